This is an optimization exercise on Yosys and OpenROAD, whose aim is small area, a short achievable clock period and few clock cycles, not a production implementation. Function was checked by simulation only, so behaviour that the tests miss may differ from the original. Runs are listed by start time; runs that overlapped did not see each other's results, and the first one shown may already differ from the original design. The series may have gaps, and a smaller design here may also do less where the tests do not look. Power figures rest on the tool's default switching activity, not on a simulated workload.

**flow/run.sh**
```bash
#!/bin/bash
# synth_recipe.tcl (not shown) runs the flow's synth.tcl, then flattens the netlist and writes it again
# the make line also repeats each setting of config.mk as NAME=value (left out here)
make -C /OpenROAD-flow-scripts/flow DESIGN_CONFIG=/design/flow/config.mk WORK_HOME=/design/flow/orfs CLKGATE_MAP_FILE= SYNTH_SCRIPT=/design/flow/synth_recipe.tcl finish
```
**flow/constraint.sdc**
```tcl
create_clock -name core_clock -period 11.0 [get_ports {clk}]
set_input_delay 2.2000 -clock core_clock [delete_from_list [all_inputs] [get_ports {clk}]]
set_output_delay 2.2000 -clock core_clock [all_outputs]
set_load 0.01 [all_outputs]
```
**flow/design.v**
```verilog
module aes_sbox (
    input  wire [7:0] a,
    output reg  [7:0] y
);
    always @(*) begin
        case (a)
            8'h00: y = 8'h63;
            8'h01: y = 8'h7c;
            8'h02: y = 8'h77;
            8'h03: y = 8'h7b;
            8'h04: y = 8'hf2;
            8'h05: y = 8'h6b;
            8'h06: y = 8'h6f;
            8'h07: y = 8'hc5;
            8'h08: y = 8'h30;
            8'h09: y = 8'h01;
            8'h0a: y = 8'h67;
            8'h0b: y = 8'h2b;
            8'h0c: y = 8'hfe;
            8'h0d: y = 8'hd7;
            8'h0e: y = 8'hab;
            8'h0f: y = 8'h76;
            8'h10: y = 8'hca;
            8'h11: y = 8'h82;
            8'h12: y = 8'hc9;
            8'h13: y = 8'h7d;
            8'h14: y = 8'hfa;
            8'h15: y = 8'h59;
            8'h16: y = 8'h47;
            8'h17: y = 8'hf0;
            8'h18: y = 8'had;
            8'h19: y = 8'hd4;
            8'h1a: y = 8'ha2;
            8'h1b: y = 8'haf;
            8'h1c: y = 8'h9c;
            8'h1d: y = 8'ha4;
            8'h1e: y = 8'h72;
            8'h1f: y = 8'hc0;
            8'h20: y = 8'hb7;
            8'h21: y = 8'hfd;
            8'h22: y = 8'h93;
            8'h23: y = 8'h26;
            8'h24: y = 8'h36;
            8'h25: y = 8'h3f;
            8'h26: y = 8'hf7;
            8'h27: y = 8'hcc;
            8'h28: y = 8'h34;
            8'h29: y = 8'ha5;
            8'h2a: y = 8'he5;
            8'h2b: y = 8'hf1;
            8'h2c: y = 8'h71;
            8'h2d: y = 8'hd8;
            8'h2e: y = 8'h31;
            8'h2f: y = 8'h15;
            8'h30: y = 8'h04;
            8'h31: y = 8'hc7;
            8'h32: y = 8'h23;
            8'h33: y = 8'hc3;
            8'h34: y = 8'h18;
            8'h35: y = 8'h96;
            8'h36: y = 8'h05;
            8'h37: y = 8'h9a;
            8'h38: y = 8'h07;
            8'h39: y = 8'h12;
            8'h3a: y = 8'h80;
            8'h3b: y = 8'he2;
            8'h3c: y = 8'heb;
            8'h3d: y = 8'h27;
            8'h3e: y = 8'hb2;
            8'h3f: y = 8'h75;
            8'h40: y = 8'h09;
            8'h41: y = 8'h83;
            8'h42: y = 8'h2c;
            8'h43: y = 8'h1a;
            8'h44: y = 8'h1b;
            8'h45: y = 8'h6e;
            8'h46: y = 8'h5a;
            8'h47: y = 8'ha0;
            8'h48: y = 8'h52;
            8'h49: y = 8'h3b;
            8'h4a: y = 8'hd6;
            8'h4b: y = 8'hb3;
            8'h4c: y = 8'h29;
            8'h4d: y = 8'he3;
            8'h4e: y = 8'h2f;
            8'h4f: y = 8'h84;
            8'h50: y = 8'h53;
            8'h51: y = 8'hd1;
            8'h52: y = 8'h00;
            8'h53: y = 8'hed;
            8'h54: y = 8'h20;
            8'h55: y = 8'hfc;
            8'h56: y = 8'hb1;
            8'h57: y = 8'h5b;
            8'h58: y = 8'h6a;
            8'h59: y = 8'hcb;
            8'h5a: y = 8'hbe;
            8'h5b: y = 8'h39;
            8'h5c: y = 8'h4a;
            8'h5d: y = 8'h4c;
            8'h5e: y = 8'h58;
            8'h5f: y = 8'hcf;
            8'h60: y = 8'hd0;
            8'h61: y = 8'hef;
            8'h62: y = 8'haa;
            8'h63: y = 8'hfb;
            8'h64: y = 8'h43;
            8'h65: y = 8'h4d;
            8'h66: y = 8'h33;
            8'h67: y = 8'h85;
            8'h68: y = 8'h45;
            8'h69: y = 8'hf9;
            8'h6a: y = 8'h02;
            8'h6b: y = 8'h7f;
            8'h6c: y = 8'h50;
            8'h6d: y = 8'h3c;
            8'h6e: y = 8'h9f;
            8'h6f: y = 8'ha8;
            8'h70: y = 8'h51;
            8'h71: y = 8'ha3;
            8'h72: y = 8'h40;
            8'h73: y = 8'h8f;
            8'h74: y = 8'h92;
            8'h75: y = 8'h9d;
            8'h76: y = 8'h38;
            8'h77: y = 8'hf5;
            8'h78: y = 8'hbc;
            8'h79: y = 8'hb6;
            8'h7a: y = 8'hda;
            8'h7b: y = 8'h21;
            8'h7c: y = 8'h10;
            8'h7d: y = 8'hff;
            8'h7e: y = 8'hf3;
            8'h7f: y = 8'hd2;
            8'h80: y = 8'hcd;
            8'h81: y = 8'h0c;
            8'h82: y = 8'h13;
            8'h83: y = 8'hec;
            8'h84: y = 8'h5f;
            8'h85: y = 8'h97;
            8'h86: y = 8'h44;
            8'h87: y = 8'h17;
            8'h88: y = 8'hc4;
            8'h89: y = 8'ha7;
            8'h8a: y = 8'h7e;
            8'h8b: y = 8'h3d;
            8'h8c: y = 8'h64;
            8'h8d: y = 8'h5d;
            8'h8e: y = 8'h19;
            8'h8f: y = 8'h73;
            8'h90: y = 8'h60;
            8'h91: y = 8'h81;
            8'h92: y = 8'h4f;
            8'h93: y = 8'hdc;
            8'h94: y = 8'h22;
            8'h95: y = 8'h2a;
            8'h96: y = 8'h90;
            8'h97: y = 8'h88;
            8'h98: y = 8'h46;
            8'h99: y = 8'hee;
            8'h9a: y = 8'hb8;
            8'h9b: y = 8'h14;
            8'h9c: y = 8'hde;
            8'h9d: y = 8'h5e;
            8'h9e: y = 8'h0b;
            8'h9f: y = 8'hdb;
            8'ha0: y = 8'he0;
            8'ha1: y = 8'h32;
            8'ha2: y = 8'h3a;
            8'ha3: y = 8'h0a;
            8'ha4: y = 8'h49;
            8'ha5: y = 8'h06;
            8'ha6: y = 8'h24;
            8'ha7: y = 8'h5c;
            8'ha8: y = 8'hc2;
            8'ha9: y = 8'hd3;
            8'haa: y = 8'hac;
            8'hab: y = 8'h62;
            8'hac: y = 8'h91;
            8'had: y = 8'h95;
            8'hae: y = 8'he4;
            8'haf: y = 8'h79;
            8'hb0: y = 8'he7;
            8'hb1: y = 8'hc8;
            8'hb2: y = 8'h37;
            8'hb3: y = 8'h6d;
            8'hb4: y = 8'h8d;
            8'hb5: y = 8'hd5;
            8'hb6: y = 8'h4e;
            8'hb7: y = 8'ha9;
            8'hb8: y = 8'h6c;
            8'hb9: y = 8'h56;
            8'hba: y = 8'hf4;
            8'hbb: y = 8'hea;
            8'hbc: y = 8'h65;
            8'hbd: y = 8'h7a;
            8'hbe: y = 8'hae;
            8'hbf: y = 8'h08;
            8'hc0: y = 8'hba;
            8'hc1: y = 8'h78;
            8'hc2: y = 8'h25;
            8'hc3: y = 8'h2e;
            8'hc4: y = 8'h1c;
            8'hc5: y = 8'ha6;
            8'hc6: y = 8'hb4;
            8'hc7: y = 8'hc6;
            8'hc8: y = 8'he8;
            8'hc9: y = 8'hdd;
            8'hca: y = 8'h74;
            8'hcb: y = 8'h1f;
            8'hcc: y = 8'h4b;
            8'hcd: y = 8'hbd;
            8'hce: y = 8'h8b;
            8'hcf: y = 8'h8a;
            8'hd0: y = 8'h70;
            8'hd1: y = 8'h3e;
            8'hd2: y = 8'hb5;
            8'hd3: y = 8'h66;
            8'hd4: y = 8'h48;
            8'hd5: y = 8'h03;
            8'hd6: y = 8'hf6;
            8'hd7: y = 8'h0e;
            8'hd8: y = 8'h61;
            8'hd9: y = 8'h35;
            8'hda: y = 8'h57;
            8'hdb: y = 8'hb9;
            8'hdc: y = 8'h86;
            8'hdd: y = 8'hc1;
            8'hde: y = 8'h1d;
            8'hdf: y = 8'h9e;
            8'he0: y = 8'he1;
            8'he1: y = 8'hf8;
            8'he2: y = 8'h98;
            8'he3: y = 8'h11;
            8'he4: y = 8'h69;
            8'he5: y = 8'hd9;
            8'he6: y = 8'h8e;
            8'he7: y = 8'h94;
            8'he8: y = 8'h9b;
            8'he9: y = 8'h1e;
            8'hea: y = 8'h87;
            8'heb: y = 8'he9;
            8'hec: y = 8'hce;
            8'hed: y = 8'h55;
            8'hee: y = 8'h28;
            8'hef: y = 8'hdf;
            8'hf0: y = 8'h8c;
            8'hf1: y = 8'ha1;
            8'hf2: y = 8'h89;
            8'hf3: y = 8'h0d;
            8'hf4: y = 8'hbf;
            8'hf5: y = 8'he6;
            8'hf6: y = 8'h42;
            8'hf7: y = 8'h68;
            8'hf8: y = 8'h41;
            8'hf9: y = 8'h99;
            8'hfa: y = 8'h2d;
            8'hfb: y = 8'h0f;
            8'hfc: y = 8'hb0;
            8'hfd: y = 8'h54;
            8'hfe: y = 8'hbb;
            8'hff: y = 8'h16;
            default: y = 8'h00;
        endcase
    end
endmodule
module aes256_enc (
    input  wire         clk,
    input  wire         rst,
    input  wire         start,       
    input  wire [255:0] key,
    input  wire [127:0] block_in,
    output reg          busy,
    output reg          done,        
    output reg  [127:0] result
);
    reg [127:0] state;
    reg [255:0] kwin;                
    reg [3:0]   round;
    wire [127:0] sub;
    genvar i;
    generate
        for (i = 0; i < 16; i = i + 1) begin : g_sb
            aes_sbox u_sb (.a(state[127 - 8*i -: 8]), .y(sub[127 - 8*i -: 8]));
        end
    endgenerate
    function [127:0] shift_rows(input [127:0] s);
        integer r, c;
        begin
            for (c = 0; c < 4; c = c + 1)
                for (r = 0; r < 4; r = r + 1)
                    shift_rows[127 - 8*(4*c + r) -: 8] = s[127 - 8*(4*((c + r) % 4) + r) -: 8];
        end
    endfunction
    function [7:0] xt(input [7:0] b);
        xt = {b[6:0], 1'b0} ^ (b[7] ? 8'h1b : 8'h00);
    endfunction
    function [127:0] mix_columns(input [127:0] s);
        integer c;
        reg [7:0] a0, a1, a2, a3;
        begin
            for (c = 0; c < 4; c = c + 1) begin
                a0 = s[127 - 32*c -: 8];
                a1 = s[119 - 32*c -: 8];
                a2 = s[111 - 32*c -: 8];
                a3 = s[103 - 32*c -: 8];
                mix_columns[127 - 32*c -: 8] = xt(a0) ^ xt(a1) ^ a1 ^ a2 ^ a3;
                mix_columns[119 - 32*c -: 8] = a0 ^ xt(a1) ^ xt(a2) ^ a2 ^ a3;
                mix_columns[111 - 32*c -: 8] = a0 ^ a1 ^ xt(a2) ^ xt(a3) ^ a3;
                mix_columns[103 - 32*c -: 8] = xt(a0) ^ a0 ^ a1 ^ a2 ^ xt(a3);
            end
        end
    endfunction
    wire [31:0] last_w = kwin[31:0];
    wire [31:0] sw_in  = round[0] ? last_w : {last_w[23:0], last_w[31:24]};
    wire [31:0] sw_out;
    generate
        for (i = 0; i < 4; i = i + 1) begin : g_ksb
            aes_sbox u_ksb (.a(sw_in[8*i +: 8]), .y(sw_out[8*i +: 8]));
        end
    endgenerate
    reg [7:0] rcon;
    always @(*) begin
        case (round[3:1])
            3'd1: rcon = 8'h01;
            3'd2: rcon = 8'h02;
            3'd3: rcon = 8'h04;
            3'd4: rcon = 8'h08;
            3'd5: rcon = 8'h10;
            3'd6: rcon = 8'h20;
            default: rcon = 8'h40;
        endcase
    end
    wire [31:0] t  = round[0] ? sw_out : (sw_out ^ {rcon, 24'h0});
    wire [31:0] n0 = kwin[255:224] ^ t;
    wire [31:0] n1 = kwin[223:192] ^ n0;
    wire [31:0] n2 = kwin[191:160] ^ n1;
    wire [31:0] n3 = kwin[159:128] ^ n2;
    wire [127:0] new_words = {n0, n1, n2, n3};
    wire [127:0] rk = (round == 4'd1) ? kwin[127:0] : new_words;
    wire [127:0] sr = shift_rows(sub);
    wire [127:0] rnd_out = ((round == 4'd14) ? sr : mix_columns(sr)) ^ rk;
    always @(posedge clk) begin
        if (rst) begin
            busy  <= 1'b0;
            done  <= 1'b0;
            round <= 4'd0;
        end else begin
            done <= 1'b0;
            if (!busy) begin
                if (start) begin
                    state <= block_in ^ key[255:128];
                    kwin  <= key;
                    round <= 4'd1;
                    busy  <= 1'b1;
                end
            end else begin
                state <= rnd_out;
                if (round != 4'd1)
                    kwin <= {kwin[127:0], new_words};
                if (round == 4'd14) begin
                    busy   <= 1'b0;
                    done   <= 1'b1;
                    result <= rnd_out;
                end
                round <= round + 4'd1;
            end
        end
    end
endmodule
module gcm_top (
    input  wire         clk,
    input  wire         rst,
    input  wire         cmd_valid,
    output wire         cmd_ready,
    input  wire [2:0]   cmd_op,
    input  wire [255:0] cmd_data,
    input  wire [4:0]   cmd_nbytes,
    output reg          out_valid,
    output reg          out_tag,
    output reg  [127:0] out_data
);
    localparam OP_KEY = 3'd0, OP_START = 3'd1, OP_AAD = 3'd2, OP_TEXT = 3'd3, OP_FINISH = 3'd4;
    localparam S_IDLE   = 3'd0,
               S_H      = 3'd1,    
               S_J0     = 3'd2,    
               S_CTR    = 3'd3,    
               S_GHASH  = 3'd4,    
               S_TAG    = 3'd5;    
    reg [2:0]   st;
    reg [255:0] key;
    reg [127:0] h;
    reg [127:0] ej0;
    reg [127:0] ctr;
    reg [127:0] y;
    reg [63:0]  len_a, len_c;
    reg         decrypt;
    reg         finishing;
    reg [127:0] blk;
    reg [4:0]   nbytes;
    reg [127:0] gx, gz, gv;
    reg [6:0]   gcnt;
    reg          aes_start;
    reg  [127:0] aes_in;
    wire         aes_busy, aes_done;
    wire [127:0] aes_out;
    aes256_enc u_aes (
        .clk(clk), .rst(rst), .start(aes_start), .key(key), .block_in(aes_in),
        .busy(aes_busy), .done(aes_done), .result(aes_out)
    );
    assign cmd_ready = (st == S_IDLE) && !aes_start;
    function [127:0] byte_mask(input [4:0] n);
        integer k;
        begin
            for (k = 0; k < 16; k = k + 1)
                byte_mask[127 - 8*k -: 8] = (k < n) ? 8'hFF : 8'h00;
        end
    endfunction
    wire [4:0]   cmd_n  = (cmd_nbytes == 5'd0 || cmd_nbytes > 5'd16) ? 5'd16 : cmd_nbytes;
    wire [127:0] tmask  = byte_mask(nbytes);
    wire [127:0] ctext  = (blk ^ aes_out) & tmask;           
    wire [127:0] hashed = decrypt ? (blk & tmask) : ctext;   
    always @(posedge clk) begin
        if (rst) begin
            st        <= S_IDLE;
            aes_start <= 1'b0;
            out_valid <= 1'b0;
            out_tag   <= 1'b0;
            finishing <= 1'b0;
        end else begin
            aes_start <= 1'b0;
            out_valid <= 1'b0;
            case (st)
                S_IDLE: begin
                    if (cmd_valid && cmd_ready) begin
                        case (cmd_op)
                            OP_KEY: begin
                                key       <= cmd_data;
                                aes_in    <= 128'h0;
                                aes_start <= 1'b1;
                                st        <= S_H;
                            end
                            OP_START: begin
                                decrypt   <= cmd_data[96];
                                ctr       <= {cmd_data[95:0], 32'd2};
                                y         <= 128'h0;
                                len_a     <= 64'h0;
                                len_c     <= 64'h0;
                                aes_in    <= {cmd_data[95:0], 32'd1};
                                aes_start <= 1'b1;
                                st        <= S_J0;
                            end
                            OP_AAD: begin
                                len_a     <= len_a + 64'd128;
                                gx        <= y ^ cmd_data[127:0];
                                gz        <= 128'h0;
                                gv        <= h;
                                gcnt      <= 7'd0;
                                finishing <= 1'b0;
                                st        <= S_GHASH;
                            end
                            OP_TEXT: begin
                                blk       <= cmd_data[127:0];
                                nbytes    <= cmd_n;
                                len_c     <= len_c + {56'h0, cmd_n, 3'b000};
                                aes_in    <= ctr;
                                ctr       <= {ctr[127:32], ctr[31:0] + 32'd1};
                                aes_start <= 1'b1;
                                st        <= S_CTR;
                            end
                            OP_FINISH: begin
                                gx        <= y ^ {len_a, len_c};
                                gz        <= 128'h0;
                                gv        <= h;
                                gcnt      <= 7'd0;
                                finishing <= 1'b1;
                                st        <= S_GHASH;
                            end
                            default: ;
                        endcase
                    end
                end
                S_H: begin
                    if (aes_done) begin
                        h  <= aes_out;
                        st <= S_IDLE;
                    end
                end
                S_J0: begin
                    if (aes_done) begin
                        ej0 <= aes_out;
                        st  <= S_IDLE;
                    end
                end
                S_CTR: begin
                    if (aes_done) begin
                        out_valid <= 1'b1;
                        out_tag   <= 1'b0;
                        out_data  <= ctext;
                        gx        <= y ^ hashed;
                        gz        <= 128'h0;
                        gv        <= h;
                        gcnt      <= 7'd0;
                        finishing <= 1'b0;
                        st        <= S_GHASH;
                    end
                end
                S_GHASH: begin
                    gz   <= gx[127] ? (gz ^ gv) : gz;
                    gv   <= gv[0] ? ((gv >> 1) ^ {8'hE1, 120'h0}) : (gv >> 1);
                    gx   <= {gx[126:0], 1'b0};
                    gcnt <= gcnt + 7'd1;
                    if (gcnt == 7'd127) begin
                        y  <= gx[127] ? (gz ^ gv) : gz;
                        st <= finishing ? S_TAG : S_IDLE;
                    end
                end
                S_TAG: begin
                    out_valid <= 1'b1;
                    out_tag   <= 1'b1;
                    out_data  <= y ^ ej0;
                    st        <= S_IDLE;
                end
                default: st <= S_IDLE;
            endcase
        end
    end
endmodule
```
**flow/config.mk**
```make
export PLATFORM = sky130hd
export DESIGN_NAME = gcm_top
export DESIGN_NICKNAME = gcm_top
export VERILOG_FILES = /design/flow/design.v
export SDC_FILE = /design/flow/constraint.sdc
export NUM_CORES = 8
export LEC_CHECK = 0
export CAP_MARGIN = 20
export CORE_MARGIN = 2
export CORE_UTILIZATION = 40
export SLEW_MARGIN = 20
```
==> results of run 1 <==
critical path, delay by kind of cell, from the launching register on:
kind,cells,cell delay (ns)
DFF,1,0.89
and+or+nand+nor,6,2.25
xor gates and xnor gates,3,1.27
buffers and inverters,4,1.45
AOI/OAI and AO/OA,7,3.10
adders and majority gates,1,0.57
state kept, by name, summed over array words and instances (netlist names), 3 cells and up:
| register | cells |
|---|---|
| y | 128 |
| gv | 128 |
| blk | 128 |
| st | 3 |
| h | 128 |
| u_aes.g_sb.u_sb.y | 128 |
| gz | 128 |
| len_c | 61 |
| out_data | 128 |
| key | 256 |
| u_aes.result | 128 |
| ej0 | 128 |
| gx | 128 |
| ctr | 128 |
| nbytes | 5 |
| aes_in | 128 |
| u_aes.round | 4 |
| u_aes.state | 128 |
| u_aes.kwin | 256 |
| len_a | 57 |
| gcnt | 7 |
final cells by class:
cell class	count	area, um2
Antenna cell	72	180
Clock buffer	329	7250
Clock inverter	166	1880
Fill cell	42900	242000
Inverter	215	822
Multi-Input combinational cell	15800	100000
Sequential cell	2320	68300
Tap cell	5880	7360
Timing Repair Buffer	1220	10600
stage by stage:
step	std cells	hold slack [ns]
finish	26000	0.463
global route	25900	0.479
CTS	25900	0.466
detailed placement	25400	0.497
global placement	25400	0.495
floorplan	20100	0.480
logic make-up after synthesis:
| group | after synthesis | synth area share |
|---|---|---|
| AND/OR/NAND/NOR | 6772 | 0.174 |
| AO/OA/AOI/OAI | 6326 | 0.239 |
| flip-flops | 2320 | 0.387 |
| buffers and inverters | 1958 | 0.0481 |
| XOR/XNOR | 1745 | 0.0914 |
| multiplexers | 644 | 0.0397 |
| adder cells (fa/ha/maj) | 293 | 0.0208 |
layer usage:
metal / up-vias / global-route usage / share of wire
li1: 74500 / - / -
met1: 87800 / 0.529 / 0.37
met2: 15500 / 0.569 / 0.40
met3: 3249 / 0.135 / 0.14
met4: 60 / 0.268 / 0.084
met5: - / 0.000760 / 0.00053
cells in the final DEF, fill, tap and decap left out, types with 289 or more instances in the layout:
| cell | count |
|---|---|
| a21oi_1 | 1434 |
| nor3_1 | 440 |
| nor2_1 | 2013 |
| o21ai_0 | 1342 |
| buf_4 | 781 |
| clkdlybuf4s50_1 | 391 |
| o211ai_1 | 348 |
| a211oi_1 | 289 |
| mux2i_1 | 373 |
| nand2_1 | 2278 |
| xor2_1 | 517 |
| xnor2_1 | 1157 |
| edfxtp_1 | 2179 |
| ha_1 | 292 |
| nand3_1 | 623 |
| o22ai_1 | 462 |
| a31oi_1 | 316 |
worst paths after layout:
path / cells after the start / from / end / slack (ns)
min reg2reg: 2 / h[84] / gv[84] / 0.46
max reg2reg: 21 / u_aes.round[0] / u_aes.g_sb[8].u_sb.y[0] / 1.29
min: 2 / h[84] / gv[84] / 0.46
max: 21 / u_aes.round[0] / u_aes.g_sb[8].u_sb.y[0] / 1.29
where the power goes:
group	switching (W)	internal (W)	total [W]
clock network	0.00419	0.00548	0.00967
registers	0.000911	0.0106	0.0116
logic	0.0173	0.00652	0.0238
==> impl_metrics.toml, run 1 <==
[status]
status = "complete, no violations"

[grt]
antenna_found_initial = 104
grt_max_degree = 153
grt_use_total = 0.406
grt_pass1_vias = 163000
grt_pass1_wl_um = 1310000
gr-total-overflow = 0

[cts]
numCtsBuffers = 275
clk_pin_slew_ns = 0.06
postCtsSetupRepairBufs = 0
cts.repair.resized = 0
insertion_delay_ns = 0.98
numClockSinks = 2320
cts_tree = "built"
hold_buffers = 0
htreeDepth = 5
cts.root.buffer_cell = "clkbuf_16"
clock_path_buffers = 4

[timing]
post-route-min-period_ns = 9.71
tns_ns = 0
fmax_mhz = 103
worst_slack_ns = 1.29
setup_violations = 0
hold_violations = 0
skew_ns = 0.0769
fin_crit_sh = 0.883
rsz0062_at_grt = "false"
worstMarginPinSlew_ns = 1.34
final_max_slew_viol_count = 0
relSlewSlack = 0.102

[worst_setup_path]
crit_top_cell = "buf_4"
crit_path_end_kind = "flip-flop"
crit_path_start_kind = "flip-flop"
worstPathMaxFanout = 60
cpPeakStageDelay_ns = 1.01
worstSetupPathType = "flip-flop to flip-flop"
cp_cell_sequence = "buf_4 -> nor2b_1 -> buf_4 -> a2bb2oi_1 -> buf_4 -> o221ai_1 -> a32oi_1 -> and4_1 -> nor3_2 -> xnor2_1 -> xnor2_2 -> xnor2_1 -> a221o_1 -> buf_4 -> ha_1 -> nor2_1 -> o21ai_0 -> and3_1 -> o31ai_1 -> a32oi_1 -> and3_1"
crit_required_ns = 11.89
slowest_stage = "o221ai_1"
cp.arrival_ns = 10.60

[layout]
final_area_um2 = 197000
drive_gt1_frac = 0.0936
finish.utilization = 0.449
area_growth_pct = 11.7
nets = 20400

[yosys]
synth.yosys.seq_area_share = 0.387
syn_area_per_cell_um2 = 8.79
synthCells = 20100
synth_ff_type = "edfxtp_1"
synth_edf_count = 2179
synth_top_area_cell = "edfxtp_1"
synth.most_common_cell = "nand2_1"
synth_top_area_share = 0.371
synth_area_um2 = 176000
ys_warn_count = 3
synthArstFlopShare = 0
syn_nets = 20600
synth_commonest_cells = "nand2_1, edfxtp_1, nor2_1, a21oi_1, o21ai_0"
yosysUniqueCellTypes = 144
ys_ff_latch = 2320
yosys-top-cells-area = "edfxtp_1, xnor2_1, nand2_1"

[power_and_ir_drop]
peakVddDrop_uv = 289
p_leak_nw = 67.5
power.total_w = 0.0450
p_per_area_nw_per_um2 = 229

[route]
detail_route.wirelength_um = 948000
drt_iter0_drc = 33800
viasPerCell = 6.97
detail_route.first_pass.iterations = 14
wire_per_inst_um = 36.5
drc = 0
ant_nets = 0
via_count = 181000

[placed_design]
gp_congestion = 1.11
place_ws_ns = 1.86
post-dp-hpwl_um = 690000
placement.io_buffers = 397
post_dp_cell_area_um2 = 187000

[die]
io_pins = 398
dieHeight_um = 668
dieArea_um2 = 446000
coreArea_um2 = 438000
die_x_um = 668
rows = 243
initial_core_util = 0.402

[job]
cap_violations = 0

[min_path]
min_path_type = "flip-flop to flip-flop"
Testbench counts, summed over its fixed seeds: cycles 234,579.
==> run 2, diff against run 1 <==
==> flow/design.v (replaced) <==
module aes_sbox (
    input  wire [7:0] a,
    output wire [7:0] y
);
    wire U0, U1, U2, U3, U4, U5, U6, U7;
    assign {U0, U1, U2, U3, U4, U5, U6, U7} = a;
    wire T1, T2, T3, T4, T5, T6, T7, T8, T9, T10, T11, T12;
    wire T13, T14, T15, T16, T17, T18, T19, T20, T21, T22, T23, T24;
    wire T25, T26, T27, M1, M2, M3, M4, M5, M6, M7, M8, M9;
    wire M10, M11, M12, M13, M14, M15, M16, M17, M18, M19, M20, M21;
    wire M22, M23, M24, M25, M26, M27, M28, M29, M30, M31, M32, M33;
    wire M34, M35, M36, M37, M38, M39, M40, M41, M42, M43, M44, M45;
    wire M46, M47, M48, M49, M50, M51, M52, M53, M54, M55, M56, M57;
    wire M58, M59, M60, M61, M62, M63, L0, L1, L2, L3, L4, L5;
    wire L6, L7, L8, L9, L10, L11, L12, L13, L14, L15, L16, L17;
    wire L18, L19, L20, L21, L22, L23, L24, L25, L26, L27, L28, L29;
    wire S0, S1, S2, S3, S4, S5, S6, S7;
    assign T1 = U0 ^ U3;
    assign T2 = U0 ^ U5;
    assign T3 = U0 ^ U6;
    assign T4 = U3 ^ U5;
    assign T5 = U4 ^ U6;
    assign T6 = T1 ^ T5;
    assign T7 = U1 ^ U2;
    assign T8 = U7 ^ T6;
    assign T9 = U7 ^ T7;
    assign T10 = T6 ^ T7;
    assign T11 = U1 ^ U5;
    assign T12 = U2 ^ U5;
    assign T13 = T3 ^ T4;
    assign T14 = T6 ^ T11;
    assign T15 = T5 ^ T11;
    assign T16 = T5 ^ T12;
    assign T17 = T9 ^ T16;
    assign T18 = U3 ^ U7;
    assign T19 = T7 ^ T18;
    assign T20 = T1 ^ T19;
    assign T21 = U6 ^ U7;
    assign T22 = T7 ^ T21;
    assign T23 = T2 ^ T22;
    assign T24 = T2 ^ T10;
    assign T25 = T20 ^ T17;
    assign T26 = T3 ^ T16;
    assign T27 = T1 ^ T12;
    assign M1 = T13 & T6;
    assign M2 = T23 & T8;
    assign M3 = T14 ^ M1;
    assign M4 = T19 & U7;
    assign M5 = M4 ^ M1;
    assign M6 = T3 & T16;
    assign M7 = T22 & T9;
    assign M8 = T26 ^ M6;
    assign M9 = T20 & T17;
    assign M10 = M9 ^ M6;
    assign M11 = T1 & T15;
    assign M12 = T4 & T27;
    assign M13 = M12 ^ M11;
    assign M14 = T2 & T10;
    assign M15 = M14 ^ M11;
    assign M16 = M3 ^ M2;
    assign M17 = M5 ^ T24;
    assign M18 = M8 ^ M7;
    assign M19 = M10 ^ M15;
    assign M20 = M16 ^ M13;
    assign M21 = M17 ^ M15;
    assign M22 = M18 ^ M13;
    assign M23 = M19 ^ T25;
    assign M24 = M22 ^ M23;
    assign M25 = M22 & M20;
    assign M26 = M21 ^ M25;
    assign M27 = M20 ^ M21;
    assign M28 = M23 ^ M25;
    assign M29 = M28 & M27;
    assign M30 = M26 & M24;
    assign M31 = M20 & M23;
    assign M32 = M27 & M31;
    assign M33 = M27 ^ M25;
    assign M34 = M21 & M22;
    assign M35 = M24 & M34;
    assign M36 = M24 ^ M25;
    assign M37 = M21 ^ M29;
    assign M38 = M32 ^ M33;
    assign M39 = M23 ^ M30;
    assign M40 = M35 ^ M36;
    assign M41 = M38 ^ M40;
    assign M42 = M37 ^ M39;
    assign M43 = M37 ^ M38;
    assign M44 = M39 ^ M40;
    assign M45 = M42 ^ M41;
    assign M46 = M44 & T6;
    assign M47 = M40 & T8;
    assign M48 = M39 & U7;
    assign M49 = M43 & T16;
    assign M50 = M38 & T9;
    assign M51 = M37 & T17;
    assign M52 = M42 & T15;
    assign M53 = M45 & T27;
    assign M54 = M41 & T10;
    assign M55 = M44 & T13;
    assign M56 = M40 & T23;
    assign M57 = M39 & T19;
    assign M58 = M43 & T3;
    assign M59 = M38 & T22;
    assign M60 = M37 & T20;
    assign M61 = M42 & T1;
    assign M62 = M45 & T4;
    assign M63 = M41 & T2;
    assign L0 = M61 ^ M62;
    assign L1 = M50 ^ M56;
    assign L2 = M46 ^ M48;
    assign L3 = M47 ^ M55;
    assign L4 = M54 ^ M58;
    assign L5 = M49 ^ M61;
    assign L6 = M62 ^ L5;
    assign L7 = M46 ^ L3;
    assign L8 = M51 ^ M59;
    assign L9 = M52 ^ M53;
    assign L10 = M53 ^ L4;
    assign L11 = M60 ^ L2;
    assign L12 = M48 ^ M51;
    assign L13 = M50 ^ L0;
    assign L14 = M52 ^ M61;
    assign L15 = M55 ^ L1;
    assign L16 = M56 ^ L0;
    assign L17 = M57 ^ L1;
    assign L18 = M58 ^ L8;
    assign L19 = M63 ^ L4;
    assign L20 = L0 ^ L1;
    assign L21 = L1 ^ L7;
    assign L22 = L3 ^ L12;
    assign L23 = L18 ^ L2;
    assign L24 = L15 ^ L9;
    assign L25 = L6 ^ L10;
    assign L26 = L7 ^ L9;
    assign L27 = L8 ^ L10;
    assign L28 = L11 ^ L14;
    assign L29 = L11 ^ L17;
    assign S0 = L6 ^ L24;
    assign S1 = ~(L16 ^ L26);
    assign S2 = ~(L19 ^ L28);
    assign S3 = L6 ^ L21;
    assign S4 = L20 ^ L22;
    assign S5 = L25 ^ L29;
    assign S6 = ~(L13 ^ L27);
    assign S7 = ~(L6 ^ L23);
    assign y = {S0, S1, S2, S3, S4, S5, S6, S7};
endmodule
module aes_ring #(parameter TW = 3) (
    input  wire          clk,
    input  wire          rst,
    output wire          free,        
    input  wire          ins_v,
    input  wire [127:0]  ins_blk,     
    input  wire [255:0]  ins_key,     
    input  wire [TW-1:0] ins_tag,
    output wire          out_v,       
    output wire [127:0]  out_blk,
    output wire [TW-1:0] out_tag
);
    reg [127:0]  st  [0:6];
    reg [255:0]  kw  [0:6];
    reg          v   [0:6];
    reg          ps  [0:6];
    reg [TW-1:0] tg  [0:6];
    wire recirc = v[6] & ~ps[6];
    assign free    = ~recirc;
    assign out_v   = v[6] & ps[6];
    assign out_blk = st[6];
    assign out_tag = tg[6];
    function [7:0] xt(input [7:0] b);
        xt = {b[6:0], 1'b0} ^ (b[7] ? 8'h1b : 8'h00);
    endfunction
    function [127:0] shift_rows(input [127:0] s);
        integer r, c;
        begin
            for (c = 0; c < 4; c = c + 1)
                for (r = 0; r < 4; r = r + 1)
                    shift_rows[127 - 8*(4*c + r) -: 8] = s[127 - 8*(4*((c + r) % 4) + r) -: 8];
        end
    endfunction
    function [127:0] mix_columns(input [127:0] s);
        integer c;
        reg [7:0] a0, a1, a2, a3, t;
        begin
            for (c = 0; c < 4; c = c + 1) begin
                a0 = s[127 - 32*c -: 8];
                a1 = s[119 - 32*c -: 8];
                a2 = s[111 - 32*c -: 8];
                a3 = s[103 - 32*c -: 8];
                mix_columns[127 - 32*c -: 8] = xt(a0 ^ a1) ^ a1 ^ (a2 ^ a3);
                mix_columns[119 - 32*c -: 8] = xt(a1 ^ a2) ^ a2 ^ (a3 ^ a0);
                mix_columns[111 - 32*c -: 8] = xt(a2 ^ a3) ^ a3 ^ (a0 ^ a1);
                mix_columns[103 - 32*c -: 8] = xt(a3 ^ a0) ^ a0 ^ (a1 ^ a2);
            end
        end
    endfunction
    genvar s, i;
    generate
        for (s = 0; s < 7; s = s + 1) begin : g_st
            wire [127:0]  in_st;
            wire [255:0]  in_kw;
            wire          in_v, in_ps;
            wire [TW-1:0] in_tg;
            if (s == 0) begin : g_in0
                assign in_st = recirc ? st[6] : ins_blk;
                assign in_kw = recirc ? kw[6] : ins_key;
                assign in_v  = recirc | ins_v;
                assign in_ps = recirc;
                assign in_tg = recirc ? tg[6] : ins_tag;
            end else begin : g_in
                assign in_st = st[s-1];
                assign in_kw = kw[s-1];
                assign in_v  = v[s-1];
                assign in_ps = ps[s-1];
                assign in_tg = tg[s-1];
            end
            wire [127:0] sub;
            for (i = 0; i < 16; i = i + 1) begin : g_sb
                aes_sbox u_sb (.a(in_st[127 - 8*i -: 8]), .y(sub[127 - 8*i -: 8]));
            end
            wire [127:0] sr = shift_rows(sub);
            wire [127:0] rnd;
            if (s == 6) begin : g_last
                assign rnd = in_ps ? sr : mix_columns(sr);    
            end else begin : g_mid
                assign rnd = mix_columns(sr);
            end
            wire [127:0] out_st = rnd ^ in_kw[127:0];
            wire [31:0] sw;
            for (i = 0; i < 4; i = i + 1) begin : g_ksb
                aes_sbox u_ksb (.a(in_kw[8*i +: 8]), .y(sw[8*i +: 8]));
            end
            wire [31:0] sw_rot = {sw[23:0], sw[31:24]};
            localparam [7:0] RC0 = 8'h01 << ((s + 2) / 2 - 1);
            localparam [7:0] RC1 = 8'h01 << ((s + 9) / 2 - 1);
            wire [31:0] t0 = (s % 2 == 0) ? (sw_rot ^ {RC0, 24'h0}) : sw;
            wire [31:0] t1 = (s % 2 == 1) ? (sw_rot ^ {RC1, 24'h0}) : sw;
            wire [31:0] t  = (s == 6) ? t0 : (in_ps ? t1 : t0);
            wire [31:0] w0 = in_kw[255:224], w1 = in_kw[223:192], w2 = in_kw[191:160], w3 = in_kw[159:128];
            wire [31:0] w01 = w0 ^ w1;
            wire [31:0] n0 = w0 ^ t;
            wire [31:0] n1 = w01 ^ t;
            wire [31:0] n2 = (w01 ^ w2) ^ t;
            wire [31:0] n3 = (w01 ^ (w2 ^ w3)) ^ t;
            always @(posedge clk) begin
                st[s] <= out_st;
                kw[s] <= {in_kw[127:0], n0, n1, n2, n3};
                ps[s] <= in_ps;
                tg[s] <= in_tg;
                if (rst) v[s] <= 1'b0;
                else     v[s] <= in_v;
            end
        end
    endgenerate
endmodule
module gcm_top (
    input  wire         clk,
    input  wire         rst,
    input  wire         cmd_valid,
    output wire         cmd_ready,
    input  wire [2:0]   cmd_op,
    input  wire [255:0] cmd_data,
    input  wire [4:0]   cmd_nbytes,
    output reg          out_valid,
    output reg          out_tag,
    output reg  [127:0] out_data
);
    localparam OP_KEY = 3'd0, OP_START = 3'd1, OP_AAD = 3'd2, OP_TEXT = 3'd3, OP_FINISH = 3'd4;
    localparam D = 13;                  
    localparam K_CTR = 2'd0, K_J0 = 2'd1, K_H = 2'd2;
    reg         s1_v;
    reg [2:0]   s1_op;
    reg [255:0] s1_d;
    reg [4:0]   s1_n;
    reg [255:0] key;
    reg [95:0]  ivk;           
    reg [31:0]  ctr;           
    reg         decrypt;
    reg         hq, jq;        
    reg         h_fly, j_fly;  
    reg         h_ok, ej0_ok;
    reg [127:0] h, ej0;
    reg         spec;          
    reg         ep;            
    reg [3:0]   fly;           
    reg [3:0]   cnt, rd, wr;   
    reg [127:0] ks [0:D-1];
    reg [56:0]  len_a;         
    reg [60:0]  len_c;         
    reg [127:0] gin;
    reg         gin_v, gin_fin;
    reg [127:0] y;
    reg         yclr, tagp;
    wire is_key  = s1_op == OP_KEY;
    wire is_st   = s1_op == OP_START;
    wire is_aad  = s1_op == OP_AAD;
    wire is_text = s1_op == OP_TEXT;
    wire is_fin  = s1_op == OP_FINISH;
    wire can = is_key  ? (~hq & ~h_fly) :
               is_st   ? (~jq & ~j_fly) :
               is_aad  ? h_ok :
               is_text ? (h_ok & (cnt != 4'd0) & ~tagp) :
               is_fin  ? (h_ok & ej0_ok) : 1'b1;
    wire take = s1_v & can;
    assign cmd_ready = ~s1_v | can;
    wire t_key  = take & is_key;
    wire t_st   = take & is_st;
    wire t_aad  = take & is_aad;
    wire t_text = take & is_text;
    wire t_fin  = take & is_fin;
    wire         r_free, r_ov;
    wire [127:0] r_out;
    wire [2:0]   r_otag;
    wire ins_h   = hq;
    wire ins_j   = ~hq & jq;
    wire ins_c   = ~hq & ~jq & spec & ({1'b0, cnt} + {1'b0, fly} < D) & ~t_st;
    wire ins_v   = ins_h | ins_j | ins_c;
    wire do_ins  = ins_v & r_free;
    wire [95:0]  ins_hi = ins_h ? key[255:160] : ivk;
    wire [31:0]  ins_lo = (ins_h ? 32'd0 : ins_j ? 32'd1 : ctr) ^ key[159:128];
    wire [2:0]   ins_tag = {ep, ins_h ? K_H : ins_j ? K_J0 : K_CTR};
    aes_ring #(.TW(3)) u_ring (
        .clk(clk), .rst(rst), .free(r_free), .ins_v(ins_v), .ins_blk({ins_hi, ins_lo}),
        .ins_key(key), .ins_tag(ins_tag), .out_v(r_ov), .out_blk(r_out), .out_tag(r_otag)
    );
    wire o_h   = r_ov & (r_otag[1:0] == K_H);
    wire o_j   = r_ov & (r_otag[1:0] == K_J0);
    wire o_c   = r_ov & (r_otag[1:0] == K_CTR) & (r_otag[2] == ep);
    wire push  = o_c & ~t_st;
    function [127:0] byte_mask(input [4:0] n);
        integer k;
        begin
            for (k = 0; k < 16; k = k + 1)
                byte_mask[127 - 8*k -: 8] = (k < n) ? 8'hFF : 8'h00;
        end
    endfunction
    wire [4:0]   n_eff = (s1_n == 5'd0 || s1_n > 5'd16) ? 5'd16 : s1_n;
    wire [127:0] tmask = byte_mask(n_eff);
    wire [127:0] kstr  = ks[rd];
    wire [127:0] ctext = (s1_d[127:0] ^ kstr) & tmask;
    wire [127:0] ptext = s1_d[127:0] & tmask;
    wire [127:0] gm;
    gf128_mul u_mul (.a(y ^ gin), .b(h), .z(gm));
    integer q;
    always @(posedge clk) begin
        if (cmd_ready) begin
            s1_op <= cmd_op;
            s1_d  <= cmd_data;
            s1_n  <= cmd_nbytes;
        end
        if (t_key) key <= s1_d;
        if (t_st) begin
            ivk     <= s1_d[95:0] ^ key[255:160];
            decrypt <= s1_d[96];
        end
        if (t_st)
            ctr <= 32'd2;
        else if (do_ins & ins_c)
            ctr <= ctr + 32'd1;
        if (push) ks[wr] <= r_out;
        if (o_h) h <= r_out;
        if (o_j) ej0 <= r_out;
        gin_fin <= t_fin;
        if (t_aad)  gin <= s1_d[127:0];
        if (t_text) gin <= decrypt ? ptext : ctext;
        if (t_fin)  gin <= {len_a, 7'd0, len_c, 3'd0};
        if (t_st) begin
            len_a <= 57'd0;
            len_c <= 61'd0;
        end else begin
            if (t_aad)  len_a <= len_a + 57'd1;
            if (t_text) len_c <= len_c + {56'd0, n_eff};
        end
        if (gin_v)     y <= gm;
        else if (yclr) y <= 128'd0;
        if (t_text)    out_data <= ctext;
        else if (tagp) out_data <= y ^ ej0;
        out_tag <= tagp;
        if (rst) begin
            s1_v      <= 1'b0;
            hq        <= 1'b0;
            jq        <= 1'b0;
            h_fly     <= 1'b0;
            j_fly     <= 1'b0;
            h_ok      <= 1'b0;
            ej0_ok    <= 1'b0;
            spec      <= 1'b0;
            ep        <= 1'b0;
            fly       <= 4'd0;
            cnt       <= 4'd0;
            rd        <= 4'd0;
            wr        <= 4'd0;
            gin_v     <= 1'b0;
            yclr      <= 1'b0;
            tagp      <= 1'b0;
            out_valid <= 1'b0;
        end else begin
            if (cmd_ready) s1_v <= cmd_valid;
            if (t_key) hq <= 1'b1;
            else if (do_ins & ins_h) hq <= 1'b0;
            if (t_st) jq <= 1'b1;
            else if (do_ins & ins_j) jq <= 1'b0;
            if (do_ins & ins_h) h_fly <= 1'b1;
            else if (o_h) h_fly <= 1'b0;
            if (do_ins & ins_j) j_fly <= 1'b1;
            else if (o_j) j_fly <= 1'b0;
            if (t_key) h_ok <= 1'b0;
            else if (o_h) h_ok <= 1'b1;
            if (t_st) ej0_ok <= 1'b0;
            else if (o_j) ej0_ok <= 1'b1;
            if (t_st) spec <= 1'b1;
            else if (t_fin) spec <= 1'b0;
            if (t_st) ep <= ~ep;
            if (t_st)
                fly <= 4'd0;
            else
                fly <= fly + {3'd0, do_ins & ins_c} - {3'd0, o_c};
            if (t_st) begin
                cnt <= 4'd0;
                rd  <= wr;
            end else begin
                cnt <= cnt + {3'd0, push} - {3'd0, t_text};
                if (push)   wr <= (wr == D - 1) ? 4'd0 : wr + 4'd1;
                if (t_text) rd <= (rd == D - 1) ? 4'd0 : rd + 4'd1;
            end
            gin_v <= t_aad | t_text | t_fin;
            yclr  <= t_st;
            tagp  <= gin_v & gin_fin;
            out_valid <= t_text | tagp;
        end
    end
endmodule
module clmul #(parameter N = 128) (
    input  wire [N-1:0]   a,
    input  wire [N-1:0]   b,
    output wire [2*N-2:0] p
);
    generate
        if (N <= 8) begin : g_school
            reg [2*N-2:0] r;
            integer i, j;
            always @(*) begin
                r = {(2*N-1){1'b0}};
                for (i = 0; i < N; i = i + 1)
                    for (j = 0; j < N; j = j + 1)
                        r[i+j] = r[i+j] ^ (a[i] & b[j]);
            end
            assign p = r;
        end else begin : g_kara
            localparam H = N / 2;
            wire [2*H-2:0] p0, p1, p2;
            clmul #(H) u_lo  (.a(a[H-1:0]), .b(b[H-1:0]), .p(p0));
            clmul #(H) u_hi  (.a(a[N-1:H]), .b(b[N-1:H]), .p(p2));
            clmul #(H) u_mid (.a(a[H-1:0] ^ a[N-1:H]), .b(b[H-1:0] ^ b[N-1:H]), .p(p1));
            wire [2*H-2:0] m = p1 ^ (p0 ^ p2);
            assign p = {p2, 1'b0, p0} ^ {{(H-1){1'b0}}, m, {H{1'b0}}};
        end
    endgenerate
endmodule
module gf128_mul (
    input  wire [127:0] a,
    input  wire [127:0] b,
    output wire [127:0] z
);
    wire [127:0] ar, br, zr;
    wire [254:0] p;
    genvar i;
    generate
        for (i = 0; i < 128; i = i + 1) begin : g_rev
            assign ar[i] = a[127 - i];
            assign br[i] = b[127 - i];
            assign z[127 - i] = zr[i];
        end
    endgenerate
    clmul #(128) u_mul (.a(ar), .b(br), .p(p));
    wire [126:0] hi = p[254:128];
    wire [133:0] f  = ({7'b0, hi} ^ {6'b0, hi, 1'b0}) ^ ({5'b0, hi, 2'b0} ^ {hi, 7'b0});
    wire [5:0]   g  = f[133:128];
    wire [12:0]  gf = ({7'b0, g} ^ {6'b0, g, 1'b0}) ^ ({5'b0, g, 2'b0} ^ {g, 7'b0});
    assign zr = (p[127:0] ^ f[127:0]) ^ {115'b0, gf};
endmodule
==> impl_metrics.toml, run 2 <==
[die]
initial_core_util = 0.401
dieHeight_um = 1160
io_pins = 398
rows = 424
coreArea_um2 = 1330000
dieArea_um2 = 1340000
die_x_um = 1160

[worst_setup_path]
crit_required_ns = 12.01
cp.arrival_ns = 10.04
worstPathMaxFanout = 44
worstSetupPathType = "flip-flop to flip-flop"
crit_path_start_kind = "flip-flop"
crit_path_end_kind = "flip-flop"

[timing]
fmax_mhz = 111
setup_violations = 0
worstMarginPinSlew_ns = 1.96
skew_ns = 0.137
tns_ns = 0
post-route-min-period_ns = 9.03
fin_crit_sh = 0.821
rsz0062_at_grt = "false"
final_max_slew_viol_count = 21
relSlewSlack = -0.317
fin_hold_ws_ns = 0.325
hold_violations = 0

[route]
detail_route.first_pass.iterations = 8
wire_per_inst_um = 36.2
drt_iter0_drc = 61800
viasPerCell = 5.88
drc = 0
ant_nets = 0
via_count = 464000
detail_route.wirelength_um = 2860000

[cts]
htreeDepth = 6
clock_path_buffers = 5
postCtsSetupRepairBufs = 0
numCtsBuffers = 681
cts.root.buffer_cell = "clkbuf_16"
insertion_delay_ns = 1.26
numClockSinks = 5829
clk_pin_slew_ns = 0.06
cts_tree = "built"
hold_buffers = 0
cts.repair.resized = 0

[placed_design]
post-dp-hpwl_um = 2310000
dp_cells = 76600
placement.io_buffers = 397
gp_congestion = 1.15

[layout]
fillers = 130000
final_common_cell = "xnor2_1"
finish.utilization = 0.449
nets = 60200
largest_reg_flops = 1792
largestRegisters = "u_ring.kw: 1792 flops, ks: 1664 flops, u_ring.st: 896 flops"
area_growth_pct = 11.9
drive_gt1_frac = 0.0877
layout.cells.non_filler = 79000
top_register = "u_ring.kw"
layout_common_cells = "xnor2_1, nor2_1, xor2_1"

[grt]
grt_use_total = 0.408
grt_max_degree = 115
antenna_found_initial = 551
grt_pass1_vias = 420000
gr-total-overflow = 0
grt_pass1_wl_um = 3760000

[yosys]
synth.most_common_cell = "xnor2_1"
synth_ff_type = "dfxtp_1"
yosysUniqueCellTypes = 144
yosys-top-cells-area = "xnor2_1, edfxtp_1, dfxtp_1"
synth_commonest_cells = "xnor2_1, nor2_1, xor2_1, nand2_1, dfxtp_1"
synth_edf_count = 2911
synth.yosys.seq_area_share = 0.273
synthCells = 59000
syn_area_per_cell_um2 = 9.05
synthArstFlopShare = 0
syn_nets = 59600
synth_area_um2 = 534000
synth_top_area_share = 0.250
synth_top_area_cell = "xnor2_1"
ys_warn_count = 8
ys_ff_latch = 5829

[min_path]
min_path_type = "flip-flop to flip-flop"

[job]
cap_violations = 3

[status]
status = "complete, but fails checks"
so_faults = "capacitance limit, slew limit"
run 2: critical path, cell delays in order (launching register included):
cell and delay (ns):
dfxtp_4 0.80, buf_12 0.39, buf_4 0.41, mux2_2 0.38, mux2i_1 0.54, xnor3_1 0.74
xnor2_1 0.55, ha_1 0.35, xor2_1 0.18, and3_1 0.19, a211oi_1 0.38, or2_2 0.38
nand2_1 0.16, o211ai_1 0.50, and2b_1 0.29, xor3_1 0.41, xor2_2 0.23, xnor2_1 0.56
xnor2_2 0.29, xnor3_1 0.49, xnor3_1 0.52
run 2: final timing paths:
path,from,end,slack [ns],cells past startpoint
worst min-delay path,u_ring.tg[4][1],u_ring.tg[5][1],0.32,0
worst max-delay path,hq,u_ring.st[0][68],1.97,20
worst min register to register,u_ring.tg[4][1],u_ring.tg[5][1],0.32,0
worst max register to register,hq,u_ring.st[0][68],1.97,20
run 2: cells by family after synthesis:
| kind of cell | count (synthesis) | share of synthesized area |
|---|---|---|
| AOI/OAI and AO/OA | 9145 | 0.111 |
| xor gates and xnor gates | 22600 | 0.410 |
| adders and majority gates | 443 | 0.00982 |
| buffers and inverters | 3601 | 0.0264 |
| DFF | 5829 | 0.273 |
| muxes | 1745 | 0.0445 |
| and+or+nand+nor | 15700 | 0.125 |
run 2: area by class of cell:
class | count | area, um2 | share of cell area
well taps | 17700 | 22100 | 0.0370
clock inverters | 373 | 4780 | 0.00800
flip-flops and latches | 5829 | 146000 | 0.244
multi-input cells | 49600 | 378000 | 0.633
inverters | 803 | 3050 | 0.00510
diodes | 1137 | 2850 | 0.00476
repair buffers | 2703 | 21800 | 0.0365
clock buffers | 886 | 18700 | 0.0313
run 2: through the flow:
step / cell area [um2] / worst slack [ns]
after global routing: 596000 / 1.83
after global placement: 570000 / 2.31
after CTS: 594000 / 2.18
final: 597000 / 1.97
after detailed placement: 570000 / 2.27
after floorplan: 534000 / 0.444
run 2: metal layers:
layer | part of all wire | vias up | track usage
met5 | 0.00067 | - | 0.00462
met4 | 0.13 | 154 | 0.429
met3 | 0.10 | 7420 | 0.122
met2 | 0.41 | 27700 | 0.581
met1 | 0.36 | 226000 | 0.470
li1 | - | 203000 | -
Testbench counts for the RTL of run 2, summed over its fixed seeds: cycles 2,735.
Power of run 2 is not shown: default switching activity piles up to over one toggle a cycle in this logic, so the estimate is an artifact.
==> run 3, diff against run 2 <==
--- a/flow/design.v
+++ b/flow/design.v
@@ -147,3 +147,3 @@
 endmodule
-module aes_ring #(parameter TW = 3) (
+module aes_ring #(parameter TW = 2) (
     input  wire          clk,
@@ -155,18 +155,14 @@
     input  wire [TW-1:0] ins_tag,
-    output wire          out_v,       
-    output wire [127:0]  out_blk,
-    output wire [TW-1:0] out_tag
+    output reg           out_v,       
+    output reg  [127:0]  out_blk,
+    output reg  [TW-1:0] out_tag
 );
-    reg [127:0]  st  [0:6];
-    reg [255:0]  kw  [0:6];
-    reg          v   [0:6];
-    reg          ps  [0:6];
-    reg [TW-1:0] tg  [0:6];
-    wire recirc = v[6] & ~ps[6];
-    assign free    = ~recirc;
-    assign out_v   = v[6] & ps[6];
-    assign out_blk = st[6];
-    assign out_tag = tg[6];
-    function [7:0] xt(input [7:0] b);
-        xt = {b[6:0], 1'b0} ^ (b[7] ? 8'h1b : 8'h00);
+    reg [127:0]  xs [0:6];
+    reg [255:0]  xk [0:6];
+    reg          xv [0:6];
+    reg          xp [0:6];
+    reg [TW-1:0] xt [0:6];
+    assign free = ~(xv[6] & ~xp[6]);
+    function [7:0] xtime(input [7:0] b);
+        xtime = {b[6:0], 1'b0} ^ (b[7] ? 8'h1b : 8'h00);
     endfunction
@@ -182,3 +178,3 @@
         integer c;
-        reg [7:0] a0, a1, a2, a3, t;
+        reg [7:0] a0, a1, a2, a3;
         begin
@@ -189,6 +185,6 @@
                 a3 = s[103 - 32*c -: 8];
-                mix_columns[127 - 32*c -: 8] = xt(a0 ^ a1) ^ a1 ^ (a2 ^ a3);
-                mix_columns[119 - 32*c -: 8] = xt(a1 ^ a2) ^ a2 ^ (a3 ^ a0);
-                mix_columns[111 - 32*c -: 8] = xt(a2 ^ a3) ^ a3 ^ (a0 ^ a1);
-                mix_columns[103 - 32*c -: 8] = xt(a3 ^ a0) ^ a0 ^ (a1 ^ a2);
+                mix_columns[127 - 32*c -: 8] = xtime(a0 ^ a1) ^ a1 ^ (a2 ^ a3);
+                mix_columns[119 - 32*c -: 8] = xtime(a1 ^ a2) ^ a2 ^ (a3 ^ a0);
+                mix_columns[111 - 32*c -: 8] = xtime(a2 ^ a3) ^ a3 ^ (a0 ^ a1);
+                mix_columns[103 - 32*c -: 8] = xtime(a3 ^ a0) ^ a0 ^ (a1 ^ a2);
             end
@@ -199,19 +195,5 @@
         for (s = 0; s < 7; s = s + 1) begin : g_st
-            wire [127:0]  in_st;
-            wire [255:0]  in_kw;
-            wire          in_v, in_ps;
-            wire [TW-1:0] in_tg;
-            if (s == 0) begin : g_in0
-                assign in_st = recirc ? st[6] : ins_blk;
-                assign in_kw = recirc ? kw[6] : ins_key;
-                assign in_v  = recirc | ins_v;
-                assign in_ps = recirc;
-                assign in_tg = recirc ? tg[6] : ins_tag;
-            end else begin : g_in
-                assign in_st = st[s-1];
-                assign in_kw = kw[s-1];
-                assign in_v  = v[s-1];
-                assign in_ps = ps[s-1];
-                assign in_tg = tg[s-1];
-            end
+            wire [127:0] in_st = xs[s];
+            wire [255:0] in_kw = xk[s];
+            wire         in_ps = xp[s];
             wire [127:0] sub;
@@ -220,10 +202,4 @@
             end
-            wire [127:0] sr = shift_rows(sub);
-            wire [127:0] rnd;
-            if (s == 6) begin : g_last
-                assign rnd = in_ps ? sr : mix_columns(sr);    
-            end else begin : g_mid
-                assign rnd = mix_columns(sr);
-            end
-            wire [127:0] out_st = rnd ^ in_kw[127:0];
+            wire [127:0] sr     = shift_rows(sub);
+            wire [127:0] out_st = mix_columns(sr) ^ in_kw[127:0];
             wire [31:0] sw;
@@ -244,9 +220,29 @@
             wire [31:0] n3 = (w01 ^ (w2 ^ w3)) ^ t;
-            always @(posedge clk) begin
-                st[s] <= out_st;
-                kw[s] <= {in_kw[127:0], n0, n1, n2, n3};
-                ps[s] <= in_ps;
-                tg[s] <= in_tg;
-                if (rst) v[s] <= 1'b0;
-                else     v[s] <= in_v;
+            wire [255:0] out_kw = {in_kw[127:0], n0, n1, n2, n3};
+            if (s < 6) begin : g_mid
+                always @(posedge clk) begin
+                    xs[s+1] <= out_st;
+                    xk[s+1] <= out_kw;
+                    xp[s+1] <= in_ps;
+                    xt[s+1] <= xt[s];
+                    if (rst) xv[s+1] <= 1'b0;
+                    else     xv[s+1] <= xv[s];
+                end
+            end else begin : g_last
+                wire recirc = xv[6] & ~in_ps;
+                always @(posedge clk) begin
+                    xs[0] <= recirc ? out_st : ins_blk;
+                    xk[0] <= recirc ? out_kw : ins_key;
+                    xp[0] <= recirc;
+                    xt[0] <= recirc ? xt[6] : ins_tag;
+                    out_blk <= sr ^ in_kw[127:0];
+                    out_tag <= xt[6];
+                    if (rst) begin
+                        xv[0] <= 1'b0;
+                        out_v <= 1'b0;
+                    end else begin
+                        xv[0] <= recirc | ins_v;
+                        out_v <= xv[6] & in_ps;
+                    end
+                end
             end
@@ -268,8 +264,12 @@
     localparam OP_KEY = 3'd0, OP_START = 3'd1, OP_AAD = 3'd2, OP_TEXT = 3'd3, OP_FINISH = 3'd4;
-    localparam D = 13;                  
+    localparam D  = 16;                 
+    localparam Q  = 8;                  
     localparam K_CTR = 2'd0, K_J0 = 2'd1, K_H = 2'd2;
-    reg         s1_v;
-    reg [2:0]   s1_op;
-    reg [255:0] s1_d;
-    reg [4:0]   s1_n;
+    reg         rdy;
+    reg         s1_v, sk_v;
+    reg [2:0]   s1_op, sk_op;
+    reg [255:0] s1_d, sk_d;
+    reg [4:0]   s1_n, sk_n;
+    assign cmd_ready = rdy;
+    wire xfer = cmd_valid & rdy;
     reg [255:0] key;
@@ -277,12 +277,18 @@
     reg [31:0]  ctr;           
-    reg         decrypt;
     reg         hq, jq;        
-    reg         h_fly, j_fly;  
-    reg         h_ok, ej0_ok;
+    reg         f_spec;        
+    reg         f_open;        
+    reg signed [5:0] f_dlt;    
+    reg [5:0]   fly;           
+    reg [5:0]   cnt;           
+    reg [4:0]   rd, wr;
+    reg [127:0] ks  [0:D-1];
+    reg [1:0]   ksk [0:D-1];
+    reg [2:0]   cq_op [0:Q-1];
+    reg [127:0] cq_d  [0:Q-1];
+    reg [4:0]   cq_n  [0:Q-1];
+    reg [3:0]   cq_cnt;
+    reg [2:0]   cq_rd, cq_wr;
+    reg         decrypt;
     reg [127:0] h, ej0;
-    reg         spec;          
-    reg         ep;            
-    reg [3:0]   fly;           
-    reg [3:0]   cnt, rd, wr;   
-    reg [127:0] ks [0:D-1];
     reg [56:0]  len_a;         
@@ -292,27 +298,27 @@
     reg [127:0] y;
-    reg         yclr, tagp;
-    wire is_key  = s1_op == OP_KEY;
-    wire is_st   = s1_op == OP_START;
-    wire is_aad  = s1_op == OP_AAD;
-    wire is_text = s1_op == OP_TEXT;
-    wire is_fin  = s1_op == OP_FINISH;
-    wire can = is_key  ? (~hq & ~h_fly) :
-               is_st   ? (~jq & ~j_fly) :
-               is_aad  ? h_ok :
-               is_text ? (h_ok & (cnt != 4'd0) & ~tagp) :
-               is_fin  ? (h_ok & ej0_ok) : 1'b1;
-    wire take = s1_v & can;
-    assign cmd_ready = ~s1_v | can;
-    wire t_key  = take & is_key;
-    wire t_st   = take & is_st;
-    wire t_aad  = take & is_aad;
-    wire t_text = take & is_text;
-    wire t_fin  = take & is_fin;
+    reg         tagp;
+    wire s1_key = s1_op == OP_KEY;
+    wire s1_st  = s1_op == OP_START;
+    wire s1_txt = s1_op == OP_TEXT;
+    wire s1_fin = s1_op == OP_FINISH;
+    wire s1_use = s1_op <= OP_FINISH;        
+    wire f_done = ~f_open & ~f_dlt[5];       
+    wire cq_full = cq_cnt == Q;
+    wire s1_can = ~s1_use | (~cq_full & (s1_key ? (f_done & ~hq & ~jq) :
+                                         s1_st  ? (f_done & ~jq) : 1'b1));
+    wire s1_go  = s1_v & s1_can;
+    wire enq    = s1_go & s1_use;
+    wire s1_free = ~s1_v | s1_can;
+    wire e_key  = s1_go & s1_key;
+    wire e_st   = s1_go & s1_st;
+    wire e_txt  = s1_go & s1_txt;
+    wire e_fin  = s1_go & s1_fin;
     wire         r_free, r_ov;
     wire [127:0] r_out;
-    wire [2:0]   r_otag;
+    wire [1:0]   r_otag;
+    wire room    = ({1'b0, cnt} + {1'b0, fly}) < D;
     wire ins_h   = hq;
     wire ins_j   = ~hq & jq;
-    wire ins_c   = ~hq & ~jq & spec & ({1'b0, cnt} + {1'b0, fly} < D) & ~t_st;
-    wire ins_v   = ins_h | ins_j | ins_c;
+    wire ins_c   = ~hq & ~jq & (f_open | f_dlt[5]);
+    wire ins_v   = (ins_h | ins_j | ins_c) & room;
     wire do_ins  = ins_v & r_free;
@@ -320,4 +326,4 @@
     wire [31:0]  ins_lo = (ins_h ? 32'd0 : ins_j ? 32'd1 : ctr) ^ key[159:128];
-    wire [2:0]   ins_tag = {ep, ins_h ? K_H : ins_j ? K_J0 : K_CTR};
-    aes_ring #(.TW(3)) u_ring (
+    wire [1:0]   ins_tag = ins_h ? K_H : ins_j ? K_J0 : K_CTR;
+    aes_ring #(.TW(2)) u_ring (
         .clk(clk), .rst(rst), .free(r_free), .ins_v(ins_v), .ins_blk({ins_hi, ins_lo}),
@@ -325,6 +331,23 @@
     );
-    wire o_h   = r_ov & (r_otag[1:0] == K_H);
-    wire o_j   = r_ov & (r_otag[1:0] == K_J0);
-    wire o_c   = r_ov & (r_otag[1:0] == K_CTR) & (r_otag[2] == ep);
-    wire push  = o_c & ~t_st;
+    wire [2:0]   c_op  = cq_op[cq_rd];
+    wire [127:0] c_d   = cq_d[cq_rd];
+    wire [4:0]   c_n   = cq_n[cq_rd];
+    wire         c_v   = cq_cnt != 4'd0;
+    wire         k_v   = cnt != 6'd0;
+    wire [127:0] k_d   = ks[rd];
+    wire [1:0]   k_k   = ksk[rd];
+    wire c_key = c_op == OP_KEY;
+    wire c_st  = c_op == OP_START;
+    wire c_aad = c_op == OP_AAD;
+    wire c_txt = c_op == OP_TEXT;
+    wire c_fin = c_op == OP_FINISH;
+    wire junk  = c_v & (c_key | c_st) & k_v & (k_k == K_CTR);
+    wire x_key = c_v & c_key & k_v & (k_k == K_H);
+    wire x_st  = c_v & c_st & k_v & (k_k == K_J0) & ~(gin_v & gin_fin) & ~tagp;
+    wire x_aad = c_v & c_aad;
+    wire x_txt = c_v & c_txt & k_v & ~tagp;
+    wire x_fin = c_v & c_fin;
+    wire deq   = x_key | x_st | x_aad | x_txt | x_fin;
+    wire pop   = junk | x_key | x_st | x_txt;
+    wire push  = r_ov;
     function [127:0] byte_mask(input [4:0] n);
@@ -336,22 +359,22 @@
     endfunction
-    wire [4:0]   n_eff = (s1_n == 5'd0 || s1_n > 5'd16) ? 5'd16 : s1_n;
+    wire [4:0]   n_eff = (c_n == 5'd0 || c_n > 5'd16) ? 5'd16 : c_n;
     wire [127:0] tmask = byte_mask(n_eff);
-    wire [127:0] kstr  = ks[rd];
-    wire [127:0] ctext = (s1_d[127:0] ^ kstr) & tmask;
-    wire [127:0] ptext = s1_d[127:0] & tmask;
+    wire [127:0] ctext = (c_d ^ k_d) & tmask;
+    wire [127:0] ptext = c_d & tmask;
     wire [127:0] gm;
     gf128_mul u_mul (.a(y ^ gin), .b(h), .z(gm));
-    integer q;
     always @(posedge clk) begin
-        if (cmd_ready) begin
-            s1_op <= cmd_op;
-            s1_d  <= cmd_data;
-            s1_n  <= cmd_nbytes;
-        end
-        if (t_key) key <= s1_d;
-        if (t_st) begin
-            ivk     <= s1_d[95:0] ^ key[255:160];
-            decrypt <= s1_d[96];
+        if (s1_free) begin
+            s1_op <= sk_v ? sk_op : cmd_op;
+            s1_d  <= sk_v ? sk_d  : cmd_data;
+            s1_n  <= sk_v ? sk_n  : cmd_nbytes;
+        end
+        if (~sk_v) begin
+            sk_op <= cmd_op;
+            sk_d  <= cmd_data;
+            sk_n  <= cmd_nbytes;
         end
-        if (t_st)
+        if (e_key) key <= s1_d;
+        if (e_st) ivk <= s1_d[95:0] ^ key[255:160];
+        if (e_st)
             ctr <= 32'd2;
@@ -359,10 +382,21 @@
             ctr <= ctr + 32'd1;
-        if (push) ks[wr] <= r_out;
-        if (o_h) h <= r_out;
-        if (o_j) ej0 <= r_out;
-        gin_fin <= t_fin;
-        if (t_aad)  gin <= s1_d[127:0];
-        if (t_text) gin <= decrypt ? ptext : ctext;
-        if (t_fin)  gin <= {len_a, 7'd0, len_c, 3'd0};
-        if (t_st) begin
+        if (enq) begin
+            cq_op[cq_wr] <= s1_op;
+            cq_d[cq_wr]  <= s1_d[127:0];
+            cq_n[cq_wr]  <= s1_n;
+        end
+        if (push) begin
+            ks[wr]  <= r_out;
+            ksk[wr] <= r_otag;
+        end
+        if (x_key) h <= k_d;
+        if (x_st) begin
+            ej0     <= k_d;
+            decrypt <= c_d[96];
+        end
+        gin_fin <= x_fin;
+        if (x_aad) gin <= c_d;
+        if (x_txt) gin <= decrypt ? ptext : ctext;
+        if (x_fin) gin <= {len_a, 7'd0, len_c, 3'd0};
+        if (x_st) begin
             len_a <= 57'd0;
@@ -370,8 +404,8 @@
         end else begin
-            if (t_aad)  len_a <= len_a + 57'd1;
-            if (t_text) len_c <= len_c + {56'd0, n_eff};
+            if (x_aad) len_a <= len_a + 57'd1;
+            if (x_txt) len_c <= len_c + {56'd0, n_eff};
         end
         if (gin_v)     y <= gm;
-        else if (yclr) y <= 128'd0;
-        if (t_text)    out_data <= ctext;
+        else if (x_st) y <= 128'd0;
+        if (x_txt)     out_data <= ctext;
         else if (tagp) out_data <= y ^ ej0;
@@ -380,16 +414,17 @@
             s1_v      <= 1'b0;
+            sk_v      <= 1'b0;
+            rdy       <= 1'b0;
             hq        <= 1'b0;
             jq        <= 1'b0;
-            h_fly     <= 1'b0;
-            j_fly     <= 1'b0;
-            h_ok      <= 1'b0;
-            ej0_ok    <= 1'b0;
-            spec      <= 1'b0;
-            ep        <= 1'b0;
-            fly       <= 4'd0;
-            cnt       <= 4'd0;
-            rd        <= 4'd0;
-            wr        <= 4'd0;
+            f_spec    <= 1'b0;
+            f_open    <= 1'b0;
+            f_dlt     <= 6'sd0;
+            fly       <= 6'd0;
+            cnt       <= 6'd0;
+            rd        <= 5'd0;
+            wr        <= 5'd0;
+            cq_cnt    <= 4'd0;
+            cq_rd     <= 3'd0;
+            cq_wr     <= 3'd0;
             gin_v     <= 1'b0;
-            yclr      <= 1'b0;
             tagp      <= 1'b0;
@@ -397,34 +432,27 @@
         end else begin
-            if (cmd_ready) s1_v <= cmd_valid;
-            if (t_key) hq <= 1'b1;
+            if (s1_free) s1_v <= sk_v | xfer;
+            sk_v <= ~s1_free & (sk_v | xfer);
+            rdy  <= ~(~s1_free & (sk_v | xfer));
+            if (e_key) hq <= 1'b1;
             else if (do_ins & ins_h) hq <= 1'b0;
-            if (t_st) jq <= 1'b1;
+            if (e_st) jq <= 1'b1;
             else if (do_ins & ins_j) jq <= 1'b0;
-            if (do_ins & ins_h) h_fly <= 1'b1;
-            else if (o_h) h_fly <= 1'b0;
-            if (do_ins & ins_j) j_fly <= 1'b1;
-            else if (o_j) j_fly <= 1'b0;
-            if (t_key) h_ok <= 1'b0;
-            else if (o_h) h_ok <= 1'b1;
-            if (t_st) ej0_ok <= 1'b0;
-            else if (o_j) ej0_ok <= 1'b1;
-            if (t_st) spec <= 1'b1;
-            else if (t_fin) spec <= 1'b0;
-            if (t_st) ep <= ~ep;
-            if (t_st)
-                fly <= 4'd0;
+            if (e_st) f_spec <= 1'b1;
+            else if (e_fin | e_txt) f_spec <= 1'b0;
+            if (e_st) f_open <= 1'b1;
+            else if (e_fin) f_open <= 1'b0;
+            if (e_st)
+                f_dlt <= 6'sd0;
             else
-                fly <= fly + {3'd0, do_ins & ins_c} - {3'd0, o_c};
-            if (t_st) begin
-                cnt <= 4'd0;
-                rd  <= wr;
-            end else begin
-                cnt <= cnt + {3'd0, push} - {3'd0, t_text};
-                if (push)   wr <= (wr == D - 1) ? 4'd0 : wr + 4'd1;
-                if (t_text) rd <= (rd == D - 1) ? 4'd0 : rd + 4'd1;
-            end
-            gin_v <= t_aad | t_text | t_fin;
-            yclr  <= t_st;
+                f_dlt <= f_dlt + {5'd0, do_ins & ins_c} - {5'd0, e_txt};
+            fly <= fly + {5'd0, do_ins} - {5'd0, r_ov};
+            cnt <= cnt + {5'd0, push} - {5'd0, pop};
+            if (push) wr <= (wr == D - 1) ? 5'd0 : wr + 5'd1;
+            if (pop)  rd <= (rd == D - 1) ? 5'd0 : rd + 5'd1;
+            cq_cnt <= cq_cnt + {3'd0, enq} - {3'd0, deq};
+            if (enq) cq_wr <= cq_wr + 3'd1;
+            if (deq) cq_rd <= cq_rd + 3'd1;
+            gin_v <= x_aad | x_txt | x_fin;
             tagp  <= gin_v & gin_fin;
-            out_valid <= t_text | tagp;
+            out_valid <= x_txt | tagp;
         end
--- a/flow/config.mk
+++ b/flow/config.mk
@@ -7,5 +7,6 @@
 export LEC_CHECK = 0
-export CAP_MARGIN = 20
+export CAP_MARGIN = 40
 export CORE_MARGIN = 2
 export CORE_UTILIZATION = 40
-export SLEW_MARGIN = 20
+export SETUP_SLACK_MARGIN = 4
+export SLEW_MARGIN = 40
==> impl_metrics.toml, run 3 <==
[die]
io_pins = 398
dieArea_um2 = 1560000
initial_core_util = 0.401
die_x_um = 1250
coreArea_um2 = 1550000
rows = 457
dieHeight_um = 1250

[worst_setup_path]
crit_path_end_kind = "flip-flop"
cp.arrival_ns = 8.39
crit_required_ns = 11.98
crit_path_start_kind = "flip-flop"
worstSetupPathType = "flip-flop to flip-flop"
rrSetupSlack_ns = 3.58
worstPathMaxFanout = 7
reg2reg_depth = 17

[yosys]
synth_comb_area_leader = "XOR/XNOR gates"
synth_ff_type = "edfxtp_1"
synth_top_area_cell = "edfxtp_1"
synth_top_area_share = 0.214
synth.most_common_cell = "xnor2_1"
synth-compound-area-share = 0.111
synth.yosys.seq_area_share = 0.321
synthSimpleGateAreaFrac = 0.115
syn_area_per_cell_um2 = 9.69
yosysUniqueCellTypes = 128
yosys-top-cells-area = "edfxtp_1, xnor2_1, dfxtp_1"
ys_ff_latch = 7742
synthArstFlopShare = 0
syn_nets = 64600
synth_area_um2 = 620000
muxShareOfSynthArea = 0.0552
synth_edf_count = 4415
synth-xor-area-share = 0.363
ys_warn_count = 8
yosys.area_share.adder = 0.00868
synthCells = 64000
synth_commonest_cells = "xnor2_1, nor2_1, xor2_1, nand2_1, edfxtp_1"

[route]
wire_per_inst_um = 35.7
detail_route.first_pass.iterations = 10
ant_nets = 0
viasPerCell = 6.02
drc = 0
drt_iter0_drc = 81900
detail_route.wirelength_um = 3090000
via_count = 522000

[timing]
skew_ns = 0.208
setup_violations = 0
worst_slack_ns = 3.58
fmax_mhz = 135
relSlewSlack = 0.234
worstMarginPinSlew_ns = 1.14
fin_hold_ws_ns = 0.284
fin_crit_sh = 0.674
tns_ns = 0
final_max_slew_viol_count = 0
hold_violations = 0
rsz0062_at_grt = "true"
post-route-min-period_ns = 7.42

[layout]
largestRegisters = "ks: 2048 flops, u_ring.xk: 1792 flops, cq_d: 1024 flops"
final_common_cell = "xnor2_1"
largest_reg_flops = 2048
drive_gt1_frac = 0.125
finish.utilization = 0.456
top_register = "ks"
area_growth_pct = 13.7
layout_common_cells = "xnor2_1, nor2_1, xor2_1"
nets = 64900

[placed_design]
post-dp-hpwl_um = 2440000
placement.io_buffers = 397
place_ws_ns = 3.34
gp_congestion = 1.09

[cts]
clk_pin_slew_ns = 0.06
numCtsBuffers = 845
cts_tree = "built"
htreeDepth = 6
hold_buffers = 0
insertion_delay_ns = 1.35
numClockSinks = 7742
cts.root.buffer_cell = "clkbuf_16"
clock_path_buffers = 5

[grt]
antenna_found_initial = 584
grt_max_degree = 182
grt_pass1_vias = 465000
gr-total-overflow = 0
grt_use_total = 0.377
grt_pass1_wl_um = 4080000

[status]
status = "complete, no violations"

[job]
cap_violations = 0

[min_path]
worstHoldPathCells = 0
min_path_type = "flip-flop to flip-flop"
[run 3: logic make-up (layout without fill, tap and decap cells)]
kind of cell,Yosys count,in the layout
compound gates,10600,10600
buf+inv,4109,5187
other cells,0,876
xor+xnor,22300,22300
mux,2234,2234
simple gates,16600,16600
fa+ha+maj,451,451
flops,7742,7742
[run 3: layer usage]
layer  global-route usage  share of wire  up-vias
li1                     -              -   223000
met3                0.152           0.14     5988
met1                0.507           0.40   258000
met5               0.0159         0.0016        -
met4                0.244          0.077      246
met2                0.493           0.38    34100
[run 3: final timing paths]
path / startpoint / end
worst max-delay path: y[3] / y[90]
worst min-delay path: u_ring.xt[2][1] / u_ring.xt[3][1]
worst max register to register: y[3] / y[90]
worst min register to register: u_ring.xt[2][1] / u_ring.xt[3][1]
[run 3: area by class of cell]
type	instances	area (um2)
Antenna cell	876	2190
Multi-Input combinational cell	52200	420000
Clock inverter	434	5950
Timing Repair Buffer	2986	24900
Sequential cell	7742	200000
Fill cell	146000	842000
Inverter	617	2340
Tap cell	20700	25800
Clock buffer	1150	23700
[run 3: stage by stage]
| step | cells | instance area (um2) |
|---|---|---|
| after global routing | 86200 | 704000 |
| after detailed placement | 84100 | 667000 |
| after CTS | 85700 | 697000 |
| after global placement | 84000 | 659000 |
| final | 86600 | 705000 |
| after floorplan | 64000 | 620000 |
[run 3: timing repair]
action,4_1_cts,5_1_grt
setup buffers,8,26
gates resized for setup,163,479
cloned,0,1
pin swaps,3,16
endpoints found under the setup margin,304,638
[run 3: critical path, cell delays in order, from the launching register on]
cell,delay [ns]
edfxtp_1,0.52
xor2_4,0.35
buf_4,0.33
buf_4,0.24
nand2_1,0.08
xor2_1,0.15
xnor2_1,0.29
xnor3_1,0.45
xnor2_2,0.81
xnor2_1,0.37
xnor2_4,0.61
xnor2_1,0.21
xnor2_1,0.26
xnor2_1,0.78
xnor2_1,0.25
xor2_1,0.62
xnor2_1,0.43
and2_1,0.28
Testbench counts for the RTL of run 3, summed over its fixed seeds: cycles 2,449.
Power of run 3 is left out for the same reason.
==> run 4, diff against run 3 <==
--- a/flow/design.v
+++ b/flow/design.v
@@ -147,2 +147,159 @@
 endmodule
+module aes_sbox_a (
+    input  wire [7:0]  a,
+    output wire [21:0] m
+);
+    wire U0, U1, U2, U3, U4, U5, U6, U7;
+    assign {U0, U1, U2, U3, U4, U5, U6, U7} = a;
+    wire T1, T2, T3, T4, T5, T6, T7, T8, T9, T10, T11, T12;
+    wire T13, T14, T15, T16, T17, T18, T19, T20, T21, T22, T23, T24;
+    wire T25, T26, T27, M1, M2, M3, M4, M5, M6, M7, M8, M9;
+    wire M10, M11, M12, M13, M14, M15, M16, M17, M18, M19, M20, M21;
+    wire M22, M23, M24, M25, M26, M27, M28, M29, M30, M31, M32, M33;
+    wire M34, M35, M36, M37, M38, M39, M40;
+    assign T1 = U0 ^ U3;
+    assign T2 = U0 ^ U5;
+    assign T3 = U0 ^ U6;
+    assign T4 = U3 ^ U5;
+    assign T5 = U4 ^ U6;
+    assign T6 = T1 ^ T5;
+    assign T7 = U1 ^ U2;
+    assign T8 = U7 ^ T6;
+    assign T9 = U7 ^ T7;
+    assign T10 = T6 ^ T7;
+    assign T11 = U1 ^ U5;
+    assign T12 = U2 ^ U5;
+    assign T13 = T3 ^ T4;
+    assign T14 = T6 ^ T11;
+    assign T15 = T5 ^ T11;
+    assign T16 = T5 ^ T12;
+    assign T17 = T9 ^ T16;
+    assign T18 = U3 ^ U7;
+    assign T19 = T7 ^ T18;
+    assign T20 = T1 ^ T19;
+    assign T21 = U6 ^ U7;
+    assign T22 = T7 ^ T21;
+    assign T23 = T2 ^ T22;
+    assign T24 = T2 ^ T10;
+    assign T25 = T20 ^ T17;
+    assign T26 = T3 ^ T16;
+    assign T27 = T1 ^ T12;
+    assign M1 = T13 & T6;
+    assign M2 = T23 & T8;
+    assign M3 = T14 ^ M1;
+    assign M4 = T19 & U7;
+    assign M5 = M4 ^ M1;
+    assign M6 = T3 & T16;
+    assign M7 = T22 & T9;
+    assign M8 = T26 ^ M6;
+    assign M9 = T20 & T17;
+    assign M10 = M9 ^ M6;
+    assign M11 = T1 & T15;
+    assign M12 = T4 & T27;
+    assign M13 = M12 ^ M11;
+    assign M14 = T2 & T10;
+    assign M15 = M14 ^ M11;
+    assign M16 = M3 ^ M2;
+    assign M17 = M5 ^ T24;
+    assign M18 = M8 ^ M7;
+    assign M19 = M10 ^ M15;
+    assign M20 = M16 ^ M13;
+    assign M21 = M17 ^ M15;
+    assign M22 = M18 ^ M13;
+    assign M23 = M19 ^ T25;
+    assign M24 = M22 ^ M23;
+    assign M25 = M22 & M20;
+    assign M26 = M21 ^ M25;
+    assign M27 = M20 ^ M21;
+    assign M28 = M23 ^ M25;
+    assign M29 = M28 & M27;
+    assign M30 = M26 & M24;
+    assign M31 = M20 & M23;
+    assign M32 = M27 & M31;
+    assign M33 = M27 ^ M25;
+    assign M34 = M21 & M22;
+    assign M35 = M24 & M34;
+    assign M36 = M24 ^ M25;
+    assign M37 = M21 ^ M29;
+    assign M38 = M32 ^ M33;
+    assign M39 = M23 ^ M30;
+    assign M40 = M35 ^ M36;
+    assign m = {M37, M38, M39, M40, T6, T8, U7, T16, T9, T17, T15, T27, T10, T13, T23, T19, T3, T22, T20, T1, T4, T2};
+endmodule
+module aes_sbox_b (
+    input  wire [21:0] m,
+    output wire [7:0]  y
+);
+    wire M37, M38, M39, M40, T6, T8, U7, T16, T9, T17, T15, T27;
+    wire T10, T13, T23, T19, T3, T22, T20, T1, T4, T2;
+    assign {M37, M38, M39, M40, T6, T8, U7, T16, T9, T17, T15, T27, T10, T13, T23, T19, T3, T22, T20, T1, T4, T2} = m;
+    wire M41, M42, M43, M44, M45, M46, M47, M48, M49, M50, M51, M52;
+    wire M53, M54, M55, M56, M57, M58, M59, M60, M61, M62, M63, L0;
+    wire L1, L2, L3, L4, L5, L6, L7, L8, L9, L10, L11, L12;
+    wire L13, L14, L15, L16, L17, L18, L19, L20, L21, L22, L23, L24;
+    wire L25, L26, L27, L28, L29;
+    wire S0, S1, S2, S3, S4, S5, S6, S7;
+    assign M41 = M38 ^ M40;
+    assign M42 = M37 ^ M39;
+    assign M43 = M37 ^ M38;
+    assign M44 = M39 ^ M40;
+    assign M45 = M42 ^ M41;
+    assign M46 = M44 & T6;
+    assign M47 = M40 & T8;
+    assign M48 = M39 & U7;
+    assign M49 = M43 & T16;
+    assign M50 = M38 & T9;
+    assign M51 = M37 & T17;
+    assign M52 = M42 & T15;
+    assign M53 = M45 & T27;
+    assign M54 = M41 & T10;
+    assign M55 = M44 & T13;
+    assign M56 = M40 & T23;
+    assign M57 = M39 & T19;
+    assign M58 = M43 & T3;
+    assign M59 = M38 & T22;
+    assign M60 = M37 & T20;
+    assign M61 = M42 & T1;
+    assign M62 = M45 & T4;
+    assign M63 = M41 & T2;
+    assign L0 = M61 ^ M62;
+    assign L1 = M50 ^ M56;
+    assign L2 = M46 ^ M48;
+    assign L3 = M47 ^ M55;
+    assign L4 = M54 ^ M58;
+    assign L5 = M49 ^ M61;
+    assign L6 = M62 ^ L5;
+    assign L7 = M46 ^ L3;
+    assign L8 = M51 ^ M59;
+    assign L9 = M52 ^ M53;
+    assign L10 = M53 ^ L4;
+    assign L11 = M60 ^ L2;
+    assign L12 = M48 ^ M51;
+    assign L13 = M50 ^ L0;
+    assign L14 = M52 ^ M61;
+    assign L15 = M55 ^ L1;
+    assign L16 = M56 ^ L0;
+    assign L17 = M57 ^ L1;
+    assign L18 = M58 ^ L8;
+    assign L19 = M63 ^ L4;
+    assign L20 = L0 ^ L1;
+    assign L21 = L1 ^ L7;
+    assign L22 = L3 ^ L12;
+    assign L23 = L18 ^ L2;
+    assign L24 = L15 ^ L9;
+    assign L25 = L6 ^ L10;
+    assign L26 = L7 ^ L9;
+    assign L27 = L8 ^ L10;
+    assign L28 = L11 ^ L14;
+    assign L29 = L11 ^ L17;
+    assign S0 = L6 ^ L24;
+    assign S1 = ~(L16 ^ L26);
+    assign S2 = ~(L19 ^ L28);
+    assign S3 = L6 ^ L21;
+    assign S4 = L20 ^ L22;
+    assign S5 = L25 ^ L29;
+    assign S6 = ~(L13 ^ L27);
+    assign S7 = ~(L6 ^ L23);
+    assign y = {S0, S1, S2, S3, S4, S5, S6, S7};
+endmodule
 module aes_ring #(parameter TW = 2) (
@@ -153,4 +310,6 @@
     input  wire [127:0]  ins_blk,     
-    input  wire [255:0]  ins_key,     
     input  wire [TW-1:0] ins_tag,
+    input  wire          key_go,      
+    input  wire [255:0]  key,
+    output wire          key_busy,    
     output reg           out_v,       
@@ -159,4 +318,4 @@
 );
+    localparam MW = 16 * 22;
     reg [127:0]  xs [0:6];
-    reg [255:0]  xk [0:6];
     reg          xv [0:6];
@@ -164,3 +323,8 @@
     reg [TW-1:0] xt [0:6];
-    assign free = ~(xv[6] & ~xp[6]);
+    reg [MW-1:0] ms [0:6];
+    reg          mv [0:6];
+    reg          mp [0:6];
+    reg [TW-1:0] mt [0:6];
+    reg [127:0]  rk [1:14];
+    assign free = ~(mv[6] & ~mp[6]);
     function [7:0] xtime(input [7:0] b);
@@ -195,46 +359,36 @@
         for (s = 0; s < 7; s = s + 1) begin : g_st
-            wire [127:0] in_st = xs[s];
-            wire [255:0] in_kw = xk[s];
-            wire         in_ps = xp[s];
+            wire [MW-1:0] m;
+            for (i = 0; i < 16; i = i + 1) begin : g_sa
+                aes_sbox_a u_sa (.a(xs[s][127 - 8*i -: 8]), .m(m[MW - 1 - 22*i -: 22]));
+            end
+            always @(posedge clk) begin
+                ms[s] <= m;
+                mp[s] <= xp[s];
+                mt[s] <= xt[s];
+                if (rst) mv[s] <= 1'b0;
+                else     mv[s] <= xv[s];
+            end
             wire [127:0] sub;
             for (i = 0; i < 16; i = i + 1) begin : g_sb
-                aes_sbox u_sb (.a(in_st[127 - 8*i -: 8]), .y(sub[127 - 8*i -: 8]));
+                aes_sbox_b u_sb (.m(ms[s][MW - 1 - 22*i -: 22]), .y(sub[127 - 8*i -: 8]));
             end
-            wire [127:0] sr     = shift_rows(sub);
-            wire [127:0] out_st = mix_columns(sr) ^ in_kw[127:0];
-            wire [31:0] sw;
-            for (i = 0; i < 4; i = i + 1) begin : g_ksb
-                aes_sbox u_ksb (.a(in_kw[8*i +: 8]), .y(sw[8*i +: 8]));
-            end
-            wire [31:0] sw_rot = {sw[23:0], sw[31:24]};
-            localparam [7:0] RC0 = 8'h01 << ((s + 2) / 2 - 1);
-            localparam [7:0] RC1 = 8'h01 << ((s + 9) / 2 - 1);
-            wire [31:0] t0 = (s % 2 == 0) ? (sw_rot ^ {RC0, 24'h0}) : sw;
-            wire [31:0] t1 = (s % 2 == 1) ? (sw_rot ^ {RC1, 24'h0}) : sw;
-            wire [31:0] t  = (s == 6) ? t0 : (in_ps ? t1 : t0);
-            wire [31:0] w0 = in_kw[255:224], w1 = in_kw[223:192], w2 = in_kw[191:160], w3 = in_kw[159:128];
-            wire [31:0] w01 = w0 ^ w1;
-            wire [31:0] n0 = w0 ^ t;
-            wire [31:0] n1 = w01 ^ t;
-            wire [31:0] n2 = (w01 ^ w2) ^ t;
-            wire [31:0] n3 = (w01 ^ (w2 ^ w3)) ^ t;
-            wire [255:0] out_kw = {in_kw[127:0], n0, n1, n2, n3};
+            wire [127:0] sr  = shift_rows(sub);
+            wire [127:0] rkr = mp[s] ? rk[s + 8] : rk[s + 1];
+            wire [127:0] o   = mix_columns(sr) ^ rkr;
             if (s < 6) begin : g_mid
                 always @(posedge clk) begin
-                    xs[s+1] <= out_st;
-                    xk[s+1] <= out_kw;
-                    xp[s+1] <= in_ps;
-                    xt[s+1] <= xt[s];
+                    xs[s+1] <= o;
+                    xp[s+1] <= mp[s];
+                    xt[s+1] <= mt[s];
                     if (rst) xv[s+1] <= 1'b0;
-                    else     xv[s+1] <= xv[s];
+                    else     xv[s+1] <= mv[s];
                 end
             end else begin : g_last
-                wire recirc = xv[6] & ~in_ps;
+                wire recirc = mv[6] & ~mp[6];
                 always @(posedge clk) begin
-                    xs[0] <= recirc ? out_st : ins_blk;
-                    xk[0] <= recirc ? out_kw : ins_key;
-                    xp[0] <= recirc;
-                    xt[0] <= recirc ? xt[6] : ins_tag;
-                    out_blk <= sr ^ in_kw[127:0];
-                    out_tag <= xt[6];
+                    xs[0]   <= recirc ? o : ins_blk;
+                    xp[0]   <= recirc;
+                    xt[0]   <= recirc ? mt[6] : ins_tag;
+                    out_blk <= sr ^ rk[14];
+                    out_tag <= mt[6];
                     if (rst) begin
@@ -244,3 +398,3 @@
                         xv[0] <= recirc | ins_v;
-                        out_v <= xv[6] & in_ps;
+                        out_v <= mv[6] & mp[6];
                     end
@@ -250,2 +404,46 @@
     endgenerate
+    reg  [4:0]   kc;
+    reg  [255:0] kw;                  
+    reg  [87:0]  km;
+    assign key_busy = kc != 5'd0;
+    wire [87:0]  kmn;
+    wire [31:0]  ksw;
+    generate
+        for (i = 0; i < 4; i = i + 1) begin : g_ks
+            aes_sbox_a u_ka (.a(kw[8*i +: 8]), .m(kmn[22*i +: 22]));
+            aes_sbox_b u_kb (.m(km[22*i +: 22]), .y(ksw[8*i +: 8]));
+        end
+    endgenerate
+    wire [3:0]  kk   = kc[4:1] + 4'd1;    
+    reg  [7:0]  rcon;
+    always @(*) begin
+        case (kk[3:1])
+            3'd1: rcon = 8'h01;
+            3'd2: rcon = 8'h02;
+            3'd3: rcon = 8'h04;
+            3'd4: rcon = 8'h08;
+            3'd5: rcon = 8'h10;
+            3'd6: rcon = 8'h20;
+            default: rcon = 8'h40;
+        endcase
+    end
+    wire [31:0] kt = kk[0] ? ksw : ({ksw[23:0], ksw[31:24]} ^ {rcon, 24'h0});
+    wire [31:0] w0 = kw[255:224], w1 = kw[223:192], w2 = kw[191:160], w3 = kw[159:128];
+    wire [31:0] w01 = w0 ^ w1;
+    wire [127:0] knew = {w0 ^ kt, w01 ^ kt, (w01 ^ w2) ^ kt, (w01 ^ (w2 ^ w3)) ^ kt};
+    integer r;
+    always @(posedge clk) begin
+        if (key_go) kw <= key;
+        else if (kc[0] && kc != 5'd1) kw <= {kw[127:0], knew};
+        km <= kmn;
+        if (kc == 5'd1) rk[1] <= kw[127:0];
+        for (r = 2; r <= 14; r = r + 1)
+            if (kc == 2*r - 1) rk[r] <= knew;
+        if (rst)
+            kc <= 5'd0;
+        else if (key_go)
+            kc <= 5'd1;
+        else if (kc != 5'd0)
+            kc <= (kc == 5'd27) ? 5'd0 : kc + 5'd1;
+    end
 endmodule
@@ -264,4 +462,4 @@
     localparam OP_KEY = 3'd0, OP_START = 3'd1, OP_AAD = 3'd2, OP_TEXT = 3'd3, OP_FINISH = 3'd4;
-    localparam D  = 16;                 
-    localparam Q  = 8;                  
+    localparam D  = 20;                 
+    localparam Q  = 16;                  
     localparam K_CTR = 2'd0, K_J0 = 2'd1, K_H = 2'd2;
@@ -280,3 +478,3 @@
     reg         f_open;        
-    reg signed [5:0] f_dlt;    
+    reg signed [6:0] f_dlt;    
     reg [5:0]   fly;           
@@ -289,4 +487,4 @@
     reg [4:0]   cq_n  [0:Q-1];
-    reg [3:0]   cq_cnt;
-    reg [2:0]   cq_rd, cq_wr;
+    reg [5:0]   cq_cnt;
+    reg [4:0]   cq_rd, cq_wr;
     reg         decrypt;
@@ -296,5 +494,3 @@
     reg [127:0] gin;
-    reg         gin_v, gin_fin;
-    reg [127:0] y;
-    reg         tagp;
+    reg         gin_v, gin_last, gin_h2;
     wire s1_key = s1_op == OP_KEY;
@@ -304,5 +500,6 @@
     wire s1_use = s1_op <= OP_FINISH;        
-    wire f_done = ~f_open & ~f_dlt[5];       
+    wire f_done = ~f_open & ~f_dlt[6];       
     wire cq_full = cq_cnt == Q;
-    wire s1_can = ~s1_use | (~cq_full & (s1_key ? (f_done & ~hq & ~jq) :
+    wire k_busy;
+    wire s1_can = ~s1_use | (~cq_full & (s1_key ? (f_done & ~hq & ~jq & ~k_busy) :
                                          s1_st  ? (f_done & ~jq) : 1'b1));
@@ -321,3 +518,3 @@
     wire ins_j   = ~hq & jq;
-    wire ins_c   = ~hq & ~jq & (f_open | f_dlt[5]);
+    wire ins_c   = ~hq & ~jq & (f_open | f_dlt[6]);
     wire ins_v   = (ins_h | ins_j | ins_c) & room;
@@ -329,3 +526,4 @@
         .clk(clk), .rst(rst), .free(r_free), .ins_v(ins_v), .ins_blk({ins_hi, ins_lo}),
-        .ins_key(key), .ins_tag(ins_tag), .out_v(r_ov), .out_blk(r_out), .out_tag(r_otag)
+        .ins_tag(ins_tag), .key_go(do_ins & ins_h), .key(key), .key_busy(k_busy),
+        .out_v(r_ov), .out_blk(r_out), .out_tag(r_otag)
     );
@@ -334,3 +532,3 @@
     wire [4:0]   c_n   = cq_n[cq_rd];
-    wire         c_v   = cq_cnt != 4'd0;
+    wire         c_v   = cq_cnt != 6'd0;
     wire         k_v   = cnt != 6'd0;
@@ -344,6 +542,8 @@
     wire junk  = c_v & (c_key | c_st) & k_v & (k_k == K_CTR);
-    wire x_key = c_v & c_key & k_v & (k_k == K_H);
-    wire x_st  = c_v & c_st & k_v & (k_k == K_J0) & ~(gin_v & gin_fin) & ~tagp;
+    wire g_busy;
+    wire g_idle = ~gin_v & ~g_busy;
+    wire x_key = c_v & c_key & k_v & (k_k == K_H) & g_idle;
+    wire x_st  = c_v & c_st & k_v & (k_k == K_J0) & g_idle;
     wire x_aad = c_v & c_aad;
-    wire x_txt = c_v & c_txt & k_v & ~tagp;
+    wire x_txt = c_v & c_txt & k_v;
     wire x_fin = c_v & c_fin;
@@ -363,4 +563,9 @@
     wire [127:0] ptext = c_d & tmask;
-    wire [127:0] gm;
-    gf128_mul u_mul (.a(y ^ gin), .b(h), .z(gm));
+    wire         g_last;
+    wire [127:0] g_sum;
+    ghash_pipe u_gh (
+        .clk(clk), .rst(rst), .clr(x_key | x_st), .in_v(gin_v), .in_x(gin),
+        .in_last(gin_last), .in_h2(gin_h2), .h(h), .busy(g_busy),
+        .o_last(g_last), .o_sum(g_sum)
+    );
     always @(posedge clk) begin
@@ -396,3 +601,5 @@
         end
-        gin_fin <= x_fin;
+        gin_last <= x_fin | x_key;
+        gin_h2   <= x_key;
+        if (x_key) gin <= k_d;
         if (x_aad) gin <= c_d;
@@ -407,7 +614,5 @@
         end
-        if (gin_v)     y <= gm;
-        else if (x_st) y <= 128'd0;
-        if (x_txt)     out_data <= ctext;
-        else if (tagp) out_data <= y ^ ej0;
-        out_tag <= tagp;
+        if (x_txt)       out_data <= ctext;
+        else if (g_last) out_data <= g_sum ^ ej0;
+        out_tag <= g_last;
         if (rst) begin
@@ -420,3 +625,3 @@
             f_open    <= 1'b0;
-            f_dlt     <= 6'sd0;
+            f_dlt     <= 7'sd0;
             fly       <= 6'd0;
@@ -425,7 +630,6 @@
             wr        <= 5'd0;
-            cq_cnt    <= 4'd0;
-            cq_rd     <= 3'd0;
-            cq_wr     <= 3'd0;
+            cq_cnt    <= 6'd0;
+            cq_rd     <= 5'd0;
+            cq_wr     <= 5'd0;
             gin_v     <= 1'b0;
-            tagp      <= 1'b0;
             out_valid <= 1'b0;
@@ -444,5 +648,5 @@
             if (e_st)
-                f_dlt <= 6'sd0;
+                f_dlt <= 7'sd0;
             else
-                f_dlt <= f_dlt + {5'd0, do_ins & ins_c} - {5'd0, e_txt};
+                f_dlt <= f_dlt + {6'd0, do_ins & ins_c} - {6'd0, e_txt};
             fly <= fly + {5'd0, do_ins} - {5'd0, r_ov};
@@ -451,8 +655,7 @@
             if (pop)  rd <= (rd == D - 1) ? 5'd0 : rd + 5'd1;
-            cq_cnt <= cq_cnt + {3'd0, enq} - {3'd0, deq};
-            if (enq) cq_wr <= cq_wr + 3'd1;
-            if (deq) cq_rd <= cq_rd + 3'd1;
-            gin_v <= x_aad | x_txt | x_fin;
-            tagp  <= gin_v & gin_fin;
-            out_valid <= x_txt | tagp;
+            cq_cnt <= cq_cnt + {5'd0, enq} - {5'd0, deq};
+            if (enq) cq_wr <= (cq_wr == Q - 1) ? 5'd0 : cq_wr + 5'd1;
+            if (deq) cq_rd <= (cq_rd == Q - 1) ? 5'd0 : cq_rd + 5'd1;
+            gin_v <= x_key | x_aad | x_txt | x_fin;
+            out_valid <= x_txt | g_last;
         end
@@ -460,3 +663,3 @@
 endmodule
-module clmul #(parameter N = 128) (
+module clmul #(parameter N = 16) (
     input  wire [N-1:0]   a,
@@ -487,9 +690,59 @@
 endmodule
-module gf128_mul (
-    input  wire [127:0] a,
-    input  wire [127:0] b,
-    output wire [127:0] z
+module kpre #(parameter N = 128, parameter L = 27) (
+    input  wire [N-1:0]    a,
+    input  wire [N-1:0]    b,
+    output wire [16*L-1:0] la,
+    output wire [16*L-1:0] lb
 );
-    wire [127:0] ar, br, zr;
-    wire [254:0] p;
+    generate
+        if (N == 16) begin : g_leaf
+            assign la = a;
+            assign lb = b;
+        end else begin : g_node
+            localparam H = N / 2, LH = L / 3;
+            kpre #(H, LH) u_lo  (.a(a[H-1:0]), .b(b[H-1:0]),
+                                 .la(la[16*LH-1:0]), .lb(lb[16*LH-1:0]));
+            kpre #(H, LH) u_hi  (.a(a[N-1:H]), .b(b[N-1:H]),
+                                 .la(la[32*LH-1:16*LH]), .lb(lb[32*LH-1:16*LH]));
+            kpre #(H, LH) u_mid (.a(a[H-1:0] ^ a[N-1:H]), .b(b[H-1:0] ^ b[N-1:H]),
+                                 .la(la[48*LH-1:32*LH]), .lb(lb[48*LH-1:32*LH]));
+        end
+    endgenerate
+endmodule
+module kpost #(parameter N = 128, parameter L = 27) (
+    input  wire [31*L-1:0] lp,
+    output wire [2*N-2:0]  p
+);
+    generate
+        if (N == 16) begin : g_leaf
+            assign p = lp;
+        end else begin : g_node
+            localparam H = N / 2, LH = L / 3;
+            wire [2*H-2:0] p0, p1, p2;
+            kpost #(H, LH) u_lo  (.lp(lp[31*LH-1:0]),       .p(p0));
+            kpost #(H, LH) u_hi  (.lp(lp[62*LH-1:31*LH]),   .p(p2));
+            kpost #(H, LH) u_mid (.lp(lp[93*LH-1:62*LH]),   .p(p1));
+            wire [2*H-2:0] m = p1 ^ (p0 ^ p2);
+            assign p = {p2, 1'b0, p0} ^ {{(H-1){1'b0}}, m, {H{1'b0}}};
+        end
+    endgenerate
+endmodule
+module ghash_pipe (
+    input  wire         clk,
+    input  wire         rst,
+    input  wire         clr,        
+    input  wire         in_v,       
+    input  wire [127:0] in_x,
+    input  wire         in_last,    
+    input  wire         in_h2,      
+    input  wire [127:0] h,
+    output wire         busy,       
+    output reg          o_last,     
+    output wire [127:0] o_sum       
+);
+    reg [127:0] y0, y1, h2;
+    reg         par;                
+    wire [127:0] a  = (par ? y1 : y0) ^ in_x;
+    wire [127:0] b  = in_last ? h : h2;
+    wire [127:0] ar, br;
     genvar i;
@@ -499,6 +752,16 @@
             assign br[i] = b[127 - i];
-            assign z[127 - i] = zr[i];
         end
     endgenerate
-    clmul #(128) u_mul (.a(ar), .b(br), .p(p));
+    wire [16*27-1:0] la, lb;
+    kpre #(128, 27) u_pre (.a(ar), .b(br), .la(la), .lb(lb));
+    wire [31*27-1:0] lp;
+    generate
+        for (i = 0; i < 27; i = i + 1) begin : g_leaf
+            clmul #(16) u_m (.a(la[16*i +: 16]), .b(lb[16*i +: 16]), .p(lp[31*i +: 31]));
+        end
+    endgenerate
+    reg [31*27-1:0] s_lp;
+    reg             s_v, s_par, s_last, s_h2;
+    wire [254:0] p;
+    kpost #(128, 27) u_post (.lp(s_lp), .p(p));
     wire [126:0] hi = p[254:128];
@@ -507,3 +770,32 @@
     wire [12:0]  gf = ({7'b0, g} ^ {6'b0, g, 1'b0}) ^ ({5'b0, g, 2'b0} ^ {g, 7'b0});
-    assign zr = (p[127:0] ^ f[127:0]) ^ {115'b0, gf};
+    wire [127:0] zr = (p[127:0] ^ f[127:0]) ^ {115'b0, gf};
+    wire [127:0] z;
+    generate
+        for (i = 0; i < 128; i = i + 1) begin : g_zrev
+            assign z[127 - i] = zr[i];
+        end
+    endgenerate
+    assign busy  = s_v;
+    assign o_sum = y0 ^ y1;
+    always @(posedge clk) begin
+        s_lp   <= lp;
+        s_par  <= par;
+        s_last <= in_last;
+        s_h2   <= in_h2;
+        if (s_v & s_h2)               h2 <= z;
+        if (s_v & ~s_h2 & ~s_par)     y0 <= z;
+        else if (clr)                 y0 <= 128'd0;
+        if (s_v & ~s_h2 & s_par)      y1 <= z;
+        else if (clr)                 y1 <= 128'd0;
+        if (rst) begin
+            s_v    <= 1'b0;
+            par    <= 1'b0;
+            o_last <= 1'b0;
+        end else begin
+            s_v    <= in_v;
+            o_last <= s_v & s_last & ~s_h2;
+            if (clr)       par <= 1'b0;
+            else if (in_v) par <= ~par;
+        end
+    end
 endmodule
==> flow/flow/run.sh (new file) <==
#!/bin/bash
set -euo pipefail
bash standard.sh SETUP_SLACK_MARGIN=6.5 finish > flow.log 2>&1
==> flow/standard.sh (new file) <==
#!/bin/bash
# synth_recipe.tcl (not shown) runs the flow's synth.tcl, then flattens the netlist and writes it again
# the make line also repeats each setting of config.mk as NAME=value (left out here)
make -C /OpenROAD-flow-scripts/flow DESIGN_CONFIG=/design/flow/config.mk WORK_HOME=/design/flow/orfs CLKGATE_MAP_FILE= SYNTH_SCRIPT=/design/flow/synth_recipe.tcl "${@:-finish}"
--- a/flow/config.mk
+++ b/flow/config.mk
@@ -7,2 +7,3 @@
 export LEC_CHECK = 0
+export ABC_CLOCK_PERIOD_IN_PS = 5000
 export CAP_MARGIN = 40
@@ -10,3 +11,2 @@
 export CORE_UTILIZATION = 40
-export SETUP_SLACK_MARGIN = 4
 export SLEW_MARGIN = 40
removed: flow/run.sh
==> impl_metrics.toml, run 4 <==
[worst_setup_path]
cpPeakStageDelay_ns = 1.04
slowest_stage = "edfxtp_1"
worstSetupPathType = "flip-flop to output port"
crit_path_end_kind = "output port"
worstPathMaxFanout = 12
cp_cell_sequence = "buf_2"
reg2reg_from = "u_gh.s_lp[49]"
cp.arrival_ns = 2.67
crit_required_ns = 8.80
critPathBufInv = 1
crit_start = "out_data[18]"
crit_path_start_kind = "flip-flop"
critical_path.top_delay_family = "flip-flops"

[job]
cap_violations = 0

[yosys]
synth.yosys.seq_area_share = 0.511
synth_edf_count = 8327
synth.most_common_cell = "xnor2_1"
ys_warn_count = 22
synth_commonest_cells = "xnor2_1, edfxtp_1, nand2_1, xor2_1, dfxtp_1"
yosys-top-cells-area = "edfxtp_1, xnor2_1, dfxtp_1"
syn_area_per_cell_um2 = 11.8
synth_area_um2 = 684000
ys_ff_latch = 13300
synth_top_area_share = 0.366
syn_nets = 58600
synthArstFlopShare = 0
synthCells = 58100
synth_top_area_cell = "edfxtp_1"
yosysUniqueCellTypes = 71
synth_ff_type = "edfxtp_1"

[layout]
nets = 60300
final_common_cell = "xnor2_1"
layout.cells.non_filler = 85000
layout_common_cells = "xnor2_1, edfxtp_1, nand2_1"
area_growth_pct = 15.5
drive_gt1_frac = 0.128
largest_reg_flops = 2560
top_register = "ks"
finish.utilization = 0.463
largestRegisters = "ks: 2560 flops, u_ring.ms: 2464 flops, cq_d: 2048 flops"
fillers = 154000

[route]
wire_per_inst_um = 30.3
detail_route.wirelength_um = 2570000
ant_nets = 0
drt_iter0_drc = 62900
drc = 0
viasPerCell = 5.33
via_count = 453000
detail_route.first_pass.iterations = 9

[die]
die_x_um = 1310
initial_core_util = 0.401
rows = 480
dieArea_um2 = 1720000
io_pins = 398
coreArea_um2 = 1710000
dieHeight_um = 1310

[timing]
worstMarginPinSlew_ns = 1.09
rsz0062_at_grt = "true"
fmax_mhz = 205
fin_crit_sh = 0.443
relSlewSlack = 0.275
final_max_slew_viol_count = 0
skew_ns = 0.184
fin_hold_ws_ns = 0.323
hold_violations = 0
post-route-min-period_ns = 4.87
worst_slack_ns = 6.13
setup_violations = 0

[cts]
insertion_delay_ns = 1.39
numCtsBuffers = 1500
clk_pin_slew_ns = 0.06
clock_path_buffers = 6
cts_tree = "built"
cts.root.buffer_cell = "clkbuf_16"
numClockSinks = 13300
htreeDepth = 7

[placed_design]
post-dp-hpwl_um = 1880000
placement.io_buffers = 397
dp_cells = 80700
gp_congestion = 1.03
place_ws_ns = 4.47

[min_path]
min_path_type = "flip-flop to flip-flop"
min_from = "u_ring.mt[5][0]"

[grt]
gr-total-overflow = 0
grt_pass1_wl_um = 3450000
grt_max_degree = 190
grt_pass1_vias = 419000
antenna_found_initial = 385
grt_use_total = 0.286

[status]
status = "complete, no violations"
run 4: cell count changes after synthesis, sizes merged, moves of 994 or more:
cell	before	now
nor2	7477	2760
xnor3	1579	92
edfxtp	4415	8327
xor2	5687	6681
nand2	4793	7831
o21ai	2372	1133
a21oi	2828	1341
dfxtp	3327	4972
run 4: area by class of cell:
class	count	area, um2	area share
clock inverter	707	7710	0.00976
timing repair buffer	2300	21900	0.0277
inverter	1223	4660	0.00590
multi-input combinational	41500	332000	0.421
sequential	13300	350000	0.443
antenna	1389	3480	0.00440
clock buffer	1981	41800	0.0529
tap	22700	28300	0.0359
run 4: kinds of logic (layout without fill, tap and decap cells):
group / after synthesis / in the layout / share of synthesized area
adder cells (fa/ha/maj): 294 / 294 / 0.00543
multiplexers: 3646 / 3646 / 0.0808
XOR/XNOR: 21200 / 21200 / 0.276
AO/OA/AOI/OAI: 4021 / 4021 / 0.0344
buffers and inverters: 3335 / 6211 / 0.0188
other: 0 / 1389 / 0
AND/OR/NAND/NOR: 12200 / 12200 / 0.0729
flip-flops: 13300 / 13300 / 0.511
run 4: worst paths after layout:
path / depth (start not counted) / slack, ns / endpoint
worst max register to register: 13 / 6.28 / u_gh.y0[123]
worst min-delay path: 0 / 0.32 / u_ring.xt[6][0]
worst min register to register: 0 / 0.32 / u_ring.xt[6][0]
worst max-delay path: 1 / 6.13 / out_data[18]
run 4: stage by stage:
step | area [um2] | TNS [ns]
finish | 790000 | 0
global route | 789000 | 0
CTS | 783000 | 0
detailed placement | 730000 | 0
global placement | 724000 | 0
floorplan | 684000 | -3567.46
run 4: routing by layer:
| metal | vias to the layer above | wire length (um) | GRT usage |
|---|---|---|---|
| met5 | - | 916 | 0.000247 |
| met4 | 62 | 178000 | 0.175 |
| met3 | 4531 | 277000 | 0.0652 |
| met2 | 24500 | 1080000 | 0.410 |
| met1 | 225000 | 1040000 | 0.394 |
| li1 | 200000 | - | - |
run 4: repair_timing:
item / in CTS / in global routing
endpoints found under the setup margin: 3702 / 1260
gates resized for setup: 802 / 316
hold buffers: 0 / 0
setup buffers: 105 / 68
gates cloned: 25 / 11
pin swaps: 62 / 67
Testbench counts for the RTL of run 4, summed over its fixed seeds: cycles 2,771.
Power of run 4 is left out for the same reason.
==> run 5, diff against run 4 <==
--- a/flow/design.v
+++ b/flow/design.v
@@ -314,5 +314,5 @@
     output wire          key_busy,    
-    output reg           out_v,       
-    output reg  [127:0]  out_blk,
-    output reg  [TW-1:0] out_tag
+    output wire          out_v,       
+    output wire [127:0]  out_blk,
+    output wire [TW-1:0] out_tag
 );
@@ -387,2 +387,5 @@
                 wire recirc = mv[6] & ~mp[6];
+                assign out_v   = mv[6] & mp[6];
+                assign out_blk = sr ^ rk[14];
+                assign out_tag = mt[6];
                 always @(posedge clk) begin
@@ -391,11 +394,4 @@
                     xt[0]   <= recirc ? mt[6] : ins_tag;
-                    out_blk <= sr ^ rk[14];
-                    out_tag <= mt[6];
-                    if (rst) begin
-                        xv[0] <= 1'b0;
-                        out_v <= 1'b0;
-                    end else begin
-                        xv[0] <= recirc | ins_v;
-                        out_v <= mv[6] & mp[6];
-                    end
+                    if (rst) xv[0] <= 1'b0;
+                    else     xv[0] <= recirc | ins_v;
                 end
@@ -463,3 +459,3 @@
     localparam D  = 20;                 
-    localparam Q  = 16;                  
+    localparam Q  = 20;                  
     localparam K_CTR = 2'd0, K_J0 = 2'd1, K_H = 2'd2;
@@ -614,4 +610,3 @@
         end
-        if (x_txt)       out_data <= ctext;
-        else if (g_last) out_data <= g_sum ^ ej0;
+        out_data <= x_txt ? ctext : (g_sum ^ ej0);    
         out_tag <= g_last;
==> impl_metrics.toml, run 5 <==
[timing]
rsz0062_at_grt = "true"
post-route-min-period_ns = 4.75
fmax_mhz = 211
hold_violations = 0
fin_hold_ws_ns = 0.236
worst_slack_ns = 6.25
final_max_slew_viol_count = 0
setup_violations = 0
worstMarginPinSlew_ns = 1.07
fin_crit_sh = 0.432
relSlewSlack = 0.281
skew_ns = 0.192

[die]
coreArea_um2 = 1750000
dieArea_um2 = 1760000
die_x_um = 1330
dieHeight_um = 1330
initial_core_util = 0.401
rows = 486
io_pins = 398

[layout]
finish.utilization = 0.465
layout_common_cells = "xnor2_1, edfxtp_1, nand2_1"
layout.cells.non_filler = 85900
largestRegisters = "cq_d: 2560 flops, ks: 2560 flops, u_ring.ms: 2464 flops"
drive_gt1_frac = 0.138
area_growth_pct = 16.1
final_common_cell = "xnor2_1"
nets = 61400

[placed_design]
gp_congestion = 1.05
post-dp-hpwl_um = 1970000
dp_cells = 82100
place_ws_ns = 4.03
placement.io_buffers = 397

[yosys]
synthArstFlopShare = 0
yosys-top-cells-area = "edfxtp_1, xnor2_1, dfxtp_1"
ys_warn_count = 22
yosys.area_share.adder = 0.00531
synth.most_common_cell = "xnor2_1"
ys_ff_latch = 13700
synth_area_um2 = 702000
synth_edf_count = 8743
synth_ff_type = "edfxtp_1"
synth-xor-area-share = 0.270
synth.yosys.seq_area_share = 0.516
synth_top_area_cell = "edfxtp_1"
syn_nets = 59500
synth-compound-area-share = 0.0330
synth_comb_area_leader = "XOR/XNOR gates"
synthCells = 58900
syn_area_per_cell_um2 = 11.9
synthSimpleGateAreaFrac = 0.0720
yosysUniqueCellTypes = 81
muxShareOfSynthArea = 0.0850
synth_top_area_share = 0.374
synth_commonest_cells = "xnor2_1, edfxtp_1, nand2_1, xor2_1, dfxtp_1"

[route]
viasPerCell = 5.43
ant_nets = 0
wire_per_inst_um = 31.5
detail_route.first_pass.iterations = 6
via_count = 467000
drc = 0
drt_iter0_drc = 63700
detail_route.wirelength_um = 2700000

[worst_setup_path]
worst_r2r_endpoint = "len_c[59]"
crit_path_start_kind = "flip-flop"
cp.arrival_ns = 6.03
reg2reg_depth = 22
endpoint = "len_c[59]"
crit_path_end_kind = "flip-flop"
rrSetupSlack_ns = 6.25
crit_required_ns = 12.29
worstSetupPathType = "flip-flop to flip-flop"
worstPathMaxFanout = 7

[cts]
clk_pin_slew_ns = 0.06
numCtsBuffers = 1555
hold_buffers = 0
numClockSinks = 13700
htreeDepth = 7
cts.root.buffer_cell = "clkbuf_16"
insertion_delay_ns = 1.39
clock_path_buffers = 6
cts_tree = "built"

[grt]
grt_use_total = 0.295
grt_max_degree = 149
antenna_found_initial = 363
grt_pass1_wl_um = 3620000
grt_pass1_vias = 435000
gr-total-overflow = 0

[min_path]
worstHoldPathCells = 0
min_path_type = "flip-flop to flip-flop"

[job]
cap_violations = 0

[status]
status = "complete, no violations"
-- run 5: repair_timing --
item | in CTS | in global routing
gates resized for setup | 834 | 345
pin swaps | 70 | 74
setup buffers | 162 | 87
cloned | 35 | 10
endpoints found under the setup margin | 4759 | 1806
endpoints found under the hold margin | 0 | 0
-- run 5: cell families after synthesis --
kind of cell | Yosys count
adder cells (fa/ha/maj) | 295
buffers and inverters | 3366
AND/OR/NAND/NOR | 12400
multiplexers | 3891
flip-flops | 13700
XOR/XNOR | 21200
AO/OA/AOI/OAI | 3952
-- run 5: how the worst min path moves through the flow --
stage                    startpoint         endpoint  slack (ns)
finish              u_ring.xt[0][0]  u_ring.mt[0][0]        0.24
global placement    u_ring.xt[6][0]  u_ring.mt[6][0]        0.31
CTS                 u_ring.xt[0][0]  u_ring.mt[0][0]        0.24
detailed placement     u_ring.xp[1]     u_ring.mp[1]        0.31
global route        u_ring.xt[0][0]  u_ring.mt[0][0]        0.24
floorplan                    gin_h2        u_gh.s_h2        0.31
-- run 5: stage by stage --
stage	area, um2	setup TNS [ns]
6_report	815000	0
5_1_grt	814000	0
4_1_cts	809000	0
3_5_place_dp	752000	0
3_3_place_gp	745000	0
2_1_floorplan	702000	-3039.38
-- run 5: layer usage --
layer  wire length [um]  up-vias  global-route usage
li1                   -   203000                   -
met1            1090000   234000               0.401
met2            1140000    25300               0.429
met3             309000     4555              0.0823
met4             166000      114               0.156
met5                897        -                   0
-- run 5: cell type report --
class,instances,area (um2)
fill,158000,935000
multi-input combinational,41800,341000
timing repair buffer,2497,24700
inverter,1213,4620
antenna,711,1780
clock buffer,2065,43300
sequential,13700,362000
clock inverter,717,7590
tap,23200,29000
timing repair inverter,2,17.5
-- run 5: critical path: stages, from the launching register on --
cell and delay, ns:
dfxtp_4 0.38, buf_12 0.11, buf_16 0.11, buf_16 0.12, buf_12 0.11, mux4_2 0.49, mux4_2 0.51, mux2i_4 0.50
ha_4 0.33, buf_6 0.12, nor2_4 0.16, ha_4 0.22, a21o_1 0.18, a21oi_2 0.21, nor2b_4 0.07, o21ai_2 0.16
nand2b_1 0.10, and2_4 0.24, nand3_4 0.11, nor2_4 0.06, and2_4 0.17, xnor2_2 0.15, nor2_1 0.05
Testbench counts for the RTL of run 5, summed over its fixed seeds: cycles 2,649.
Power of run 5 is left out for the same reason.
==> run 6, diff against run 5 <==
--- a/flow/design.v
+++ b/flow/design.v
@@ -482,3 +482,5 @@
     reg [127:0] cq_d  [0:Q-1];
-    reg [4:0]   cq_n  [0:Q-1];
+    reg [4:0]   cq_n  [0:Q-1];     
+    reg [56:0]  len_a;         
+    reg [60:0]  len_c;         
     reg [5:0]   cq_cnt;
@@ -487,4 +489,2 @@
     reg [127:0] h, ej0;
-    reg [56:0]  len_a;         
-    reg [60:0]  len_c;         
     reg [127:0] gin;
@@ -508,2 +508,3 @@
     wire e_fin  = s1_go & s1_fin;
+    wire e_aad  = s1_go & (s1_op == OP_AAD);
     wire         r_free, r_ov;
@@ -548,2 +549,9 @@
     wire push  = r_ov;
+    function [63:0] incr64(input [63:0] v);
+        integer k;
+        begin
+            for (k = 0; k < 64; k = k + 1)
+                incr64[k] = v[k] ^ (&(v | ~((64'd1 << k) - 64'd1)));
+        end
+    endfunction
     function [127:0] byte_mask(input [4:0] n);
@@ -555,6 +563,10 @@
     endfunction
-    wire [4:0]   n_eff = (c_n == 5'd0 || c_n > 5'd16) ? 5'd16 : c_n;
-    wire [127:0] tmask = byte_mask(n_eff);
+    wire [127:0] tmask = byte_mask(c_n);
     wire [127:0] ctext = (c_d ^ k_d) & tmask;
     wire [127:0] ptext = c_d & tmask;
+    wire [4:0]   n_eff = (s1_n == 5'd0 || s1_n > 5'd16) ? 5'd16 : s1_n;
+    wire [63:0]  inc_a = incr64({7'd0, len_a});
+    wire [5:0]   lc_lo = {1'b0, len_c[4:0]} + {1'b0, n_eff};
+    wire [63:0]  inc_c = incr64({8'd0, len_c[60:5]});
+    wire [55:0]  lc_hi = lc_lo[5] ? inc_c[55:0] : len_c[60:5];
     wire         g_last;
@@ -585,4 +597,4 @@
             cq_op[cq_wr] <= s1_op;
-            cq_d[cq_wr]  <= s1_d[127:0];
-            cq_n[cq_wr]  <= s1_n;
+            cq_d[cq_wr]  <= s1_fin ? {len_a, 7'd0, len_c, 3'd0} : s1_d[127:0];
+            cq_n[cq_wr]  <= n_eff;
         end
@@ -600,6 +612,5 @@
         if (x_key) gin <= k_d;
-        if (x_aad) gin <= c_d;
+        if (x_aad | x_fin) gin <= c_d;
         if (x_txt) gin <= decrypt ? ptext : ctext;
-        if (x_fin) gin <= {len_a, 7'd0, len_c, 3'd0};
-        if (x_st) begin
+        if (e_st) begin
             len_a <= 57'd0;
@@ -607,4 +618,4 @@
         end else begin
-            if (x_aad) len_a <= len_a + 57'd1;
-            if (x_txt) len_c <= len_c + {56'd0, n_eff};
+            if (e_aad) len_a <= inc_a[56:0];
+            if (e_txt) len_c <= {lc_hi, lc_lo[4:0]};
         end
==> flow/flow/run.sh (replaced) <==
#!/bin/bash
set -euo pipefail
bash standard.sh SETUP_SLACK_MARGIN=6.8 finish > flow.log 2>&1
--- a/flow/config.mk
+++ b/flow/config.mk
@@ -10,3 +10,4 @@
 export CORE_MARGIN = 2
-export CORE_UTILIZATION = 40
+export CORE_UTILIZATION = 55
+export PLACE_DENSITY = 0.7
 export SLEW_MARGIN = 40
==> impl_metrics.toml, run 6 <==
[status]
status = "complete, but fails checks"
so_faults = "antenna rules"

[yosys]
synth.yosys.seq_area_share = 0.516
synth_edf_count = 8753
yosysUniqueCellTypes = 82
ys_warn_count = 22
syn_area_per_cell_um2 = 12.0
ys_ff_latch = 13700
synth_top_area_share = 0.374
synth_top_area_cell = "edfxtp_1"
synthArstFlopShare = 0
syn_nets = 59200
synth.most_common_cell = "xnor2_1"
synthCells = 58600
yosys-top-cells-area = "edfxtp_1, xnor2_1, dfxtp_1"
synth_ff_type = "edfxtp_1"
synth_area_um2 = 702000
synth_commonest_cells = "xnor2_1, edfxtp_1, nand2_1, xor2_1, dfxtp_1"

[cts]
numCtsBuffers = 1499
cts_tree = "built"
hold_buffers = 0
clock_path_buffers = 6
cts.root.buffer_cell = "clkbuf_16"
numClockSinks = 13700
insertion_delay_ns = 1.40
htreeDepth = 7
clk_pin_slew_ns = 0.07

[timing]
relSlewSlack = 0.232
hold_violations = 0
setup_violations = 0
final_max_slew_viol_count = 0
fmax_mhz = 223
rsz0062_at_grt = "true"
worstMarginPinSlew_ns = 1.15
fin_crit_sh = 0.408
skew_ns = 0.139
post-route-min-period_ns = 4.49

[grt]
grt_pass1_wl_um = 3700000
grt_max_degree = 128
grt_pass1_vias = 444000
gr-total-overflow = 0
antenna_found_initial = 408
grt_use_total = 0.418

[worst_setup_path]
worst_r2r_endpoint = "cq_cnt[4]"
worstPathMaxFanout = 6
crit_path_start_kind = "flip-flop"
worstSetupPathType = "flip-flop to flip-flop"
crit_path_end_kind = "flip-flop"
reg2reg_depth = 21
rrSetupSlack_ns = 6.51
endpoint = "cq_cnt[4]"
crit_required_ns = 12.20
cp.arrival_ns = 5.69

[layout]
layout.cells.non_filler = 79900
nets = 61700
largestRegisters = "cq_d: 2560 flops, ks: 2560 flops, u_ring.ms: 2464 flops"
final_common_cell = "xnor2_1"
area_growth_pct = 16.5
drive_gt1_frac = 0.157
regArea_um2 = 363000
fillers = 95900
layout_common_cells = "xnor2_1, edfxtp_1, nand2_1"
multi_input_area_um2 = 347000
finish.utilization = 0.642

[route]
viasPerCell = 6.06
detail_route.first_pass.iterations = 7
ant_nets = 1
drc = 0
via_count = 484000
drt_iter0_drc = 75600
wire_per_inst_um = 35.1
detail_route.wirelength_um = 2800000

[die]
initial_core_util = 0.551
rows = 415
coreArea_um2 = 1270000
io_pins = 398
dieArea_um2 = 1290000
dieHeight_um = 1130
die_x_um = 1130

[placed_design]
post-dp-hpwl_um = 1980000
gp_congestion = 1.10
dp_cells = 75800
placement.io_buffers = 397

[min_path]
min_path_type = "flip-flop to flip-flop"
min_from = "u_ring.mt[1][1]"
worstHoldPathCells = 0

[job]
cap_violations = 0
[run 6: cell types whose count changed in the layout (fill, tap and decap cells not counted), sizes merged, moves of 36 or more]
cell,delta
dlygate4sd2,-128
a32oi,-62
nand2,-63
nor2,-91
a21oi,-107
xnor2,-55
o22ai,+125
mux2,+117
o21a,-40
diode,+50
clkbuf,-57
buf,+587
o21ai,+37
o221ai,-36
[run 6: worst max-delay path: stages, from the launching register on]
cell and delay, ns:
dfxtp_4 0.37, buf_12 0.13, mux4_2 0.56, mux4_2 0.60, mux2i_4 0.33, buf_6 0.18, xor2_4 0.18, nor3_4 0.08
buf_12 0.17, nor2_4 0.25, nand2_8 0.12, ha_4 0.26, inv_2 0.06, ha_4 0.12, inv_2 0.04, fa_2 0.36
inv_2 0.06, a21oi_2 0.04, nor2_1 0.11, nor2_1 0.07, xor2_1 0.18, nor2_1 0.06
[run 6: area by class of cell]
type	count	area share
flip-flops and latches	13700	0.443
multi-input cells	41600	0.424
clock buffers	1981	0.0508
repair buffers	3026	0.0393
well taps	16900	0.0258
clock inverters	683	0.00866
inverters	1201	0.00564
diodes	761	0.00233
repair inverters	2	0.0000168
[run 6: kinds of logic (layout without fill, tap and decap cells)]
| kind of cell | Yosys count | count (layout) | synth area share |
|---|---|---|---|
| AO/OA/AOI/OAI | 3865 | 3865 | 0.0320 |
| XOR/XNOR | 21200 | 21200 | 0.271 |
| adder cells (fa/ha/maj) | 306 | 306 | 0.00551 |
| buffers and inverters | 3294 | 6893 | 0.0185 |
| flip-flops | 13700 | 13700 | 0.516 |
| multiplexers | 3984 | 3984 | 0.0865 |
| other | 0 | 761 | 0 |
| AND/OR/NAND/NOR | 12300 | 12300 | 0.0710 |
[run 6: repair_timing]
item / 4_1_cts / 5_1_grt
gates resized for setup: 1990 / 743
setup endpoints to repair: 6093 / 2468
gates cloned: 69 / 36
pin swaps: 128 / 140
setup buffers: 284 / 290
[run 6: metal layers]
metal / GRT usage / routed length [um] / vias to the layer above
li1: - / - / 203000
met4: 0.269 / 219000 / 124
met3: 0.171 / 428000 / 7053
met2: 0.570 / 1130000 / 35500
met1: 0.550 / 1030000 / 238000
met5: 0.00926 / 2280 / -
[run 6: how the worst min path moves through the flow]
stage | end | slack, ns
2_1_floorplan | u_gh.s_h2 | 0.31
3_3_place_gp | u_ring.mt[2][1] | 0.31
3_5_place_dp | u_ring.mp[3] | 0.31
4_1_cts | u_ring.xt[2][1] | 0.31
5_1_grt | u_ring.xt[2][1] | 0.32
6_report | u_ring.xt[2][1] | 0.32
[run 6: per-stage QoR]
step                 TNS, ns  hold slack [ns]  area, um2  setup WS (ns)
floorplan           -3038.77            0.310     702000         -11.87
global placement           0            0.310     740000           4.38
detailed placement         0            0.312     747000           4.67
CTS                        0            0.312     807000           6.61
global route               0            0.318     817000           6.47
finish                     0            0.319     818000           6.51
Testbench counts for the RTL of run 6, summed over its fixed seeds: cycles 2,649.
Power of run 6 is left out for the same reason.
==> run 7, diff against run 6 <==
--- a/flow/config.mk
+++ b/flow/config.mk
@@ -10,4 +10,3 @@
 export CORE_MARGIN = 2
-export CORE_UTILIZATION = 55
-export PLACE_DENSITY = 0.7
+export CORE_UTILIZATION = 40
 export SLEW_MARGIN = 40
==> impl_metrics.toml, run 7 <==
[placed_design]
placement.io_buffers = 397
post_dp_cell_area_um2 = 754000
post-dp-hpwl_um = 2050000
gp_congestion = 1.06
dp_cells = 82100

[layout]
area_growth_pct = 17.4
drive_gt1_frac = 0.157
largestRegisters = "cq_d: 2560 flops, ks: 2560 flops, u_ring.ms: 2464 flops"
final_area_um2 = 825000
fillers = 156000
nets = 61600
final_common_cell = "xnor2_1"
layout.cells.non_filler = 86000
layout_common_cells = "xnor2_1, edfxtp_1, nand2_1"

[cts]
clk_pin_slew_ns = 0.07
hold_buffers = 0
cts_tree = "built"
numClockSinks = 13700
htreeDepth = 7
cts.root.buffer_cell = "clkbuf_16"
numCtsBuffers = 1528
insertion_delay_ns = 1.39
clock_path_buffers = 6

[timing]
worstMarginPinSlew_ns = 1.13
fin_crit_sh = 0.405
rsz0062_at_grt = "true"
hold_violations = 0
fmax_mhz = 225
final_max_slew_viol_count = 0
setup_violations = 0
relSlewSlack = 0.243
post-route-min-period_ns = 4.45
skew_ns = 0.158

[yosys]
synth_area_um2 = 702000
yosysUniqueCellTypes = 82
synth_top_area_share = 0.374
syn_area_per_cell_um2 = 12.0
synth.yosys.seq_area_share = 0.516
synth_commonest_cells = "xnor2_1, edfxtp_1, nand2_1, xor2_1, dfxtp_1"
ys_warn_count = 22
synth_top_area_cell = "edfxtp_1"
syn_nets = 59200
synth_ff_type = "edfxtp_1"
synthCells = 58600
yosys-top-cells-area = "edfxtp_1, xnor2_1, dfxtp_1"
synthArstFlopShare = 0
synth.most_common_cell = "xnor2_1"
synth_edf_count = 8753
ys_ff_latch = 13700

[route]
detail_route.first_pass.iterations = 6
drt_iter0_drc = 65000
wire_per_inst_um = 32.4
drc = 0
via_count = 469000
detail_route.wirelength_um = 2780000
ant_nets = 0
viasPerCell = 5.45

[grt]
grt_use_total = 0.304
grt_max_degree = 142
antenna_found_initial = 365
gr-total-overflow = 0
grt_pass1_wl_um = 3700000
grt_pass1_vias = 435000

[die]
dieHeight_um = 1330
rows = 486
initial_core_util = 0.401
coreArea_um2 = 1750000
die_x_um = 1330
io_pins = 398
dieArea_um2 = 1770000

[worst_setup_path]
slowest_stage = "xor2_1"
crit_path_start_kind = "flip-flop"
crit_path_end_kind = "flip-flop"
crit_required_ns = 12.05
worstSetupPathType = "flip-flop to flip-flop"
cpPeakStageDelay_ns = 0.61
rrSetupSlack_ns = 6.55
cp_cell_sequence = "xnor2_2 -> xnor2_1 -> xnor2_2 -> xnor2_1 -> xor2_1 -> xnor2_2 -> xnor2_1 -> xnor2_1 -> xnor2_2 -> nor2_1"
cp.arrival_ns = 5.50
worstPathMaxFanout = 3
critical_path.top_delay_family = "XOR/XNOR gates"
critPathBufInv = 0

[job]
cap_violations = 0

[status]
status = "complete, no violations"

[min_path]
min_path_type = "flip-flop to flip-flop"
## run 7: path summary, 6_finish.rpt
path,startpoint,end,depth (start not counted)
worst max-delay path,u_gh.s_lp[97],u_gh.y1[107],10
worst min register to register,gin_h2,u_gh.s_h2,0
worst min-delay path,gin_h2,u_gh.s_h2,0
worst max register to register,u_gh.s_lp[97],u_gh.y1[107],10
## run 7: cell type report
cell class | instances | area, um2 | share of cell area
Tap cell | 23200 | 29000 | 0.0352
Multi-Input combinational cell | 41600 | 346000 | 0.420
Sequential cell | 13700 | 363000 | 0.440
Clock inverter | 748 | 7550 | 0.00915
Inverter | 1201 | 4570 | 0.00555
Clock buffer | 1993 | 42200 | 0.0512
Timing Repair Buffer | 2956 | 31100 | 0.0377
Antenna cell | 577 | 1440 | 0.00175
## run 7: timing repair
action,in CTS,in global routing
gates cloned,34,18
resized for setup,2144,628
setup buffers,323,226
endpoints found under the setup margin,6272,1616
pin swaps,126,100
## run 7: metrics by stage
step           setup slack [ns]   util  setup TNS (ns)  hold slack (ns)
5_1_grt                    6.61  0.471               0            0.323
6_report                   6.55  0.471               0            0.301
4_1_cts                    6.60  0.466               0            0.321
3_3_place_gp               4.70  0.426               0            0.311
3_5_place_dp               4.67  0.431               0            0.312
2_1_floorplan            -11.87      -        -3038.77            0.310
## run 7: per-layer routing
metal  wire, um  GRT usage
met1    1120000      0.414
met3     336000     0.0923
met5        727          0
met2    1150000      0.429
met4     181000      0.169
## run 7: kinds of logic (layout without fill, tap and decap cells)
group,Yosys count,count (layout),share of synthesized area
AOI/OAI and AO/OA,3865,3865,0.0320
xor gates and xnor gates,21200,21200,0.271
and+or+nand+nor,12300,12300,0.0710
DFF,13700,13700,0.516
buffers and inverters,3294,6898,0.0185
muxes,3984,3984,0.0865
adders and majority gates,306,306,0.00551
other,0,577,0
Power of run 7 is left out for the same reason.
==> run 8, diff against run 7 <==
==> flow/flow/run.sh (replaced) <==
#!/bin/bash
set -euo pipefail
bash standard.sh SETUP_SLACK_MARGIN=7.3 finish > flow.log 2>&1
--- a/flow/config.mk
+++ b/flow/config.mk
@@ -10,3 +10,4 @@
 export CORE_MARGIN = 2
-export CORE_UTILIZATION = 40
+export CORE_UTILIZATION = 55
+export PLACE_DENSITY = 0.7
 export SLEW_MARGIN = 40
==> impl_metrics.toml, run 8 <==
[layout]
nets = 63700
layout_common_cells = "xnor2_1, edfxtp_1, nand2_1"
largestRegisters = "cq_d: 2560 flops, ks: 2560 flops, u_ring.ms: 2464 flops"
final_common_cell = "xnor2_1"
area_growth_pct = 23.6
drive_gt1_frac = 0.222
layout.cells.non_filler = 82000

[die]
dieHeight_um = 1130
io_pins = 398
rows = 415
coreArea_um2 = 1270000
initial_core_util = 0.551
die_x_um = 1130
dieArea_um2 = 1290000

[yosys]
ys_warn_count = 22
yosysUniqueCellTypes = 82
synth.yosys.seq_area_share = 0.516
ys_ff_latch = 13700
synthArstFlopShare = 0
synth_commonest_cells = "xnor2_1, edfxtp_1, nand2_1, xor2_1, dfxtp_1"
synth.most_common_cell = "xnor2_1"
synth_top_area_share = 0.374
syn_area_per_cell_um2 = 12.0
synthCells = 58600
synth_area_um2 = 702000
yosys-top-cells-area = "edfxtp_1, xnor2_1, dfxtp_1"
synth_ff_type = "edfxtp_1"
synth_edf_count = 8753
syn_nets = 59200
synth_top_area_cell = "edfxtp_1"

[worst_setup_path]
crit_required_ns = 12.12
crit_path_start_kind = "flip-flop"
reg2reg_depth = 9
crit_path_end_kind = "flip-flop"
worst_r2r_endpoint = "gin[97]"
worstSetupPathType = "flip-flop to flip-flop"
worstPathMaxFanout = 58
rrSetupSlack_ns = 6.30
cp.arrival_ns = 5.83

[route]
detail_route.wirelength_um = 2980000
drc = 0
drt_iter0_drc = 81300
viasPerCell = 6.18
via_count = 507000
ant_nets = 0
detail_route.first_pass.iterations = 11
wire_per_inst_um = 36.3

[grt]
grt_max_degree = 128
antenna_found_initial = 444
grt_use_total = 0.434
grt_pass1_vias = 458000
gr-total-overflow = 0
grt_pass1_wl_um = 3830000

[timing]
skew_ns = 0.197
post-route-min-period_ns = 4.70
final_max_slew_viol_count = 0
fmax_mhz = 213
rsz0062_at_grt = "true"
relSlewSlack = 0.0407
hold_violations = 0
fin_crit_sh = 0.427
setup_violations = 0
worstMarginPinSlew_ns = 1.41

[placed_design]
dp_cells = 75800
post-dp-hpwl_um = 1980000
gp_congestion = 1.10
placement.io_buffers = 397

[cts]
hold_buffers = 0
insertion_delay_ns = 1.45
cts_tree = "built"
numCtsBuffers = 1499
cts.root.buffer_cell = "clkbuf_16"
htreeDepth = 7
clk_pin_slew_ns = 0.06
clock_path_buffers = 6
numClockSinks = 13700

[min_path]
worstHoldPathCells = 0
min_from = "u_ring.xt[5][0]"
min_to = "u_ring.mt[5][0]"
min_path_type = "flip-flop to flip-flop"

[status]
status = "complete, no violations"

[job]
cap_violations = 0
-- run 8: cell types whose count changed in the layout (fill, tap and decap cells not counted), moves of 194 or more --
cell,previous run,this run
o22ai_2,2,196
diode_2,577,845
xor2_4,194,449
buf_4,1789,2703
xnor2_1,13326,12245
xor2_2,408,668
xor2_1,6028,5513
buf_6,359,821
o22ai_1,560,333
xnor2_2,852,1648
buf_12,287,699
xnor2_4,274,559
-- run 8: layer usage --
metal | routed length [um] | vias to the layer above | global-route usage
met5 | 7620 | - | 0.00885
met4 | 268000 | 229 | 0.305
met3 | 485000 | 10100 | 0.197
met2 | 1180000 | 40600 | 0.584
met1 | 1040000 | 249000 | 0.554
li1 | - | 207000 | -
-- run 8: worst max path at each step --
stage                       startpoint           end  cells past startpoint
after global routing         flip-flop       gin[97]                      9
after detailed placement     flip-flop     cq_cnt[4]                     20
after global placement       flip-flop     cq_cnt[4]                     20
after floorplan           u_ring.kc[1]  u_ring.kw[0]                      7
after CTS                    flip-flop     cq_cnt[4]                     22
final                        flip-flop       gin[97]                      9
-- run 8: worst max-delay path, cell delays in order (launching register included) --
cell     delay [ns]
dfxtp_4        0.44
buf_16         0.17
buf_6          0.53
buf_6          0.61
mux4_2         0.44
mux4_2         0.50
mux2i_2        1.09
inv_1          0.21
o21ai_0        0.29
o22ai_2        0.12
-- run 8: cell families after synthesis --
logic type,after synthesis,synth area share
adders and majority gates,306,0.00551
and+or+nand+nor,12300,0.0710
DFF,13700,0.516
AOI/OAI and AO/OA,3865,0.0320
xor gates and xnor gates,21200,0.271
muxes,3984,0.0865
buffers and inverters,3294,0.0185
-- run 8: metrics by stage --
| step | utilization | cell area (um2) | hold slack [ns] | worst slack [ns] | setup TNS, ns |
|---|---|---|---|---|---|
| final | 0.681 | 868000 | 0.313 | 6.30 | 0 |
| after global routing | 0.680 | 867000 | 0.318 | 6.31 | 0 |
| after CTS | 0.658 | 839000 | 0.312 | 6.70 | 0 |
| after detailed placement | 0.586 | 747000 | 0.312 | 4.67 | 0 |
| after global placement | 0.580 | 740000 | 0.310 | 4.38 | 0 |
| after floorplan | - | 702000 | 0.310 | -11.87 | -3038.77 |
-- run 8: what timing repair did --
| action | 4_1_cts | 5_1_grt |
|---|---|---|
| setup buffers | 1530 | 897 |
| hold endpoints to repair | 0 | 0 |
| gates resized for setup | 4879 | 2712 |
| cloned | 196 | 67 |
| pin swaps | 766 | 1255 |
| setup endpoints to repair | 8793 | 4083 |
-- run 8: layout make-up --
type | instances | area [um2]
clock inverter | 683 | 7080
sequential | 13700 | 363000
inverter | 1201 | 4670
fill | 88700 | 407000
antenna | 845 | 2110
tap | 16900 | 21100
timing repair buffer | 5025 | 58600
clock buffer | 1981 | 41500
timing repair inverter | 4 | 60.1
multi-input combinational | 41700 | 370000
Power of run 8 is left out for the same reason.
==> run 9, diff against run 8 <==
--- a/flow/design.v
+++ b/flow/design.v
@@ -611,5 +611,3 @@
         gin_h2   <= x_key;
-        if (x_key) gin <= k_d;
-        if (x_aad | x_fin) gin <= c_d;
-        if (x_txt) gin <= decrypt ? ptext : ctext;
+        gin <= x_key ? k_d : ~x_txt ? c_d : decrypt ? ptext : ctext;
         if (e_st) begin
@@ -749,4 +747,5 @@
     reg [127:0] y0, y1, h2;
+    reg         e0, e1;             
     reg         par;                
-    wire [127:0] a  = (par ? y1 : y0) ^ in_x;
+    wire [127:0] a  = (par ? (e1 ? 128'd0 : y1) : (e0 ? 128'd0 : y0)) ^ in_x;
     wire [127:0] b  = in_last ? h : h2;
@@ -784,3 +783,3 @@
     assign busy  = s_v;
-    assign o_sum = y0 ^ y1;
+    assign o_sum = (e0 ? 128'd0 : y0) ^ (e1 ? 128'd0 : y1);
     always @(posedge clk) begin
@@ -792,5 +791,3 @@
         if (s_v & ~s_h2 & ~s_par)     y0 <= z;
-        else if (clr)                 y0 <= 128'd0;
         if (s_v & ~s_h2 & s_par)      y1 <= z;
-        else if (clr)                 y1 <= 128'd0;
         if (rst) begin
@@ -798,2 +795,4 @@
             par    <= 1'b0;
+            e0     <= 1'b1;
+            e1     <= 1'b1;
             o_last <= 1'b0;
@@ -802,2 +801,6 @@
             o_last <= s_v & s_last & ~s_h2;
+            if (s_v & ~s_h2 & ~s_par)    e0 <= 1'b0;
+            else if (clr)                e0 <= 1'b1;
+            if (s_v & ~s_h2 & s_par)     e1 <= 1'b0;
+            else if (clr)                e1 <= 1'b1;
             if (clr)       par <= 1'b0;
==> impl_metrics.toml, run 9 <==
[yosys]
synth.most_common_cell = "xnor2_1"
synth_top_area_cell = "edfxtp_1"
synth_commonest_cells = "xnor2_1, edfxtp_1, nor2_1, xor2_1, dfxtp_1"
synth.yosys.seq_area_share = 0.514
syn_nets = 59500
synth_top_area_share = 0.369
syn_area_per_cell_um2 = 11.9
synth_edf_count = 8625
synth_area_um2 = 702000
synthArstFlopShare = 0
synth_ff_type = "edfxtp_1"
yosys-top-cells-area = "edfxtp_1, xnor2_1, dfxtp_1"
yosysUniqueCellTypes = 85
synthCells = 58900
ys_warn_count = 22
ys_ff_latch = 13700

[grt]
antenna_found_initial = 368
use_met3 = 0.157
grt_use_total = 0.434
globalRoute.busiestLayer = "met2"
grt_pass1_vias = 455000
use_met2 = 0.597
grtUsageMet1 = 0.569
gr-total-overflow = 0
grt_pass1_wl_um = 3820000
grt_max_degree = 152

[timing]
worstMarginPinSlew_ns = 1.16
skew_ns = 0.216
setup_violations = 0
hold_violations = 0
relSlewSlack = 0.230
rsz0062_at_grt = "true"
worst_slack_ns = 6.17
fmax_mhz = 207
fin_crit_sh = 0.439
tns_ns = 0
post-route-min-period_ns = 4.83
final_max_slew_viol_count = 0

[route]
drt_iter0_drc = 77700
drc = 0
wire_per_inst_um = 36.0
viasPerCell = 6.08
via_count = 497000
ant_nets = 0
detail_route.first_pass.iterations = 9
detail_route.wirelength_um = 2950000

[layout]
largestRegisters = "cq_d: 2560 flops, ks: 2560 flops, u_ring.ms: 2464 flops"
nets = 63700
final_common_cell = "xnor2_1"
area_growth_pct = 22.9
layout_common_cells = "xnor2_1, edfxtp_1, nor2_1"
fillers = 90800
drive_gt1_frac = 0.221

[cts]
cts.root.buffer_cell = "clkbuf_16"
clock_path_buffers = 6
clk_pin_slew_ns = 0.07
numCtsBuffers = 1491
numClockSinks = 13700
cts_tree = "built"
insertion_delay_ns = 1.42
htreeDepth = 7

[worst_setup_path]
endpoint = "cq_rd[4]"
worstPathMaxFanout = 6
worst_r2r_endpoint = "cq_rd[4]"
crit_path_start_kind = "flip-flop"
crit_required_ns = 12.27
rrSetupSlack_ns = 6.17
cp.arrival_ns = 6.10
reg2reg_depth = 24
worstSetupPathType = "flip-flop to flip-flop"
crit_path_end_kind = "flip-flop"

[placed_design]
place_ws_ns = 4.47
post-dp-hpwl_um = 2020000
gp_congestion = 1.06
placement.io_buffers = 397

[die]
coreArea_um2 = 1270000
die_x_um = 1130
initial_core_util = 0.552
dieArea_um2 = 1280000
rows = 414
dieHeight_um = 1130
io_pins = 398

[status]
status = "complete, no violations"

[job]
cap_violations = 0

[min_path]
min_path_type = "flip-flop to flip-flop"
[run 9: worst min-delay path by stage]
stage / startpoint / to / slack [ns] / cells past startpoint
6_report: u_ring.mt[3][1] / u_ring.xt[4][1] / 0.26 / 0
5_1_grt: u_ring.mt[3][1] / u_ring.xt[4][1] / 0.27 / 0
4_1_cts: u_ring.xt[4][0] / u_ring.mt[4][0] / 0.24 / 0
3_5_place_dp: u_ring.xp[1] / u_ring.mp[1] / 0.31 / 0
3_3_place_gp: u_ring.xt[5][0] / u_ring.mt[5][0] / 0.31 / 0
2_1_floorplan: gin_h2 / u_gh.s_h2 / 0.31 / 0
[run 9: logic make-up (layout without fill, tap and decap cells)]
family | count (synthesis) | after routing | synth area share
AOI/OAI and AO/OA | 4360 | 4360 | 0.0368
xor gates and xnor gates | 20900 | 20900 | 0.266
adders and majority gates | 306 | 306 | 0.00551
buffers and inverters | 3240 | 8615 | 0.0179
DFF | 13700 | 13700 | 0.514
muxes | 3841 | 3842 | 0.0843
other | 0 | 604 | 0
and+or+nand+nor | 12500 | 12500 | 0.0749
[run 9: layout make-up]
| class | count | area, um2 | share of cell area |
|---|---|---|---|
| diodes | 604 | 1510 | 0.00175 |
| repair buffers | 4826 | 55600 | 0.0645 |
| inverters | 1113 | 4370 | 0.00506 |
| repair inverters | 19 | 333 | 0.000386 |
| flip-flops and latches | 13700 | 362000 | 0.419 |
| clock inverters | 709 | 6770 | 0.00785 |
| well taps | 16800 | 21100 | 0.0244 |
| multi-input cells | 42000 | 369000 | 0.428 |
| clock buffers | 1948 | 41500 | 0.0482 |
[run 9: worst max-delay path: stages (launching register included)]
cell      delay [ns]
dfxtp_4         0.49
buf_16          0.16
buf_4           0.11
mux4_2          0.52
a22oi_2         0.22
a21oi_1         0.14
a21oi_4         0.27
nand2_2         0.16
or4_4           0.67
buf_16          0.18
nand2b_4        0.13
nand2b_4        0.24
buf_4           0.14
buf_6           0.08
buf_6           0.08
buf_6           0.08
buf_6           0.08
buf_6           0.08
buf_6           0.08
buf_6           0.08
buf_6           0.08
buf_6           0.10
nand2_4         0.06
o21a_1          0.19
o32ai_2         0.24
[run 9: what timing repair did]
| item | in CTS | in global routing |
|---|---|---|
| setup endpoints to repair | 9091 | 4336 |
| setup buffers | 1425 | 831 |
| resized for setup | 4968 | 3106 |
| gates cloned | 134 | 48 |
| hold buffers | 0 | 0 |
| endpoints found under the hold margin | 0 | 0 |
| pin swaps | 1257 | 1740 |
[run 9: through the flow]
step	cells	cell area, um2	hold WS (ns)	util
finish	81800	862000	0.262	0.678
global route	81400	862000	0.268	0.678
CTS	80300	835000	0.243	0.657
detailed placement	76000	747000	0.312	0.587
global placement	75900	739000	0.310	0.581
floorplan	58900	702000	0.310	-
[run 9: per-layer routing]
metal,wire (um),share of wire
met1,1060000,0.36
met2,1190000,0.40
met3,437000,0.15
met4,265000,0.090
met5,1930,0.00066
Testbench counts for the RTL of run 9, summed over its fixed seeds: cycles 2,649.
Power of run 9 is left out for the same reason.
==> run 10, diff against run 9 <==
==> flow/flow/run.sh (replaced) <==
#!/bin/bash
set -euo pipefail
bash standard.sh SETUP_SLACK_MARGIN=6.8 finish > flow.log 2>&1
--- a/flow/config.mk
+++ b/flow/config.mk
@@ -10,4 +10,3 @@
 export CORE_MARGIN = 2
-export CORE_UTILIZATION = 55
-export PLACE_DENSITY = 0.7
+export CORE_UTILIZATION = 40
 export SLEW_MARGIN = 40
==> impl_metrics.toml, run 10 <==
[worst_setup_path]
crit_path_start_kind = "flip-flop"
crit_path_end_kind = "flip-flop"
cpPeakStageDelay_ns = 0.99
crit_top_cell = "xnor2_1"
worstPathMaxFanout = 3
worstSetupPathType = "flip-flop to flip-flop"
cp.arrival_ns = 5.55
cp_cell_sequence = "xor2_2 -> xnor2_1 -> xnor2_1 -> xnor2_1 -> xnor2_1 -> xnor2_1 -> xnor2_1 -> xnor2_1 -> xor2_1"
crit_required_ns = 12.01
slowest_stage = "xor2_1"

[die]
dieHeight_um = 1330
die_x_um = 1330
dieArea_um2 = 1760000
initial_core_util = 0.401
coreArea_um2 = 1750000
rows = 486
io_pins = 398

[yosys]
syn_area_per_cell_um2 = 11.9
syn_nets = 59500
yosysUniqueCellTypes = 85
yosys.area_share.adder = 0.00551
synth_top_area_cell = "edfxtp_1"
synth_commonest_cells = "xnor2_1, edfxtp_1, nor2_1, xor2_1, dfxtp_1"
synth_ff_type = "edfxtp_1"
synth-compound-area-share = 0.0368
synth.most_common_cell = "xnor2_1"
synth.yosys.seq_area_share = 0.514
muxShareOfSynthArea = 0.0843
synth_area_um2 = 702000
ys_ff_latch = 13700
synth_comb_area_leader = "XOR/XNOR gates"
yosys-top-cells-area = "edfxtp_1, xnor2_1, dfxtp_1"
synthCells = 58900
synthArstFlopShare = 0
synth_top_area_share = 0.369
synth_edf_count = 8625
synth-xor-area-share = 0.266
ys_warn_count = 22
synthSimpleGateAreaFrac = 0.0749

[cts]
clock_path_buffers = 6
numCtsBuffers = 1550
clk_pin_slew_ns = 0.06
htreeDepth = 7
cts.root.buffer_cell = "clkbuf_16"
numClockSinks = 13700
insertion_delay_ns = 1.41
cts_tree = "built"
hold_buffers = 0

[layout]
largestRegisters = "cq_d: 2560 flops, ks: 2560 flops, u_ring.ms: 2464 flops"
fillers = 157000
drive_gt1_frac = 0.157
finish.utilization = 0.472
layout_common_cells = "xnor2_1, edfxtp_1, nor2_1"
nets = 62000
final_common_cell = "xnor2_1"
area_growth_pct = 17.7

[grt]
grt_pass1_wl_um = 3730000
antenna_found_initial = 345
grt_max_degree = 149
gr-total-overflow = 0
grt_pass1_vias = 437000
grt_use_total = 0.307

[job]
cap_violations = 0

[timing]
tns_ns = 0
post-route-min-period_ns = 4.54
relSlewSlack = 0.119
worstMarginPinSlew_ns = 1.32
final_max_slew_viol_count = 0
hold_violations = 0
fmax_mhz = 220
rsz0062_at_grt = "true"
setup_violations = 0
fin_crit_sh = 0.413
skew_ns = 0.156

[route]
drc = 0
ant_nets = 3
via_count = 470000
drt_iter0_drc = 64700
viasPerCell = 5.45
detail_route.first_pass.iterations = 7
wire_per_inst_um = 32.5
detail_route.wirelength_um = 2810000

[placed_design]
post-dp-hpwl_um = 2080000
placement.io_buffers = 397
gp_congestion = 1.05

[min_path]
min_path_type = "flip-flop to flip-flop"

[status]
status = "complete, but fails checks"
so_faults = "antenna rules"
-- run 10: cell count changes in the layout (fill, tap and decap cells not counted), sizes merged, moves of 8 or more --
cell      previous run  this run
buf               4445      2712
bufbuf              61        32
diode              604       512
clkbuf            2003      2090
bufinv             105       136
clkinv             466       474
clkinvlp            84        72
inv               1186      1155
-- run 10: path summary, 6_finish.rpt --
kind | from | to | slack, ns | cells past startpoint
setup / recovery | u_gh.s_lp[47] | u_gh.h2[127] | 6.46 | 9
hold / removal | u_ring.mt[0][0] | u_ring.xt[1][0] | 0.31 | 0
setup reg to reg | u_gh.s_lp[47] | u_gh.h2[127] | 6.46 | 9
hold reg to reg | u_ring.mt[0][0] | u_ring.xt[1][0] | 0.31 | 0
-- run 10: through the flow --
step	hold WS (ns)	setup WS (ns)	cells	cell area [um2]
5_1_grt	0.314	6.51	86000	825000
4_1_cts	0.294	6.54	85500	817000
2_1_floorplan	0.310	-11.75	58900	702000
3_5_place_dp	0.312	4.95	82400	755000
3_3_place_gp	0.310	4.27	82300	747000
6_report	0.308	6.46	86300	826000
-- run 10: layout make-up --
| cell class | instances | area [um2] | area share |
|---|---|---|---|
| Antenna cell | 512 | 1280 | 0.00155 |
| Clock buffer | 2060 | 43500 | 0.0527 |
| Clock inverter | 723 | 7460 | 0.00903 |
| Inverter | 1113 | 4310 | 0.00522 |
| Multi-Input combinational cell | 42000 | 347000 | 0.420 |
| Sequential cell | 13700 | 361000 | 0.438 |
| Tap cell | 23200 | 29000 | 0.0351 |
| Timing Repair Buffer | 3040 | 31700 | 0.0384 |
| Timing Repair inverter | 1 | 5.00 | 0.00000606 |
-- run 10: cells by family after synthesis --
logic type	count (synthesis)
XOR/XNOR	20900
flip-flops	13700
AND/OR/NAND/NOR	12500
AO/OA/AOI/OAI	4360
multiplexers	3841
buffers and inverters	3240
adder cells (fa/ha/maj)	306
-- run 10: metal layers --
layer	up-vias	part of all wire	global-route usage
met2	25000	0.41	0.437
met1	236000	0.41	0.424
met5	-	0.00014	0
met3	4453	0.11	0.0832
li1	205000	-	-
met4	62	0.064	0.165
-- run 10: critical path: cells and delay by family (launching register included) --
| kind | cells | cell delay, ns |
|---|---|---|
| xor+xnor | 9 | 3.78 |
| flops | 1 | 0.36 |
-- run 10: timing repair --
| action | 4_1_cts | 5_1_grt |
|---|---|---|
| cloned | 50 | 26 |
| endpoints found under the hold margin | 0 | 0 |
| gates resized for setup | 1982 | 596 |
| pin swaps | 132 | 214 |
| setup endpoints to repair | 4742 | 1374 |
| setup buffers | 256 | 254 |
Power of run 10 is left out for the same reason.
==> run 11, diff against run 10 <==
--- a/flow/design.v
+++ b/flow/design.v
@@ -611,3 +611,5 @@
         gin_h2   <= x_key;
-        gin <= x_key ? k_d : ~x_txt ? c_d : decrypt ? ptext : ctext;
+        if (x_key) gin <= k_d;
+        if (x_aad | x_fin) gin <= c_d;
+        if (x_txt) gin <= decrypt ? ptext : ctext;
         if (e_st) begin
@@ -747,5 +749,4 @@
     reg [127:0] y0, y1, h2;
-    reg         e0, e1;             
     reg         par;                
-    wire [127:0] a  = (par ? (e1 ? 128'd0 : y1) : (e0 ? 128'd0 : y0)) ^ in_x;
+    wire [127:0] a  = (par ? y1 : y0) ^ in_x;
     wire [127:0] b  = in_last ? h : h2;
@@ -783,3 +784,3 @@
     assign busy  = s_v;
-    assign o_sum = (e0 ? 128'd0 : y0) ^ (e1 ? 128'd0 : y1);
+    assign o_sum = y0 ^ y1;
     always @(posedge clk) begin
@@ -791,3 +792,5 @@
         if (s_v & ~s_h2 & ~s_par)     y0 <= z;
+        else if (clr)                 y0 <= 128'd0;
         if (s_v & ~s_h2 & s_par)      y1 <= z;
+        else if (clr)                 y1 <= 128'd0;
         if (rst) begin
@@ -795,4 +798,2 @@
             par    <= 1'b0;
-            e0     <= 1'b1;
-            e1     <= 1'b1;
             o_last <= 1'b0;
@@ -801,6 +802,2 @@
             o_last <= s_v & s_last & ~s_h2;
-            if (s_v & ~s_h2 & ~s_par)    e0 <= 1'b0;
-            else if (clr)                e0 <= 1'b1;
-            if (s_v & ~s_h2 & s_par)     e1 <= 1'b0;
-            else if (clr)                e1 <= 1'b1;
             if (clr)       par <= 1'b0;
==> flow/flow/run.sh (replaced) <==
#!/bin/bash
set -euo pipefail
bash standard.sh SETUP_SLACK_MARGIN=7.0 finish > flow.log 2>&1
==> impl_metrics.toml, run 11 <==
[grt]
grt_max_degree = 129
gr-total-overflow = 0
antenna_found_initial = 386
grt_use_total = 0.306
grt_pass1_vias = 437000
grt_pass1_wl_um = 3730000

[die]
dieHeight_um = 1330
dieArea_um2 = 1770000
initial_core_util = 0.401
coreArea_um2 = 1750000
rows = 486
die_x_um = 1330
io_pins = 398

[worst_setup_path]
crit_path_start_kind = "flip-flop"
reg2reg_depth = 10
crit_required_ns = 12.06
cp.arrival_ns = 5.35
worstPathMaxFanout = 3
worstSetupPathType = "flip-flop to flip-flop"
crit_path_end_kind = "flip-flop"

[cts]
numCtsBuffers = 1528
insertion_delay_ns = 1.39
cts.root.buffer_cell = "clkbuf_16"
clock_path_buffers = 6
hold_buffers = 0
htreeDepth = 7
numClockSinks = 13700
cts_tree = "built"
clk_pin_slew_ns = 0.06

[yosys]
synth_ff_type = "edfxtp_1"
ys_ff_latch = 13700
synth_area_um2 = 702000
synthArstFlopShare = 0
ys_warn_count = 22
synth_commonest_cells = "xnor2_1, edfxtp_1, nand2_1, xor2_1, dfxtp_1"
yosys-top-cells-area = "edfxtp_1, xnor2_1, dfxtp_1"
synth.most_common_cell = "xnor2_1"
synth_top_area_cell = "edfxtp_1"
yosysUniqueCellTypes = 82
synth_top_area_share = 0.374
synthCells = 58600
synth_edf_count = 8753
syn_area_per_cell_um2 = 12.0
synth.yosys.seq_area_share = 0.516
syn_nets = 59200

[route]
drc = 0
ant_nets = 0
via_count = 473000
wire_per_inst_um = 32.5
detail_route.first_pass.iterations = 6
viasPerCell = 5.46
detail_route.wirelength_um = 2820000
drt_iter0_drc = 66000

[timing]
final_max_slew_viol_count = 0
fin_crit_sh = 0.390
post-route-min-period_ns = 4.29
fmax_mhz = 233
worstMarginPinSlew_ns = 1.14
relSlewSlack = 0.239
setup_violations = 0
hold_violations = 0
skew_ns = 0.162
worst_slack_ns = 6.71
rsz0062_at_grt = "true"

[min_path]
worstHoldPathCells = 0
min_path_type = "flip-flop to flip-flop"

[layout]
final_common_cell = "xnor2_1"
layout_common_cells = "xnor2_1, edfxtp_1, nand2_1"
area_growth_pct = 19.5
regArea_um2 = 363000
drive_gt1_frac = 0.173
multi_input_area_um2 = 352000
largestRegisters = "cq_d: 2560 flops, ks: 2560 flops, u_ring.ms: 2464 flops"
nets = 62200
fillers = 155000
layout.cells.non_filler = 86700
final_area_um2 = 839000

[placed_design]
post_dp_cell_area_um2 = 754000
placement.io_buffers = 397
place_ws_ns = 4.67
gp_congestion = 1.06
post-dp-hpwl_um = 2050000
dp_cells = 82100

[job]
cap_violations = 0

[status]
status = "complete, no violations"
==> run 11: cell types whose count changed after synthesis, sizes merged, moves of 130 or more <==
| cell | change |
|---|---|
| a21oi | -222 |
| clkbuf | -163 |
| dfxtp | -130 |
| nand2 | +4704 |
| nor2 | -4362 |
| nor2b | -147 |
| o21ai | -143 |
| o22ai | +181 |
| xnor2 | -1015 |
| xor2 | +1299 |
==> run 11: final timing paths <==
| check | from | endpoint | slack [ns] |
|---|---|---|---|
| max | u_gh.s_lp[152] | u_gh.y0[66] | 6.71 |
| min | gin_h2 | u_gh.s_h2 | 0.31 |
| max reg2reg | u_gh.s_lp[152] | u_gh.y0[66] | 6.71 |
| min reg2reg | gin_h2 | u_gh.s_h2 | 0.31 |
==> run 11: cells by family (layout without fill, tap and decap cells) <==
kind of cell,count (synthesis),after routing,synth area share
other,0,598,0
flip-flops,13700,13700,0.516
adder cells (fa/ha/maj),306,306,0.00551
AND/OR/NAND/NOR,12300,12300,0.0710
AO/OA/AOI/OAI,3865,3865,0.0320
XOR/XNOR,21200,21200,0.271
buffers and inverters,3294,7527,0.0185
multiplexers,3984,3985,0.0865
==> run 11: final cells by class <==
type / count / share of cell area
repair inverters: 1 / 0.0000104
clock buffers: 1993 / 0.0503
well taps: 23200 / 0.0346
inverters: 1201 / 0.00546
clock inverters: 748 / 0.00899
repair buffers: 3584 / 0.0477
diodes: 598 / 0.00178
flip-flops and latches: 13700 / 0.432
multi-input cells: 41600 / 0.419
==> run 11: critical path: stages, from the launching register on <==
cell and delay, ns:
dfxtp_1 0.37, xnor2_1 0.48, xor2_1 0.25, xnor2_1 0.45
xnor2_1 0.17, buf_4 0.24, xnor2_1 0.20, xnor2_4 0.60
xor2_1 0.34, xnor2_2 0.77, nor2_1 0.12
==> run 11: stage by stage <==
stage	hold slack (ns)	util	TNS [ns]
floorplan	0.310	-	-3038.77
global placement	0.311	0.426	0
detailed placement	0.312	0.431	0
CTS	0.321	0.471	0
global route	0.323	0.479	0
finish	0.307	0.479	0
==> run 11: routing by layer <==
metal	GRT usage	share of wire	vias to the layer above
li1	-	-	204000
met1	0.416	0.40	238000
met2	0.431	0.41	26800
met3	0.0939	0.12	4925
met4	0.174	0.068	88
met5	0.000671	0.00071	-
==> run 11: timing repair <==
item                                   in CTS  in global routing
resized for setup                        2926               1111
pin swaps                                 207                312
cloned                                     66                 53
setup buffers                             531                586
setup endpoints to repair                7483               2414
endpoints found under the hold margin       0                  0
Testbench counts for the RTL of run 11, summed over its fixed seeds: cycles 2,649.
Power of run 11 is left out for the same reason.

[separate check: timing with driven ports]
No port has a modelled driver above. Below, the same layouts with a new extraction and two added sets of constraints.
Step 1, drivers: a clkbuf_16 drives clk and a buf_2 each remaining input, both assumed.
Step 2 adds t to the input delays and takes it off the output delays; t is the mean of the earliest and latest rising clock arrival at the registers after step 1. Input paths then give back, and output paths get back, about the clock's delay inside the block.
Slacks: ideal ports / drivers / drivers and shift; pairs: ideal ports / drivers.
run | t (ns) | setup slack, ns | worst setup path at the end | slew at the worst register clock pin (ns) | cell pins on the clock port's net
run 1 | 1.068 | 1.289 / 1.289 / 1.289 | register to register | 0.08 / 0.08 | 1
run 2 | 1.389 | 1.970 / 1.970 / 1.970 | register to register | 0.08 / 0.08 | 1
run 3 | 1.454 | 3.585 / 3.585 / 3.585 | register to register | 0.09 / 0.09 | 1
run 4 | 1.493 | 6.131 / 5.935 / 6.282 | register to register | 0.07 / 0.07 | 1
run 5 | 1.513 | 6.253 / 6.253 / 6.253 | register to register | 0.08 / 0.08 | 1
run 6 | 1.502 | 6.511 / 6.511 / 6.511 | register to register | 0.08 / 0.08 | 1
run 7 | 1.496 | 6.550 / 6.550 / 6.550 | register to register | 0.07 / 0.07 | 1
run 8 | 1.531 | 6.298 / 6.298 / 6.298 | register to register | 0.09 / 0.09 | 1
run 9 | 1.512 | 6.173 / 6.173 / 6.173 | register to register | 0.12 / 0.12 | 1
run 10 | 1.521 | 6.460 / 6.460 / 6.460 | register to register | 0.08 / 0.08 | 1
run 11 | 1.492 | 6.714 / 6.584 / 6.714 | register to register | 0.07 / 0.07 | 1
